This design comes from an exercise in tuning for small area and a short achievable clock period on the open sky130 flow, not from production work. RTL that was checked went through simulation tests only; none was proved equivalent to the original. The runs stand in the order in which they began. Some may have run side by side, so a run need not build on the results above it, and the first need not be the original design. Some runs may be left out. An edit can pass the tests and still lose a function that they never use. Only the layout flow was run in runs 3 to 6, 11, 18 and 19; the RTL was not checked for function there. Power and IR drop assume default switching activity.

**flow/design.v**
```verilog
module row_ecc (
    input  wire        clk,
    input  wire        in_valid,
    input  wire [71:0] word,        
    input  wire        eraen,       
    input  wire [6:0]  ecol,        
    input  wire        wr,          
    input  wire [63:0] wdata,       
    input  wire [63:0] wmask,       
    output reg         out_valid,
    output reg  [71:0] rword,       
    output reg         ue,          
    output reg         upset,       
    output reg  [1:0]  ncorr,       
    output reg  [6:0]  ccol,        
    output reg         ecbad,       
    output reg  [71:0] wword        
);
    function [7:0] h;
        input [6:0] j;
        begin
            case (j)
                7'd0:  h = 8'h07; 7'd1:  h = 8'h0B; 7'd2:  h = 8'h0D; 7'd3:  h = 8'h0E;
                7'd4:  h = 8'h13; 7'd5:  h = 8'h15; 7'd6:  h = 8'h16; 7'd7:  h = 8'h19;
                7'd8:  h = 8'h1A; 7'd9:  h = 8'h1C; 7'd10: h = 8'h23; 7'd11: h = 8'h25;
                7'd12: h = 8'h26; 7'd13: h = 8'h29; 7'd14: h = 8'h2A; 7'd15: h = 8'h2C;
                7'd16: h = 8'h31; 7'd17: h = 8'h32; 7'd18: h = 8'h34; 7'd19: h = 8'h38;
                7'd20: h = 8'h43; 7'd21: h = 8'h45; 7'd22: h = 8'h46; 7'd23: h = 8'h49;
                7'd24: h = 8'h4A; 7'd25: h = 8'h4C; 7'd26: h = 8'h51; 7'd27: h = 8'h52;
                7'd28: h = 8'h54; 7'd29: h = 8'h58; 7'd30: h = 8'h61; 7'd31: h = 8'h62;
                7'd32: h = 8'h64; 7'd33: h = 8'h68; 7'd34: h = 8'h70; 7'd35: h = 8'h83;
                7'd36: h = 8'h85; 7'd37: h = 8'h86; 7'd38: h = 8'h89; 7'd39: h = 8'h8A;
                7'd40: h = 8'h8C; 7'd41: h = 8'h91; 7'd42: h = 8'h92; 7'd43: h = 8'h94;
                7'd44: h = 8'h98; 7'd45: h = 8'hA1; 7'd46: h = 8'hA2; 7'd47: h = 8'hA4;
                7'd48: h = 8'hA8; 7'd49: h = 8'hB0; 7'd50: h = 8'hC1; 7'd51: h = 8'hC2;
                7'd52: h = 8'hC4; 7'd53: h = 8'hC8; 7'd54: h = 8'hD0; 7'd55: h = 8'hE0;
                7'd56: h = 8'h1F; 7'd57: h = 8'h2F; 7'd58: h = 8'h37; 7'd59: h = 8'h3B;
                7'd60: h = 8'h3D; 7'd61: h = 8'h3E; 7'd62: h = 8'hF1; 7'd63: h = 8'hF2;
                7'd64: h = 8'h01; 7'd65: h = 8'h02; 7'd66: h = 8'h04; 7'd67: h = 8'h08;
                7'd68: h = 8'h10; 7'd69: h = 8'h20; 7'd70: h = 8'h40; 7'd71: h = 8'h80;
                default: h = 8'h00;
            endcase
        end
    endfunction
    function [7:0] encode;
        input [63:0] d;
        integer k;
        begin
            encode = 8'h00;
            for (k = 0; k < 64; k = k + 1)
                if (d[k]) encode = encode ^ h(k[6:0]);
        end
    endfunction
    reg [7:0] syn;
    integer j;
    always @(*) begin
        syn = 8'h00;
        for (j = 0; j < 72; j = j + 1)
            if (word[j]) syn = syn ^ h(j[6:0]);
    end
    wire       era_ok  = eraen && (ecol <= 7'd71);
    wire       era_bad = eraen && (ecol > 7'd71);
    wire [7:0] he      = h(ecol);
    reg  [71:0] flip;
    reg         correctable;
    always @(*) begin
        flip = 72'd0;
        correctable = 1'b0;
        if (syn == 8'h00)
            correctable = 1'b1;
        else begin
            for (j = 0; j < 72; j = j + 1) begin
                if (syn == h(j[6:0])) begin
                    flip[j] = 1'b1;
                    correctable = 1'b1;
                end
            end
            if (era_ok) begin
                for (j = 0; j < 72; j = j + 1) begin
                    if (j[6:0] != ecol && (syn ^ he) == h(j[6:0])) begin
                        flip[j] = 1'b1;
                        flip[ecol] = 1'b1;
                        correctable = 1'b1;
                    end
                end
            end
        end
    end
    wire [71:0] corrected = correctable ? word ^ flip : word;
    wire        full_write = wr && (wmask == {64{1'b1}});
    wire [63:0] merged     = full_write ? wdata : (wdata & wmask) | (corrected[63:0] & ~wmask);
    wire [71:0] written    = {encode(merged), merged};
    wire [71:0] made = correctable ? flip : 72'd0;
    reg [1:0] n_made;
    reg [6:0] first_made;
    always @(*) begin
        n_made = 2'd0;
        first_made = 7'd0;
        for (j = 71; j >= 0; j = j - 1) begin
            if (made[j]) begin
                n_made = n_made + 2'd1;
                first_made = j[6:0];
            end
        end
    end
    always @(posedge clk) begin
        out_valid <= in_valid;
        rword     <= corrected;
        ue        <= !correctable;
        upset     <= !correctable && !full_write;
        ncorr     <= n_made;
        ccol      <= first_made;
        ecbad     <= era_bad;
        wword     <= written;
    end
endmodule
```
**flow/run.sh**
```bash
#!/bin/bash
# synth_recipe.tcl (not shown) runs the flow's synth.tcl, then flattens the netlist and writes it again
# the make line also repeats each setting of config.mk as NAME=value (left out here)
make -C /OpenROAD-flow-scripts/flow DESIGN_CONFIG=/design/flow/config.mk WORK_HOME=/design/flow/orfs CLKGATE_MAP_FILE= SYNTH_SCRIPT=/design/flow/synth_recipe.tcl finish
```
**flow/config.mk**
```make
export PLATFORM = sky130hd
export DESIGN_NAME = row_ecc
export DESIGN_NICKNAME = row_ecc
export VERILOG_FILES = /design/flow/design.v
export SDC_FILE = /design/flow/constraint.sdc
export NUM_CORES = 4
export LEC_CHECK = 0
export CAP_MARGIN = 20
export CORE_MARGIN = 2
export CORE_UTILIZATION = 30
export SLEW_MARGIN = 20
```
**flow/constraint.sdc**
```tcl
create_clock -name core_clock -period 14.0 [get_ports {clk}]
set_input_delay 2.8000 -clock core_clock [delete_from_list [all_inputs] [get_ports {clk}]]
set_output_delay 2.8000 -clock core_clock [all_outputs]
set_load 0.01 [all_outputs]
```
==> summary.txt, run 1 <==
STATUS
---------------------------------------------------------------------------------------
Result of the run ........................................................  timing/DRC/antenna clean

ROUTE
---------------------------------------------------------------------------------------
DRT antenna net count ....................................................            0
Wire length per cell after detailed routing ..............................      31.3 µm
Via-to-Cell Ratio ........................................................         5.98
Count of vias placed by the detailed router ..............................        22.6k
Final routed wirelength across all metal layers ..........................   118,000 µm
Number of optimization iterations in the first detailed-route pass .......            6
Number of remaining DRC errors ...........................................            0
Number of violations reported at the end of detailed-routing iteration 0 .        2,699

POWER
---------------------------------------------------------------------------------------
Net switching power ......................................................      4.92 mW
Share of power burned in the clock network ...............................         6.0%
Total power divided by cell area .........................................   323 nW/µm²
Internal Dissipation .....................................................      3.11 mW
Sw Share .................................................................        61.3%
Portion of total power attributed to sequential cells ....................         6.9%
VDD IR-drop max ..........................................................       303 µV
Logic gate share of total power ..........................................        87.1%
LEAKAGE ..................................................................      9.71 nW

SYNTHESIS
---------------------------------------------------------------------------------------
Syn avg cell area ........................................................     7.57 µm²
Instance count of the mapped netlist .....................................        2,480
Fraction of the mapped netlist area in simple logic gates ................        27.4%
Share of synthesized flip-flops with an asynchronous set or reset ........           0%
Net count after synthesis ................................................        2,707
Adder and majority cell fraction of the synthesized area .................        1.23%
Number of different library cells in the post-synthesis netlist ..........          110
Post-synthesis instance area .............................................   18,800 µm²
Fraction of synthesized cell area in xor and xnor cells ..................        26.1%
Dominant combinational cell family by area after synthesis ............... simple AND/OR/NAND/NOR gates
Dominant register cell in the synthesized netlist ........................ sky130_fd_sc_hd__dfxtp_1
Post-synth EDFFs .........................................................            0
Sequential element share of the synthesized area .........................        16.7%
Synthesis-stage register bit count .......................................          157
Syn. warnings ............................................................            1
Share of cell area taken by muxes after synthesis ........................        4.17%
Compound-Gate Fraction of Synth Area .....................................        20.1%

CLOCK NETWORK
---------------------------------------------------------------------------------------
Hold-fix buffer count after cts ..........................................            0
Clock transition at the registers of the reported paths ..................        80 ps
Clock tree root driver cell .............................................. sky130_fd_sc_hd__clkbuf_16
Max Buffers Root-to-Sink .................................................            2
Post-CTS repair timing setup buffer count ................................            0
TritonCTS sink count .....................................................          157
Number of clock buffers inserted by TritonCTS ............................           17
H-tree depth .............................................................            4
CTS tree .................................................................         done
CTS-repair resized insts .................................................            0

DIE
---------------------------------------------------------------------------------------
# rows ...................................................................           91
Chip width ...............................................................       254 µm
Overall die area .........................................................   64,600 µm²
I/O Pins .................................................................          368
Initial core utilization .................................................        30.4%
Die Height ...............................................................       254 µm
Core footprint ...........................................................   61,800 µm²

FINISH
---------------------------------------------------------------------------------------
Most common cell after layout, fill and taps aside ....................... sky130_fd_sc_hd__clkdlybuf4s50_1
Commonest cells after routing, fill and taps aside ....................... 367 x sky130_fd_sc_hd__clkdlybuf4s50_1, 314 x sky130_fd_sc_hd__xnor2_1, 253 x sky130_fd_sc_hd__nor2_1, 251 x sky130_fd_sc_hd__nand2_1, 157 x sky130_fd_sc_hd__dfxtp_1
Number of fill cells in the layout .......................................        6,475
Final instance area ......................................................   24,800 µm²
Count of nets after finishing ............................................        3,138
Synth-to-layout area growth ..............................................        32.2%
Share of post-route cells with drive strength above 1 ....................        10.1%

WORST SETUP PATH
---------------------------------------------------------------------------------------
Startpoint class of the critical path .................................... primary input
Crit path capture type ...................................................         flop
Required time worst endpoint .............................................    14,330 ps
Crit path largest cell delay .............................................       800 ps
Slowest stage cell, crit path ............................................ sky130_fd_sc_hd__clkdlybuf4s50_1
Critical path start-end classification ................................... primary input to flop
Worst path top cell family by delay ...................................... XOR/XNOR gates
Most prevalent standard cell on the critical path ........................ sky130_fd_sc_hd__xor2_1
Buf+Inv Stages, Crit Path ................................................            3
Stages on the worst setup path ...........................................           32
CP arrival ...............................................................    12,790 ps
CP max FO ................................................................           17

PLACEMENT
---------------------------------------------------------------------------------------
Port buffer count ........................................................          367
Area post-placement ......................................................   24,200 µm²
DP Wirelength ............................................................    99,800 µm
Placer Congestion ........................................................         1.05

GRT
---------------------------------------------------------------------------------------
Residual overflow from global routing ....................................            0
Aggregate global-route resource usage ....................................        35.6%
Largest net degree at the start of global routing ........................           45
Number of antenna violations at the first check in global routing ........           10
Number of global-route vias before repair ................................        21.8k
First-pass GRT wire length ...............................................   164,000 µm

WORST HOLD PATH
---------------------------------------------------------------------------------------
Hold Crit Start ..........................................................     in_valid
HP Class ................................................................. primary input to flop
Endpoint, Worst Hold .....................................................    out_valid
Number of cells on the worst hold path ...................................            1

TIMING
---------------------------------------------------------------------------------------
Hold Violations, Final ...................................................            0
Transition time at the pin with the least slew margin ....................      1270 ps
Worst slew margin relative to its limit ..................................        14.6%
Total negative setup slack ...............................................         0 ps
Clock period minus worst slack ...........................................    12,460 ps
Maximum clock rate .......................................................     80.2 MHz
Slew Limit Fails .........................................................            0
RSZ-0062 raised after global routing .....................................           no
Count of endpoints failing setup in the final report .....................            0
Final critical-path share of the clock period ............................        89.0%

RUN
---------------------------------------------------------------------------------------
Count of maximum capacitance violations ..................................            0

-- layer usage --
| metal | vias up | track usage (%) | wire [µm] |
|---|---|---|---|
| li1 | 9848 | - | - |
| met2 | 1698 | 58.1 | 53600 |
| met3 | 489 | 7.51 | 11200 |
| met1 | 10500 | 39.7 | 41400 |
| met4 | 6 | 30.6 | 11900 |
| met5 | - | 0 | 37 |
-- synth_stat cells, drive strengths merged (6+ instances only) --
cell type / number / area share [%]
clkbuf: 61 / 1.2
nor3b: 9 / 0.36
and4: 8 / 0.39
nand2: 255 / 5.1
nand3: 105 / 2.9
a21oi: 114 / 3.1
xor2: 88 / 4.4
ha: 16 / 1.1
mux2i: 67 / 3.6
and3: 26 / 0.87
o311ai: 13 / 0.61
buf: 36 / 1.1
a211o: 8 / 0.37
or3: 24 / 0.80
a311oi: 6 / 0.28
a21boi: 7 / 0.28
nand2b: 17 / 0.57
a31oi: 37 / 1.3
nor4b: 8 / 0.41
o31ai: 15 / 0.60
nor2b: 30 / 1.0
a41oi: 6 / 0.28
and2: 41 / 1.4
o21a: 9 / 0.36
or2: 14 / 0.47
mux2: 10 / 0.60
xnor3: 37 / 4.5
o22ai: 41 / 1.4
a21o: 10 / 0.40
xnor2: 336 / 17
nor3: 95 / 2.6
dfxtp: 157 / 17
o2111ai: 10 / 0.47
o211ai: 28 / 1.1
or4: 15 / 0.60
a2111oi: 18 / 1.4
o221ai: 6 / 0.28
o21ai: 113 / 3.2
nor2: 254 / 5.1
nand4: 60 / 2.1
a32oi: 7 / 0.33
a211oi: 33 / 1.4
nor4: 54 / 1.9
inv: 95 / 1.9
-- layout make-up --
| type | instances | area [µm²] | share of cell area [%] |
|---|---|---|---|
| multi-input combinational | 2130 | 14900 | 60.0 |
| timing repair buffer | 509 | 4740 | 19.1 |
| sequential | 157 | 3140 | 12.7 |
| tap | 837 | 1050 | 4.22 |
| clock buffer | 17 | 425 | 1.71 |
| inverter | 96 | 360 | 1.45 |
| clock inverter | 15 | 189 | 0.761 |
| antenna | 9 | 22.5 | 0.0907 |
-- power by group through the flow --
stage          Clock, mW  Combinational (mW)  Sequential [mW]
5_1_grt            0.503                7.28            0.558
3_3_place_gp           0                6.81            0.563
3_5_place_dp           0                6.68            0.564
2_1_floorplan          0                4.17            0.594
6_report           0.482                6.99            0.553
4_1_cts            0.489                6.71            0.553
-- cells by family (layout without fill, tap and decap cells) --
group,after synthesis,in the layout
XOR/XNOR,463,463
adder cells (fa/ha/maj),19,19
AND/OR/NAND/NOR,1032,1032
flip-flops,157,157
multiplexers,77,77
other,0,9
AO/OA/AOI/OAI,539,539
buffers and inverters,193,637
-- flip-flops by register name (all words and copies together) (netlist names) --
register	cells
out_valid	1
ue	1
upset	1
ccol	7
wword	72
rword	72
ncorr	2
ecbad	1
-- worst max path at each step --
| stage | startpoint | to | slack [ps] |
|---|---|---|---|
| final | ecol[0] | ncorr[1] | 1540 |
| after global routing | ecol[0] | ncorr[1] | 1090 |
| after CTS | ecol[0] | ncorr[1] | 1770 |
| after detailed placement | ecol[0] | ncorr[1] | 1330 |
| after global placement | ecol[0] | ncorr[1] | 1480 |
| after floorplan | ecol[0] | ncorr[1] | 1790 |
-- through the flow --
stage	utilization (%)	hold slack, ps	instances	setup WS, ps	total power [mW]
final	40.1	2790	3770	1540	8.03
after global routing	40.1	2780	3768	1090	8.34
after CTS	40.1	2780	3761	1770	7.75
after detailed placement	39.1	3260	3729	1330	7.24
after global placement	39.1	3250	3729	1480	7.38
after floorplan	-	2830	2480	1790	4.77
==> run 2, diff against run 1 <==
--- a/flow/design.v
+++ b/flow/design.v
@@ -14,7 +14,7 @@
     output reg  [1:0]  ncorr,       
     output reg  [6:0]  ccol,        
     output reg         ecbad,       
-    output reg  [71:0] wword        
+    output wire [71:0] wword        
 );
     function [7:0] h;
         input [6:0] j;
@@ -42,6 +42,43 @@
             endcase
         end
     endfunction
+    integer j;
+    reg [7:0] syn;
+    always @(*) begin
+        syn = 8'h00;
+        for (j = 0; j < 72; j = j + 1)
+            if (word[j]) syn = syn ^ h(j[6:0]);
+    end
+    wire       era_ok = eraen && (ecol <= 7'd71);
+    wire [7:0] he     = h(ecol);
+    wire [7:0] s2     = syn ^ he;      
+    wire       nz     = |syn;
+    reg [71:0] m1, m2;
+    reg [6:0]  idx1, idx2;
+    reg        below;                  
+    always @(*) begin
+        idx1  = 7'd0;
+        idx2  = 7'd0;
+        below = 1'b0;
+        for (j = 0; j < 72; j = j + 1) begin
+            m1[j] = (syn == h(j[6:0]));
+            m2[j] = (s2  == h(j[6:0]));
+            if (m1[j]) idx1 = idx1 | j[6:0];
+            if (m2[j]) idx2 = idx2 | j[6:0];
+            if (m2[j] && j[6:0] < ecol) below = 1'b1;
+        end
+    end
+    wire single = |m1;
+    wire dbl    = era_ok && nz && (|m2);
+    reg [71:0] flip;
+    always @(*) begin
+        for (j = 0; j < 72; j = j + 1)
+            flip[j] = m1[j] | (m2[j] & era_ok & nz) | (dbl & (ecol == j[6:0]));
+    end
+    wire [71:0] corrected = word ^ flip;
+    wire        full_write = wr && (&wmask);
+    wire [63:0] merged     = (wdata & wmask) | (corrected[63:0] & ~wmask);
+    reg [63:0] merged_q;
     function [7:0] encode;
         input [63:0] d;
         integer k;
@@ -51,66 +88,15 @@
                 if (d[k]) encode = encode ^ h(k[6:0]);
         end
     endfunction
-    reg [7:0] syn;
-    integer j;
-    always @(*) begin
-        syn = 8'h00;
-        for (j = 0; j < 72; j = j + 1)
-            if (word[j]) syn = syn ^ h(j[6:0]);
-    end
-    wire       era_ok  = eraen && (ecol <= 7'd71);
-    wire       era_bad = eraen && (ecol > 7'd71);
-    wire [7:0] he      = h(ecol);
-    reg  [71:0] flip;
-    reg         correctable;
-    always @(*) begin
-        flip = 72'd0;
-        correctable = 1'b0;
-        if (syn == 8'h00)
-            correctable = 1'b1;
-        else begin
-            for (j = 0; j < 72; j = j + 1) begin
-                if (syn == h(j[6:0])) begin
-                    flip[j] = 1'b1;
-                    correctable = 1'b1;
-                end
-            end
-            if (era_ok) begin
-                for (j = 0; j < 72; j = j + 1) begin
-                    if (j[6:0] != ecol && (syn ^ he) == h(j[6:0])) begin
-                        flip[j] = 1'b1;
-                        flip[ecol] = 1'b1;
-                        correctable = 1'b1;
-                    end
-                end
-            end
-        end
-    end
-    wire [71:0] corrected = correctable ? word ^ flip : word;
-    wire        full_write = wr && (wmask == {64{1'b1}});
-    wire [63:0] merged     = full_write ? wdata : (wdata & wmask) | (corrected[63:0] & ~wmask);
-    wire [71:0] written    = {encode(merged), merged};
-    wire [71:0] made = correctable ? flip : 72'd0;
-    reg [1:0] n_made;
-    reg [6:0] first_made;
-    always @(*) begin
-        n_made = 2'd0;
-        first_made = 7'd0;
-        for (j = 71; j >= 0; j = j - 1) begin
-            if (made[j]) begin
-                n_made = n_made + 2'd1;
-                first_made = j[6:0];
-            end
-        end
-    end
+    assign wword = {encode(merged_q), merged_q};
     always @(posedge clk) begin
         out_valid <= in_valid;
         rword     <= corrected;
-        ue        <= !correctable;
-        upset     <= !correctable && !full_write;
-        ncorr     <= n_made;
-        ccol      <= first_made;
-        ecbad     <= era_bad;
-        wword     <= written;
+        ue        <= !(single || dbl || !nz);
+        upset     <= !(single || dbl || !nz) && !full_write;
+        ncorr     <= single ? 2'd1 : dbl ? 2'd2 : 2'd0;
+        ccol      <= single ? idx1 : !dbl ? 7'd0 : below ? idx2 : ecol;
+        ecbad     <= eraen && (ecol > 7'd71);
+        merged_q  <= merged;
     end
 endmodule
==> run 2 against run 1 <==
Largest power group unchanged. Count of clock-buffer cells in the layout is the same. Synthesized cell count fell by 17%. Utilization is 0.13 points lower. Hold slack worse by 49 ps. Setup slack better by 2300 ps. Global-route usage is 2.7 points higher. Still clean. Design area fell by 17%. Critical endpoint is now merged_q[3].
==> summary.txt, run 2 <==
WORST HOLD PATH
---------------------------------------------------------------------------------------
Endpoint, Worst Hold .....................................................    out_valid
Hold Crit Start ..........................................................     in_valid
HP Class ................................................................. primary input to flop
Number of cells on the worst hold path ...................................            1

GRT
---------------------------------------------------------------------------------------
Global routing met2 resource utilization .................................        60.0%
Aggregate global-route resource usage ....................................        38.3%
Residual overflow from global routing ....................................            0
Number of global-route vias before repair ................................        18.4k
First-pass GRT wire length ...............................................   145,000 µm
Met1 demand-to-capacity share in global routing ..........................        47.4%
Number of antenna violations at the first check in global routing ........            6
Largest net degree at the start of global routing ........................           54
Met3 Use GR ..............................................................        10.0%
Grt peak-use layer .......................................................         met2

DIE
---------------------------------------------------------------------------------------
Chip width ...............................................................       232 µm
I/O Pins .................................................................          368
Initial core utilization .................................................        30.3%
Die Height ...............................................................       232 µm
Core footprint ...........................................................   51,300 µm²
# rows ...................................................................           83
Overall die area .........................................................   53,600 µm²

ROUTE
---------------------------------------------------------------------------------------
Count of vias placed by the detailed router ..............................        19.6k
Number of optimization iterations in the first detailed-route pass .......            7
Wire length per cell after detailed routing ..............................      34.8 µm
Via-to-Cell Ratio ........................................................         6.41
Final routed wirelength across all metal layers ..........................   106,000 µm
Number of remaining DRC errors ...........................................            0
DRT antenna net count ....................................................            0
Number of violations reported at the end of detailed-routing iteration 0 .        3,266

SYNTHESIS
---------------------------------------------------------------------------------------
Syn avg cell area ........................................................     7.56 µm²
Dominant register cell in the synthesized netlist ........................ sky130_fd_sc_hd__dfxtp_1
Instance count of the mapped netlist .....................................        2,055
Cell type contributing the most total cell area after synthesis .......... sky130_fd_sc_hd__dfxtp_1
Synthesis-stage register bit count .......................................          149
Net count after synthesis ................................................        2,279
Share of synthesized flip-flops with an asynchronous set or reset ........           0%
Syn. warnings ............................................................            1
Post-synth EDFFs .........................................................            0
Top area cells in the synthesized netlist ................................ sky130_fd_sc_hd__dfxtp_1 19%, sky130_fd_sc_hd__xnor2_1 14%, sky130_fd_sc_hd__nor2_1 4.6%, sky130_fd_sc_hd__nand2_1 4.5%, sky130_fd_sc_hd__xnor3_1 4.3%
Sequential element share of the synthesized area .........................        19.2%
Post-synth top cells ..................................................... 240 x sky130_fd_sc_hd__xnor2_1, 191 x sky130_fd_sc_hd__nor2_1, 185 x sky130_fd_sc_hd__nand2_1, 149 x sky130_fd_sc_hd__dfxtp_1, 115 x sky130_fd_sc_hd__a21oi_1
Number of different library cells in the post-synthesis netlist ..........           96
Leading cell type by number of instances after synthesis ................. sky130_fd_sc_hd__xnor2_1
Post-synthesis instance area .............................................   15,500 µm²
Portion of synthesized cell area occupied by the leading cell type .......        19.2%

TIMING
---------------------------------------------------------------------------------------
Hold Violations, Final ...................................................            0
Count of endpoints failing setup in the final report .....................            0
Maximum clock rate .......................................................     98.1 MHz
Clock period minus worst slack ...........................................    10,190 ps
Worst slew margin relative to its limit ..................................        20.9%
Transition time at the pin with the least slew margin ....................      1180 ps
Final critical-path share of the clock period ............................        72.8%
Worst path setup slack after routing .....................................      3810 ps
Slew Limit Fails .........................................................            0
Total negative setup slack ...............................................         0 ps
RSZ-0062 raised after global routing .....................................           no

FINISH
---------------------------------------------------------------------------------------
Share of post-route cells with drive strength above 1 ....................        6.78%
Number of non-filler instances in the completed layout ...................        3,057
Most flops, register .....................................................        rword
Biggest registers after layout ........................................... rword (72), merged_q (64), ccol (7)
Synth-to-layout area growth ..............................................        32.1%
Commonest cells after routing, fill and taps aside ....................... 367 x sky130_fd_sc_hd__clkdlybuf4s50_1, 238 x sky130_fd_sc_hd__xnor2_1, 191 x sky130_fd_sc_hd__nor2_1, 185 x sky130_fd_sc_hd__nand2_1, 149 x sky130_fd_sc_hd__dfxtp_1
Most common cell after layout, fill and taps aside ....................... sky130_fd_sc_hd__clkdlybuf4s50_1
Max reg flops ............................................................           72
Count of nets after finishing ............................................        2,585
Fraction of the core area covered by cells at the end of the flow ........        40.0%

CLOCK NETWORK
---------------------------------------------------------------------------------------
Clock tree root driver cell .............................................. sky130_fd_sc_hd__clkbuf_16
CTS tree .................................................................         done
H-tree depth .............................................................            4
Clock transition at the registers of the reported paths ..................        80 ps
Max Buffers Root-to-Sink .................................................            2
TritonCTS sink count .....................................................          149
Number of clock buffers inserted by TritonCTS ............................           17
Post-CTS repair timing setup buffer count ................................            0
Hold-fix buffer count after cts ..........................................            0
CTS-repair resized insts .................................................            0

PLACEMENT
---------------------------------------------------------------------------------------
Worst setup slack before clock tree synthesis ............................      3700 ps
Port buffer count ........................................................          367
DP Wirelength ............................................................    86,200 µm
Cell count after placement ...............................................        3,022
Placer Congestion ........................................................         1.10

POWER
---------------------------------------------------------------------------------------
VDD IR-drop max ..........................................................       326 µV
Share of power burned in the clock network ...............................         7.4%
Sw Share .................................................................        64.2%
Internal Dissipation .....................................................      2.35 mW
Total power divided by cell area .........................................   319 nW/µm²
LEAKAGE ..................................................................      7.27 nW
Portion of total power attributed to sequential cells ....................         8.6%
Logic gate share of total power ..........................................        84.0%
Overall power ............................................................      6.55 mW
Net switching power ......................................................      4.21 mW

STATUS
---------------------------------------------------------------------------------------
Result of the run ........................................................  timing/DRC/antenna clean

WORST SETUP PATH
---------------------------------------------------------------------------------------
Most prevalent standard cell on the critical path ........................ sky130_fd_sc_hd__buf_4
Crit-path cells .......................................................... clkdlybuf4s50_1 -> buf_4 -> clkinv_1 -> nor2_1 -> a221o_1 -> o221ai_1 -> xor2_2 -> buf_4 -> nand2_1 -> nor2_1 -> a222oi_1 -> o211ai_1 -> or4_1 -> buf_4 -> o2111ai_1 -> a21boi_0 -> o31ai_1
Crit path largest cell delay .............................................      1160 ps
Crit path capture type ...................................................         flop
CP max FO ................................................................           30
Slowest stage cell, crit path ............................................ sky130_fd_sc_hd__nor2_1
Required time worst endpoint .............................................    14,310 ps
Startpoint class of the critical path .................................... primary input
CP arrival ...............................................................    10,500 ps
Critical path start-end classification ................................... primary input to flop

RUN
---------------------------------------------------------------------------------------
Count of maximum capacitance violations ..................................            0

[run 2: changes by cell type after synthesis, moves of 39 or more]
cell,before,now
sky130_fd_sc_hd__xnor2_1,314,240
sky130_fd_sc_hd__nand2_1,252,185
sky130_fd_sc_hd__nor2_1,253,191
sky130_fd_sc_hd__mux2i_1,67,11
sky130_fd_sc_hd__xor2_1,83,36
sky130_fd_sc_hd__nor4_1,51,12
[run 2: worst max-delay path by stage]
stage             from            to  slack [ps]  cells past startpoint
4_1_cts        ecol[4]   merged_q[3]        4180                     17
6_report       ecol[4]   merged_q[3]        3810                     17
3_3_place_gp   ecol[4]   merged_q[3]        3660                     17
3_5_place_dp   ecol[4]   merged_q[3]        3700                     17
2_1_floorplan  ecol[0]  merged_q[21]        6820                     18
5_1_grt        ecol[4]   merged_q[3]        3810                     17
[run 2: critical path, delay by kind of cell]
kind            cells  cell delay, ps
simple gates        4            2750
xor+xnor            1             230
compound gates      7            2490
buf+inv             5            2150
[run 2: routing by layer]
metal | vias up | share of wire, %
met2 | 1539 | 44
met5 | - | 0.025
li1 | 8203 | -
met3 | 361 | 11
met1 | 9491 | 39
met4 | 4 | 6.8
[run 2: metrics by stage]
step | hold WS [ps] | instance area, µm²
floorplan | 2830 | 15500
global placement | 3250 | 19900
detailed placement | 3250 | 19900
CTS | 2730 | 20500
global route | 2740 | 20500
finish | 2750 | 20500
[run 2: kinds of logic after synthesis]
family	Yosys count	share of synthesized area, %
compound gates	586	26.3
buf+inv	198	5.27
xor+xnor	319	21.5
fa+ha+maj	13	1.05
simple gates	771	25.1
mux	19	1.51
flops	149	19.2
[run 2: power by group through the flow]
| stage | sequential, mW | combinational [mW] | clock (mW) |
|---|---|---|---|
| finish | 0.564 | 5.50 | 0.485 |
| detailed placement | 0.571 | 5.25 | 0 |
| global placement | 0.572 | 5.34 | 0 |
| floorplan | 0.574 | 3.13 | 0 |
| global route | 0.566 | 5.61 | 0.504 |
| CTS | 0.562 | 5.27 | 0.488 |
[run 2: area by class of cell]
class	count	area [µm²]
repair buffers	418	4060
flip-flops and latches	149	2980
multi-input cells	1708	11800
clock buffers	17	425
fillers	5293	30800
clock inverters	15	174
diodes	3	7.51
well taps	680	851
inverters	67	251
==> run 3, diff against run 2 <==
--- a/flow/design.v
+++ b/flow/design.v
@@ -8,11 +8,11 @@
     input  wire [63:0] wdata,       
     input  wire [63:0] wmask,       
     output reg         out_valid,
-    output reg  [71:0] rword,       
+    output wire [71:0] rword,       
     output reg         ue,          
     output reg         upset,       
-    output reg  [1:0]  ncorr,       
-    output reg  [6:0]  ccol,        
+    output wire [1:0]  ncorr,       
+    output wire [6:0]  ccol,        
     output reg         ecbad,       
     output wire [71:0] wword        
 );
@@ -50,35 +50,54 @@
             if (word[j]) syn = syn ^ h(j[6:0]);
     end
     wire       era_ok = eraen && (ecol <= 7'd71);
-    wire [7:0] he     = h(ecol);
-    wire [7:0] s2     = syn ^ he;      
     wire       nz     = |syn;
-    reg [71:0] m1, m2;
-    reg [6:0]  idx1, idx2;
-    reg        below;                  
+    wire [7:0] s2     = syn ^ h(ecol);    
+    wire       g2     = era_ok && nz;
+    wire [15:0] lo1, hi1, lo2, hi2;
+    genvar v;
+    generate
+        for (v = 0; v < 16; v = v + 1) begin : g_nib
+            assign lo1[v] = (syn[3:0] == v);
+            assign hi1[v] = (syn[7:4] == v);
+            assign lo2[v] = (s2[3:0] == v);
+            assign hi2[v] = (s2[7:4] == v) && g2;
+        end
+    endgenerate
+    reg [71:0] m1, m2, f;
+    reg [6:0]  idx;                       
+    reg [7:0]  c;
     always @(*) begin
-        idx1  = 7'd0;
-        idx2  = 7'd0;
-        below = 1'b0;
+        idx = 7'd0;
         for (j = 0; j < 72; j = j + 1) begin
-            m1[j] = (syn == h(j[6:0]));
-            m2[j] = (s2  == h(j[6:0]));
-            if (m1[j]) idx1 = idx1 | j[6:0];
-            if (m2[j]) idx2 = idx2 | j[6:0];
-            if (m2[j] && j[6:0] < ecol) below = 1'b1;
+            c     = h(j[6:0]);
+            m1[j] = lo1[c[3:0]] && hi1[c[7:4]];
+            m2[j] = lo2[c[3:0]] && hi2[c[7:4]];
+            f[j]  = m1[j] || m2[j];
+            if (f[j]) idx = idx | j[6:0];
         end
     end
     wire single = |m1;
-    wire dbl    = era_ok && nz && (|m2);
-    reg [71:0] flip;
-    always @(*) begin
-        for (j = 0; j < 72; j = j + 1)
-            flip[j] = m1[j] | (m2[j] & era_ok & nz) | (dbl & (ecol == j[6:0]));
+    wire dbl    = |m2;
+    wire ok     = single || dbl || !nz;
+    wire [71:0] rpart = word ^ f;
+    wire [63:0] mpart = (wdata & wmask) | (rpart[63:0] & ~wmask);
+    reg [71:0] rpart_q;
+    reg [63:0] mpart_q;
+    reg [6:0]  idx_q, ecol_q;
+    reg        single_q, dbl_q, dblm_q;
+    always @(posedge clk) begin
+        out_valid <= in_valid;
+        ue        <= !ok;
+        upset     <= !ok && !(wr && (&wmask));
+        ecbad     <= eraen && (ecol > 7'd71);
+        rpart_q   <= rpart;
+        mpart_q   <= mpart;
+        idx_q     <= idx;
+        ecol_q    <= ecol;
+        single_q  <= single;
+        dbl_q     <= dbl;
+        dblm_q    <= dbl && (ecol < 7'd64) && !wmask[ecol[5:0]];
     end
-    wire [71:0] corrected = word ^ flip;
-    wire        full_write = wr && (&wmask);
-    wire [63:0] merged     = (wdata & wmask) | (corrected[63:0] & ~wmask);
-    reg [63:0] merged_q;
     function [7:0] encode;
         input [63:0] d;
         integer k;
@@ -88,15 +107,16 @@
                 if (d[k]) encode = encode ^ h(k[6:0]);
         end
     endfunction
-    assign wword = {encode(merged_q), merged_q};
-    always @(posedge clk) begin
-        out_valid <= in_valid;
-        rword     <= corrected;
-        ue        <= !(single || dbl || !nz);
-        upset     <= !(single || dbl || !nz) && !full_write;
-        ncorr     <= single ? 2'd1 : dbl ? 2'd2 : 2'd0;
-        ccol      <= single ? idx1 : !dbl ? 7'd0 : below ? idx2 : ecol;
-        ecbad     <= eraen && (ecol > 7'd71);
-        merged_q  <= merged;
+    reg [71:0] fe, fem;
+    always @(*) begin
+        for (j = 0; j < 72; j = j + 1) begin
+            fe[j]  = dbl_q  && (ecol_q == j[6:0]);
+            fem[j] = dblm_q && (ecol_q == j[6:0]);
+        end
     end
+    wire [63:0] lanes = mpart_q ^ fem[63:0];
+    assign rword = rpart_q ^ fe;
+    assign wword = {encode(lanes), lanes};
+    assign ncorr = {dbl_q, single_q};
+    assign ccol  = single_q ? idx_q : !dbl_q ? 7'd0 : (idx_q < ecol_q) ? idx_q : ecol_q;
 endmodule
==> flow/flow/run.sh (new file) <==
#!/bin/bash
set -o pipefail
export BUFFER_PORTS_ARGS="-buffer_cell sky130_fd_sc_hd__buf_1"
export SETUP_SLACK_MARGIN=8
bash standard.sh > standard.log 2>&1
==> flow/standard.sh (new file) <==
#!/bin/bash
# synth_recipe.tcl (not shown) runs the flow's synth.tcl, then flattens the netlist and writes it again
# the make line also repeats each setting of config.mk as NAME=value (left out here)
make -C /OpenROAD-flow-scripts/flow DESIGN_CONFIG=/design/flow/config.mk WORK_HOME=/design/flow/orfs CLKGATE_MAP_FILE= SYNTH_SCRIPT=/design/flow/synth_recipe.tcl "${@:-finish}"
--- a/flow/config.mk
+++ b/flow/config.mk
@@ -9,3 +9,4 @@
 export CORE_MARGIN = 2
 export CORE_UTILIZATION = 30
 export SLEW_MARGIN = 20
+export TNS_END_PERCENT = 0
removed: flow/run.sh
==> run 3 against run 2 <==
Sequential power grew 3%. Area after synthesis shrank 7.8%. Clock power shrank 3%. Setup slack gained 3800 ps. Total power shrank 20%. Design area shrank 1.2%. Routed wire length shrank 17%. Combinational power shrank 24%. Global-route usage shrank 3.8 points. Sequential share of layout area grew 1.0 points. Sequential cell count grew 8. Critical path type unchanged. Critical endpoint is now idx_q[5].
==> summary.txt, run 3 <==
STATUS
---------------------------------------------------------------------------------------
Result of the run ........................................................  timing/DRC/antenna clean

WORST SETUP PATH
---------------------------------------------------------------------------------------
Crit-path cells .......................................................... buf_8 -> buf_12 -> clkinvlp_4 -> buf_6 -> ha_4 -> inv_1 -> mux4_2 -> o211ai_1 -> a32oi_2 -> xnor3_2 -> buf_6 -> nand2_4 -> nor3_4 -> a31o_4 -> or4_4 -> nor4b_4 -> nand4_1
Most prevalent standard cell on the critical path ........................ sky130_fd_sc_hd__buf_6
CP arrival ...............................................................      6700 ps
Startpoint class of the critical path .................................... primary input
Crit path largest cell delay .............................................       590 ps
Required time worst endpoint .............................................    14,300 ps
Critical path start-end classification ................................... primary input to flop
CP max FO ................................................................            5
Crit path capture type ...................................................         flop
Slowest stage cell, crit path ............................................ sky130_fd_sc_hd__or4_4

DIE
---------------------------------------------------------------------------------------
Initial core utilization .................................................        30.2%
Overall die area .........................................................   49,500 µm²
Die Height ...............................................................       223 µm
# rows ...................................................................           80
Chip width ...............................................................       223 µm
Core footprint ...........................................................   47,400 µm²
I/O Pins .................................................................          368

FINISH
---------------------------------------------------------------------------------------
Synth-to-layout area growth ..............................................        41.6%
Count of nets after finishing ............................................        2,401
Biggest registers after layout ........................................... rpart_q (72), mpart_q (64)
Max reg flops ............................................................           72
Commonest cells after routing, fill and taps aside ....................... 308 x sky130_fd_sc_hd__buf_1, 267 x sky130_fd_sc_hd__xnor2_1, 160 x sky130_fd_sc_hd__nand2_1, 153 x sky130_fd_sc_hd__dfxtp_1, 141 x sky130_fd_sc_hd__buf_4
Share of post-route cells with drive strength above 1 ....................        27.8%
Number of antenna diodes .................................................            0
Most common cell after layout, fill and taps aside ....................... sky130_fd_sc_hd__buf_1
Most flops, register .....................................................      rpart_q

CLOCK NETWORK
---------------------------------------------------------------------------------------
CTS tree .................................................................         done
Clock tree root driver cell .............................................. sky130_fd_sc_hd__clkbuf_16
TritonCTS sink count .....................................................          157
Clock transition at the registers of the reported paths ..................        70 ps
H-tree depth .............................................................            4
Number of clock buffers inserted by TritonCTS ............................           17
Max Buffers Root-to-Sink .................................................            2
Hold-fix buffer count after cts ..........................................            0

TIMING
---------------------------------------------------------------------------------------
Post-route worst hold slack ..............................................      2430 ps
Count of endpoints failing setup in the final report .....................            0
Final critical-path share of the clock period ............................        45.7%
Total negative setup slack ...............................................         0 ps
Clock period minus worst slack ...........................................      6400 ps
Slew Limit Fails .........................................................            0
Transition time at the pin with the least slew margin ....................       931 ps
Maximum clock rate .......................................................      156 MHz
Hold Violations, Final ...................................................            0
RSZ-0062 raised after global routing .....................................          yes
Worst slew margin relative to its limit ..................................        37.3%

SYNTHESIS
---------------------------------------------------------------------------------------
Sequential element share of the synthesized area .........................        21.9%
Post-synthesis instance area .............................................   14,300 µm²
Cell type contributing the most total cell area after synthesis .......... sky130_fd_sc_hd__dfxtp_1
Portion of synthesized cell area occupied by the leading cell type .......        21.9%
Synthesis-stage register bit count .......................................          157
Leading cell type by number of instances after synthesis ................. sky130_fd_sc_hd__xnor2_1
Syn. warnings ............................................................            1
Net count after synthesis ................................................        1,912
Post-synth EDFFs .........................................................            0
Instance count of the mapped netlist .....................................        1,684
Share of synthesized flip-flops with an asynchronous set or reset ........           0%
Post-synth top cells ..................................................... 318 x sky130_fd_sc_hd__xnor2_1, 179 x sky130_fd_sc_hd__nand2_1, 157 x sky130_fd_sc_hd__dfxtp_1, 147 x sky130_fd_sc_hd__xor2_1, 131 x sky130_fd_sc_hd__nor2_1
Number of different library cells in the post-synthesis netlist ..........           86
Syn avg cell area ........................................................     8.51 µm²
Dominant register cell in the synthesized netlist ........................ sky130_fd_sc_hd__dfxtp_1
Top area cells in the synthesized netlist ................................ sky130_fd_sc_hd__dfxtp_1 22%, sky130_fd_sc_hd__xnor2_1 19%, sky130_fd_sc_hd__xor2_1 9.0%, sky130_fd_sc_hd__mux2_2 5.2%, sky130_fd_sc_hd__nand2_1 4.7%

PLACEMENT
---------------------------------------------------------------------------------------
Placer Congestion ........................................................         1.05
Port buffer count ........................................................          367
DP Wirelength ............................................................    72,600 µm

POWER
---------------------------------------------------------------------------------------
Portion of total power attributed to sequential cells ....................        11.1%
Total power divided by cell area .........................................   259 nW/µm²
Sw Share .................................................................        53.5%
LEAKAGE ..................................................................      7.68 nW
Share of power burned in the clock network ...............................         8.9%
Internal Dissipation .....................................................      2.44 mW
VDD IR-drop max ..........................................................       154 µV
Net switching power ......................................................      2.81 mW
Logic gate share of total power ..........................................        80.0%

ROUTE
---------------------------------------------------------------------------------------
Count of vias placed by the detailed router ..............................        16.0k
Final routed wirelength across all metal layers ..........................    88,300 µm
Wire length per cell after detailed routing ..............................      31.5 µm
Via-to-Cell Ratio ........................................................         5.71
DRT antenna net count ....................................................            0
Number of remaining DRC errors ...........................................            0
Number of optimization iterations in the first detailed-route pass .......            6
Number of violations reported at the end of detailed-routing iteration 0 .        1,906

GRT
---------------------------------------------------------------------------------------
Largest net degree at the start of global routing ........................           43
Number of antenna violations at the first check in global routing ........            3
Number of global-route vias before repair ................................        15.3k
Residual overflow from global routing ....................................            0
Aggregate global-route resource usage ....................................        34.5%
First-pass GRT wire length ...............................................   119,000 µm

WORST HOLD PATH
---------------------------------------------------------------------------------------
Number of cells on the worst hold path ...................................            1
Endpoint, Worst Hold .....................................................    out_valid
HP Class ................................................................. primary input to flop
Hold Crit Start ..........................................................     in_valid

RUN
---------------------------------------------------------------------------------------
Count of maximum capacitance violations ..................................            0

[run 3: changes by cell type after synthesis, sizes merged, moves of 50 or more]
cell,delta
o21ai,-76
nor3,-50
mux2,+61
a21oi,-76
xnor2,+81
xor2,+111
nor2,-62
[run 3: repair_timing]
action                                  4_1_cts  5_1_grt
pin swaps                                    72       32
endpoints found under the setup margin      163      143
setup buffers                               115       23
resized for setup                           339       52
cloned                                        4        1
[run 3: stage by stage]
stage | util, % | area (µm²) | setup WS [ps] | std cells | power (mW)
floorplan | - | 14500 | 7710 | 1684 | 2.53
finish | 42.7 | 20300 | 7600 | 2801 | 5.25
CTS | 41.7 | 19800 | 7760 | 2777 | 5.01
global placement | 34.9 | 16500 | 5460 | 2626 | 3.63
global route | 42.7 | 20300 | 7560 | 2801 | 5.41
detailed placement | 34.9 | 16500 | 5680 | 2626 | 3.58
[run 3: worst max-delay path by stage]
stage | start | endpoint | slack (ps) | cells past startpoint
floorplan | word[62] | idx_q[0] | 7710 | 11
global placement | word[48] | upset | 5460 | 13
detailed placement | word[48] | upset | 5680 | 13
CTS | word[48] | idx_q[1] | 7760 | 13
global route | ecol[1] | upset | 7560 | 18
finish | ecol[1] | idx_q[5] | 7600 | 17
[run 3: area by class of cell]
type,instances,area (µm²)
clock buffer,17,425
multi-input combinational,1384,12500
inverter,87,342
fill,4814,27200
sequential,157,3150
clock inverter,15,163
timing repair buffer,526,2970
tap,615,769
[run 3: critical path, delay by kind of cell]
kind	cells	cell delay (ps)
buffers and inverters	6	700
adders and majority gates	1	120
and+or+nand+nor	5	1320
AOI/OAI and AO/OA	3	700
xor gates and xnor gates	1	540
muxes	1	470
[run 3: power groups by stage]
stage | Sequential [mW] | Combinational [mW] | Clock (mW)
floorplan | 0.563 | 1.96 | 0
global placement | 0.585 | 3.05 | 0
detailed placement | 0.587 | 2.99 | 0
CTS | 0.578 | 3.96 | 0.473
global route | 0.584 | 4.33 | 0.491
finish | 0.582 | 4.20 | 0.469
[run 3: layer usage]
metal | global-route usage (%) | routed length [µm] | vias up
met5 | 0 | 13 | -
met4 | 17.0 | 4990 | 2
met3 | 6.31 | 8080 | 221
met2 | 56.0 | 40500 | 1094
met1 | 44.1 | 34700 | 7890
li1 | - | - | 6797
[run 3: cells by family after synthesis]
family,synth area share (%)
AND/OR/NAND/NOR,18.0
XOR/XNOR,34.4
AO/OA/AOI/OAI,11.3
flip-flops,21.9
buffers and inverters,4.02
multiplexers,8.77
adder cells (fa/ha/maj),1.48
==> run 4, diff against run 3 <==
==> flow/flow/run.sh (replaced) <==
#!/bin/bash
set -o pipefail
export BUFFER_PORTS_ARGS="-buffer_cell sky130_fd_sc_hd__buf_1"
export SETUP_SLACK_MARGIN=7
bash standard.sh > standard.log 2>&1
==> run 4 against run 3 <==
Critical path depth down 3. Sequential power barely moved. Design area fell by 15%. Largest power group unchanged. Highest routed layer is now met4.
==> summary.txt, run 4 <==
WORST SETUP PATH
---------------------------------------------------------------------------------------
CP arrival ...............................................................      7430 ps
Worst path top cell family by delay ...................................... simple AND/OR/NAND/NOR gates
Startpoint of the most critical setup path ...............................     word[38]
Buf+Inv Stages, Crit Path ................................................            2
Startpoint class of the critical path .................................... primary input
Slowest stage cell, crit path ............................................ sky130_fd_sc_hd__or4_1
CP max FO ................................................................           24
Crit path largest cell delay .............................................       630 ps
Crit-path cells .......................................................... buf_1 -> xnor2_1 -> xnor2_2 -> xnor3_1 -> xnor3_1 -> buf_6 -> nand2b_2 -> a211o_4 -> nand3_4 -> nor3_2 -> a31o_1 -> or4_1 -> nor4b_2 -> nand3_1
Required time worst endpoint .............................................    14,280 ps
Critical path start-end classification ................................... primary input to flop
Crit path capture type ...................................................         flop
Most prevalent standard cell on the critical path ........................ sky130_fd_sc_hd__xnor3_1

GRT
---------------------------------------------------------------------------------------
Number of antenna violations at the first check in global routing ........            3
Aggregate global-route resource usage ....................................        32.2%
Residual overflow from global routing ....................................            0
Largest net degree at the start of global routing ........................           43
First-pass GRT wire length ...............................................   112,000 µm
Number of global-route vias before repair ................................        14.3k

SYNTHESIS
---------------------------------------------------------------------------------------
Syn avg cell area ........................................................     8.51 µm²
Dominant register cell in the synthesized netlist ........................ sky130_fd_sc_hd__dfxtp_1
Syn. warnings ............................................................            1
Post-synth top cells ..................................................... 318 x sky130_fd_sc_hd__xnor2_1, 179 x sky130_fd_sc_hd__nand2_1, 157 x sky130_fd_sc_hd__dfxtp_1, 147 x sky130_fd_sc_hd__xor2_1, 131 x sky130_fd_sc_hd__nor2_1
Instance count of the mapped netlist .....................................        1,684
Top area cells in the synthesized netlist ................................ sky130_fd_sc_hd__dfxtp_1 22%, sky130_fd_sc_hd__xnor2_1 19%, sky130_fd_sc_hd__xor2_1 9.0%, sky130_fd_sc_hd__mux2_2 5.2%, sky130_fd_sc_hd__nand2_1 4.7%
Share of synthesized flip-flops with an asynchronous set or reset ........           0%
Leading cell type by number of instances after synthesis ................. sky130_fd_sc_hd__xnor2_1
Portion of synthesized cell area occupied by the leading cell type .......        21.9%
Sequential element share of the synthesized area .........................        21.9%
Cell type contributing the most total cell area after synthesis .......... sky130_fd_sc_hd__dfxtp_1
Net count after synthesis ................................................        1,912
Number of different library cells in the post-synthesis netlist ..........           86
Synthesis-stage register bit count .......................................          157
Post-synth EDFFs .........................................................            0
Post-synthesis instance area .............................................   14,300 µm²

FINISH
---------------------------------------------------------------------------------------
Commonest cells after routing, fill and taps aside ....................... 360 x sky130_fd_sc_hd__buf_1, 307 x sky130_fd_sc_hd__xnor2_1, 176 x sky130_fd_sc_hd__nand2_1, 157 x sky130_fd_sc_hd__dfxtp_1, 139 x sky130_fd_sc_hd__xor2_1
Count of nets after finishing ............................................        2,265
Most flops, register .....................................................      rpart_q
Share of post-route cells with drive strength above 1 ....................        10.9%
Max reg flops ............................................................           72
Most common cell after layout, fill and taps aside ....................... sky130_fd_sc_hd__buf_1
Biggest registers after layout ........................................... rpart_q (72), mpart_q (64)
Synth-to-layout area growth ..............................................        21.0%

ROUTE
---------------------------------------------------------------------------------------
Count of vias placed by the detailed router ..............................        15.4k
DRT antenna net count ....................................................            0
Number of optimization iterations in the first detailed-route pass .......            6
Number of remaining DRC errors ...........................................            0
Final routed wirelength across all metal layers ..........................    82,900 µm
Wire length per cell after detailed routing ..............................      31.1 µm
Via-to-Cell Ratio ........................................................         5.76
Number of violations reported at the end of detailed-routing iteration 0 .        2,112

POWER
---------------------------------------------------------------------------------------
Overall power ............................................................      4.09 mW
Internal Dissipation .....................................................      1.78 mW
Portion of total power attributed to sequential cells ....................        14.1%
VDD IR-drop max ..........................................................       252 µV
Share of power burned in the clock network ...............................        11.0%
Sw Share .................................................................        56.4%
Logic gate share of total power ..........................................        74.9%
Total power divided by cell area .........................................   236 nW/µm²
LEAKAGE ..................................................................      6.28 nW
Net switching power ......................................................      2.31 mW

DIE
---------------------------------------------------------------------------------------
Die Height ...............................................................       223 µm
Chip width ...............................................................       223 µm
# rows ...................................................................           80
I/O Pins .................................................................          368
Core footprint ...........................................................   47,400 µm²
Initial core utilization .................................................        30.2%
Overall die area .........................................................   49,500 µm²

PLACEMENT
---------------------------------------------------------------------------------------
DP Wirelength ............................................................    70,400 µm
Placer Congestion ........................................................         1.07
Port buffer count ........................................................          367

TIMING
---------------------------------------------------------------------------------------
Transition time at the pin with the least slew margin ....................       930 ps
Clock period minus worst slack ...........................................      7150 ps
Total negative setup slack ...............................................         0 ps
RSZ-0062 raised after global routing .....................................          yes
Worst slew margin relative to its limit ..................................        37.8%
Final critical-path share of the clock period ............................        51.1%
Hold Violations, Final ...................................................            0
Slew Limit Fails .........................................................            0
Maximum clock rate .......................................................      140 MHz
Count of endpoints failing setup in the final report .....................            0

CLOCK NETWORK
---------------------------------------------------------------------------------------
Clock tree root driver cell .............................................. sky130_fd_sc_hd__clkbuf_16
TritonCTS sink count .....................................................          157
Max Buffers Root-to-Sink .................................................            2
H-tree depth .............................................................            4
CTS tree .................................................................         done
Number of clock buffers inserted by TritonCTS ............................           17
Clock transition at the registers of the reported paths ..................        70 ps

RUN
---------------------------------------------------------------------------------------
Count of maximum capacitance violations ..................................            0

WORST HOLD PATH
---------------------------------------------------------------------------------------
HP Class ................................................................. primary input to flop
Hold Crit Start ..........................................................     in_valid

STATUS
---------------------------------------------------------------------------------------
Result of the run ........................................................  timing/DRC/antenna clean

[run 4: cell counts after synthesis]
No cell type changed its count.
[run 4: metrics by stage]
| stage | setup slack (ps) | utilization [%] | hold WS [ps] | std cells | area, µm² |
|---|---|---|---|---|---|
| after global placement | 5590 | 34.5 | 2890 | 2626 | 16400 |
| after detailed placement | 5690 | 34.5 | 2900 | 2626 | 16400 |
| final | 6850 | 36.5 | 2440 | 2668 | 17300 |
| after CTS | 6800 | 35.9 | 2430 | 2660 | 17000 |
| after floorplan | 7060 | - | 2830 | 1684 | 14300 |
| after global routing | 6860 | 36.5 | 2430 | 2665 | 17300 |
[run 4: power by group through the flow]
stage                     logic (mW)  registers, mW  clock network (mW)
after floorplan                 1.90          0.563                   0
after CTS                       2.89          0.576               0.446
final                           3.07          0.579               0.449
after detailed placement        2.84          0.586                   0
after global routing            3.21          0.581               0.463
after global placement          2.88          0.585                   0
[run 4: cell families (layout without fill, tap and decap cells)]
| logic type | after synthesis | in the layout | share of synthesized area, % |
|---|---|---|---|
| adders and majority gates | 17 | 17 | 1.48 |
| DFF | 157 | 157 | 21.9 |
| AOI/OAI and AO/OA | 231 | 231 | 11.3 |
| and+or+nand+nor | 538 | 538 | 18.0 |
| muxes | 91 | 91 | 8.77 |
| xor gates and xnor gates | 504 | 504 | 34.4 |
| buffers and inverters | 146 | 512 | 4.02 |
| other | 0 | 3 | 0 |
[run 4: worst paths after layout]
path | end | slack (ps) | depth (start not counted)
worst max-delay path | idx_q[3] | 6850 | 14
worst min-delay path | out_valid | 2440 | 1
[run 4: layout make-up]
class	instances	area [µm²]
Tap cell	615	769
Multi-Input combinational cell	1381	11000
Clock inverter	12	91.3
Timing Repair Buffer	393	1590
Inverter	87	330
Fill cell	5019	30100
Clock buffer	20	437
Sequential cell	157	3140
Antenna cell	3	7.51
[run 4: metal layers]
layer  global-route usage, %  vias to the layer above  part of all wire, %
met1                    42.5                     7529                   41
met5                       0                        -                    0
met2                    51.6                     1091                   45
met4                    14.1                        0                  4.8
li1                        -                     6518                    -
met3                    5.47                      218                  9.2
[run 4: repair_timing]
item                                    in CTS  in global routing
setup buffers                                2                  5
hold buffers                                 0                  0
pin swaps                                    2                  1
endpoints found under the setup margin      86                 59
gates resized for setup                     22                 41
==> run 5, diff against run 4 <==
--- a/flow/design.v
+++ b/flow/design.v
@@ -9,8 +9,8 @@
     input  wire [63:0] wmask,       
     output reg         out_valid,
     output wire [71:0] rword,       
-    output reg         ue,          
-    output reg         upset,       
+    output wire        ue,          
+    output wire        upset,       
     output wire [1:0]  ncorr,       
     output wire [6:0]  ccol,        
     output reg         ecbad,       
@@ -78,17 +78,16 @@
     end
     wire single = |m1;
     wire dbl    = |m2;
-    wire ok     = single || dbl || !nz;
     wire [71:0] rpart = word ^ f;
     wire [63:0] mpart = (wdata & wmask) | (rpart[63:0] & ~wmask);
     reg [71:0] rpart_q;
     reg [63:0] mpart_q;
     reg [6:0]  idx_q, ecol_q;
-    reg        single_q, dbl_q, dblm_q;
+    reg        single_q, dbl_q, nz_q, fw_q, ume_q;
     always @(posedge clk) begin
         out_valid <= in_valid;
-        ue        <= !ok;
-        upset     <= !ok && !(wr && (&wmask));
+        nz_q      <= nz;
+        fw_q      <= wr && (&wmask);
         ecbad     <= eraen && (ecol > 7'd71);
         rpart_q   <= rpart;
         mpart_q   <= mpart;
@@ -96,7 +95,7 @@
         ecol_q    <= ecol;
         single_q  <= single;
         dbl_q     <= dbl;
-        dblm_q    <= dbl && (ecol < 7'd64) && !wmask[ecol[5:0]];
+        ume_q     <= (ecol < 7'd64) && !wmask[ecol[5:0]];
     end
     function [7:0] encode;
         input [63:0] d;
@@ -107,11 +106,14 @@
                 if (d[k]) encode = encode ^ h(k[6:0]);
         end
     endfunction
+    wire dblm = dbl_q && ume_q;      
+    assign ue    = nz_q && !single_q && !dbl_q;
+    assign upset = nz_q && !single_q && !dbl_q && !fw_q;
     reg [71:0] fe, fem;
     always @(*) begin
         for (j = 0; j < 72; j = j + 1) begin
             fe[j]  = dbl_q  && (ecol_q == j[6:0]);
-            fem[j] = dblm_q && (ecol_q == j[6:0]);
+            fem[j] = dblm && (ecol_q == j[6:0]);
         end
     end
     wire [63:0] lanes = mpart_q ^ fem[63:0];
==> flow/flow/run.sh (replaced) <==
#!/bin/bash
set -o pipefail
export BUFFER_PORTS_ARGS="-buffer_cell sky130_fd_sc_hd__buf_1"
export SETUP_SLACK_MARGIN=8
bash standard.sh > standard.log 2>&1
==> run 5 against run 4 <==
Still clean on timing, DRC and antenna. Area after synthesis down 1.4%. Utilization up 10 points. Non-clock buffer count is 204 higher. Total power up 33%. Maximum frequency grew 16%. Sequential cell count is the same. Synthesized cell count fell by 2.7%. Design area increased by 25%. Sequential power rose by 1%. Combinational power rose by 42%. Die area down 1.4%. Critical endpoint is now mpart_q[6].
==> summary.txt, run 5 <==
TIMING
---------------------------------------------------------------------------------------
Post-route worst hold slack ..............................................      2450 ps
Clock period minus worst slack ...........................................      6150 ps
Hold Violations, Final ...................................................            0
Slew Limit Fails .........................................................            0
Count of endpoints failing setup in the final report .....................            0
Worst slew margin relative to its limit ..................................        33.1%
Total negative setup slack ...............................................         0 ps
Maximum clock rate .......................................................      163 MHz
RSZ-0062 raised after global routing .....................................          yes
Final critical-path share of the clock period ............................        43.9%
Transition time at the pin with the least slew margin ....................       994 ps
Worst path setup slack after routing .....................................      7850 ps

GRT
---------------------------------------------------------------------------------------
First-pass GRT wire length ...............................................   123,000 µm
Residual overflow from global routing ....................................            0
Aggregate global-route resource usage ....................................        35.4%
Largest net degree at the start of global routing ........................           45
Number of antenna violations at the first check in global routing ........            4
Number of global-route vias before repair ................................        15.9k

DIE
---------------------------------------------------------------------------------------
Chip width ...............................................................       221 µm
Die Height ...............................................................       221 µm
Initial core utilization .................................................        30.3%
Overall die area .........................................................   48,800 µm²
Core footprint ...........................................................   46,600 µm²
# rows ...................................................................           79
I/O Pins .................................................................          368

STATUS
---------------------------------------------------------------------------------------
Result of the run ........................................................  timing/DRC/antenna clean

POWER
---------------------------------------------------------------------------------------
Overall power ............................................................      5.44 mW
VDD IR-drop max ..........................................................       308 µV
LEAKAGE ..................................................................      8.53 nW
Total power divided by cell area .........................................   251 nW/µm²

CLOCK NETWORK
---------------------------------------------------------------------------------------
H-tree depth .............................................................            4
TritonCTS sink count .....................................................          157
Number of clock buffers inserted by TritonCTS ............................           17
Clock transition at the registers of the reported paths ..................        80 ps
Max Buffers Root-to-Sink .................................................            2
Clock tree root driver cell .............................................. sky130_fd_sc_hd__clkbuf_16
CTS tree .................................................................         done

FINISH
---------------------------------------------------------------------------------------
Synth-to-layout area growth ..............................................        53.5%
Most flops, register .....................................................      rpart_q
FF+latch area ............................................................     3160 µm²
Most common cell after layout, fill and taps aside ....................... sky130_fd_sc_hd__buf_1
Biggest registers after layout ........................................... rpart_q (72), mpart_q (64)
Multi-input gate area ....................................................   13,300 µm²
Commonest cells after routing, fill and taps aside ....................... 306 x sky130_fd_sc_hd__buf_1, 218 x sky130_fd_sc_hd__xnor2_1, 203 x sky130_fd_sc_hd__buf_4, 149 x sky130_fd_sc_hd__dfxtp_1, 124 x sky130_fd_sc_hd__nor2_1
Max reg flops ............................................................           72
Number of fill cells in the layout .......................................        4,443
Share of post-route cells with drive strength above 1 ....................        37.3%
Count of nets after finishing ............................................        2,423

SYNTHESIS
---------------------------------------------------------------------------------------
Net count after synthesis ................................................        1,866
Dominant register cell in the synthesized netlist ........................ sky130_fd_sc_hd__dfxtp_1
Top area cells in the synthesized netlist ................................ sky130_fd_sc_hd__dfxtp_1 22%, sky130_fd_sc_hd__xnor2_1 21%, sky130_fd_sc_hd__xor2_1 6.5%, sky130_fd_sc_hd__mux2_2 5.0%, sky130_fd_sc_hd__nor2_1 4.5%
Syn avg cell area ........................................................     8.62 µm²
Portion of synthesized cell area occupied by the leading cell type .......        22.3%
Instance count of the mapped netlist .....................................        1,638
Post-synthesis instance area .............................................   14,100 µm²
Post-synth EDFFs .........................................................            0
Synthesis-stage register bit count .......................................          157
Cell type contributing the most total cell area after synthesis .......... sky130_fd_sc_hd__dfxtp_1
Sequential element share of the synthesized area .........................        22.3%
Post-synth top cells ..................................................... 344 x sky130_fd_sc_hd__xnor2_1, 170 x sky130_fd_sc_hd__nor2_1, 157 x sky130_fd_sc_hd__dfxtp_1, 118 x sky130_fd_sc_hd__nand2_1, 105 x sky130_fd_sc_hd__xor2_1
Share of synthesized flip-flops with an asynchronous set or reset ........           0%
Number of different library cells in the post-synthesis netlist ..........           89
Syn. warnings ............................................................            1
Leading cell type by number of instances after synthesis ................. sky130_fd_sc_hd__xnor2_1

WORST SETUP PATH
---------------------------------------------------------------------------------------
Required time worst endpoint .............................................    14,390 ps
Slowest stage cell, crit path ............................................ sky130_fd_sc_hd__xnor2_1
Stages on the worst setup path ...........................................           12
Crit-path cells .......................................................... buf_1 -> xnor2_1 -> xnor2_2 -> xnor2_1 -> xor3_2 -> buf_4 -> nor2_1 -> nand2_1 -> nor2_2 -> a22oi_2 -> xnor2_1 -> mux2_2
Capturing instance or port of the critical path ..........................   mpart_q[6]
CP arrival ...............................................................      6540 ps
Critical path start-end classification ................................... primary input to flop
Crit path largest cell delay .............................................       510 ps
Worst path top cell family by delay ...................................... XOR/XNOR gates
Most prevalent standard cell on the critical path ........................ sky130_fd_sc_hd__xnor2_1
Startpoint class of the critical path .................................... primary input
CP max FO ................................................................            5
Buf+Inv Stages, Crit Path ................................................            2
Crit path capture type ...................................................         flop
Startpoint of the most critical setup path ...............................     word[31]

ROUTE
---------------------------------------------------------------------------------------
DRT antenna net count ....................................................            0
Number of violations reported at the end of detailed-routing iteration 0 .        2,123
Number of optimization iterations in the first detailed-route pass .......            6
Number of remaining DRC errors ...........................................            0
Wire length per cell after detailed routing ..............................      32.1 µm
Count of vias placed by the detailed router ..............................        16.4k
Via-to-Cell Ratio ........................................................         5.82
Final routed wirelength across all metal layers ..........................    90,600 µm

WORST HOLD PATH
---------------------------------------------------------------------------------------
HP Class ................................................................. primary input to flop

PLACEMENT
---------------------------------------------------------------------------------------
Worst setup slack before clock tree synthesis ............................      5570 ps
DP Wirelength ............................................................    72,800 µm
Placer Congestion ........................................................         1.07
Port buffer count ........................................................          367

RUN
---------------------------------------------------------------------------------------
Count of maximum capacitance violations ..................................            0

run 5: cells by family (layout without fill, tap and decap cells):
family	after synthesis	count (layout)	share of synthesized area, %
simple gates	502	503	17.0
xor+xnor	488	490	33.8
compound gates	232	232	12.1
flops	157	157	22.3
buf+inv	146	713	4.19
mux	93	93	8.87
fa+ha+maj	20	20	1.72
other cells	0	4	0
run 5: per-stage QoR:
| step | instances | util (%) | cell area (µm²) |
|---|---|---|---|
| floorplan | 1638 | - | 14100 |
| global placement | 2578 | 34.9 | 16300 |
| detailed placement | 2578 | 35.0 | 16300 |
| CTS | 2739 | 43.2 | 20100 |
| global route | 2815 | 46.5 | 21700 |
| finish | 2819 | 46.6 | 21700 |
run 5: layer usage:
| metal | part of all wire (%) | GRT usage (%) | vias up |
|---|---|---|---|
| met2 | 44 | 55.6 | 1297 |
| met5 | 0.031 | 0 | - |
| li1 | - | - | 6806 |
| met3 | 10 | 8.48 | 334 |
| met1 | 38 | 44.1 | 7969 |
| met4 | 7.6 | 21.3 | 4 |
run 5: power by group:
| part | switching (mW) | internal (mW) | total, mW |
|---|---|---|---|
| logic | 2.65 | 1.71 | 4.36 |
| registers | 0.0601 | 0.526 | 0.586 |
| clock network | 0.237 | 0.259 | 0.496 |
| total | 2.95 | 2.50 | 5.44 |
run 5: worst min path at each step:
stage | from | cells past startpoint | end | slack [ps]
2_1_floorplan | ecol[0] | 0 | ecol_q[0] | 2830
3_3_place_gp | in_valid | 1 | out_valid | 2900
3_5_place_dp | in_valid | 1 | out_valid | 2900
4_1_cts | in_valid | 1 | out_valid | 2440
5_1_grt | in_valid | 1 | out_valid | 2460
6_report | in_valid | 1 | out_valid | 2450
run 5: cell type report:
class / instances / share of cell area, %
Timing Repair Buffer: 597 / 16.2
Clock buffer: 17 / 1.96
Tap cell: 607 / 3.50
Clock inverter: 15 / 0.889
Multi-Input combinational cell: 1338 / 61.3
Antenna cell: 4 / 0.0462
Inverter: 84 / 1.56
Sequential cell: 157 / 14.6
run 5: repair_timing:
item / 4_1_cts / 5_1_grt
setup buffers: 126 / 74
hold buffers: 0 / 0
resized for setup: 385 / 207
pin swaps: 73 / 90
cloned: 3 / 2
endpoints found under the setup margin: 161 / 131
==> run 6, diff against run 5 <==
==> flow/flow/run.sh (replaced) <==
#!/bin/bash
set -o pipefail
export BUFFER_PORTS_ARGS="-buffer_cell sky130_fd_sc_hd__buf_1"
export SETUP_SLACK_MARGIN=7.5
bash standard.sh > standard.log 2>&1
--- a/flow/config.mk
+++ b/flow/config.mk
@@ -8,5 +8,6 @@
 export CAP_MARGIN = 20
 export CORE_MARGIN = 2
 export CORE_UTILIZATION = 30
+export GPL_TIMING_DRIVEN = 1
 export SLEW_MARGIN = 20
 export TNS_END_PERCENT = 0
==> run 6 against run 5 <==
Die area is the same. Setup slack lost 530 ps. Hold slack lost 2.2 ps. Area after synthesis is the same. Highest routed layer is now met4. Count of clock-buffer cells in the layout grew 2. Non-clock buffer count shrank 151.
==> summary.txt, run 6 <==
WORST SETUP PATH
---------------------------------------------------------------------------------------
Crit path capture type ...................................................         flop
Crit path largest cell delay .............................................       850 ps
Buf+Inv Stages, Crit Path ................................................            1
Required time worst endpoint .............................................    14,390 ps
Startpoint class of the critical path .................................... primary input
Most prevalent standard cell on the critical path ........................ sky130_fd_sc_hd__xnor3_2
Critical path start-end classification ................................... primary input to flop
Slowest stage cell, crit path ............................................ sky130_fd_sc_hd__nor2_1
Crit-path cells .......................................................... buf_2 -> xnor3_1 -> xnor3_2 -> xnor3_2 -> xnor2_4 -> nand2_1 -> nor2_1 -> a22oi_2 -> xnor2_1 -> mux2_2
CP max FO ................................................................            9
Worst path top cell family by delay ...................................... XOR/XNOR gates
CP arrival ...............................................................      7070 ps

TIMING
---------------------------------------------------------------------------------------
Transition time at the pin with the least slew margin ....................      1030 ps
RSZ-0062 raised after global routing .....................................          yes
Clock period minus worst slack ...........................................      6680 ps
Total negative setup slack ...............................................         0 ps
Maximum clock rate .......................................................      150 MHz
Count of endpoints failing setup in the final report .....................            0
Hold Violations, Final ...................................................            0
Worst slew margin relative to its limit ..................................        31.0%
Slew Limit Fails .........................................................            0
Final critical-path share of the clock period ............................        47.7%

ROUTE
---------------------------------------------------------------------------------------
Count of vias placed by the detailed router ..............................        15.4k
Number of violations reported at the end of detailed-routing iteration 0 .        2,091
Number of remaining DRC errors ...........................................            0
Final routed wirelength across all metal layers ..........................    87,000 µm
Via-to-Cell Ratio ........................................................         5.77
Number of optimization iterations in the first detailed-route pass .......            6
DRT antenna net count ....................................................            0
Wire length per cell after detailed routing ..............................      32.6 µm

CLOCK NETWORK
---------------------------------------------------------------------------------------
CTS tree .................................................................         done
Clock transition at the registers of the reported paths ..................        70 ps
Number of clock buffers inserted by TritonCTS ............................           17
H-tree depth .............................................................            4
Clock tree root driver cell .............................................. sky130_fd_sc_hd__clkbuf_16
Max Buffers Root-to-Sink .................................................            2
TritonCTS sink count .....................................................          157

GRT
---------------------------------------------------------------------------------------
Met1 demand-to-capacity share in global routing ..........................        42.5%
Grt peak-use layer .......................................................         met2
Number of global-route vias before repair ................................        14.9k
Aggregate global-route resource usage ....................................        34.2%
Number of antenna violations at the first check in global routing ........            3
Residual overflow from global routing ....................................            0
Largest net degree at the start of global routing ........................           45
Global routing met2 resource utilization .................................        54.5%
First-pass GRT wire length ...............................................   118,000 µm
Met3 Use GR ..............................................................        6.97%

POWER
---------------------------------------------------------------------------------------
LEAKAGE ..................................................................      6.79 nW
Total power divided by cell area .........................................   248 nW/µm²
VDD IR-drop max ..........................................................       206 µV

SYNTHESIS
---------------------------------------------------------------------------------------
Leading cell type by number of instances after synthesis ................. sky130_fd_sc_hd__xnor2_1
Net count after synthesis ................................................        1,866
Dominant register cell in the synthesized netlist ........................ sky130_fd_sc_hd__dfxtp_1
Instance count of the mapped netlist .....................................        1,638
Post-synth EDFFs .........................................................            0
Sequential element share of the synthesized area .........................        22.3%
Synthesis-stage register bit count .......................................          157
Post-synth top cells ..................................................... 344 x sky130_fd_sc_hd__xnor2_1, 170 x sky130_fd_sc_hd__nor2_1, 157 x sky130_fd_sc_hd__dfxtp_1, 118 x sky130_fd_sc_hd__nand2_1, 105 x sky130_fd_sc_hd__xor2_1
Cell type contributing the most total cell area after synthesis .......... sky130_fd_sc_hd__dfxtp_1
Syn avg cell area ........................................................     8.62 µm²
Share of synthesized flip-flops with an asynchronous set or reset ........           0%
Portion of synthesized cell area occupied by the leading cell type .......        22.3%
Number of different library cells in the post-synthesis netlist ..........           89
Post-synthesis instance area .............................................   14,100 µm²
Syn. warnings ............................................................            1
Top area cells in the synthesized netlist ................................ sky130_fd_sc_hd__dfxtp_1 22%, sky130_fd_sc_hd__xnor2_1 21%, sky130_fd_sc_hd__xor2_1 6.5%, sky130_fd_sc_hd__mux2_2 5.0%, sky130_fd_sc_hd__nor2_1 4.5%

FINISH
---------------------------------------------------------------------------------------
Count of nets after finishing ............................................        2,270
Most flops, register .....................................................      rpart_q
Commonest cells after routing, fill and taps aside ....................... 356 x sky130_fd_sc_hd__buf_1, 302 x sky130_fd_sc_hd__xnor2_1, 166 x sky130_fd_sc_hd__nor2_1, 153 x sky130_fd_sc_hd__dfxtp_1, 111 x sky130_fd_sc_hd__nand2_1
Max reg flops ............................................................           72
Synth-to-layout area growth ..............................................        29.6%
Most common cell after layout, fill and taps aside ....................... sky130_fd_sc_hd__buf_1
Share of post-route cells with drive strength above 1 ....................        18.8%
Biggest registers after layout ........................................... rpart_q (72), mpart_q (64)
Number of non-filler instances in the completed layout ...................        2,666

DIE
---------------------------------------------------------------------------------------
Chip width ...............................................................       221 µm
Die Height ...............................................................       221 µm
Core footprint ...........................................................   46,600 µm²
Overall die area .........................................................   48,800 µm²
Initial core utilization .................................................        30.3%
# rows ...................................................................           79
I/O Pins .................................................................          368

PLACEMENT
---------------------------------------------------------------------------------------
DP Wirelength ............................................................    72,100 µm
Port buffer count ........................................................          367
Cell count after placement ...............................................        2,581
Placer Congestion ........................................................         1.13

RUN
---------------------------------------------------------------------------------------
Count of maximum capacitance violations ..................................            0

WORST HOLD PATH
---------------------------------------------------------------------------------------
HP Class ................................................................. primary input to flop

STATUS
---------------------------------------------------------------------------------------
Result of the run ........................................................  timing/DRC/antenna clean

run 6: worst paths after layout:
path                      from     endpoint  slack (ps)  depth (start not counted)
worst max-delay path   word[2]  mpart_q[11]        7320                         10
worst min-delay path  in_valid    out_valid        2440                          1
run 6: per-layer routing:
layer,up-vias,part of all wire (%)
met3,274,9.6
met4,0,7.1
li1,6486,-
met5,-,0
met2,1179,45
met1,7450,39
run 6: area by class of cell:
type                       count  area, µm²
clock inverter                13        181
clock buffer                  19        443
antenna                        4       10.0
fill                        4830      28200
timing repair buffer         446       2060
tap                          607        759
inverter                      84        324
sequential                   157       3150
multi-input combinational   1336      11400
run 6: logic make-up (layout without fill, tap and decap cells):
| group | after synthesis | after routing | share of synthesized area (%) |
|---|---|---|---|
| and+or+nand+nor | 502 | 503 | 17.0 |
| xor gates and xnor gates | 488 | 488 | 33.8 |
| AOI/OAI and AO/OA | 232 | 232 | 12.1 |
| DFF | 157 | 157 | 22.3 |
| buffers and inverters | 146 | 562 | 4.19 |
| muxes | 93 | 93 | 8.87 |
| adders and majority gates | 20 | 20 | 1.72 |
| other | 0 | 4 | 0 |
run 6: repair_timing:
item | CTS | global route
hold buffers | 0 | 0
pin swaps | 10 | 10
setup buffers | 27 | 21
cloned | 0 | 1
gates resized for setup | 99 | 73
endpoints found under the setup margin | 153 | 130
run 6: through the flow:
step,hold slack [ps],util (%),setup WS (ps),power (mW),instance area (µm²)
floorplan,2830,-,7730,2.42,14100
global placement,2900,35.0,5160,3.51,16300
detailed placement,2910,35.0,5300,3.47,16300
CTS,2430,38.0,7350,4.23,17700
global route,2450,39.3,7340,4.66,18300
finish,2440,39.3,7320,4.55,18300
run 6: report_power, final:
group          leakage, nW  switching [mW]  total [mW]  internal [mW]
logic                 5.17            2.29        3.46           1.17
registers             1.32          0.0542       0.581          0.527
clock network        0.296           0.219       0.510          0.291
total                 6.79            2.56        4.55           1.99
==> run 7, diff against run 6 <==
--- a/flow/design.v
+++ b/flow/design.v
@@ -8,7 +8,7 @@
     input  wire [63:0] wdata,       
     input  wire [63:0] wmask,       
     output reg         out_valid,
-    output wire [71:0] rword,       
+    output reg  [71:0] rword,       
     output wire        ue,          
     output wire        upset,       
     output wire [1:0]  ncorr,       
@@ -78,24 +78,27 @@
     end
     wire single = |m1;
     wire dbl    = |m2;
-    wire [71:0] rpart = word ^ f;
+    reg [71:0] flip;
+    always @(*) begin
+        for (j = 0; j < 72; j = j + 1)
+            flip[j] = f[j] || (dbl && (ecol == j[6:0]));
+    end
+    wire [71:0] rpart = word ^ flip;
     wire [63:0] mpart = (wdata & wmask) | (rpart[63:0] & ~wmask);
-    reg [71:0] rpart_q;
     reg [63:0] mpart_q;
     reg [6:0]  idx_q, ecol_q;
-    reg        single_q, dbl_q, nz_q, fw_q, ume_q;
+    reg        single_q, dbl_q, nz_q, fw_q;
     always @(posedge clk) begin
         out_valid <= in_valid;
         nz_q      <= nz;
         fw_q      <= wr && (&wmask);
         ecbad     <= eraen && (ecol > 7'd71);
-        rpart_q   <= rpart;
+        rword     <= rpart;
         mpart_q   <= mpart;
         idx_q     <= idx;
         ecol_q    <= ecol;
         single_q  <= single;
         dbl_q     <= dbl;
-        ume_q     <= (ecol < 7'd64) && !wmask[ecol[5:0]];
     end
     function [7:0] encode;
         input [63:0] d;
@@ -106,19 +109,9 @@
                 if (d[k]) encode = encode ^ h(k[6:0]);
         end
     endfunction
-    wire dblm = dbl_q && ume_q;      
     assign ue    = nz_q && !single_q && !dbl_q;
     assign upset = nz_q && !single_q && !dbl_q && !fw_q;
-    reg [71:0] fe, fem;
-    always @(*) begin
-        for (j = 0; j < 72; j = j + 1) begin
-            fe[j]  = dbl_q  && (ecol_q == j[6:0]);
-            fem[j] = dblm && (ecol_q == j[6:0]);
-        end
-    end
-    wire [63:0] lanes = mpart_q ^ fem[63:0];
-    assign rword = rpart_q ^ fe;
-    assign wword = {encode(lanes), lanes};
+    assign wword = {encode(mpart_q), mpart_q};
     assign ncorr = {dbl_q, single_q};
     assign ccol  = single_q ? idx_q : !dbl_q ? 7'd0 : (idx_q < ecol_q) ? idx_q : ecol_q;
 endmodule
==> flow/flow/run.sh (replaced) <==
#!/bin/bash
set -o pipefail
export BUFFER_PORTS_ARGS="-buffer_cell sky130_fd_sc_hd__buf_1"
export SETUP_SLACK_MARGIN=8
bash standard.sh > standard.log 2>&1
--- a/flow/config.mk
+++ b/flow/config.mk
@@ -8,6 +8,5 @@
 export CAP_MARGIN = 20
 export CORE_MARGIN = 2
 export CORE_UTILIZATION = 30
-export GPL_TIMING_DRIVEN = 1
 export SLEW_MARGIN = 20
 export TNS_END_PERCENT = 0
==> run 7 against run 6 <==
Still clean on timing, DRC and antenna. Utilization grew 3.7 points. Sequential share of layout area grew 1.2 points. Area after synthesis shrank 16%. Hold slack gained 15 ps. Count of clock-buffer cells in the layout shrank 2. Global-route usage shrank 2.7 points. Sequential power grew 3%. Sequential cell count shrank 1. Maximum frequency shrank 6.9%. Routed wire length shrank 21%. Largest cell class unchanged. Largest power group unchanged.
==> summary.txt, run 7 <==
SYNTHESIS
---------------------------------------------------------------------------------------
Leading cell type by number of instances after synthesis ................. sky130_fd_sc_hd__xnor2_1
Cell type contributing the most total cell area after synthesis .......... sky130_fd_sc_hd__dfxtp_1
Post-synthesis instance area .............................................   11,900 µm²
Share of synthesized flip-flops with an asynchronous set or reset ........           0%
Post-synth top cells ..................................................... 270 x sky130_fd_sc_hd__xnor2_1, 156 x sky130_fd_sc_hd__dfxtp_1, 97 x sky130_fd_sc_hd__nand2_1, 61 x sky130_fd_sc_hd__nor2_1, 57 x sky130_fd_sc_hd__mux2_2
Net count after synthesis ................................................        1,550
Portion of synthesized cell area occupied by the leading cell type .......        26.2%
Synthesis-stage register bit count .......................................          156
Dominant register cell in the synthesized netlist ........................ sky130_fd_sc_hd__dfxtp_1
Instance count of the mapped netlist .....................................        1,322
Number of different library cells in the post-synthesis netlist ..........           86
Post-synth EDFFs .........................................................            0
Top area cells in the synthesized netlist ................................ sky130_fd_sc_hd__dfxtp_1 26%, sky130_fd_sc_hd__xnor2_1 20%, sky130_fd_sc_hd__mux2_2 5.4%, sky130_fd_sc_hd__xnor3_1 4.9%, sky130_fd_sc_hd__xor2_1 3.1%
Syn avg cell area ........................................................     9.01 µm²
Syn. warnings ............................................................            1
Sequential element share of the synthesized area .........................        26.2%

GRT
---------------------------------------------------------------------------------------
First-pass GRT wire length ...............................................    92,600 µm
Largest net degree at the start of global routing ........................           44
Residual overflow from global routing ....................................            0
Number of global-route vias before repair ................................        12.5k
Number of antenna violations at the first check in global routing ........            2
Aggregate global-route resource usage ....................................        31.5%

STATUS
---------------------------------------------------------------------------------------
Result of the run ........................................................  timing/DRC/antenna clean

POWER
---------------------------------------------------------------------------------------
Overall power ............................................................      5.02 mW
Logic gate share of total power ..........................................        78.5%
Total power divided by cell area .........................................   295 nW/µm²
LEAKAGE ..................................................................      6.31 nW
VDD IR-drop max ..........................................................       156 µV
Portion of total power attributed to sequential cells ....................        12.0%
Sw Share .................................................................        53.1%
Net switching power ......................................................      2.66 mW
Internal Dissipation .....................................................      2.35 mW
Share of power burned in the clock network ...............................         9.6%

FINISH
---------------------------------------------------------------------------------------
Final instance area ......................................................   17,000 µm²
Commonest cells after routing, fill and taps aside ....................... 325 x sky130_fd_sc_hd__buf_1, 226 x sky130_fd_sc_hd__xnor2_1, 156 x sky130_fd_sc_hd__dfxtp_1, 90 x sky130_fd_sc_hd__buf_4, 87 x sky130_fd_sc_hd__nand2_1
Most flops, register .....................................................        rword
Number of non-filler instances in the completed layout ...................        2,302
Synth-to-layout area growth ..............................................        42.6%
Max reg flops ............................................................           72
Most common cell after layout, fill and taps aside ....................... sky130_fd_sc_hd__buf_1
Number of fill cells in the layout .......................................        3,944
Share of post-route cells with drive strength above 1 ....................        25.4%
Biggest registers after layout ........................................... rword (72), mpart_q (64)
Count of nets after finishing ............................................        1,992
Number of antenna diodes .................................................            0
Fraction of the core area covered by cells at the end of the flow ........        43.0%

DIE
---------------------------------------------------------------------------------------
# rows ...................................................................           73
I/O Pins .................................................................          368
Die Height ...............................................................       203 µm
Core footprint ...........................................................   39,500 µm²
Overall die area .........................................................   41,300 µm²
Initial core utilization .................................................        30.2%
Chip width ...............................................................       203 µm

PLACEMENT
---------------------------------------------------------------------------------------
Placer Congestion ........................................................         1.07
Area post-placement ......................................................   14,200 µm²
Cell count after placement ...............................................        2,175
DP Wirelength ............................................................    56,500 µm
Port buffer count ........................................................          367
Worst setup slack before clock tree synthesis ............................      4610 ps

CLOCK NETWORK
---------------------------------------------------------------------------------------
H-tree depth .............................................................            4
Clock transition at the registers of the reported paths ..................        70 ps
TritonCTS sink count .....................................................          156
Number of clock buffers inserted by TritonCTS ............................           17
Max Buffers Root-to-Sink .................................................            2
CTS tree .................................................................         done
Clock tree root driver cell .............................................. sky130_fd_sc_hd__clkbuf_16

TIMING
---------------------------------------------------------------------------------------
Maximum clock rate .......................................................      139 MHz
Slew Limit Fails .........................................................            0
Final critical-path share of the clock period ............................        51.2%
Transition time at the pin with the least slew margin ....................      1420 ps
Count of endpoints failing setup in the final report .....................            0
Post-route worst hold slack ..............................................      2460 ps
RSZ-0062 raised after global routing .....................................          yes
Total negative setup slack ...............................................         0 ps
Worst slew margin relative to its limit ..................................        4.71%
Worst path setup slack after routing .....................................      6830 ps
Clock period minus worst slack ...........................................      7170 ps
Hold Violations, Final ...................................................            0

RUN
---------------------------------------------------------------------------------------
Count of maximum capacitance violations ..................................            0

ROUTE
---------------------------------------------------------------------------------------
Final routed wirelength across all metal layers ..........................    69,000 µm
DRT antenna net count ....................................................            0
Count of vias placed by the detailed router ..............................        13.5k
Wire length per cell after detailed routing ..............................      30.0 µm
Number of optimization iterations in the first detailed-route pass .......            6
Number of remaining DRC errors ...........................................            0
Via-to-Cell Ratio ........................................................         5.86
Number of violations reported at the end of detailed-routing iteration 0 .        1,653

WORST HOLD PATH
---------------------------------------------------------------------------------------
HP Class ................................................................. primary input to flop

WORST SETUP PATH
---------------------------------------------------------------------------------------
Crit path capture type ...................................................         flop
CP max FO ................................................................            8
Required time worst endpoint .............................................    14,340 ps
Startpoint class of the critical path .................................... primary input
CP arrival ...............................................................      7510 ps
Critical path start-end classification ................................... primary input to flop

## run 7: cell types whose count changed after synthesis, moves of 15 or more
| cell | change |
|---|---|
| sky130_fd_sc_hd__xor2_1 | -63 |
| sky130_fd_sc_hd__a31oi_1 | +44 |
| sky130_fd_sc_hd__nand3_1 | -18 |
| sky130_fd_sc_hd__o22ai_1 | +39 |
| sky130_fd_sc_hd__mux4_2 | -17 |
| sky130_fd_sc_hd__a22oi_1 | -42 |
| sky130_fd_sc_hd__nor2_1 | -109 |
| sky130_fd_sc_hd__xnor2_1 | -74 |
| sky130_fd_sc_hd__inv_1 | -50 |
| sky130_fd_sc_hd__nand2_1 | -21 |
| sky130_fd_sc_hd__nor3_1 | -15 |
## run 7: final timing paths
check | endpoint | from | slack, ps | depth (start not counted)
hold / removal | out_valid | in_valid | 2460 | 1
setup / recovery | mpart_q[51] | word[1] | 6830 | 19
## run 7: final cells by class
class | count | area (µm²) | share of cell area, %
multi-input combinational | 1082 | 10000 | 58.9
sequential | 156 | 3120 | 18.4
timing repair buffer | 473 | 2460 | 14.5
tap | 525 | 657 | 3.87
clock buffer | 17 | 425 | 2.50
clock inverter | 15 | 180 | 1.06
inverter | 34 | 139 | 0.818
## run 7: critical path, cell delays in order
cell,delay (ps)
sky130_fd_sc_hd__buf_2,200
sky130_fd_sc_hd__xor2_2,290
sky130_fd_sc_hd__xnor3_2,350
sky130_fd_sc_hd__xor3_1,430
sky130_fd_sc_hd__xnor3_2,320
sky130_fd_sc_hd__nor4_4,460
sky130_fd_sc_hd__a211oi_4,140
sky130_fd_sc_hd__buf_6,160
sky130_fd_sc_hd__buf_12,130
sky130_fd_sc_hd__nand3_4,110
sky130_fd_sc_hd__a21oi_2,50
sky130_fd_sc_hd__a311oi_2,300
sky130_fd_sc_hd__nand4_1,200
sky130_fd_sc_hd__nor3_4,390
sky130_fd_sc_hd__clkinv_4,240
sky130_fd_sc_hd__clkbuf_16,230
sky130_fd_sc_hd__a41oi_4,230
sky130_fd_sc_hd__xnor2_2,160
sky130_fd_sc_hd__mux2_2,290
## run 7: layer usage
metal | part of all wire, % | vias to the layer above | global-route usage [%]
met5 | 0.019 | - | 0
met4 | 5.6 | 2 | 14.4
met3 | 10 | 209 | 6.76
met2 | 46 | 1052 | 50.9
met1 | 38 | 6532 | 40.1
li1 | - | 5703 | -
## run 7: power groups by stage
stage	clock network (mW)	registers, mW	logic (mW)
floorplan	0	0.607	2.01
global placement	0	0.609	2.91
detailed placement	0	0.608	2.88
finish	0.480	0.600	3.94
CTS	0.485	0.598	3.26
global route	0.507	0.604	4.06
## run 7: repair_timing
action | in CTS | in global routing
setup endpoints to repair | 152 | 152
setup buffers | 33 | 56
resized for setup | 139 | 147
gates cloned | 1 | 5
hold buffers | 0 | 0
pin swaps | 27 | 61
## run 7: cells by family (layout without fill, tap and decap cells)
family,after synthesis,after routing,share of synthesized area (%)
xor+xnor,349,350,29.8
fa+ha+maj,17,17,1.79
compound gates,291,291,17.0
flops,156,156,26.2
buf+inv,85,539,3.04
simple gates,352,352,15.2
mux,72,72,6.93
==> run 8, diff against run 7 <==
==> flow/flow/run.sh (replaced) <==
#!/bin/bash
set -o pipefail
export BUFFER_PORTS_ARGS="-buffer_cell sky130_fd_sc_hd__buf_1"
export SETUP_SLACK_MARGIN=9
bash standard.sh > standard.log 2>&1
--- a/flow/config.mk
+++ b/flow/config.mk
@@ -8,5 +8,6 @@
 export CAP_MARGIN = 20
 export CORE_MARGIN = 2
 export CORE_UTILIZATION = 30
+export GPL_TIMING_DRIVEN = 1
 export SLEW_MARGIN = 20
 export TNS_END_PERCENT = 0
==> run 8 against run 7 <==
Total power is the same. Setup slack is the same. Non-clock buffer count is the same.
==> summary.txt, run 8 <==
SYNTHESIS
---------------------------------------------------------------------------------------
Instance count of the mapped netlist .....................................        1,322
Leading cell type by number of instances after synthesis ................. sky130_fd_sc_hd__xnor2_1
Cell type contributing the most total cell area after synthesis .......... sky130_fd_sc_hd__dfxtp_1
Dominant register cell in the synthesized netlist ........................ sky130_fd_sc_hd__dfxtp_1
Post-synthesis instance area .............................................   11,900 µm²
Portion of synthesized cell area occupied by the leading cell type .......        26.2%
Post-synth top cells ..................................................... 270 x sky130_fd_sc_hd__xnor2_1, 156 x sky130_fd_sc_hd__dfxtp_1, 97 x sky130_fd_sc_hd__nand2_1, 61 x sky130_fd_sc_hd__nor2_1, 57 x sky130_fd_sc_hd__mux2_2
Top area cells in the synthesized netlist ................................ sky130_fd_sc_hd__dfxtp_1 26%, sky130_fd_sc_hd__xnor2_1 20%, sky130_fd_sc_hd__mux2_2 5.4%, sky130_fd_sc_hd__xnor3_1 4.9%, sky130_fd_sc_hd__xor2_1 3.1%
Syn avg cell area ........................................................     9.01 µm²
Share of synthesized flip-flops with an asynchronous set or reset ........           0%
Synthesis-stage register bit count .......................................          156
Sequential element share of the synthesized area .........................        26.2%
Syn. warnings ............................................................            1
Post-synth EDFFs .........................................................            0
Number of different library cells in the post-synthesis netlist ..........           86
Net count after synthesis ................................................        1,550

TIMING
---------------------------------------------------------------------------------------
Total negative setup slack ...............................................         0 ps
Transition time at the pin with the least slew margin ....................      1420 ps
Post-route worst hold slack ..............................................      2460 ps
Slew Limit Fails .........................................................            0
Clock period minus worst slack ...........................................      7170 ps
Maximum clock rate .......................................................      139 MHz
Hold Violations, Final ...................................................            0
Count of endpoints failing setup in the final report .....................            0
RSZ-0062 raised after global routing .....................................          yes
Worst slew margin relative to its limit ..................................        4.71%
Final critical-path share of the clock period ............................        51.2%

ROUTE
---------------------------------------------------------------------------------------
DRT antenna net count ....................................................            0
Wire length per cell after detailed routing ..............................      30.0 µm
Number of violations reported at the end of detailed-routing iteration 0 .        1,653
Count of vias placed by the detailed router ..............................        13.5k
Via-to-Cell Ratio ........................................................         5.86
Number of optimization iterations in the first detailed-route pass .......            6
Number of remaining DRC errors ...........................................            0
Final routed wirelength across all metal layers ..........................    69,000 µm

FINISH
---------------------------------------------------------------------------------------
Count of nets after finishing ............................................        1,992
Number of antenna diodes .................................................            0
Share of post-route cells with drive strength above 1 ....................        25.4%
Biggest registers after layout ........................................... rword (72), mpart_q (64)
Synth-to-layout area growth ..............................................        42.6%
Commonest cells after routing, fill and taps aside ....................... 325 x sky130_fd_sc_hd__buf_1, 226 x sky130_fd_sc_hd__xnor2_1, 156 x sky130_fd_sc_hd__dfxtp_1, 90 x sky130_fd_sc_hd__buf_4, 87 x sky130_fd_sc_hd__nand2_1
Max reg flops ............................................................           72
Most flops, register .....................................................        rword
Most common cell after layout, fill and taps aside ....................... sky130_fd_sc_hd__buf_1
Final instance area ......................................................   17,000 µm²

CLOCK NETWORK
---------------------------------------------------------------------------------------
H-tree depth .............................................................            4
CTS tree .................................................................         done
Clock transition at the registers of the reported paths ..................        70 ps
TritonCTS sink count .....................................................          156
Number of clock buffers inserted by TritonCTS ............................           17
Clock tree root driver cell .............................................. sky130_fd_sc_hd__clkbuf_16
Max Buffers Root-to-Sink .................................................            2

POWER
---------------------------------------------------------------------------------------
Portion of total power attributed to sequential cells ....................        12.0%
Sw Share .................................................................        53.1%
Internal Dissipation .....................................................      2.35 mW
Logic gate share of total power ..........................................        78.5%
VDD IR-drop max ..........................................................       156 µV
Share of power burned in the clock network ...............................         9.6%
Net switching power ......................................................      2.66 mW
Total power divided by cell area .........................................   295 nW/µm²
LEAKAGE ..................................................................      6.31 nW

DIE
---------------------------------------------------------------------------------------
Overall die area .........................................................   41,300 µm²
Die Height ...............................................................       203 µm
I/O Pins .................................................................          368
Chip width ...............................................................       203 µm
Initial core utilization .................................................        30.2%
# rows ...................................................................           73
Core footprint ...........................................................   39,500 µm²

WORST SETUP PATH
---------------------------------------------------------------------------------------
Critical path start-end classification ................................... primary input to flop
CP max FO ................................................................            8
Slowest stage cell, crit path ............................................ sky130_fd_sc_hd__nor4_4
Capturing instance or port of the critical path ..........................  mpart_q[51]
CP arrival ...............................................................      7510 ps
Crit path largest cell delay .............................................       460 ps
Required time worst endpoint .............................................    14,340 ps
Startpoint of the most critical setup path ...............................      word[1]
Worst path top cell family by delay ...................................... XOR/XNOR gates
Most prevalent standard cell on the critical path ........................ sky130_fd_sc_hd__xnor3_2
Stages on the worst setup path ...........................................           19
Startpoint class of the critical path .................................... primary input
Crit-path cells .......................................................... buf_2 -> xor2_2 -> xnor3_2 -> xor3_1 -> xnor3_2 -> nor4_4 -> a211oi_4 -> buf_6 -> buf_12 -> nand3_4 -> a21oi_2 -> a311oi_2 -> nand4_1 -> nor3_4 -> clkinv_4 -> clkbuf_16 -> a41oi_4 -> xnor2_2 -> mux2_2
Crit path capture type ...................................................         flop
Buf+Inv Stages, Crit Path ................................................            5

GRT
---------------------------------------------------------------------------------------
Residual overflow from global routing ....................................            0
Number of global-route vias before repair ................................        12.5k
Aggregate global-route resource usage ....................................        31.5%
Number of antenna violations at the first check in global routing ........            2
Largest net degree at the start of global routing ........................           44
First-pass GRT wire length ...............................................    92,600 µm

RUN
---------------------------------------------------------------------------------------
Count of maximum capacitance violations ..................................            0

STATUS
---------------------------------------------------------------------------------------
Result of the run ........................................................  timing/DRC/antenna clean

PLACEMENT
---------------------------------------------------------------------------------------
Port buffer count ........................................................          367
Area post-placement ......................................................   14,200 µm²
DP Wirelength ............................................................    56,500 µm
Placer Congestion ........................................................         1.07

WORST HOLD PATH
---------------------------------------------------------------------------------------
HP Class ................................................................. primary input to flop

[run 8: layer usage]
metal	wire (µm)	global-route usage (%)	vias to the layer above
li1	-	-	5703
met1	26500	40.1	6532
met2	31600	50.9	1052
met3	6970	6.76	209
met4	3880	14.4	2
met5	13	0	-
[run 8: cells by family after synthesis]
kind of cell               after synthesis  share of synthesized area, %
AOI/OAI and AO/OA                      291                          17.0
xor gates and xnor gates               349                          29.8
adders and majority gates               17                          1.79
buffers and inverters                   85                          3.04
DFF                                    156                          26.2
muxes                                   72                          6.93
and+or+nand+nor                        352                          15.2
[run 8: repair_timing]
item,in CTS,in global routing
cloned,1,5
setup buffers,33,56
endpoints found under the hold margin,0,0
hold buffers,0,0
resized for setup,139,147
pin swaps,27,61
endpoints found under the setup margin,158,158
[run 8: per-stage QoR]
| stage | std cells | total power, mW | setup WS (ps) | utilization (%) |
|---|---|---|---|---|
| floorplan | 1322 | 2.62 | 7370 | - |
| global placement | 2174 | 3.52 | 4480 | 36.0 |
| detailed placement | 2175 | 3.48 | 4610 | 36.0 |
| CTS | 2241 | 4.35 | 6770 | 40.0 |
| global route | 2302 | 5.17 | 6830 | 43.0 |
| finish | 2302 | 5.02 | 6830 | 43.0 |
[run 8: how the worst min path moves through the flow]
stage                   from        end  slack (ps)  cells after the start
finish              in_valid  out_valid        2460                      1
global route        in_valid  out_valid        2450                      1
CTS                 in_valid  out_valid        2430                      1
detailed placement  in_valid  out_valid        2900                      1
global placement    in_valid  out_valid        2900                      1
floorplan            ecol[0]  ecol_q[0]        2830                      0
[run 8: area by class of cell]
class	instances	area, µm²
clock inverter	15	180
inverter	34	139
timing repair buffer	473	2460
clock buffer	17	425
tap	525	657
fill	3944	22500
sequential	156	3120
multi-input combinational	1082	10000
[run 8: power groups by stage]
stage / Combinational, mW / Sequential (mW) / Clock (mW)
after floorplan: 2.01 / 0.607 / 0
after global placement: 2.91 / 0.609 / 0
after detailed placement: 2.88 / 0.608 / 0
after CTS: 3.26 / 0.598 / 0.485
after global routing: 4.06 / 0.604 / 0.507
final: 3.94 / 0.600 / 0.480
==> run 9, diff against run 8 <==
==> flow/flow/run.sh (replaced) <==
#!/bin/bash
set -o pipefail
export BUFFER_PORTS_ARGS="-buffer_cell sky130_fd_sc_hd__buf_1"
export SETUP_SLACK_MARGIN=8
bash standard.sh > standard.log 2>&1
--- a/flow/config.mk
+++ b/flow/config.mk
@@ -7,7 +7,6 @@
 export LEC_CHECK = 0
 export CAP_MARGIN = 20
 export CORE_MARGIN = 2
-export CORE_UTILIZATION = 30
-export GPL_TIMING_DRIVEN = 1
+export CORE_UTILIZATION = 45
 export SLEW_MARGIN = 20
 export TNS_END_PERCENT = 0
==> run 9 against run 8 <==
Sequential power grew 2%. First-iteration DRC count increased by 40%. Utilization grew 20 points. Final cell count down 8.9%. Non-clock buffer count fell by 18. Clock power up 3%. Total power fell by 0.87%. Sequential share of layout area grew 0.50 points.
==> summary.txt, run 9 <==
FINISH
---------------------------------------------------------------------------------------
Share of post-route cells with drive strength above 1 ....................        24.1%
Max reg flops ............................................................           72
Biggest registers after layout ........................................... rword (72), mpart_q (64)
Number of non-filler instances in the completed layout ...................        2,098
Fraction of the core area covered by cells at the end of the flow ........        63.5%
Count of nets after finishing ............................................        1,973
Commonest cells after routing, fill and taps aside ....................... 330 x sky130_fd_sc_hd__buf_1, 221 x sky130_fd_sc_hd__xnor2_1, 156 x sky130_fd_sc_hd__dfxtp_1, 88 x sky130_fd_sc_hd__nand2_1, 76 x sky130_fd_sc_hd__buf_4
Most common cell after layout, fill and taps aside ....................... sky130_fd_sc_hd__buf_1
Synth-to-layout area growth ..............................................        38.8%
Most flops, register .....................................................        rword

CLOCK NETWORK
---------------------------------------------------------------------------------------
H-tree depth .............................................................            4
CTS tree .................................................................         done
TritonCTS sink count .....................................................          156
Number of clock buffers inserted by TritonCTS ............................           17
Clock tree root driver cell .............................................. sky130_fd_sc_hd__clkbuf_16
Hold-fix buffer count after cts ..........................................            0
Max Buffers Root-to-Sink .................................................            2
Clock transition at the registers of the reported paths ..................        80 ps

WORST SETUP PATH
---------------------------------------------------------------------------------------
Crit path capture type ...................................................         flop
Startpoint class of the critical path .................................... primary input
Crit path largest cell delay .............................................       550 ps
Crit-path cells .......................................................... buf_1 -> xnor2_1 -> xnor2_2 -> xnor3_1 -> xnor3_4 -> buf_4 -> xor2_4 -> and3_4 -> a221oi_1 -> or4_1 -> nand4_1 -> nor3_4 -> buf_6 -> o21ai_1 -> xor2_1 -> mux2_2
CP max FO ................................................................           10
Stages on the worst setup path ...........................................           16
Slowest stage cell, crit path ............................................ sky130_fd_sc_hd__or4_1
Buf+Inv Stages, Crit Path ................................................            3
Critical path start-end classification ................................... primary input to flop
CP arrival ...............................................................      7370 ps
Worst path top cell family by delay ...................................... XOR/XNOR gates
Required time worst endpoint .............................................    14,320 ps

PLACEMENT
---------------------------------------------------------------------------------------
Cell count after placement ...............................................        1,988
DP Wirelength ............................................................    53,200 µm
Placer Congestion ........................................................         1.12
Worst setup slack before clock tree synthesis ............................      4890 ps
Port buffer count ........................................................          367

SYNTHESIS
---------------------------------------------------------------------------------------
Post-synth EDFFs .........................................................            0
Portion of synthesized cell area occupied by the leading cell type .......        26.2%
Cell type contributing the most total cell area after synthesis .......... sky130_fd_sc_hd__dfxtp_1
Leading cell type by number of instances after synthesis ................. sky130_fd_sc_hd__xnor2_1
Dominant register cell in the synthesized netlist ........................ sky130_fd_sc_hd__dfxtp_1
Sequential element share of the synthesized area .........................        26.2%
Syn avg cell area ........................................................     9.01 µm²
Share of synthesized flip-flops with an asynchronous set or reset ........           0%
Net count after synthesis ................................................        1,550
Instance count of the mapped netlist .....................................        1,322
Synthesis-stage register bit count .......................................          156
Top area cells in the synthesized netlist ................................ sky130_fd_sc_hd__dfxtp_1 26%, sky130_fd_sc_hd__xnor2_1 20%, sky130_fd_sc_hd__mux2_2 5.4%, sky130_fd_sc_hd__xnor3_1 4.9%, sky130_fd_sc_hd__xor2_1 3.1%
Post-synthesis instance area .............................................   11,900 µm²
Post-synth top cells ..................................................... 270 x sky130_fd_sc_hd__xnor2_1, 156 x sky130_fd_sc_hd__dfxtp_1, 97 x sky130_fd_sc_hd__nand2_1, 61 x sky130_fd_sc_hd__nor2_1, 57 x sky130_fd_sc_hd__mux2_2
Syn. warnings ............................................................            1
Number of different library cells in the post-synthesis netlist ..........           86

TIMING
---------------------------------------------------------------------------------------
Total negative setup slack ...............................................         0 ps
Slew Limit Fails .........................................................            0
Final critical-path share of the clock period ............................        50.4%
Worst path setup slack after routing .....................................      6950 ps
Worst slew margin relative to its limit ..................................        11.4%
Clock period minus worst slack ...........................................      7050 ps
Maximum clock rate .......................................................      142 MHz
RSZ-0062 raised after global routing .....................................          yes
Count of endpoints failing setup in the final report .....................            0
Transition time at the pin with the least slew margin ....................      1320 ps
Hold Violations, Final ...................................................            0

ROUTE
---------------------------------------------------------------------------------------
Number of violations reported at the end of detailed-routing iteration 0 .        2,316
DRT antenna net count ....................................................            0
Via-to-Cell Ratio ........................................................         6.57
Final routed wirelength across all metal layers ..........................    66,600 µm
Wire length per cell after detailed routing ..............................      31.7 µm
Count of vias placed by the detailed router ..............................        13.8k
Number of optimization iterations in the first detailed-route pass .......            8
Number of remaining DRC errors ...........................................            0

STATUS
---------------------------------------------------------------------------------------
Result of the run ........................................................  timing/DRC/antenna clean

GRT
---------------------------------------------------------------------------------------
Largest net degree at the start of global routing ........................           44
Number of global-route vias before repair ................................        12.5k
First-pass GRT wire length ...............................................    91,400 µm
Number of antenna violations at the first check in global routing ........            6
Residual overflow from global routing ....................................            0
Aggregate global-route resource usage ....................................        45.6%

POWER
---------------------------------------------------------------------------------------
Net switching power ......................................................      2.73 mW
Total power divided by cell area .........................................   301 nW/µm²
Internal Dissipation .....................................................      2.24 mW
Logic gate share of total power ..........................................        77.7%
VDD IR-drop max ..........................................................       349 µV
Portion of total power attributed to sequential cells ....................        12.3%
LEAKAGE ..................................................................      6.16 nW
Share of power burned in the clock network ...............................         9.9%
Sw Share .................................................................        54.9%

DIE
---------------------------------------------------------------------------------------
I/O Pins .................................................................          368
Overall die area .........................................................   27,800 µm²
Initial core utilization .................................................        45.7%
Chip width ...............................................................       167 µm
# rows ...................................................................           59
Core footprint ...........................................................   26,100 µm²
Die Height ...............................................................       167 µm

WORST HOLD PATH
---------------------------------------------------------------------------------------
Number of cells on the worst hold path ...................................            1
HP Class ................................................................. primary input to flop

RUN
---------------------------------------------------------------------------------------
Count of maximum capacitance violations ..................................            0

run 9: cells by family (layout without fill, tap and decap cells):
kind of cell,Yosys count,after routing,share of synthesized area [%]
buf+inv,85,520,3.04
mux,72,72,6.93
flops,156,156,26.2
other cells,0,6,0
compound gates,291,291,17.0
xor+xnor,349,349,29.8
simple gates,352,352,15.2
fa+ha+maj,17,17,1.79
run 9: stage by stage:
stage	cell area [µm²]	hold slack [ps]	total power, mW
final	16500	2460	4.97
after floorplan	12400	2830	2.62
after detailed placement	14000	2900	3.49
after global routing	16500	2470	5.12
after global placement	14000	2900	3.50
after CTS	15600	2450	4.50
run 9: final cells by class:
class | count | area (µm²)
diodes | 6 | 15.0
clock buffers | 17 | 425
clock inverters | 14 | 175
fillers | 2268 | 9520
inverters | 34 | 139
multi-input cells | 1081 | 10000
flip-flops and latches | 156 | 3120
well taps | 335 | 419
repair buffers | 455 | 2220
run 9: path summary, 6_finish.rpt:
| kind | from | slack [ps] | to |
|---|---|---|---|
| hold / removal | in_valid | 2460 | out_valid |
| setup / recovery | word[33] | 6950 | mpart_q[34] |
run 9: power by group through the flow:
stage / Clock (mW) / Sequential (mW) / Combinational (mW)
floorplan: 0 / 0.607 / 2.01
global placement: 0 / 0.617 / 2.89
detailed placement: 0 / 0.617 / 2.87
CTS: 0.496 / 0.607 / 3.40
global route: 0.512 / 0.614 / 3.99
finish: 0.494 / 0.614 / 3.87
run 9: routing by layer:
layer,GRT usage (%),vias up,wire length [µm]
li1,-,5679,-
met1,61.0,6621,25500
met2,67.6,1242,28200
met3,16.2,237,9580
met4,16.7,2,3280
met5,0,-,17
run 9: repair_timing:
item / CTS / global route
endpoints found under the hold margin: 0 / 0
setup endpoints to repair: 152 / 152
cloned: 2 / 0
setup buffers: 42 / 29
pin swaps: 31 / 41
gates resized for setup: 135 / 122
==> run 10, diff against run 9 <==
==> flow/flow/run.sh (replaced) <==
#!/bin/bash
set -o pipefail
export BUFFER_PORTS_ARGS="-buffer_cell sky130_fd_sc_hd__buf_1"
export SETUP_SLACK_MARGIN=7
bash standard.sh > standard.log 2>&1
--- a/flow/config.mk
+++ b/flow/config.mk
@@ -7,6 +7,6 @@
 export LEC_CHECK = 0
 export CAP_MARGIN = 20
 export CORE_MARGIN = 2
-export CORE_UTILIZATION = 45
+export CORE_UTILIZATION = 30
 export SLEW_MARGIN = 20
 export TNS_END_PERCENT = 0
==> run 10 against run 9 <==
Count of clock-buffer cells in the layout is 2 higher. Die area up 49%. Combinational power decreased by 17%. First-iteration DRC count decreased by 32%. Routed wire length increased by 0.63%. Critical path depth down 2. Area after synthesis is the same. Final cell count up 6.8%. Synthesized cell count is the same. Critical path type unchanged. Sequential share of layout area increased by 1.3 points. Sequential power decreased by 2%. Hold slack worse by 4.0 ps.
==> summary.txt, run 10 <==
SYNTHESIS
---------------------------------------------------------------------------------------
Cell type contributing the most total cell area after synthesis .......... sky130_fd_sc_hd__dfxtp_1
Portion of synthesized cell area occupied by the leading cell type .......        26.2%
Net count after synthesis ................................................        1,550
Share of synthesized flip-flops with an asynchronous set or reset ........           0%
Syn. warnings ............................................................            1
Dominant register cell in the synthesized netlist ........................ sky130_fd_sc_hd__dfxtp_1
Leading cell type by number of instances after synthesis ................. sky130_fd_sc_hd__xnor2_1
Syn avg cell area ........................................................     9.01 µm²
Sequential element share of the synthesized area .........................        26.2%
Instance count of the mapped netlist .....................................        1,322
Number of different library cells in the post-synthesis netlist ..........           86
Post-synth top cells ..................................................... 270 x sky130_fd_sc_hd__xnor2_1, 156 x sky130_fd_sc_hd__dfxtp_1, 97 x sky130_fd_sc_hd__nand2_1, 61 x sky130_fd_sc_hd__nor2_1, 57 x sky130_fd_sc_hd__mux2_2
Synthesis-stage register bit count .......................................          156
Post-synth EDFFs .........................................................            0
Top area cells in the synthesized netlist ................................ sky130_fd_sc_hd__dfxtp_1 26%, sky130_fd_sc_hd__xnor2_1 20%, sky130_fd_sc_hd__mux2_2 5.4%, sky130_fd_sc_hd__xnor3_1 4.9%, sky130_fd_sc_hd__xor2_1 3.1%
Post-synthesis instance area .............................................   11,900 µm²

TIMING
---------------------------------------------------------------------------------------
Final critical-path share of the clock period ............................        51.9%
Post-route worst hold slack ..............................................      2450 ps
Clock period minus worst slack ...........................................      7260 ps
Worst slew margin relative to its limit ..................................        29.6%
Count of endpoints failing setup in the final report .....................            0
Worst path setup slack after routing .....................................      6740 ps
Hold Violations, Final ...................................................            0
RSZ-0062 raised after global routing .....................................          yes
Total negative setup slack ...............................................         0 ps
Transition time at the pin with the least slew margin ....................      1050 ps
Slew Limit Fails .........................................................            0
Maximum clock rate .......................................................      138 MHz

WORST SETUP PATH
---------------------------------------------------------------------------------------
Stages on the worst setup path ...........................................           14
Critical path start-end classification ................................... primary input to flop
Required time worst endpoint .............................................    14,300 ps
Worst path top cell family by delay ...................................... simple AND/OR/NAND/NOR gates
Crit path capture type ...................................................         flop
Startpoint class of the critical path .................................... primary input
Startpoint of the most critical setup path ...............................     word[40]
Slowest stage cell, crit path ............................................ sky130_fd_sc_hd__or4_4
Capturing instance or port of the critical path ..........................     idx_q[2]
CP max FO ................................................................           10
Buf+Inv Stages, Crit Path ................................................            1
CP arrival ...............................................................      7560 ps
Crit path largest cell delay .............................................       610 ps
Crit-path cells .......................................................... buf_1 -> xnor3_1 -> xnor2_2 -> xnor3_2 -> xor2_4 -> or4_4 -> o2111a_1 -> and2_1 -> nand2_1 -> o22ai_1 -> or3_1 -> nor4_2 -> nand4_1 -> or4_1

FINISH
---------------------------------------------------------------------------------------
Final instance area ......................................................   15,500 µm²
Most flops, register .....................................................        rword
Fraction of the core area covered by cells at the end of the flow ........        39.2%
Commonest cells after routing, fill and taps aside ....................... 346 x sky130_fd_sc_hd__buf_1, 247 x sky130_fd_sc_hd__xnor2_1, 156 x sky130_fd_sc_hd__dfxtp_1, 90 x sky130_fd_sc_hd__nand2_1
Number of non-filler instances in the completed layout ...................        2,240
Number of fill cells in the layout .......................................        4,069
Biggest registers after layout ........................................... rword (72), mpart_q (64)
Share of post-route cells with drive strength above 1 ....................        16.4%
Count of nets after finishing ............................................        1,930
Most common cell after layout, fill and taps aside ....................... sky130_fd_sc_hd__buf_1
Max reg flops ............................................................           72
Synth-to-layout area growth ..............................................        29.8%

DIE
---------------------------------------------------------------------------------------
I/O Pins .................................................................          368
Die Height ...............................................................       203 µm
Core footprint ...........................................................   39,500 µm²
Chip width ...............................................................       203 µm
# rows ...................................................................           73
Initial core utilization .................................................        30.2%
Overall die area .........................................................   41,300 µm²

GRT
---------------------------------------------------------------------------------------
Largest net degree at the start of global routing ........................           44
First-pass GRT wire length ...............................................    92,200 µm
Grt peak-use layer .......................................................         met2
Met3 Use GR ..............................................................        6.41%
Number of global-route vias before repair ................................        12.6k
Number of antenna violations at the first check in global routing ........            6
Met1 demand-to-capacity share in global routing ..........................        40.0%
Global routing met2 resource utilization .................................        50.2%
Residual overflow from global routing ....................................            0
Aggregate global-route resource usage ....................................        31.3%

PLACEMENT
---------------------------------------------------------------------------------------
DP Wirelength ............................................................    55,900 µm
Worst setup slack before clock tree synthesis ............................      4460 ps
Placer Congestion ........................................................         1.07
Port buffer count ........................................................          367
Area post-placement ......................................................   13,800 µm²
Cell count after placement ...............................................        2,175

ROUTE
---------------------------------------------------------------------------------------
Count of vias placed by the detailed router ..............................        13.0k
Via-to-Cell Ratio ........................................................         5.82
DRT antenna net count ....................................................            0
Number of violations reported at the end of detailed-routing iteration 0 .        1,581
Number of optimization iterations in the first detailed-route pass .......            6
Number of remaining DRC errors ...........................................            0
Final routed wirelength across all metal layers ..........................    67,000 µm
Wire length per cell after detailed routing ..............................      29.9 µm

CLOCK NETWORK
---------------------------------------------------------------------------------------
H-tree depth .............................................................            4
Clock transition at the registers of the reported paths ..................        70 ps
Number of clock buffers inserted by TritonCTS ............................           17
CTS tree .................................................................         done
Max Buffers Root-to-Sink .................................................            2
Clock tree root driver cell .............................................. sky130_fd_sc_hd__clkbuf_16
TritonCTS sink count .....................................................          156

POWER
---------------------------------------------------------------------------------------
VDD IR-drop max ..........................................................       160 µV
Total power divided by cell area .........................................   279 nW/µm²
LEAKAGE ..................................................................      5.63 nW
Overall power ............................................................      4.32 mW

STATUS
---------------------------------------------------------------------------------------
Result of the run ........................................................  timing/DRC/antenna clean

RUN
---------------------------------------------------------------------------------------
Count of maximum capacitance violations ..................................            0

WORST HOLD PATH
---------------------------------------------------------------------------------------
HP Class ................................................................. primary input to flop

## run 10: changes by cell type in the layout (fill, tap and decap cells not counted), sizes merged
cell	previous run	this run
inv	39	33
bufinv	2	4
buf	443	409
diode	6	1
clkinvlp	3	6
clkbuf	29	21
## run 10: cell type report
class | instances | area, µm² | share of cell area, %
well taps | 525 | 657 | 4.25
repair buffers | 411 | 1740 | 11.3
repair inverters | 1 | 8.76 | 0.0566
diodes | 1 | 2.50 | 0.0162
multi-input cells | 1081 | 9160 | 59.2
inverters | 34 | 161 | 1.04
clock buffers | 19 | 453 | 2.93
clock inverters | 12 | 163 | 1.05
flip-flops and latches | 156 | 3120 | 20.2
## run 10: how the worst min path moves through the flow
stage             start        end  slack (ps)  cells past startpoint
6_report       in_valid  out_valid        2450                      1
3_3_place_gp   in_valid  out_valid        2900                      1
3_5_place_dp   in_valid  out_valid        2900                      1
5_1_grt        in_valid  out_valid        2440                      1
2_1_floorplan   ecol[0]  ecol_q[0]        2830                      0
4_1_cts        in_valid  out_valid        2430                      1
## run 10: cell families after synthesis
group	count (synthesis)	share of synthesized area, %
and+or+nand+nor	352	15.2
xor gates and xnor gates	349	29.8
AOI/OAI and AO/OA	291	17.0
DFF	156	26.2
buffers and inverters	85	3.04
muxes	72	6.93
adders and majority gates	17	1.79
## run 10: metal layers
| metal | wire length [µm] | part of all wire, % | up-vias |
|---|---|---|---|
| li1 | - | - | 5570 |
| met1 | 26200 | 39 | 6334 |
| met2 | 30700 | 46 | 945 |
| met3 | 6630 | 9.9 | 189 |
| met4 | 3370 | 5.0 | 6 |
| met5 | 38 | 0.057 | - |
## run 10: power by group
group          internal (mW)  leakage (nW)  switching (mW)
registers              0.525          1.31          0.0765
logic                   1.16          4.02            2.06
clock network          0.290         0.290           0.203
## run 10: timing repair
action                     CTS  global route
hold endpoints to repair     0             0
cloned                       1             0
setup endpoints to repair  144           141
setup buffers               30             1
hold buffers                 0             0
gates resized for setup    138            17
pin swaps                   33             2
==> run 11, diff against run 10 <==
--- a/flow/design.v
+++ b/flow/design.v
@@ -43,15 +43,19 @@
         end
     endfunction
     integer j;
-    reg [7:0] syn;
+    reg [7:0] syn_a, syn_b;
     always @(*) begin
-        syn = 8'h00;
-        for (j = 0; j < 72; j = j + 1)
-            if (word[j]) syn = syn ^ h(j[6:0]);
+        syn_a = 8'h00;
+        syn_b = 8'h00;
+        for (j = 0; j < 36; j = j + 1)
+            if (word[j]) syn_a = syn_a ^ h(j[6:0]);
+        for (j = 36; j < 72; j = j + 1)
+            if (word[j]) syn_b = syn_b ^ h(j[6:0]);
     end
+    wire [7:0] syn = syn_a ^ syn_b;
     wire       era_ok = eraen && (ecol <= 7'd71);
     wire       nz     = |syn;
-    wire [7:0] s2     = syn ^ h(ecol);    
+    wire [7:0] s2     = (syn_a ^ h(ecol)) ^ syn_b;    
     wire       g2     = era_ok && nz;
     wire [15:0] lo1, hi1, lo2, hi2;
     genvar v;
==> run 11 against run 10 <==
Still clean on timing, DRC and antenna. Area after synthesis grew 0.49%. Total power grew 6.3%. Synthesized cell count grew 1.8%. Largest cell class unchanged.
==> summary.txt, run 11 <==
FINISH
---------------------------------------------------------------------------------------
Most common cell after layout, fill and taps aside ....................... sky130_fd_sc_hd__buf_1
Synth-to-layout area growth ..............................................        34.7%
Most flops, register .....................................................        rword
Count of nets after finishing ............................................        1,981
Number of fill cells in the layout .......................................        3,962
Number of non-filler instances in the completed layout ...................        2,294
Share of post-route cells with drive strength above 1 ....................        20.7%
Max reg flops ............................................................           72
Commonest cells after routing, fill and taps aside ....................... 328 x sky130_fd_sc_hd__buf_1, 228 x sky130_fd_sc_hd__xnor2_1, 156 x sky130_fd_sc_hd__dfxtp_1, 83 x sky130_fd_sc_hd__nor2_1, 67 x sky130_fd_sc_hd__nand2_1
Biggest registers after layout ........................................... rword (72), mpart_q (64)

CLOCK NETWORK
---------------------------------------------------------------------------------------
H-tree depth .............................................................            4
Max Buffers Root-to-Sink .................................................            2
Clock transition at the registers of the reported paths ..................        60 ps
TritonCTS sink count .....................................................          156
Clock tree root driver cell .............................................. sky130_fd_sc_hd__clkbuf_16
Number of clock buffers inserted by TritonCTS ............................           17
CTS tree .................................................................         done

POWER
---------------------------------------------------------------------------------------
LEAKAGE ..................................................................      6.24 nW
Logic gate share of total power ..........................................        76.6%
Portion of total power attributed to sequential cells ....................        13.3%
Net switching power ......................................................      2.45 mW
Internal Dissipation .....................................................      2.14 mW
Share of power burned in the clock network ...............................        10.0%
VDD IR-drop max ..........................................................       157 µV
Sw Share .................................................................        53.4%
Total power divided by cell area .........................................   284 nW/µm²

GRT
---------------------------------------------------------------------------------------
Global routing met2 resource utilization .................................        52.1%
Met1 demand-to-capacity share in global routing ..........................        39.8%
Largest net degree at the start of global routing ........................           40
Grt peak-use layer .......................................................         met2
Residual overflow from global routing ....................................            0
Aggregate global-route resource usage ....................................        31.7%
First-pass GRT wire length ...............................................    93,000 µm
Number of global-route vias before repair ................................        12.5k
Met3 Use GR ..............................................................        6.14%
Number of antenna violations at the first check in global routing ........            5

PLACEMENT
---------------------------------------------------------------------------------------
Placer Congestion ........................................................         1.06
DP Wirelength ............................................................    57,100 µm
Cell count after placement ...............................................        2,201
Port buffer count ........................................................          367

TIMING
---------------------------------------------------------------------------------------
Total negative setup slack ...............................................         0 ps
Transition time at the pin with the least slew margin ....................      1070 ps
Worst slew margin relative to its limit ..................................        28.2%
Maximum clock rate .......................................................      139 MHz
Clock period minus worst slack ...........................................      7200 ps
RSZ-0062 raised after global routing .....................................          yes
Count of endpoints failing setup in the final report .....................            0
Hold Violations, Final ...................................................            0
Slew Limit Fails .........................................................            0
Final critical-path share of the clock period ............................        51.5%

SYNTHESIS
---------------------------------------------------------------------------------------
Instance count of the mapped netlist .....................................        1,346
Post-synthesis instance area .............................................   12,000 µm²
Leading cell type by number of instances after synthesis ................. sky130_fd_sc_hd__xnor2_1
Syn avg cell area ........................................................     8.90 µm²
Syn. warnings ............................................................            1
Net count after synthesis ................................................        1,574
Number of different library cells in the post-synthesis netlist ..........           72
Dominant register cell in the synthesized netlist ........................ sky130_fd_sc_hd__dfxtp_1
Synthesis-stage register bit count .......................................          156
Sequential element share of the synthesized area .........................        26.1%
Portion of synthesized cell area occupied by the leading cell type .......        26.1%
Top area cells in the synthesized netlist ................................ sky130_fd_sc_hd__dfxtp_1 26%, sky130_fd_sc_hd__xnor2_1 19%, sky130_fd_sc_hd__mux2_2 5.2%, sky130_fd_sc_hd__xnor3_1 5.1%, sky130_fd_sc_hd__xor2_1 4.4%
Cell type contributing the most total cell area after synthesis .......... sky130_fd_sc_hd__dfxtp_1
Post-synth EDFFs .........................................................            0
Share of synthesized flip-flops with an asynchronous set or reset ........           0%
Post-synth top cells ..................................................... 263 x sky130_fd_sc_hd__xnor2_1, 156 x sky130_fd_sc_hd__dfxtp_1, 92 x sky130_fd_sc_hd__nor2_1, 71 x sky130_fd_sc_hd__nand2_1

ROUTE
---------------------------------------------------------------------------------------
Number of violations reported at the end of detailed-routing iteration 0 .        1,825
Final routed wirelength across all metal layers ..........................    69,300 µm
Number of optimization iterations in the first detailed-route pass .......            8
Number of remaining DRC errors ...........................................            0
DRT antenna net count ....................................................            0
Count of vias placed by the detailed router ..............................        13.4k
Via-to-Cell Ratio ........................................................         5.84
Wire length per cell after detailed routing ..............................      30.2 µm

WORST SETUP PATH
---------------------------------------------------------------------------------------
CP arrival ...............................................................      7590 ps
CP max FO ................................................................           36
Required time worst endpoint .............................................    14,380 ps
Crit path capture type ...................................................         flop
Startpoint of the most critical setup path ...............................     word[60]
Startpoint class of the critical path .................................... primary input
Critical path start-end classification ................................... primary input to flop

DIE
---------------------------------------------------------------------------------------
Initial core utilization .................................................        30.3%
# rows ...................................................................           73
Die Height ...............................................................       204 µm
I/O Pins .................................................................          368
Chip width ...............................................................       204 µm
Core footprint ...........................................................   39,500 µm²
Overall die area .........................................................   41,500 µm²

STATUS
---------------------------------------------------------------------------------------
Result of the run ........................................................  timing/DRC/antenna clean

RUN
---------------------------------------------------------------------------------------
Count of maximum capacitance violations ..................................            0

WORST HOLD PATH
---------------------------------------------------------------------------------------
HP Class ................................................................. primary input to flop
Hold Crit Start ..........................................................     in_valid

run 11: cell count changes after synthesis, moves of 11 or more:
| cell | change |
|---|---|
| sky130_fd_sc_hd__nor2_1 | +31 |
| sky130_fd_sc_hd__nand2_1 | -26 |
| sky130_fd_sc_hd__a22oi_1 | +21 |
| sky130_fd_sc_hd__inv_1 | +19 |
| sky130_fd_sc_hd__xor2_1 | +18 |
| sky130_fd_sc_hd__clkbuf_1 | +16 |
| sky130_fd_sc_hd__o22ai_1 | -14 |
| sky130_fd_sc_hd__a21oi_1 | -11 |
run 11: timing repair:
action                                  in CTS  in global routing
pin swaps                                   27                 22
hold buffers                                 0                  0
setup buffers                               30                 22
endpoints found under the setup margin     144                140
gates resized for setup                    145                 80
cloned                                       3                  3
run 11: path summary, 6_finish.rpt:
kind     endpoint  slack [ps]  cells after the start
max   mpart_q[25]        6800                     18
min     out_valid        2460                      1
run 11: cell families after synthesis:
group,Yosys count,share of synthesized area (%)
flops,156,26.1
simple gates,365,15.7
compound gates,271,16.1
mux,74,7.29
buf+inv,108,3.49
fa+ha+maj,17,1.78
xor+xnor,355,29.6
run 11: cell type report:
class | count | area (µm²) | area share (%)
Timing Repair Buffer | 445 | 2240 | 13.9
Clock inverter | 13 | 129 | 0.799
Multi-Input combinational cell | 1082 | 9330 | 57.8
Tap cell | 525 | 657 | 4.07
Clock buffer | 19 | 443 | 2.75
Sequential cell | 156 | 3120 | 19.4
Inverter | 51 | 201 | 1.25
Antenna cell | 3 | 7.51 | 0.0466
run 11: stage by stage:
step | instance area (µm²) | power (mW) | hold WS, ps | utilization, % | setup slack, ps
final | 16100 | 4.59 | 2460 | 40.8 | 6800
after global routing | 16100 | 4.75 | 2440 | 40.8 | 6760
after CTS | 15500 | 4.20 | 2440 | 39.1 | 6860
after detailed placement | 14000 | 3.36 | 2900 | 35.4 | 4770
after global placement | 14000 | 3.37 | 2900 | 35.3 | 4610
after floorplan | 12000 | 2.47 | 2830 | - | 7000
run 11: critical path: stages:
cell and delay, ps:
sky130_fd_sc_hd__buf_2 170, sky130_fd_sc_hd__xnor2_4 200, sky130_fd_sc_hd__buf_12 150, sky130_fd_sc_hd__xnor3_2 470, sky130_fd_sc_hd__xnor2_2 220, sky130_fd_sc_hd__xor3_2 360, sky130_fd_sc_hd__or4_4 580, sky130_fd_sc_hd__o2111ai_4 300
sky130_fd_sc_hd__buf_6 150, sky130_fd_sc_hd__or2_4 140, sky130_fd_sc_hd__nor2_1 70, sky130_fd_sc_hd__or4_4 440, sky130_fd_sc_hd__nor4_4 170, sky130_fd_sc_hd__nand4_2 200, sky130_fd_sc_hd__buf_12 240, sky130_fd_sc_hd__a31o_2 250
sky130_fd_sc_hd__xor2_1 410, sky130_fd_sc_hd__mux2_2 250
run 11: power groups by stage:
| stage | combinational (mW) | sequential [mW] | clock (mW) |
|---|---|---|---|
| 2_1_floorplan | 1.86 | 0.608 | 0 |
| 3_3_place_gp | 2.75 | 0.619 | 0 |
| 3_5_place_dp | 2.74 | 0.618 | 0 |
| 4_1_cts | 3.13 | 0.609 | 0.467 |
| 5_1_grt | 3.66 | 0.614 | 0.485 |
| 6_report | 3.51 | 0.611 | 0.461 |
run 11: metal layers:
layer	vias up	routed length, µm	share of wire [%]
met1	6502	26700	39
met3	227	6720	9.7
met4	2	4270	6.2
met5	-	11	0.016
met2	1001	31600	46
li1	5654	-	-
==> run 12, diff against run 11 <==
--- a/flow/design.v
+++ b/flow/design.v
@@ -43,19 +43,15 @@
         end
     endfunction
     integer j;
-    reg [7:0] syn_a, syn_b;
+    reg [7:0] syn;
     always @(*) begin
-        syn_a = 8'h00;
-        syn_b = 8'h00;
-        for (j = 0; j < 36; j = j + 1)
-            if (word[j]) syn_a = syn_a ^ h(j[6:0]);
-        for (j = 36; j < 72; j = j + 1)
-            if (word[j]) syn_b = syn_b ^ h(j[6:0]);
+        syn = 8'h00;
+        for (j = 0; j < 72; j = j + 1)
+            if (word[j]) syn = syn ^ h(j[6:0]);
     end
-    wire [7:0] syn = syn_a ^ syn_b;
     wire       era_ok = eraen && (ecol <= 7'd71);
     wire       nz     = |syn;
-    wire [7:0] s2     = (syn_a ^ h(ecol)) ^ syn_b;    
+    wire [7:0] s2     = syn ^ h(ecol);    
     wire       g2     = era_ok && nz;
     wire [15:0] lo1, hi1, lo2, hi2;
     genvar v;
--- a/flow/config.mk
+++ b/flow/config.mk
@@ -7,6 +7,6 @@
 export LEC_CHECK = 0
 export CAP_MARGIN = 20
 export CORE_MARGIN = 2
-export CORE_UTILIZATION = 30
+export CORE_UTILIZATION = 45
 export SLEW_MARGIN = 20
 export TNS_END_PERCENT = 0
==> run 12 against run 11 <==
Clock power is 3% higher. Design area is 0.71% higher. Final cell count is 8.2% lower. Via count is 3.6% higher. Routed wire length is 2.9% lower. Setup slack better by 37 ps. Total power is 6.9% higher. Non-clock buffer count is 22 higher. Critical path depth is 2 higher. Maximum frequency is 0.52% higher. Critical endpoint is now mpart_q[47].
==> summary.txt, run 12 <==
STATUS
---------------------------------------------------------------------------------------
Result of the run ........................................................  timing/DRC/antenna clean

PLACEMENT
---------------------------------------------------------------------------------------
Worst setup slack before clock tree synthesis ............................      4680 ps
Port buffer count ........................................................          367
Placer Congestion ........................................................         1.11
DP Wirelength ............................................................    54,000 µm
Cell count after placement ...............................................        1,987
Area post-placement ......................................................   13,600 µm²

CLOCK NETWORK
---------------------------------------------------------------------------------------
Clock tree root driver cell .............................................. sky130_fd_sc_hd__clkbuf_16
Hold-fix buffer count after cts ..........................................            0
H-tree depth .............................................................            4
CTS tree .................................................................         done
Max Buffers Root-to-Sink .................................................            2
Number of clock buffers inserted by TritonCTS ............................           17
TritonCTS sink count .....................................................          156
Clock transition at the registers of the reported paths ..................        80 ps

ROUTE
---------------------------------------------------------------------------------------
DRT antenna net count ....................................................            0
Number of violations reported at the end of detailed-routing iteration 0 .        2,403
Number of remaining DRC errors ...........................................            0
Count of vias placed by the detailed router ..............................        13.9k
Number of optimization iterations in the first detailed-route pass .......            9
Wire length per cell after detailed routing ..............................      31.9 µm
Final routed wirelength across all metal layers ..........................    67,200 µm
Via-to-Cell Ratio ........................................................         6.58

FINISH
---------------------------------------------------------------------------------------
Share of post-route cells with drive strength above 1 ....................        23.0%
Most flops, register .....................................................        rword
Most common cell after layout, fill and taps aside ....................... sky130_fd_sc_hd__buf_1
Number of non-filler instances in the completed layout ...................        2,107
Biggest registers after layout ........................................... rword (72), mpart_q (64)
Final instance area ......................................................   16,200 µm²
Max reg flops ............................................................           72
Commonest cells after routing, fill and taps aside ....................... 314 x sky130_fd_sc_hd__buf_1, 237 x sky130_fd_sc_hd__xnor2_1, 156 x sky130_fd_sc_hd__dfxtp_1, 90 x sky130_fd_sc_hd__buf_4, 88 x sky130_fd_sc_hd__nand2_1
Count of nets after finishing ............................................        1,986
Synth-to-layout area growth ..............................................        36.3%

WORST SETUP PATH
---------------------------------------------------------------------------------------
Startpoint class of the critical path .................................... primary input
CP arrival ...............................................................      7490 ps
Crit path capture type ...................................................         flop
Critical path start-end classification ................................... primary input to flop
CP max FO ................................................................           56
Worst path top cell family by delay ...................................... XOR/XNOR gates
Slowest stage cell, crit path ............................................ sky130_fd_sc_hd__xnor3_1
Most prevalent standard cell on the critical path ........................ sky130_fd_sc_hd__buf_4
Stages on the worst setup path ...........................................           20
Crit path largest cell delay .............................................       450 ps
Required time worst endpoint .............................................    14,320 ps
Crit-path cells .......................................................... buf_4 -> xnor2_2 -> xnor3_1 -> xor3_1 -> xor3_2 -> buf_4 -> nor4_4 -> buf_4 -> nor3_4 -> buf_4 -> nand2_2 -> o32ai_1 -> o21bai_1 -> nand4_1 -> nor3_4 -> buf_6 -> inv_16 -> a31oi_4 -> xnor2_2 -> mux2_2
Buf+Inv Stages, Crit Path ................................................            6

POWER
---------------------------------------------------------------------------------------
Logic gate share of total power ..........................................        77.8%
Total power divided by cell area .........................................   302 nW/µm²
Net switching power ......................................................      2.70 mW
LEAKAGE ..................................................................      6.16 nW
Internal Dissipation .....................................................      2.21 mW
VDD IR-drop max ..........................................................       364 µV
Sw Share .................................................................        55.0%
Share of power burned in the clock network ...............................         9.7%
Portion of total power attributed to sequential cells ....................        12.5%

SYNTHESIS
---------------------------------------------------------------------------------------
Post-synthesis instance area .............................................   11,900 µm²
Leading cell type by number of instances after synthesis ................. sky130_fd_sc_hd__xnor2_1
Portion of synthesized cell area occupied by the leading cell type .......        26.2%
Post-synth EDFFs .........................................................            0
Share of synthesized flip-flops with an asynchronous set or reset ........           0%
Syn avg cell area ........................................................     9.01 µm²
Instance count of the mapped netlist .....................................        1,322
Sequential element share of the synthesized area .........................        26.2%
Synthesis-stage register bit count .......................................          156
Net count after synthesis ................................................        1,550
Number of different library cells in the post-synthesis netlist ..........           86
Post-synth top cells ..................................................... 270 x sky130_fd_sc_hd__xnor2_1, 156 x sky130_fd_sc_hd__dfxtp_1, 97 x sky130_fd_sc_hd__nand2_1, 61 x sky130_fd_sc_hd__nor2_1, 57 x sky130_fd_sc_hd__mux2_2
Dominant register cell in the synthesized netlist ........................ sky130_fd_sc_hd__dfxtp_1
Top area cells in the synthesized netlist ................................ sky130_fd_sc_hd__dfxtp_1 26%, sky130_fd_sc_hd__xnor2_1 20%, sky130_fd_sc_hd__mux2_2 5.4%, sky130_fd_sc_hd__xnor3_1 4.9%, sky130_fd_sc_hd__xor2_1 3.1%
Cell type contributing the most total cell area after synthesis .......... sky130_fd_sc_hd__dfxtp_1
Syn. warnings ............................................................            1

DIE
---------------------------------------------------------------------------------------
Initial core utilization .................................................        45.7%
Chip width ...............................................................       167 µm
# rows ...................................................................           59
I/O Pins .................................................................          368
Core footprint ...........................................................   26,100 µm²
Die Height ...............................................................       167 µm
Overall die area .........................................................   27,800 µm²

GRT
---------------------------------------------------------------------------------------
Met1 demand-to-capacity share in global routing ..........................        59.9%
Met3 Use GR ..............................................................        16.4%
Number of global-route vias before repair ................................        12.7k
Number of antenna violations at the first check in global routing ........            4
Global routing met2 resource utilization .................................        67.9%
Grt peak-use layer .......................................................         met2
Residual overflow from global routing ....................................            0
Largest net degree at the start of global routing ........................           57
Aggregate global-route resource usage ....................................        45.4%
First-pass GRT wire length ...............................................    91,000 µm

TIMING
---------------------------------------------------------------------------------------
Count of endpoints failing setup in the final report .....................            0
Worst slew margin relative to its limit ..................................        9.92%
Worst path setup slack after routing .....................................      6830 ps
Final critical-path share of the clock period ............................        51.2%
Hold Violations, Final ...................................................            0
Clock period minus worst slack ...........................................      7170 ps
Transition time at the pin with the least slew margin ....................      1340 ps
Slew Limit Fails .........................................................            0
Total negative setup slack ...............................................         0 ps
Maximum clock rate .......................................................      140 MHz
RSZ-0062 raised after global routing .....................................          yes

WORST HOLD PATH
---------------------------------------------------------------------------------------
Number of cells on the worst hold path ...................................            1
HP Class ................................................................. primary input to flop

RUN
---------------------------------------------------------------------------------------
Count of maximum capacitance violations ..................................            0

## run 12: cell types whose count changed in the layout (fill, tap and decap cells not counted), sizes merged, moves of 16 or more
| cell | before | now |
|---|---|---|
| nor2 | 92 | 61 |
| nand2 | 71 | 97 |
| inv | 57 | 35 |
| a22oi | 26 | 5 |
| clkbuf | 26 | 44 |
| xor2 | 60 | 44 |
## run 12: kinds of logic (layout without fill, tap and decap cells)
group,Yosys count,count (layout),synth area share [%]
XOR/XNOR,349,350,29.8
buffers and inverters,85,533,3.04
AND/OR/NAND/NOR,352,352,15.2
adder cells (fa/ha/maj),17,17,1.79
flip-flops,156,156,26.2
other,0,1,0
AO/OA/AOI/OAI,291,291,17.0
multiplexers,72,72,6.93
## run 12: area by class of cell
| cell class | instances | area, µm² |
|---|---|---|
| clock inverters | 15 | 178 |
| diodes | 1 | 2.50 |
| multi-input cells | 1082 | 9640 |
| fillers | 2287 | 9820 |
| flip-flops and latches | 156 | 3120 |
| inverters | 34 | 156 |
| well taps | 335 | 419 |
| repair buffers | 467 | 2290 |
| clock buffers | 17 | 425 |
## run 12: metal layers
| metal | wire, µm | share of wire, % |
|---|---|---|
| met2 | 28700 | 43 |
| met3 | 9840 | 15 |
| met4 | 3600 | 5.4 |
| met1 | 25100 | 37 |
| met5 | 34 | 0.051 |
## run 12: final timing paths
path	start	slack, ps	end
worst min-delay path	in_valid	2470	out_valid
worst max-delay path	word[23]	6830	mpart_q[47]
## run 12: power by group through the flow
stage	Sequential, mW	Clock, mW	Combinational, mW
after floorplan	0.607	0	1.86
after global placement	0.617	0	2.81
after detailed placement	0.616	0	2.79
after CTS	0.606	0.476	3.23
after global routing	0.613	0.491	3.93
final	0.613	0.475	3.82
## run 12: what timing repair did
item                       in CTS  in global routing
gates cloned                    1                  1
pin swaps                      35                 61
gates resized for setup       155                127
setup buffers                  38                 47
setup endpoints to repair     144                143
## run 12: through the flow
stage | hold slack (ps) | utilization (%) | power, mW
floorplan | 2830 | - | 2.46
global placement | 2900 | 52.1 | 3.43
detailed placement | 2910 | 52.1 | 3.40
CTS | 2460 | 58.6 | 4.31
global route | 2470 | 62.3 | 5.04
finish | 2470 | 62.3 | 4.91
==> run 13, diff against run 12 <==
==> flow/config.mk (replaced) <==
export PLATFORM = sky130hd
export DESIGN_NAME = row_ecc
export DESIGN_NICKNAME = row_ecc
export VERILOG_FILES = /design/flow/design.v
export SDC_FILE = /design/flow/constraint.sdc
export NUM_CORES = 4
export LEC_CHECK = 0
export CAP_MARGIN = 0
export CORE_MARGIN = 2
export CORE_UTILIZATION = 30
export CTS_BUF_LIST = sky130_fd_sc_hd__clkbuf_4 sky130_fd_sc_hd__clkbuf_8
export SLEW_MARGIN = 0
export TNS_END_PERCENT = 0
==> run 13 against run 12 <==
Still clean on timing, DRC and antenna. Utilization fell by 22 points. Routed wire length grew 0.65%. Die area up 49%. Critical path depth fell by 2. Hold slack worse by 61 ps. Global-route usage down 14 points. Design area down 1.9%. Sequential share of layout area grew 0.36 points.
==> summary.txt, run 13 <==
POWER
---------------------------------------------------------------------------------------
Internal Dissipation .....................................................      2.04 mW
Sw Share .................................................................        54.5%
Total power divided by cell area .........................................   281 nW/µm²
LEAKAGE ..................................................................      5.82 nW
Net switching power ......................................................      2.45 mW
Share of power burned in the clock network ...............................         7.5%
Logic gate share of total power ..........................................        79.2%
Overall power ............................................................      4.49 mW
Portion of total power attributed to sequential cells ....................        13.4%
VDD IR-drop max ..........................................................       124 µV

SYNTHESIS
---------------------------------------------------------------------------------------
Synthesis-stage register bit count .......................................          156
Number of different library cells in the post-synthesis netlist ..........           86
Fraction of synthesized cell area in xor and xnor cells ..................        29.8%
Syn avg cell area ........................................................     9.01 µm²
Adder and majority cell fraction of the synthesized area .................        1.79%
Top area cells in the synthesized netlist ................................ sky130_fd_sc_hd__dfxtp_1 26%, sky130_fd_sc_hd__xnor2_1 20%, sky130_fd_sc_hd__mux2_2 5.4%, sky130_fd_sc_hd__xnor3_1 4.9%, sky130_fd_sc_hd__xor2_1 3.1%
Cell type contributing the most total cell area after synthesis .......... sky130_fd_sc_hd__dfxtp_1
Instance count of the mapped netlist .....................................        1,322
Dominant combinational cell family by area after synthesis ............... XOR/XNOR gates
Share of cell area taken by muxes after synthesis ........................        6.93%
Leading cell type by number of instances after synthesis ................. sky130_fd_sc_hd__xnor2_1
Post-synthesis instance area .............................................   11,900 µm²
Portion of synthesized cell area occupied by the leading cell type .......        26.2%
Post-synth EDFFs .........................................................            0
Net count after synthesis ................................................        1,550
Share of synthesized flip-flops with an asynchronous set or reset ........           0%
Syn. warnings ............................................................            1
Compound-Gate Fraction of Synth Area .....................................        17.0%
Sequential element share of the synthesized area .........................        26.2%
Dominant register cell in the synthesized netlist ........................ sky130_fd_sc_hd__dfxtp_1
Fraction of the mapped netlist area in simple logic gates ................        15.2%
Post-synth top cells ..................................................... 270 x sky130_fd_sc_hd__xnor2_1, 156 x sky130_fd_sc_hd__dfxtp_1, 97 x sky130_fd_sc_hd__nand2_1, 61 x sky130_fd_sc_hd__nor2_1, 57 x sky130_fd_sc_hd__mux2_2

TIMING
---------------------------------------------------------------------------------------
Transition time at the pin with the least slew margin ....................      1280 ps
Hold Violations, Final ...................................................            0
Clock period minus worst slack ...........................................      7140 ps
Post-route worst hold slack ..............................................      2410 ps
Worst slew margin relative to its limit ..................................        14.2%
Count of endpoints failing setup in the final report .....................            0
Maximum clock rate .......................................................      140 MHz
RSZ-0062 raised after global routing .....................................          yes
Final critical-path share of the clock period ............................        51.0%
Total negative setup slack ...............................................         0 ps
Slew Limit Fails .........................................................            0
Worst path setup slack after routing .....................................      6860 ps

DIE
---------------------------------------------------------------------------------------
Overall die area .........................................................   41,300 µm²
I/O Pins .................................................................          368
Die Height ...............................................................       203 µm
# rows ...................................................................           73
Core footprint ...........................................................   39,500 µm²
Initial core utilization .................................................        30.2%
Chip width ...............................................................       203 µm

WORST SETUP PATH
---------------------------------------------------------------------------------------
Required time worst endpoint .............................................    14,370 ps
CP arrival ...............................................................      7510 ps
Slowest stage cell, crit path ............................................ sky130_fd_sc_hd__xnor3_2
Startpoint class of the critical path .................................... primary input
Crit path largest cell delay .............................................       480 ps
Crit path capture type ...................................................         flop
CP max FO ................................................................           56
Critical path start-end classification ................................... primary input to flop
Crit-path cells .......................................................... buf_4 -> xnor2_4 -> xnor3_1 -> xnor3_2 -> xor2_4 -> buf_12 -> or4_4 -> o2111a_2 -> nand3_2 -> a31oi_2 -> a221oi_2 -> nand4_1 -> nor3_4 -> buf_4 -> inv_8 -> a31oi_2 -> xnor2_1 -> mux2_2

RUN
---------------------------------------------------------------------------------------
Count of maximum capacitance violations ..................................            0

FINISH
---------------------------------------------------------------------------------------
Number of fill cells in the layout .......................................        4,058
Fraction of the core area covered by cells at the end of the flow ........        40.4%
Final instance area ......................................................   15,900 µm²
Number of non-filler instances in the completed layout ...................        2,280
Count of nets after finishing ............................................        1,968
Most flops, register .....................................................        rword
Biggest registers after layout ........................................... rword (72), mpart_q (64)
Synth-to-layout area growth ..............................................        33.8%
Share of post-route cells with drive strength above 1 ....................        21.0%
Max reg flops ............................................................           72
Commonest cells after routing, fill and taps aside ....................... 332 x sky130_fd_sc_hd__buf_1, 240 x sky130_fd_sc_hd__xnor2_1, 156 x sky130_fd_sc_hd__dfxtp_1, 89 x sky130_fd_sc_hd__nand2_1, 76 x sky130_fd_sc_hd__buf_4
Most common cell after layout, fill and taps aside ....................... sky130_fd_sc_hd__buf_1

CLOCK NETWORK
---------------------------------------------------------------------------------------
Number of clock buffers inserted by TritonCTS ............................           17
Clock transition at the registers of the reported paths ..................        90 ps
H-tree depth .............................................................            4
CTS tree .................................................................         done
Max Buffers Root-to-Sink .................................................            2
TritonCTS sink count .....................................................          156
Hold-fix buffer count after cts ..........................................            0
Clock tree root driver cell .............................................. sky130_fd_sc_hd__clkbuf_8

PLACEMENT
---------------------------------------------------------------------------------------
DP Wirelength ............................................................    55,800 µm
Worst setup slack before clock tree synthesis ............................      4530 ps
Port buffer count ........................................................          367
Area post-placement ......................................................   13,800 µm²
Cell count after placement ...............................................        2,175
Placer Congestion ........................................................         1.07

WORST HOLD PATH
---------------------------------------------------------------------------------------
HP Class ................................................................. primary input to flop
Endpoint, Worst Hold .....................................................    out_valid
Hold Crit Start ..........................................................     in_valid
Number of cells on the worst hold path ...................................            1

GRT
---------------------------------------------------------------------------------------
First-pass GRT wire length ...............................................    91,800 µm
Largest net degree at the start of global routing ........................           57
Number of global-route vias before repair ................................        12.6k
Aggregate global-route resource usage ....................................        31.0%
Number of antenna violations at the first check in global routing ........            3
Residual overflow from global routing ....................................            0

ROUTE
---------------------------------------------------------------------------------------
Wire length per cell after detailed routing ..............................      29.7 µm
DRT antenna net count ....................................................            0
Final routed wirelength across all metal layers ..........................    67,700 µm
Count of vias placed by the detailed router ..............................        13.3k
Number of violations reported at the end of detailed-routing iteration 0 .        1,860
Number of optimization iterations in the first detailed-route pass .......            5
Number of remaining DRC errors ...........................................            0
Via-to-Cell Ratio ........................................................         5.85

STATUS
---------------------------------------------------------------------------------------
Result of the run ........................................................  timing/DRC/antenna clean

run 13: cell counts after synthesis:
Identical to the previous run, type by type.
run 13: cells by family (layout without fill, tap and decap cells):
logic type	count (synthesis)	in the layout
XOR/XNOR	349	350
other	0	2
AND/OR/NAND/NOR	352	352
AO/OA/AOI/OAI	291	291
flip-flops	156	156
adder cells (fa/ha/maj)	17	17
multiplexers	72	72
buffers and inverters	85	515
run 13: cell type report:
type                            instances  area (µm²)  area share [%]
Timing Repair Buffer                  449        2110            13.3
Clock buffer                           20         263            1.65
Sequential cell                       156        3120            19.6
Clock inverter                         12         116           0.730
Inverter                               34         146           0.919
Tap cell                              525         657            4.12
Multi-Input combinational cell       1082        9510            59.7
Antenna cell                            2        5.00          0.0314
run 13: worst max-delay path by stage:
stage          startpoint          end  slack [ps]
2_1_floorplan     ecol[3]  mpart_q[35]        7170
3_3_place_gp      word[0]  mpart_q[57]        4580
3_5_place_dp      ecol[0]  mpart_q[57]        4530
4_1_cts          word[23]  mpart_q[48]        6920
5_1_grt          word[56]  mpart_q[48]        6870
6_report         word[56]  mpart_q[26]        6860
run 13: what timing repair did:
item | in CTS | in global routing
setup endpoints to repair | 144 | 136
pin swaps | 38 | 25
endpoints found under the hold margin | 0 | 0
resized for setup | 146 | 85
cloned | 0 | 1
setup buffers | 36 | 34
run 13: per-layer routing:
layer  part of all wire, %  GRT usage, %
met4                   5.4          14.7
met3                   9.6          4.91
met5                     0             0
met1                    40          40.5
met2                    45          50.0
run 13: power groups by stage:
stage | Sequential, mW | Clock, mW | Combinational (mW)
finish | 0.600 | 0.334 | 3.55
global route | 0.605 | 0.359 | 3.68
CTS | 0.598 | 0.341 | 3.13
detailed placement | 0.608 | 0 | 2.71
global placement | 0.609 | 0 | 2.74
floorplan | 0.607 | 0 | 1.86
run 13: critical path, delay by kind of cell:
| family | cells | cell delay [ps] |
|---|---|---|
| AOI/OAI and AO/OA | 4 | 1010 |
| xor gates and xnor gates | 5 | 1630 |
| and+or+nand+nor | 4 | 1020 |
| muxes | 1 | 350 |
| buffers and inverters | 4 | 630 |
==> run 14, diff against run 13 <==
==> flow/config.mk (replaced) <==
export PLATFORM = sky130hd
export DESIGN_NAME = row_ecc
export DESIGN_NICKNAME = row_ecc
export VERILOG_FILES = /design/flow/design.v
export SDC_FILE = /design/flow/constraint.sdc
export NUM_CORES = 4
export LEC_CHECK = 0
export CAP_MARGIN = 20
export CORE_MARGIN = 2
export CORE_UTILIZATION = 30
export SLEW_MARGIN = 20
export TNS_END_PERCENT = 0
==> run 14 against run 13 <==
Area after synthesis stayed put. Clock power is 48% higher. Non-clock buffer count fell by 38. Sequential cell count stayed put. Critical path type unchanged.
==> summary.txt, run 14 <==
GRT
---------------------------------------------------------------------------------------
Largest net degree at the start of global routing ........................           44
First-pass GRT wire length ...............................................    92,200 µm
Number of global-route vias before repair ................................        12.6k
Aggregate global-route resource usage ....................................        31.3%
Number of antenna violations at the first check in global routing ........            6
Residual overflow from global routing ....................................            0

DIE
---------------------------------------------------------------------------------------
Overall die area .........................................................   41,300 µm²
Initial core utilization .................................................        30.2%
Die Height ...............................................................       203 µm
# rows ...................................................................           73
Chip width ...............................................................       203 µm
I/O Pins .................................................................          368
Core footprint ...........................................................   39,500 µm²

FINISH
---------------------------------------------------------------------------------------
Max reg flops ............................................................           72
Biggest registers after layout ........................................... rword (72), mpart_q (64)
Most flops, register .....................................................        rword
Fraction of the core area covered by cells at the end of the flow ........        39.2%
Most common cell after layout, fill and taps aside ....................... sky130_fd_sc_hd__buf_1
Count of nets after finishing ............................................        1,930
Share of post-route cells with drive strength above 1 ....................        16.4%
Commonest cells after routing, fill and taps aside ....................... 346 x sky130_fd_sc_hd__buf_1, 247 x sky130_fd_sc_hd__xnor2_1, 156 x sky130_fd_sc_hd__dfxtp_1, 90 x sky130_fd_sc_hd__nand2_1
Synth-to-layout area growth ..............................................        29.8%

SYNTHESIS
---------------------------------------------------------------------------------------
Instance count of the mapped netlist .....................................        1,322
Cell type contributing the most total cell area after synthesis .......... sky130_fd_sc_hd__dfxtp_1
Post-synth EDFFs .........................................................            0
Synthesis-stage register bit count .......................................          156
Dominant register cell in the synthesized netlist ........................ sky130_fd_sc_hd__dfxtp_1
Net count after synthesis ................................................        1,550
Syn avg cell area ........................................................     9.01 µm²
Post-synthesis instance area .............................................   11,900 µm²
Top area cells in the synthesized netlist ................................ sky130_fd_sc_hd__dfxtp_1 26%, sky130_fd_sc_hd__xnor2_1 20%, sky130_fd_sc_hd__mux2_2 5.4%, sky130_fd_sc_hd__xnor3_1 4.9%, sky130_fd_sc_hd__xor2_1 3.1%
Number of different library cells in the post-synthesis netlist ..........           86
Leading cell type by number of instances after synthesis ................. sky130_fd_sc_hd__xnor2_1
Sequential element share of the synthesized area .........................        26.2%
Syn. warnings ............................................................            1
Portion of synthesized cell area occupied by the leading cell type .......        26.2%
Share of synthesized flip-flops with an asynchronous set or reset ........           0%
Post-synth top cells ..................................................... 270 x sky130_fd_sc_hd__xnor2_1, 156 x sky130_fd_sc_hd__dfxtp_1, 97 x sky130_fd_sc_hd__nand2_1, 61 x sky130_fd_sc_hd__nor2_1, 57 x sky130_fd_sc_hd__mux2_2

CLOCK NETWORK
---------------------------------------------------------------------------------------
Clock transition at the registers of the reported paths ..................        70 ps
TritonCTS sink count .....................................................          156
Number of clock buffers inserted by TritonCTS ............................           17
CTS tree .................................................................         done
Max Buffers Root-to-Sink .................................................            2
H-tree depth .............................................................            4
Clock tree root driver cell .............................................. sky130_fd_sc_hd__clkbuf_16

WORST SETUP PATH
---------------------------------------------------------------------------------------
Slowest stage cell, crit path ............................................ sky130_fd_sc_hd__or4_4
CP arrival ...............................................................      7560 ps
Crit path capture type ...................................................         flop
Crit-path cells .......................................................... buf_1 -> xnor3_1 -> xnor2_2 -> xnor3_2 -> xor2_4 -> or4_4 -> o2111a_1 -> and2_1 -> nand2_1 -> o22ai_1 -> or3_1 -> nor4_2 -> nand4_1 -> or4_1
Required time worst endpoint .............................................    14,300 ps
Critical path start-end classification ................................... primary input to flop
CP max FO ................................................................           10
Worst path top cell family by delay ...................................... simple AND/OR/NAND/NOR gates
Startpoint class of the critical path .................................... primary input
Buf+Inv Stages, Crit Path ................................................            1
Crit path largest cell delay .............................................       610 ps

TIMING
---------------------------------------------------------------------------------------
Final critical-path share of the clock period ............................        51.9%
Clock period minus worst slack ...........................................      7260 ps
Worst path setup slack after routing .....................................      6740 ps
Maximum clock rate .......................................................      138 MHz
Post-route worst hold slack ..............................................      2450 ps
Worst slew margin relative to its limit ..................................        29.6%
Count of endpoints failing setup in the final report .....................            0
RSZ-0062 raised after global routing .....................................          yes
Total negative setup slack ...............................................         0 ps
Slew Limit Fails .........................................................            0
Hold Violations, Final ...................................................            0
Transition time at the pin with the least slew margin ....................      1050 ps

STATUS
---------------------------------------------------------------------------------------
Result of the run ........................................................  timing/DRC/antenna clean

POWER
---------------------------------------------------------------------------------------
LEAKAGE ..................................................................      5.63 nW
Total power divided by cell area .........................................   279 nW/µm²
Overall power ............................................................      4.32 mW
VDD IR-drop max ..........................................................       160 µV

WORST HOLD PATH
---------------------------------------------------------------------------------------
Hold Crit Start ..........................................................     in_valid
HP Class ................................................................. primary input to flop
Endpoint, Worst Hold .....................................................    out_valid
Number of cells on the worst hold path ...................................            1

ROUTE
---------------------------------------------------------------------------------------
Via-to-Cell Ratio ........................................................         5.82
DRT antenna net count ....................................................            0
Number of remaining DRC errors ...........................................            0
Count of vias placed by the detailed router ..............................        13.0k
Number of violations reported at the end of detailed-routing iteration 0 .        1,581
Wire length per cell after detailed routing ..............................      29.9 µm
Final routed wirelength across all metal layers ..........................    67,000 µm
Number of optimization iterations in the first detailed-route pass .......            6

PLACEMENT
---------------------------------------------------------------------------------------
Placer Congestion ........................................................         1.07
DP Wirelength ............................................................    55,900 µm
Worst setup slack before clock tree synthesis ............................      4460 ps
Port buffer count ........................................................          367

RUN
---------------------------------------------------------------------------------------
Count of maximum capacitance violations ..................................            0

[run 14: cell types whose count changed in the layout (fill, tap and decap cells not counted), sizes merged]
cell,before,now
buf,433,409
clkbuf,36,21
clkinvlp,10,6
bufinv,1,4
clkinv,2,4
diode,2,1
xnor2,276,275
[run 14: layer usage]
| metal | wire length (µm) | vias up | global-route usage [%] | share of wire (%) |
|---|---|---|---|---|
| li1 | - | 5570 | - | - |
| met1 | 26200 | 6334 | 40.0 | 39 |
| met2 | 30700 | 945 | 50.2 | 46 |
| met3 | 6630 | 189 | 6.41 | 9.9 |
| met4 | 3370 | 6 | 15.1 | 5.0 |
| met5 | 38 | - | 0 | 0.057 |
[run 14: worst max path at each step]
stage          slack, ps  cells past startpoint      from          end
2_1_floorplan       7170                     19   ecol[3]  mpart_q[35]
3_3_place_gp        4580                     16   word[0]  mpart_q[57]
3_5_place_dp        4460                     18   ecol[0]  mpart_q[57]
4_1_cts             6830                     16  word[39]  mpart_q[53]
5_1_grt             6610                     19   ecol[5]  mpart_q[40]
6_report            6740                     14  word[40]     idx_q[2]
[run 14: what timing repair did]
| item | in CTS | in global routing |
|---|---|---|
| hold buffers | 0 | 0 |
| setup endpoints to repair | 144 | 141 |
| cloned | 1 | 0 |
| pin swaps | 33 | 2 |
| resized for setup | 138 | 17 |
| setup buffers | 30 | 1 |
[run 14: area by class of cell]
class,count,area (µm²)
repair buffers,411,1740
clock inverters,12,163
inverters,34,161
diodes,1,2.50
flip-flops and latches,156,3120
well taps,525,657
fillers,4069,24000
clock buffers,19,453
repair inverters,1,8.76
multi-input cells,1081,9160
[run 14: power breakdown]
group	internal [mW]	switching, mW	total [mW]
clock network	0.290	0.203	0.493
registers	0.525	0.0765	0.602
logic	1.16	2.06	3.22
total	1.97	2.34	4.32
[run 14: kinds of logic after synthesis]
group	after synthesis	share of synthesized area [%]
compound gates	291	17.0
xor+xnor	349	29.8
fa+ha+maj	17	1.79
buf+inv	85	3.04
flops	156	26.2
mux	72	6.93
simple gates	352	15.2
[run 14: metrics by stage]
step | std cells | cell area (µm²)
after CTS | 2237 | 15400
after global routing | 2239 | 15500
after detailed placement | 2175 | 13800
after floorplan | 1322 | 11900
final | 2240 | 15500
after global placement | 2175 | 13800
==> run 15, diff against run 14 <==
==> flow/flow/run.sh (replaced) <==
#!/bin/bash
set -o pipefail
export BUFFER_PORTS_ARGS="-buffer_cell sky130_fd_sc_hd__buf_1"
export SETUP_SLACK_MARGIN=6
bash standard.sh > standard.log 2>&1
==> run 15 against run 14 <==
Still clean on timing, DRC and antenna. Total power down 8.4%. Non-clock buffer count down 30. Via count down 1.6%. Combinational power down 11%. Hold slack about the same. Critical endpoint is now mpart_q[42]. Largest cell class unchanged.
==> summary.txt, run 15 <==
STATUS
---------------------------------------------------------------------------------------
Result of the run ........................................................  timing/DRC/antenna clean

PLACEMENT
---------------------------------------------------------------------------------------
DP Wirelength ............................................................    55,900 µm
Area post-placement ......................................................   13,800 µm²
Cell count after placement ...............................................        2,175
Worst setup slack before clock tree synthesis ............................      4460 ps
Port buffer count ........................................................          367
Placer Congestion ........................................................         1.07

WORST HOLD PATH
---------------------------------------------------------------------------------------
Endpoint, Worst Hold .....................................................    out_valid
Hold Crit Start ..........................................................     in_valid
HP Class ................................................................. primary input to flop
Number of cells on the worst hold path ...................................            1

WORST SETUP PATH
---------------------------------------------------------------------------------------
Crit path capture type ...................................................         flop
Required time worst endpoint .............................................    14,400 ps
CP arrival ...............................................................      8470 ps
CP max FO ................................................................           11
Startpoint of the most critical setup path ...............................     word[58]
Startpoint class of the critical path .................................... primary input
Critical path start-end classification ................................... primary input to flop

FINISH
---------------------------------------------------------------------------------------
Final instance area ......................................................   14,600 µm²
Biggest registers after layout ........................................... rword (72), mpart_q (64)
Commonest cells after routing, fill and taps aside ....................... 365 x sky130_fd_sc_hd__buf_1, 261 x sky130_fd_sc_hd__xnor2_1, 156 x sky130_fd_sc_hd__dfxtp_1, 94 x sky130_fd_sc_hd__nand2_1, 58 x sky130_fd_sc_hd__nor2_1
Count of nets after finishing ............................................        1,899
Most common cell after layout, fill and taps aside ....................... sky130_fd_sc_hd__buf_1
Share of post-route cells with drive strength above 1 ....................        9.74%
Max reg flops ............................................................           72
Most flops, register .....................................................        rword
Fraction of the core area covered by cells at the end of the flow ........        37.0%
Number of non-filler instances in the completed layout ...................        2,211
Synth-to-layout area growth ..............................................        22.7%

ROUTE
---------------------------------------------------------------------------------------
Number of violations reported at the end of detailed-routing iteration 0 .        1,681
Wire length per cell after detailed routing ..............................      30.0 µm
Final routed wirelength across all metal layers ..........................    66,300 µm
Count of vias placed by the detailed router ..............................        12.8k
Via-to-Cell Ratio ........................................................         5.81
Met2 wire length .........................................................    30,000 µm
DRT antenna net count ....................................................            0
Number of remaining DRC errors ...........................................            0
Wire length on met1 ......................................................    26,100 µm
Max layer used ...........................................................         met5
Number of optimization iterations in the first detailed-route pass .......            6
Length of routed met3 wiring .............................................      6720 µm

CLOCK NETWORK
---------------------------------------------------------------------------------------
Clock tree root driver cell .............................................. sky130_fd_sc_hd__clkbuf_16
Number of clock buffers inserted by TritonCTS ............................           17
Max Buffers Root-to-Sink .................................................            2
H-tree depth .............................................................            4
Clock transition at the registers of the reported paths ..................        70 ps
CTS tree .................................................................         done
TritonCTS sink count .....................................................          156

TIMING
---------------------------------------------------------------------------------------
Worst slew margin relative to its limit ..................................        23.1%
Transition time at the pin with the least slew margin ....................      1140 ps
Post-route worst hold slack ..............................................      2450 ps
Total negative setup slack ...............................................         0 ps
Maximum clock rate .......................................................      124 MHz
Final critical-path share of the clock period ............................        57.7%
Hold Violations, Final ...................................................            0
Slew Limit Fails .........................................................            0
Clock period minus worst slack ...........................................      8070 ps
RSZ-0062 raised after global routing .....................................          yes
Count of endpoints failing setup in the final report .....................            0
Worst path setup slack after routing .....................................      5930 ps

SYNTHESIS
---------------------------------------------------------------------------------------
Top area cells in the synthesized netlist ................................ sky130_fd_sc_hd__dfxtp_1 26%, sky130_fd_sc_hd__xnor2_1 20%, sky130_fd_sc_hd__mux2_2 5.4%, sky130_fd_sc_hd__xnor3_1 4.9%, sky130_fd_sc_hd__xor2_1 3.1%
Portion of synthesized cell area occupied by the leading cell type .......        26.2%
Cell type contributing the most total cell area after synthesis .......... sky130_fd_sc_hd__dfxtp_1
Post-synth EDFFs .........................................................            0
Post-synth top cells ..................................................... 270 x sky130_fd_sc_hd__xnor2_1, 156 x sky130_fd_sc_hd__dfxtp_1, 97 x sky130_fd_sc_hd__nand2_1, 61 x sky130_fd_sc_hd__nor2_1, 57 x sky130_fd_sc_hd__mux2_2
Share of synthesized flip-flops with an asynchronous set or reset ........           0%
Sequential element share of the synthesized area .........................        26.2%
Net count after synthesis ................................................        1,550
Syn avg cell area ........................................................     9.01 µm²
Dominant register cell in the synthesized netlist ........................ sky130_fd_sc_hd__dfxtp_1
Post-synthesis instance area .............................................   11,900 µm²
Synthesis-stage register bit count .......................................          156
Instance count of the mapped netlist .....................................        1,322
Number of different library cells in the post-synthesis netlist ..........           86
Syn. warnings ............................................................            1
Leading cell type by number of instances after synthesis ................. sky130_fd_sc_hd__xnor2_1

DIE
---------------------------------------------------------------------------------------
# rows ...................................................................           73
Initial core utilization .................................................        30.2%
Overall die area .........................................................   41,300 µm²
Die Height ...............................................................       203 µm
I/O Pins .................................................................          368
Core footprint ...........................................................   39,500 µm²
Chip width ...............................................................       203 µm

POWER
---------------------------------------------------------------------------------------
Total power divided by cell area .........................................   271 nW/µm²
VDD IR-drop max ..........................................................       166 µV
Overall power ............................................................      3.95 mW
LEAKAGE ..................................................................      5.26 nW

GRT
---------------------------------------------------------------------------------------
Largest net degree at the start of global routing ........................           57
Residual overflow from global routing ....................................            0
Number of antenna violations at the first check in global routing ........            4
Number of global-route vias before repair ................................        12.3k
First-pass GRT wire length ...............................................    90,700 µm
Aggregate global-route resource usage ....................................        30.8%

RUN
---------------------------------------------------------------------------------------
Count of maximum capacitance violations ..................................            0

==> run 15: worst max path at each step <==
stage                             end  slack [ps]  depth (start not counted)
after floorplan           mpart_q[35]        7170                         19
after global placement    mpart_q[57]        4580                         16
after detailed placement  mpart_q[57]        4460                         18
after CTS                   rword[71]        5790                         16
after global routing        rword[65]        5860                         19
final                     mpart_q[42]        5930                         16
==> run 15: critical path: stages <==
cell                       delay [ps]
sky130_fd_sc_hd__buf_1            350
sky130_fd_sc_hd__xnor2_1          230
sky130_fd_sc_hd__xnor2_1          400
sky130_fd_sc_hd__xor3_1           530
sky130_fd_sc_hd__xor3_1           470
sky130_fd_sc_hd__or4_1            730
sky130_fd_sc_hd__a21oi_2          420
sky130_fd_sc_hd__or2_2            200
sky130_fd_sc_hd__a221oi_1          70
sky130_fd_sc_hd__or4_1            530
sky130_fd_sc_hd__nand4_1          180
sky130_fd_sc_hd__nor3_4            90
sky130_fd_sc_hd__buf_4            190
sky130_fd_sc_hd__o21ai_1          400
sky130_fd_sc_hd__xor2_1           570
sky130_fd_sc_hd__mux2_2           270
==> run 15: final cells by class <==
class,instances,area (µm²)
diodes,3,7.51
clock buffers,19,453
clock inverters,12,163
fillers,4128,24800
inverters,34,133
multi-input cells,1081,8590
flip-flops and latches,156,3120
well taps,525,657
repair buffers,381,1490
==> run 15: cell families after synthesis <==
| kind of cell | after synthesis | synth area share, % |
|---|---|---|
| AOI/OAI and AO/OA | 291 | 17.0 |
| xor gates and xnor gates | 349 | 29.8 |
| adders and majority gates | 17 | 1.79 |
| buffers and inverters | 85 | 3.04 |
| DFF | 156 | 26.2 |
| muxes | 72 | 6.93 |
| and+or+nand+nor | 352 | 15.2 |
==> run 15: power by group <==
part	switching, mW	total, mW	internal [mW]
Combinational	1.92	2.86	0.942
Clock	0.203	0.493	0.291
Sequential	0.0765	0.602	0.526
==> run 15: repair_timing <==
| action | CTS | global route |
|---|---|---|
| hold buffers | 0 | 0 |
| pin swaps | 2 | 0 |
| endpoints found under the setup margin | 136 | 138 |
| resized for setup | 9 | 25 |
| setup buffers | 2 | 0 |
==> run 15: layer usage <==
metal / up-vias / global-route usage (%)
met2: 934 / 49.3
met1: 6204 / 39.8
li1: 5507 / -
met3: 190 / 6.46
met5: - / 0
met4: 4 / 14.2
==> run 16, diff against run 15 <==
==> flow/flow/run.sh (replaced) <==
#!/bin/bash
set -o pipefail
export BUFFER_PORTS_ARGS="-buffer_cell sky130_fd_sc_hd__buf_1"
export SETUP_SLACK_MARGIN=7.5
bash standard.sh > standard.log 2>&1
==> run 16 against run 15 <==
Sequential cell count stayed put. Setup slack better by 900 ps. Global-route usage is 0.65 points higher. Count of clock-buffer cells in the layout is 2 lower. Synthesized cell count stayed put. Utilization is 6.0 points higher. Final cell count is 4.1% higher. Combinational power is 38% higher. Total power is 27% higher. Sequential power hardly changed. Critical path depth is 3 higher. Routed wire length is 4.1% higher. Critical endpoint is now mpart_q[51]. Largest cell class unchanged.
==> summary.txt, run 16 <==
STATUS
---------------------------------------------------------------------------------------
Result of the run ........................................................  timing/DRC/antenna clean

PLACEMENT
---------------------------------------------------------------------------------------
Port buffer count ........................................................          367
Area post-placement ......................................................   14,200 µm²
DP Wirelength ............................................................    56,500 µm
Placer Congestion ........................................................         1.07

GRT
---------------------------------------------------------------------------------------
Global routing met2 resource utilization .................................        50.9%
Grt peak-use layer .......................................................         met2
Met3 Use GR ..............................................................        6.76%
Number of global-route vias before repair ................................        12.5k
First-pass GRT wire length ...............................................    92,600 µm
Residual overflow from global routing ....................................            0
Aggregate global-route resource usage ....................................        31.5%
Met1 demand-to-capacity share in global routing ..........................        40.1%
Largest net degree at the start of global routing ........................           44
Number of antenna violations at the first check in global routing ........            2

CLOCK NETWORK
---------------------------------------------------------------------------------------
Number of clock buffers inserted by TritonCTS ............................           17
TritonCTS sink count .....................................................          156
CTS tree .................................................................         done
H-tree depth .............................................................            4
Clock transition at the registers of the reported paths ..................        70 ps
Max Buffers Root-to-Sink .................................................            2
Hold-fix buffer count after cts ..........................................            0
Clock tree root driver cell .............................................. sky130_fd_sc_hd__clkbuf_16

WORST SETUP PATH
---------------------------------------------------------------------------------------
Required time worst endpoint .............................................    14,340 ps
Crit path largest cell delay .............................................       460 ps
CP max FO ................................................................            8
Startpoint class of the critical path .................................... primary input
Crit path capture type ...................................................         flop
Crit-path cells .......................................................... buf_2 -> xor2_2 -> xnor3_2 -> xor3_1 -> xnor3_2 -> nor4_4 -> a211oi_4 -> buf_6 -> buf_12 -> nand3_4 -> a21oi_2 -> a311oi_2 -> nand4_1 -> nor3_4 -> clkinv_4 -> clkbuf_16 -> a41oi_4 -> xnor2_2 -> mux2_2
Slowest stage cell, crit path ............................................ sky130_fd_sc_hd__nor4_4
Most prevalent standard cell on the critical path ........................ sky130_fd_sc_hd__xnor3_2
CP arrival ...............................................................      7510 ps
Critical path start-end classification ................................... primary input to flop

POWER
---------------------------------------------------------------------------------------
VDD IR-drop max ..........................................................       156 µV
LEAKAGE ..................................................................      6.31 nW
Total power divided by cell area .........................................   295 nW/µm²

DIE
---------------------------------------------------------------------------------------
# rows ...................................................................           73
Core footprint ...........................................................   39,500 µm²
Overall die area .........................................................   41,300 µm²
Die Height ...............................................................       203 µm
Chip width ...............................................................       203 µm
Initial core utilization .................................................        30.2%
I/O Pins .................................................................          368

SYNTHESIS
---------------------------------------------------------------------------------------
Dominant register cell in the synthesized netlist ........................ sky130_fd_sc_hd__dfxtp_1
Cell type contributing the most total cell area after synthesis .......... sky130_fd_sc_hd__dfxtp_1
Post-synthesis instance area .............................................   11,900 µm²
Share of synthesized flip-flops with an asynchronous set or reset ........           0%
Post-synth top cells ..................................................... 270 x sky130_fd_sc_hd__xnor2_1, 156 x sky130_fd_sc_hd__dfxtp_1, 97 x sky130_fd_sc_hd__nand2_1, 61 x sky130_fd_sc_hd__nor2_1, 57 x sky130_fd_sc_hd__mux2_2
Syn. warnings ............................................................            1
Instance count of the mapped netlist .....................................        1,322
Top area cells in the synthesized netlist ................................ sky130_fd_sc_hd__dfxtp_1 26%, sky130_fd_sc_hd__xnor2_1 20%, sky130_fd_sc_hd__mux2_2 5.4%, sky130_fd_sc_hd__xnor3_1 4.9%, sky130_fd_sc_hd__xor2_1 3.1%
Net count after synthesis ................................................        1,550
Post-synth EDFFs .........................................................            0
Portion of synthesized cell area occupied by the leading cell type .......        26.2%
Syn avg cell area ........................................................     9.01 µm²
Number of different library cells in the post-synthesis netlist ..........           86
Leading cell type by number of instances after synthesis ................. sky130_fd_sc_hd__xnor2_1
Sequential element share of the synthesized area .........................        26.2%
Synthesis-stage register bit count .......................................          156

FINISH
---------------------------------------------------------------------------------------
Most common cell after layout, fill and taps aside ....................... sky130_fd_sc_hd__buf_1
Final instance area ......................................................   17,000 µm²
Count of nets after finishing ............................................        1,992
Synth-to-layout area growth ..............................................        42.6%
Most flops, register .....................................................        rword
Commonest cells after routing, fill and taps aside ....................... 325 x sky130_fd_sc_hd__buf_1, 226 x sky130_fd_sc_hd__xnor2_1, 156 x sky130_fd_sc_hd__dfxtp_1, 90 x sky130_fd_sc_hd__buf_4, 87 x sky130_fd_sc_hd__nand2_1
Share of post-route cells with drive strength above 1 ....................        25.4%
Biggest registers after layout ........................................... rword (72), mpart_q (64)
Number of antenna diodes .................................................            0
Max reg flops ............................................................           72

ROUTE
---------------------------------------------------------------------------------------
Number of optimization iterations in the first detailed-route pass .......            6
Count of vias placed by the detailed router ..............................        13.5k
Number of violations reported at the end of detailed-routing iteration 0 .        1,653
Number of remaining DRC errors ...........................................            0
Via-to-Cell Ratio ........................................................         5.86
DRT antenna net count ....................................................            0
Final routed wirelength across all metal layers ..........................    69,000 µm
Wire length per cell after detailed routing ..............................      30.0 µm

WORST HOLD PATH
---------------------------------------------------------------------------------------
HP Class ................................................................. primary input to flop

TIMING
---------------------------------------------------------------------------------------
Final critical-path share of the clock period ............................        51.2%
Hold Violations, Final ...................................................            0
Maximum clock rate .......................................................      139 MHz
Total negative setup slack ...............................................         0 ps
Transition time at the pin with the least slew margin ....................      1420 ps
Worst slew margin relative to its limit ..................................        4.71%
Clock period minus worst slack ...........................................      7170 ps
RSZ-0062 raised after global routing .....................................          yes
Slew Limit Fails .........................................................            0
Count of endpoints failing setup in the final report .....................            0

RUN
---------------------------------------------------------------------------------------
Count of maximum capacitance violations ..................................            0

[run 16: cells by family (layout without fill, tap and decap cells)]
| group | after synthesis | in the layout | synth area share (%) |
|---|---|---|---|
| and+or+nand+nor | 352 | 352 | 15.2 |
| adders and majority gates | 17 | 17 | 1.79 |
| buffers and inverters | 85 | 539 | 3.04 |
| AOI/OAI and AO/OA | 291 | 291 | 17.0 |
| xor gates and xnor gates | 349 | 350 | 29.8 |
| DFF | 156 | 156 | 26.2 |
| muxes | 72 | 72 | 6.93 |
[run 16: power by group]
part | total (mW) | switching [mW] | internal, mW
registers | 0.600 | 0.0749 | 0.525
logic | 3.94 | 2.38 | 1.56
clock network | 0.480 | 0.211 | 0.269
total | 5.02 | 2.66 | 2.35
[run 16: what timing repair did]
action	in CTS	in global routing
setup buffers	33	56
gates resized for setup	139	147
pin swaps	27	61
cloned	1	5
endpoints found under the setup margin	145	144
[run 16: cell type report]
| class | count | area (µm²) |
|---|---|---|
| well taps | 525 | 657 |
| fillers | 3944 | 22500 |
| multi-input cells | 1082 | 10000 |
| clock inverters | 15 | 180 |
| flip-flops and latches | 156 | 3120 |
| clock buffers | 17 | 425 |
| repair buffers | 473 | 2460 |
| inverters | 34 | 139 |
[run 16: worst paths after layout]
kind / start / to / cells past startpoint
min: in_valid / out_valid / 1
max: word[1] / mpart_q[51] / 19
[run 16: worst max-delay path, delay by kind of cell]
kind                   cells  cell delay (ps)
AO/OA/AOI/OAI              4              720
buffers and inverters      5              960
XOR/XNOR                   5             1550
AND/OR/NAND/NOR            4             1160
multiplexers               1              290
[run 16: layer usage]
layer / part of all wire (%) / routed length (µm) / vias up
met5: 0.019 / 13 / -
met4: 5.6 / 3880 / 2
met2: 46 / 31600 / 1052
met1: 38 / 26500 / 6532
met3: 10 / 6970 / 209
li1: - / - / 5703
[run 16: metrics by stage]
step	hold WS (ps)	cells	util, %	power, mW	setup slack (ps)
6_report	2460	2302	43.0	5.02	6830
5_1_grt	2450	2302	43.0	5.17	6830
4_1_cts	2430	2241	40.0	4.35	6770
3_5_place_dp	2900	2175	36.0	3.48	4610
3_3_place_gp	2900	2174	36.0	3.52	4480
2_1_floorplan	2830	1322	-	2.62	7370
==> run 17, diff against run 16 <==
==> flow/flow/run.sh (replaced) <==
#!/bin/bash
set -o pipefail
export BUFFER_PORTS_ARGS="-buffer_cell sky130_fd_sc_hd__buf_1"
export SETUP_SLACK_MARGIN=6.5
bash standard.sh > standard.log 2>&1
==> run 17 against run 16 <==
Setup slack got worse by 360 ps. Final cell count fell by 2.5%. Non-clock buffer count fell by 56. Critical path depth down 1. Clock power increased by 3%. Via count is 2.0% lower. Hold slack lost 9.8 ps. Area after synthesis stayed put. Total power is 14% lower. Design area decreased by 8.8%. Largest cell class unchanged.
==> summary.txt, run 17 <==
WORST HOLD PATH
---------------------------------------------------------------------------------------
Number of cells on the worst hold path ...................................            1
HP Class ................................................................. primary input to flop
Endpoint, Worst Hold .....................................................    out_valid
Hold Crit Start ..........................................................     in_valid

DIE
---------------------------------------------------------------------------------------
Initial core utilization .................................................        30.2%
Die Height ...............................................................       203 µm
Core footprint ...........................................................   39,500 µm²
I/O Pins .................................................................          368
# rows ...................................................................           73
Chip width ...............................................................       203 µm
Overall die area .........................................................   41,300 µm²

SYNTHESIS
---------------------------------------------------------------------------------------
Synthesis-stage register bit count .......................................          156
Dominant register cell in the synthesized netlist ........................ sky130_fd_sc_hd__dfxtp_1
Syn. warnings ............................................................            1
Top area cells in the synthesized netlist ................................ sky130_fd_sc_hd__dfxtp_1 26%, sky130_fd_sc_hd__xnor2_1 20%, sky130_fd_sc_hd__mux2_2 5.4%, sky130_fd_sc_hd__xnor3_1 4.9%, sky130_fd_sc_hd__xor2_1 3.1%
Sequential element share of the synthesized area .........................        26.2%
Compound-Gate Fraction of Synth Area .....................................        17.0%
Fraction of synthesized cell area in xor and xnor cells ..................        29.8%
Leading cell type by number of instances after synthesis ................. sky130_fd_sc_hd__xnor2_1
Share of synthesized flip-flops with an asynchronous set or reset ........           0%
Post-synthesis instance area .............................................   11,900 µm²
Cell type contributing the most total cell area after synthesis .......... sky130_fd_sc_hd__dfxtp_1
Instance count of the mapped netlist .....................................        1,322
Syn avg cell area ........................................................     9.01 µm²
Dominant combinational cell family by area after synthesis ............... XOR/XNOR gates
Number of different library cells in the post-synthesis netlist ..........           86
Adder and majority cell fraction of the synthesized area .................        1.79%
Post-synth EDFFs .........................................................            0
Share of cell area taken by muxes after synthesis ........................        6.93%
Portion of synthesized cell area occupied by the leading cell type .......        26.2%
Net count after synthesis ................................................        1,550
Post-synth top cells ..................................................... 270 x sky130_fd_sc_hd__xnor2_1, 156 x sky130_fd_sc_hd__dfxtp_1, 97 x sky130_fd_sc_hd__nand2_1, 61 x sky130_fd_sc_hd__nor2_1, 57 x sky130_fd_sc_hd__mux2_2
Fraction of the mapped netlist area in simple logic gates ................        15.2%

ROUTE
---------------------------------------------------------------------------------------
Count of vias placed by the detailed router ..............................        13.2k
Wire length per cell after detailed routing ..............................      29.9 µm
Number of violations reported at the end of detailed-routing iteration 0 .        1,685
DRT antenna net count ....................................................            0
Via-to-Cell Ratio ........................................................         5.89
Number of remaining DRC errors ...........................................            0
Number of optimization iterations in the first detailed-route pass .......            6
Final routed wirelength across all metal layers ..........................    67,000 µm

CLOCK NETWORK
---------------------------------------------------------------------------------------
Hold-fix buffer count after cts ..........................................            0
Max Buffers Root-to-Sink .................................................            2
Number of clock buffers inserted by TritonCTS ............................           17
CTS tree .................................................................         done
Clock transition at the registers of the reported paths ..................        70 ps
TritonCTS sink count .....................................................          156
H-tree depth .............................................................            4
Clock tree root driver cell .............................................. sky130_fd_sc_hd__clkbuf_16

WORST SETUP PATH
---------------------------------------------------------------------------------------
Required time worst endpoint .............................................    14,350 ps
Startpoint class of the critical path .................................... primary input
Crit path largest cell delay .............................................       610 ps
Slowest stage cell, crit path ............................................ sky130_fd_sc_hd__xnor3_4
Worst path top cell family by delay ...................................... XOR/XNOR gates
CP max FO ................................................................           15
Buf+Inv Stages, Crit Path ................................................            4
Crit-path cells .......................................................... buf_1 -> xnor2_1 -> xnor2_2 -> xnor3_1 -> xnor3_4 -> and4b_1 -> a211oi_4 -> buf_6 -> nand3_4 -> o32ai_2 -> a221oi_1 -> nand4_1 -> nor3_4 -> buf_4 -> buf_4 -> o41a_1 -> xnor2_2 -> mux2_2
Crit path capture type ...................................................         flop
Critical path start-end classification ................................... primary input to flop
CP arrival ...............................................................      7890 ps

TIMING
---------------------------------------------------------------------------------------
Final critical-path share of the clock period ............................        53.8%
Clock period minus worst slack ...........................................      7540 ps
Maximum clock rate .......................................................      133 MHz
Transition time at the pin with the least slew margin ....................      1050 ps
Worst slew margin relative to its limit ..................................        29.5%
Worst path setup slack after routing .....................................      6460 ps
RSZ-0062 raised after global routing .....................................           no
Hold Violations, Final ...................................................            0
Total negative setup slack ...............................................         0 ps
Count of endpoints failing setup in the final report .....................            0
Slew Limit Fails .........................................................            0

PLACEMENT
---------------------------------------------------------------------------------------
Worst setup slack before clock tree synthesis ............................      4460 ps
Area post-placement ......................................................   13,800 µm²
DP Wirelength ............................................................    55,900 µm
Placer Congestion ........................................................         1.07
Cell count after placement ...............................................        2,175
Port buffer count ........................................................          367

FINISH
---------------------------------------------------------------------------------------
Fraction of the core area covered by cells at the end of the flow ........        39.2%
Synth-to-layout area growth ..............................................        30.0%
Number of non-filler instances in the completed layout ...................        2,245
Count of nets after finishing ............................................        1,935
Most common cell after layout, fill and taps aside ....................... sky130_fd_sc_hd__buf_1
Share of post-route cells with drive strength above 1 ....................        16.0%
Commonest cells after routing, fill and taps aside ....................... 351 x sky130_fd_sc_hd__buf_1, 243 x sky130_fd_sc_hd__xnor2_1, 156 x sky130_fd_sc_hd__dfxtp_1, 91 x sky130_fd_sc_hd__nand2_1, 57 x sky130_fd_sc_hd__mux2_2
Biggest registers after layout ........................................... rword (72), mpart_q (64)
Max reg flops ............................................................           72
Final instance area ......................................................   15,500 µm²
Most flops, register .....................................................        rword

RUN
---------------------------------------------------------------------------------------
Count of maximum capacitance violations ..................................            0

GRT
---------------------------------------------------------------------------------------
Aggregate global-route resource usage ....................................        30.9%
Number of global-route vias before repair ................................        12.3k
First-pass GRT wire length ...............................................    90,900 µm
Residual overflow from global routing ....................................            0
Number of antenna violations at the first check in global routing ........            6
Largest net degree at the start of global routing ........................           57

POWER
---------------------------------------------------------------------------------------
LEAKAGE ..................................................................      5.65 nW
Total power divided by cell area .........................................   280 nW/µm²
VDD IR-drop max ..........................................................       160 µV

STATUS
---------------------------------------------------------------------------------------
Result of the run ........................................................  timing/DRC/antenna clean

## run 17: cell counts after synthesis
Identical to the previous run, type by type.
## run 17: metrics by stage
| step | power (mW) | hold WS [ps] |
|---|---|---|
| after floorplan | 2.46 | 2830 |
| after global placement | 3.35 | 2900 |
| after detailed placement | 3.32 | 2900 |
| after CTS | 3.93 | 2430 |
| after global routing | 4.51 | 2440 |
| final | 4.34 | 2450 |
## run 17: timing repair
item / in CTS / in global routing
setup buffers: 3 / 34
endpoints found under the hold margin: 0 / 0
resized for setup: 58 / 85
setup endpoints to repair: 144 / 138
pin swaps: 4 / 25
## run 17: worst max-delay path by stage
stage	start	to	slack (ps)	cells after the start
3_5_place_dp	ecol[0]	mpart_q[57]	4460	18
4_1_cts	word[58]	mpart_q[48]	6400	16
2_1_floorplan	ecol[3]	mpart_q[35]	7170	19
3_3_place_gp	word[0]	mpart_q[57]	4580	16
6_report	word[19]	mpart_q[48]	6460	18
5_1_grt	ecol[0]	mpart_q[50]	6460	20
## run 17: power breakdown
part / switching (mW) / internal [mW] / leakage, nW
clock network: 0.202 / 0.290 / 0.290
registers: 0.0766 / 0.526 / 1.31
logic: 2.07 / 1.17 / 4.04
## run 17: cell type report
cell class | instances | area [µm²]
fill | 4051 | 24000
multi-input combinational | 1081 | 9150
sequential | 156 | 3120
timing repair buffer | 417 | 1790
tap | 525 | 657
clock buffer | 19 | 453
clock inverter | 12 | 163
inverter | 34 | 143
antenna | 1 | 2.50
## run 17: kinds of logic after synthesis
group	after synthesis
adder cells (fa/ha/maj)	17
AO/OA/AOI/OAI	291
flip-flops	156
multiplexers	72
AND/OR/NAND/NOR	352
XOR/XNOR	349
buffers and inverters	85
## run 17: routing by layer
metal / GRT usage (%) / part of all wire (%) / vias up
met5: 0 / 0.054 / -
li1: - / - / 5589
met1: 39.7 / 39 / 6405
met3: 6.58 / 9.9 / 222
met2: 49.5 / 45 / 1004
met4: 14.1 / 5.2 / 6
==> run 18, diff against run 17 <==
--- a/flow/design.v
+++ b/flow/design.v
@@ -52,7 +52,6 @@
     wire       era_ok = eraen && (ecol <= 7'd71);
     wire       nz     = |syn;
     wire [7:0] s2     = syn ^ h(ecol);    
-    wire       g2     = era_ok && nz;
     wire [15:0] lo1, hi1, lo2, hi2;
     genvar v;
     generate
@@ -60,7 +59,7 @@
             assign lo1[v] = (syn[3:0] == v);
             assign hi1[v] = (syn[7:4] == v);
             assign lo2[v] = (s2[3:0] == v);
-            assign hi2[v] = (s2[7:4] == v) && g2;
+            assign hi2[v] = (s2[7:4] == v) && era_ok;
         end
     endgenerate
     reg [71:0] m1, m2, f;
@@ -72,12 +71,12 @@
             c     = h(j[6:0]);
             m1[j] = lo1[c[3:0]] && hi1[c[7:4]];
             m2[j] = lo2[c[3:0]] && hi2[c[7:4]];
-            f[j]  = m1[j] || m2[j];
-            if (f[j]) idx = idx | j[6:0];
+            f[j]  = m1[j] || (m2[j] && nz);
+            if (m1[j] || m2[j]) idx = idx | j[6:0];
         end
     end
     wire single = |m1;
-    wire dbl    = |m2;
+    wire dbl    = nz && (|m2);
     reg [71:0] flip;
     always @(*) begin
         for (j = 0; j < 72; j = j + 1)
==> flow/flow/run.sh (replaced) <==
#!/bin/bash
set -o pipefail
export BUFFER_PORTS_ARGS="-buffer_cell sky130_fd_sc_hd__buf_1"
export SETUP_SLACK_MARGIN=7
bash standard.sh > standard.log 2>&1
==> run 18 against run 17 <==
Combinational power rose by 27%. Maximum frequency rose by 3.3%. Routed wire length rose by 26%. First-iteration DRC count rose by 21%. Clock power rose by 4%. Critical endpoint is now mpart_q[41]. Highest routed layer unchanged. Global-route usage rose by 6.2 points. Area after synthesis rose by 8.3%. Still clean on timing, DRC and antenna. Critical path type unchanged. Design area rose by 13%. Setup slack improved by 240 ps. Hold slack got worse by 28 ps.
==> summary.txt, run 18 <==
TIMING
---------------------------------------------------------------------------------------
Worst path setup slack after routing .....................................      6710 ps
Slew Limit Fails .........................................................            0
Count of endpoints failing setup in the final report .....................            0
Total negative setup slack ...............................................         0 ps
Post-route worst hold slack ..............................................      2420 ps
Worst slew margin relative to its limit ..................................        24.0%
Hold Violations, Final ...................................................            0
RSZ-0062 raised after global routing .....................................          yes
Maximum clock rate .......................................................      137 MHz
Transition time at the pin with the least slew margin ....................      1140 ps
Clock period minus worst slack ...........................................      7290 ps
Final critical-path share of the clock period ............................        52.1%

POWER
---------------------------------------------------------------------------------------
Share of power burned in the clock network ...............................         9.8%
Net switching power ......................................................      2.94 mW
Logic gate share of total power ..........................................        78.8%
Sw Share .................................................................        56.3%
Total power divided by cell area .........................................   298 nW/µm²
VDD IR-drop max ..........................................................       187 µV
Portion of total power attributed to sequential cells ....................        11.5%
Internal Dissipation .....................................................      2.29 mW
LEAKAGE ..................................................................      6.38 nW

WORST HOLD PATH
---------------------------------------------------------------------------------------
HP Class ................................................................. primary input to flop
Hold Crit Start ..........................................................     in_valid

RUN
---------------------------------------------------------------------------------------
Count of maximum capacitance violations ..................................            0

CLOCK NETWORK
---------------------------------------------------------------------------------------
Clock transition at the registers of the reported paths ..................        80 ps
TritonCTS sink count .....................................................          156
Clock tree root driver cell .............................................. sky130_fd_sc_hd__clkbuf_16
CTS tree .................................................................         done
Number of clock buffers inserted by TritonCTS ............................           17
Max Buffers Root-to-Sink .................................................            2
H-tree depth .............................................................            4

SYNTHESIS
---------------------------------------------------------------------------------------
Cell type contributing the most total cell area after synthesis .......... sky130_fd_sc_hd__dfxtp_1
Number of different library cells in the post-synthesis netlist ..........           90
Instance count of the mapped netlist .....................................        1,441
Synthesis-stage register bit count .......................................          156
Syn avg cell area ........................................................     8.96 µm²
Dominant register cell in the synthesized netlist ........................ sky130_fd_sc_hd__dfxtp_1
Share of synthesized flip-flops with an asynchronous set or reset ........           0%
Post-synth EDFFs .........................................................            0
Post-synthesis instance area .............................................   12,900 µm²
Leading cell type by number of instances after synthesis ................. sky130_fd_sc_hd__xnor2_1
Post-synth top cells ..................................................... 262 x sky130_fd_sc_hd__xnor2_1, 156 x sky130_fd_sc_hd__dfxtp_1, 119 x sky130_fd_sc_hd__nand2_1, 85 x sky130_fd_sc_hd__nor2_1, 58 x sky130_fd_sc_hd__o21ai_0
Sequential element share of the synthesized area .........................        24.2%
Syn. warnings ............................................................            1
Net count after synthesis ................................................        1,669
Portion of synthesized cell area occupied by the leading cell type .......        24.2%
Top area cells in the synthesized netlist ................................ sky130_fd_sc_hd__dfxtp_1 24%, sky130_fd_sc_hd__xnor2_1 18%, sky130_fd_sc_hd__mux2_2 5.0%, sky130_fd_sc_hd__xnor3_1 4.5%, sky130_fd_sc_hd__nand2_1 3.5%

FINISH
---------------------------------------------------------------------------------------
Number of fill cells in the layout .......................................        4,302
Most flops, register .....................................................        rword
Share of post-route cells with drive strength above 1 ....................        22.2%
Max reg flops ............................................................           72
Synth-to-layout area growth ..............................................        36.1%
Biggest registers after layout ........................................... rword (72), mpart_q (64)
Most common cell after layout, fill and taps aside ....................... sky130_fd_sc_hd__buf_1
Commonest cells after routing, fill and taps aside ....................... 338 x sky130_fd_sc_hd__buf_1, 231 x sky130_fd_sc_hd__xnor2_1, 156 x sky130_fd_sc_hd__dfxtp_1, 110 x sky130_fd_sc_hd__nand2_1, 102 x sky130_fd_sc_hd__buf_4
Fraction of the core area covered by cells at the end of the flow ........        41.6%
Count of nets after finishing ............................................        2,130

DIE
---------------------------------------------------------------------------------------
Chip width ...............................................................       211 µm
# rows ...................................................................           75
I/O Pins .................................................................          368
Die Height ...............................................................       211 µm
Overall die area .........................................................   44,700 µm²
Initial core utilization .................................................        30.6%
Core footprint ...........................................................   42,200 µm²

ROUTE
---------------------------------------------------------------------------------------
DRT antenna net count ....................................................            0
Number of optimization iterations in the first detailed-route pass .......            6
Number of remaining DRC errors ...........................................            0
Wire length per cell after detailed routing ..............................      34.5 µm
Via-to-Cell Ratio ........................................................         6.02
Number of violations reported at the end of detailed-routing iteration 0 .        2,032
Count of vias placed by the detailed router ..............................        14.8k
Final routed wirelength across all metal layers ..........................    84,600 µm

GRT
---------------------------------------------------------------------------------------
Largest net degree at the start of global routing ........................           44
First-pass GRT wire length ...............................................   114,000 µm
Number of global-route vias before repair ................................        14.6k
Residual overflow from global routing ....................................            0
Number of antenna violations at the first check in global routing ........            2
Aggregate global-route resource usage ....................................        37.0%

WORST SETUP PATH
---------------------------------------------------------------------------------------
CP max FO ................................................................           21
Crit path capture type ...................................................         flop
CP arrival ...............................................................      7630 ps
Critical path start-end classification ................................... primary input to flop
Startpoint class of the critical path .................................... primary input
Required time worst endpoint .............................................    14,340 ps
Startpoint of the most critical setup path ...............................     word[20]
Capturing instance or port of the critical path ..........................  mpart_q[41]

PLACEMENT
---------------------------------------------------------------------------------------
Placer Congestion ........................................................         1.06
Worst setup slack before clock tree synthesis ............................      4520 ps
Port buffer count ........................................................          367
DP Wirelength ............................................................    68,300 µm

STATUS
---------------------------------------------------------------------------------------
Result of the run ........................................................  timing/DRC/antenna clean

==> run 18: how the worst min path moves through the flow <==
stage | end | cells past startpoint
after global placement | out_valid | 1
after floorplan | ecol_q[0] | 0
after detailed placement | out_valid | 1
final | out_valid | 1
after CTS | out_valid | 1
after global routing | out_valid | 1
==> run 18: logic make-up after synthesis <==
kind of cell	after synthesis	share of synthesized area, %
flops	156	24.2
mux	75	6.77
buf+inv	82	2.76
simple gates	411	15.9
compound gates	348	19.8
fa+ha+maj	17	1.65
xor+xnor	352	29.0
==> run 18: area by class of cell <==
type	instances	area, µm²	share of cell area (%)
tap	539	674	3.84
clock inverter	14	203	1.15
clock buffer	18	429	2.44
inverter	26	106	0.606
antenna	1	2.50	0.0142
timing repair buffer	497	2640	15.0
multi-input combinational	1204	10400	59.1
sequential	156	3120	17.8
==> run 18: layer usage <==
metal,routed length (µm),share of wire (%),global-route usage [%],vias up
met3,6560,7.8,6.78,326
met1,30100,36,41.1,7207
li1,-,-,-,6200
met2,39800,47,62.1,1049
met4,8110,9.6,30.1,4
met5,32,0.038,0,-
==> run 18: critical path, cell delays in order <==
cell	delay, ps
sky130_fd_sc_hd__buf_1	190
sky130_fd_sc_hd__xnor3_1	460
sky130_fd_sc_hd__xnor3_1	250
sky130_fd_sc_hd__xnor3_2	530
sky130_fd_sc_hd__xor2_4	280
sky130_fd_sc_hd__xnor2_1	140
sky130_fd_sc_hd__buf_6	210
sky130_fd_sc_hd__nor4_4	530
sky130_fd_sc_hd__o211ai_1	230
sky130_fd_sc_hd__o2111ai_1	180
sky130_fd_sc_hd__or4_4	180
sky130_fd_sc_hd__nor4_4	40
sky130_fd_sc_hd__buf_6	170
sky130_fd_sc_hd__a2111oi_4	480
sky130_fd_sc_hd__buf_6	230
sky130_fd_sc_hd__buf_12	150
sky130_fd_sc_hd__a21oi_2	80
sky130_fd_sc_hd__xnor2_2	190
sky130_fd_sc_hd__mux2_2	290
==> run 18: stage by stage <==
step | power (mW) | instance area [µm²] | std cells
after global routing | 5.34 | 17600 | 2454
after floorplan | 2.50 | 12900 | 1441
after CTS | 5.05 | 17500 | 2452
after detailed placement | 3.71 | 15000 | 2321
after global placement | 3.79 | 15000 | 2321
final | 5.23 | 17600 | 2455
==> run 18: power groups by stage <==
stage | Sequential (mW) | Clock (mW) | Combinational [mW]
floorplan | 0.601 | 0 | 1.90
global placement | 0.608 | 0 | 3.18
detailed placement | 0.606 | 0 | 3.10
CTS | 0.597 | 0.513 | 3.94
global route | 0.601 | 0.530 | 4.21
finish | 0.599 | 0.512 | 4.12
==> run 18: repair_timing <==
action / 4_1_cts / 5_1_grt
setup buffers: 96 / 1
pin swaps: 60 / 2
hold buffers: 0 / 0
endpoints found under the hold margin: 0 / 0
resized for setup: 195 / 7
endpoints found under the setup margin: 144 / 138
cloned: 3 / 1
==> run 19, diff against run 18 <==
--- a/flow/design.v
+++ b/flow/design.v
@@ -12,7 +12,7 @@
     output wire        ue,          
     output wire        upset,       
     output wire [1:0]  ncorr,       
-    output wire [6:0]  ccol,        
+    output reg  [6:0]  ccol,        
     output reg         ecbad,       
     output wire [71:0] wword        
 );
@@ -52,6 +52,7 @@
     wire       era_ok = eraen && (ecol <= 7'd71);
     wire       nz     = |syn;
     wire [7:0] s2     = syn ^ h(ecol);    
+    wire       g2     = era_ok && nz;
     wire [15:0] lo1, hi1, lo2, hi2;
     genvar v;
     generate
@@ -59,7 +60,7 @@
             assign lo1[v] = (syn[3:0] == v);
             assign hi1[v] = (syn[7:4] == v);
             assign lo2[v] = (s2[3:0] == v);
-            assign hi2[v] = (s2[7:4] == v) && era_ok;
+            assign hi2[v] = (s2[7:4] == v) && g2;
         end
     endgenerate
     reg [71:0] m1, m2, f;
@@ -71,12 +72,12 @@
             c     = h(j[6:0]);
             m1[j] = lo1[c[3:0]] && hi1[c[7:4]];
             m2[j] = lo2[c[3:0]] && hi2[c[7:4]];
-            f[j]  = m1[j] || (m2[j] && nz);
-            if (m1[j] || m2[j]) idx = idx | j[6:0];
+            f[j]  = m1[j] || m2[j];
+            if (f[j]) idx = idx | j[6:0];
         end
     end
     wire single = |m1;
-    wire dbl    = nz && (|m2);
+    wire dbl    = |m2;
     reg [71:0] flip;
     always @(*) begin
         for (j = 0; j < 72; j = j + 1)
@@ -85,7 +86,6 @@
     wire [71:0] rpart = word ^ flip;
     wire [63:0] mpart = (wdata & wmask) | (rpart[63:0] & ~wmask);
     reg [63:0] mpart_q;
-    reg [6:0]  idx_q, ecol_q;
     reg        single_q, dbl_q, nz_q, fw_q;
     always @(posedge clk) begin
         out_valid <= in_valid;
@@ -94,8 +94,7 @@
         ecbad     <= eraen && (ecol > 7'd71);
         rword     <= rpart;
         mpart_q   <= mpart;
-        idx_q     <= idx;
-        ecol_q    <= ecol;
+        ccol      <= single ? idx : !dbl ? 7'd0 : (idx < ecol) ? idx : ecol;
         single_q  <= single;
         dbl_q     <= dbl;
     end
@@ -112,5 +111,4 @@
     assign upset = nz_q && !single_q && !dbl_q && !fw_q;
     assign wword = {encode(mpart_q), mpart_q};
     assign ncorr = {dbl_q, single_q};
-    assign ccol  = single_q ? idx_q : !dbl_q ? 7'd0 : (idx_q < ecol_q) ? idx_q : ecol_q;
 endmodule
==> run 19 against run 18 <==
Still clean. Global-route usage fell by 3.8 points. Maximum frequency decreased by 8.6%. Synthesized cell count increased by 11%. Largest cell class unchanged. Largest power group unchanged. Highest routed layer unchanged.
==> summary.txt, run 19 <==
PLACEMENT
---------------------------------------------------------------------------------------
Port buffer count ........................................................          367
Area post-placement ......................................................   15,200 µm²
Worst setup slack before clock tree synthesis ............................      4420 ps
Cell count after placement ...............................................        2,509
Placer Congestion ........................................................         1.05
DP Wirelength ............................................................    64,300 µm

SYNTHESIS
---------------------------------------------------------------------------------------
Post-synth EDFFs .........................................................            0
Share of cell area taken by muxes after synthesis ........................       0.865%
Number of different library cells in the post-synthesis netlist ..........           98
Portion of synthesized cell area occupied by the leading cell type .......        22.4%
Adder and majority cell fraction of the synthesized area .................        1.67%
Share of synthesized flip-flops with an asynchronous set or reset ........           0%
Synthesis-stage register bit count .......................................          149
Dominant combinational cell family by area after synthesis ............... compound AO/OA/AOI/OAI gates
Post-synth top cells ..................................................... 205 x sky130_fd_sc_hd__nand2_1, 202 x sky130_fd_sc_hd__xnor2_1, 149 x sky130_fd_sc_hd__dfxtp_1, 133 x sky130_fd_sc_hd__nor2_1, 88 x sky130_fd_sc_hd__nor3_1
Cell type contributing the most total cell area after synthesis .......... sky130_fd_sc_hd__dfxtp_1
Post-synthesis instance area .............................................   13,300 µm²
Dominant register cell in the synthesized netlist ........................ sky130_fd_sc_hd__dfxtp_1
Leading cell type by number of instances after synthesis ................. sky130_fd_sc_hd__nand2_1
Net count after synthesis ................................................        1,829
Syn. warnings ............................................................            1
Fraction of the mapped netlist area in simple logic gates ................        21.7%
Fraction of synthesized cell area in xor and xnor cells ..................        23.3%
Compound-Gate Fraction of Synth Area .....................................        25.9%
Top area cells in the synthesized netlist ................................ sky130_fd_sc_hd__dfxtp_1 22%, sky130_fd_sc_hd__xnor2_1 13%, sky130_fd_sc_hd__nand2_1 5.8%, sky130_fd_sc_hd__xnor3_1 4.6%, sky130_fd_sc_hd__o31ai_2 4.2%
Syn avg cell area ........................................................     8.31 µm²
Sequential element share of the synthesized area .........................        22.4%
Instance count of the mapped netlist .....................................        1,601

FINISH
---------------------------------------------------------------------------------------
Final instance area ......................................................   17,400 µm²
Number of fill cells in the layout .......................................        4,668
Max reg flops ............................................................           72
Most flops, register .....................................................        rword
Number of non-filler instances in the completed layout ...................        2,620
Most common cell after layout, fill and taps aside ....................... sky130_fd_sc_hd__buf_1
Commonest cells after routing, fill and taps aside ....................... 326 x sky130_fd_sc_hd__buf_1, 200 x sky130_fd_sc_hd__nand2_1, 182 x sky130_fd_sc_hd__xnor2_1, 149 x sky130_fd_sc_hd__dfxtp_1, 132 x sky130_fd_sc_hd__nor2_1
Count of nets after finishing ............................................        2,243
Share of post-route cells with drive strength above 1 ....................        21.4%
Biggest registers after layout ........................................... rword (72), mpart_q (64), ccol (7)
Synth-to-layout area growth ..............................................        30.9%
Number of antenna diodes .................................................            0

POWER
---------------------------------------------------------------------------------------
LEAKAGE ..................................................................      6.20 nW
Portion of total power attributed to sequential cells ....................        10.4%
Sw Share .................................................................        56.9%
Share of power burned in the clock network ...............................         9.7%
Total power divided by cell area .........................................   302 nW/µm²
Logic gate share of total power ..........................................        80.0%
VDD IR-drop max ..........................................................       175 µV
Internal Dissipation .....................................................      2.27 mW
Overall power ............................................................      5.27 mW
Net switching power ......................................................      3.00 mW

WORST SETUP PATH
---------------------------------------------------------------------------------------
Required time worst endpoint .............................................    14,330 ps
Buf+Inv Stages, Crit Path ................................................            6
Crit-path cells .......................................................... buf_8 -> xnor3_2 -> buf_4 -> xnor2_4 -> xnor3_1 -> xnor3_4 -> nor3b_4 -> o2111ai_4 -> buf_12 -> clkbuf_4 -> buf_4 -> nand3_1 -> a21boi_0 -> o21a_1 -> and4bb_1 -> and2_4 -> buf_8 -> a21oi_2 -> nor4_1 -> o31ai_1
Crit path largest cell delay .............................................       710 ps
Worst path top cell family by delay ...................................... simple AND/OR/NAND/NOR gates
Critical path start-end classification ................................... primary input to flop
CP max FO ................................................................           44
Slowest stage cell, crit path ............................................ sky130_fd_sc_hd__nor4_1
Startpoint class of the critical path .................................... primary input
Crit path capture type ...................................................         flop
CP arrival ...............................................................      8310 ps

DIE
---------------------------------------------------------------------------------------
Initial core utilization .................................................        30.2%
Overall die area .........................................................   46,000 µm²
I/O Pins .................................................................          368
Chip width ...............................................................       215 µm
Core footprint ...........................................................   44,000 µm²
Die Height ...............................................................       215 µm
# rows ...................................................................           77

TIMING
---------------------------------------------------------------------------------------
Clock period minus worst slack ...........................................      7980 ps
Final critical-path share of the clock period ............................        57.0%
Worst slew margin relative to its limit ..................................        24.3%
RSZ-0062 raised after global routing .....................................          yes
Maximum clock rate .......................................................      125 MHz
Slew Limit Fails .........................................................            0
Total negative setup slack ...............................................         0 ps
Hold Violations, Final ...................................................            0
Worst path setup slack after routing .....................................      6020 ps
Count of endpoints failing setup in the final report .....................            0
Transition time at the pin with the least slew margin ....................      1130 ps

ROUTE
---------------------------------------------------------------------------------------
Final routed wirelength across all metal layers ..........................    78,800 µm
Number of remaining DRC errors ...........................................            0
Count of vias placed by the detailed router ..............................        15.3k
Wire length per cell after detailed routing ..............................      30.1 µm
Number of optimization iterations in the first detailed-route pass .......            6
DRT antenna net count ....................................................            0
Via-to-Cell Ratio ........................................................         5.84
Number of violations reported at the end of detailed-routing iteration 0 .        1,919

CLOCK NETWORK
---------------------------------------------------------------------------------------
TritonCTS sink count .....................................................          149
Max Buffers Root-to-Sink .................................................            2
Clock tree root driver cell .............................................. sky130_fd_sc_hd__clkbuf_16
H-tree depth .............................................................            4
Hold-fix buffer count after cts ..........................................            0
Number of clock buffers inserted by TritonCTS ............................           17
Clock transition at the registers of the reported paths ..................        70 ps
CTS tree .................................................................         done

GRT
---------------------------------------------------------------------------------------
Number of antenna violations at the first check in global routing ........            1
Aggregate global-route resource usage ....................................        33.2%
Largest net degree at the start of global routing ........................           45
Residual overflow from global routing ....................................            0
Number of global-route vias before repair ................................        14.7k
First-pass GRT wire length ...............................................   109,000 µm

STATUS
---------------------------------------------------------------------------------------
Result of the run ........................................................  timing/DRC/antenna clean

RUN
---------------------------------------------------------------------------------------
Count of maximum capacitance violations ..................................            0

WORST HOLD PATH
---------------------------------------------------------------------------------------
HP Class ................................................................. primary input to flop

[run 19: changes by cell type after synthesis, sizes merged, moves of 21 or more]
cell,before,now
nand2,120,209
xnor2,281,208
o31ai,4,75
mux2,68,2
o21a,0,64
nor3,33,90
nor2,85,135
o21ai,60,34
a21oi,62,83
[run 19: per-stage QoR]
stage | util (%) | hold slack (ps)
2_1_floorplan | - | 2830
3_3_place_gp | 34.6 | 2900
3_5_place_dp | 34.6 | 2920
4_1_cts | 38.6 | 2400
5_1_grt | 39.6 | 2410
6_report | 39.6 | 2420
[run 19: power groups by stage]
stage | sequential [mW] | clock, mW | combinational [mW]
final | 0.545 | 0.511 | 4.21
after global routing | 0.547 | 0.532 | 4.38
after CTS | 0.544 | 0.517 | 3.98
after detailed placement | 0.553 | 0 | 3.41
after global placement | 0.553 | 0 | 3.45
after floorplan | 0.558 | 0 | 2.40
[run 19: path summary, 6_finish.rpt]
check	from	endpoint	slack [ps]	cells after the start
hold / removal	in_valid	out_valid	2420	1
setup / recovery	word[61]	mpart_q[32]	6020	20
[run 19: repair_timing]
item / in CTS / in global routing
pin swaps: 37 / 19
resized for setup: 155 / 47
gates cloned: 2 / 0
setup buffers: 48 / 29
setup endpoints to repair: 145 / 144
[run 19: metal layers]
| metal | vias up | track usage (%) | wire (µm) |
|---|---|---|---|
| li1 | 6658 | - | - |
| met1 | 7352 | 39.9 | 30300 |
| met2 | 1018 | 53.1 | 35300 |
| met3 | 259 | 6.55 | 6560 |
| met4 | 2 | 23.4 | 6580 |
| met5 | - | 0 | 8 |
[run 19: kinds of logic after synthesis]
| kind of cell | Yosys count |
|---|---|
| adder cells (fa/ha/maj) | 18 |
| buffers and inverters | 102 |
| XOR/XNOR | 287 |
| AO/OA/AOI/OAI | 426 |
| AND/OR/NAND/NOR | 609 |
| multiplexers | 10 |
| flip-flops | 149 |
[run 19: layout make-up]
type / count / area [µm²] / area share, %
timing repair buffer: 474 / 2370 / 13.6
clock buffer: 18 / 439 / 2.52
tap: 592 / 741 / 4.25
inverter: 22 / 100 / 0.575
clock inverter: 14 / 183 / 1.05
sequential: 149 / 2980 / 17.1
multi-input combinational: 1351 / 10600 / 60.9

[what the ideal ports hide]
No port has a modelled driver above. Below, the same layouts with a new extraction and two added sets of constraints.
Step 1: set_driving_cell puts a clkbuf_16 on clk and a buf_2 on each other input, an assumption about the parent block.
Step 2, shift: input delay + t, output delay - t, t = (earliest + latest rising clock arrival at the registers) / 2. This alone moves slack from input paths to output paths.
Three values: no drivers, after step 1, after step 2; two values: the first two.
| run | t (ns) | setup slack, ns | worst register clock-pin slew, ns |
|---|---|---|---|
| run 1 | 0.502 | 1.537 / 1.575 / 1.073 | 0.08 / 0.08 |
| run 2 | 0.546 | 3.810 / 3.848 / 3.301 | 0.08 / 0.08 |
| run 3 | 0.520 | 7.605 / 7.615 / 7.095 | 0.08 / 0.08 |
| run 4 | 0.500 | 6.848 / 6.876 / 6.375 | 0.08 / 0.08 |
| run 5 | 0.502 | 7.850 / 7.875 / 7.374 | 0.09 / 0.09 |
| run 6 | 0.508 | 7.323 / 7.357 / 6.849 | 0.09 / 0.09 |
| run 7 | 0.503 | 6.827 / 6.864 / 6.361 | 0.08 / 0.08 |
| run 8 | 0.503 | 6.827 / 6.864 / 6.361 | 0.08 / 0.08 |
| run 9 | 0.475 | 6.949 / 6.924 / 6.450 | 0.08 / 0.08 |
| run 10 | 0.500 | 6.738 / 6.730 / 6.230 | 0.07 / 0.07 |
| run 11 | 0.502 | 6.797 / 6.825 / 6.323 | 0.08 / 0.08 |
| run 12 | 0.477 | 6.834 / 6.840 / 6.363 | 0.09 / 0.09 |
| run 13 | 0.530 | 6.858 / 6.851 / 6.321 | 0.10 / 0.10 |
| run 14 | 0.500 | 6.738 / 6.730 / 6.230 | 0.07 / 0.07 |
| run 15 | 0.500 | 5.927 / 5.941 / 5.441 | 0.07 / 0.07 |
| run 16 | 0.503 | 6.827 / 6.864 / 6.361 | 0.08 / 0.08 |
| run 17 | 0.501 | 6.463 / 6.464 / 5.963 | 0.07 / 0.07 |
| run 18 | 0.505 | 6.705 / 6.685 / 6.180 | 0.08 / 0.08 |
| run 19 | 0.546 | 6.021 / 5.977 / 5.431 | 0.10 / 0.10 |
After both steps every run listed still meets setup and hold. For run 19, which loses most, drivers alone change the setup slack by -0.044 ns; drivers and shift together by -0.590 ns.
